What follows belongs to an exercise in optimizing a design on an open flow for small area, a short achievable clock period and few clock cycles per item; a production flow would make more cautious choices.
At most, simulation tests tie the RTL to the original design; equivalence was not proved.
Runs are listed by start time; runs that overlapped did not see each other's results, and the first one shown may already differ from the original design.
Not every run is shown, and edits may drop behaviour that the tests do not exercise.
Function not checked in run 2: the RTL went through the layout flow alone.
No activity file was given, so power comes from the tool's default toggle rates.

## flow/config.mk

```make
export PLATFORM = sky130hd
export DESIGN_NAME = aes_engine
export DESIGN_NICKNAME = aes_engine
export VERILOG_FILES = /design/flow/design.v
export SDC_FILE = /design/flow/constraint.sdc
export NUM_CORES = 8
export LEC_CHECK = 0
export CAP_MARGIN = 20
export CORE_MARGIN = 2
export CORE_UTILIZATION = 30
export SLEW_MARGIN = 20
```

## flow/constraint.sdc

```tcl
create_clock -name core_clock -period 11.0 [get_ports {clk}]
set_input_delay 2.2000 -clock core_clock [delete_from_list [all_inputs] [get_ports {clk}]]
set_output_delay 2.2000 -clock core_clock [all_outputs]
set_load 0.01 [all_outputs]
```

## flow/design.v

```verilog
`timescale 1ns/1ps
module aes_sbox (
  input  wire [7:0] a,
  output reg  [7:0] y
);
  always @(*) begin
    case (a)
      8'h00: y = 8'h63;
      8'h01: y = 8'h7c;
      8'h02: y = 8'h77;
      8'h03: y = 8'h7b;
      8'h04: y = 8'hf2;
      8'h05: y = 8'h6b;
      8'h06: y = 8'h6f;
      8'h07: y = 8'hc5;
      8'h08: y = 8'h30;
      8'h09: y = 8'h01;
      8'h0a: y = 8'h67;
      8'h0b: y = 8'h2b;
      8'h0c: y = 8'hfe;
      8'h0d: y = 8'hd7;
      8'h0e: y = 8'hab;
      8'h0f: y = 8'h76;
      8'h10: y = 8'hca;
      8'h11: y = 8'h82;
      8'h12: y = 8'hc9;
      8'h13: y = 8'h7d;
      8'h14: y = 8'hfa;
      8'h15: y = 8'h59;
      8'h16: y = 8'h47;
      8'h17: y = 8'hf0;
      8'h18: y = 8'had;
      8'h19: y = 8'hd4;
      8'h1a: y = 8'ha2;
      8'h1b: y = 8'haf;
      8'h1c: y = 8'h9c;
      8'h1d: y = 8'ha4;
      8'h1e: y = 8'h72;
      8'h1f: y = 8'hc0;
      8'h20: y = 8'hb7;
      8'h21: y = 8'hfd;
      8'h22: y = 8'h93;
      8'h23: y = 8'h26;
      8'h24: y = 8'h36;
      8'h25: y = 8'h3f;
      8'h26: y = 8'hf7;
      8'h27: y = 8'hcc;
      8'h28: y = 8'h34;
      8'h29: y = 8'ha5;
      8'h2a: y = 8'he5;
      8'h2b: y = 8'hf1;
      8'h2c: y = 8'h71;
      8'h2d: y = 8'hd8;
      8'h2e: y = 8'h31;
      8'h2f: y = 8'h15;
      8'h30: y = 8'h04;
      8'h31: y = 8'hc7;
      8'h32: y = 8'h23;
      8'h33: y = 8'hc3;
      8'h34: y = 8'h18;
      8'h35: y = 8'h96;
      8'h36: y = 8'h05;
      8'h37: y = 8'h9a;
      8'h38: y = 8'h07;
      8'h39: y = 8'h12;
      8'h3a: y = 8'h80;
      8'h3b: y = 8'he2;
      8'h3c: y = 8'heb;
      8'h3d: y = 8'h27;
      8'h3e: y = 8'hb2;
      8'h3f: y = 8'h75;
      8'h40: y = 8'h09;
      8'h41: y = 8'h83;
      8'h42: y = 8'h2c;
      8'h43: y = 8'h1a;
      8'h44: y = 8'h1b;
      8'h45: y = 8'h6e;
      8'h46: y = 8'h5a;
      8'h47: y = 8'ha0;
      8'h48: y = 8'h52;
      8'h49: y = 8'h3b;
      8'h4a: y = 8'hd6;
      8'h4b: y = 8'hb3;
      8'h4c: y = 8'h29;
      8'h4d: y = 8'he3;
      8'h4e: y = 8'h2f;
      8'h4f: y = 8'h84;
      8'h50: y = 8'h53;
      8'h51: y = 8'hd1;
      8'h52: y = 8'h00;
      8'h53: y = 8'hed;
      8'h54: y = 8'h20;
      8'h55: y = 8'hfc;
      8'h56: y = 8'hb1;
      8'h57: y = 8'h5b;
      8'h58: y = 8'h6a;
      8'h59: y = 8'hcb;
      8'h5a: y = 8'hbe;
      8'h5b: y = 8'h39;
      8'h5c: y = 8'h4a;
      8'h5d: y = 8'h4c;
      8'h5e: y = 8'h58;
      8'h5f: y = 8'hcf;
      8'h60: y = 8'hd0;
      8'h61: y = 8'hef;
      8'h62: y = 8'haa;
      8'h63: y = 8'hfb;
      8'h64: y = 8'h43;
      8'h65: y = 8'h4d;
      8'h66: y = 8'h33;
      8'h67: y = 8'h85;
      8'h68: y = 8'h45;
      8'h69: y = 8'hf9;
      8'h6a: y = 8'h02;
      8'h6b: y = 8'h7f;
      8'h6c: y = 8'h50;
      8'h6d: y = 8'h3c;
      8'h6e: y = 8'h9f;
      8'h6f: y = 8'ha8;
      8'h70: y = 8'h51;
      8'h71: y = 8'ha3;
      8'h72: y = 8'h40;
      8'h73: y = 8'h8f;
      8'h74: y = 8'h92;
      8'h75: y = 8'h9d;
      8'h76: y = 8'h38;
      8'h77: y = 8'hf5;
      8'h78: y = 8'hbc;
      8'h79: y = 8'hb6;
      8'h7a: y = 8'hda;
      8'h7b: y = 8'h21;
      8'h7c: y = 8'h10;
      8'h7d: y = 8'hff;
      8'h7e: y = 8'hf3;
      8'h7f: y = 8'hd2;
      8'h80: y = 8'hcd;
      8'h81: y = 8'h0c;
      8'h82: y = 8'h13;
      8'h83: y = 8'hec;
      8'h84: y = 8'h5f;
      8'h85: y = 8'h97;
      8'h86: y = 8'h44;
      8'h87: y = 8'h17;
      8'h88: y = 8'hc4;
      8'h89: y = 8'ha7;
      8'h8a: y = 8'h7e;
      8'h8b: y = 8'h3d;
      8'h8c: y = 8'h64;
      8'h8d: y = 8'h5d;
      8'h8e: y = 8'h19;
      8'h8f: y = 8'h73;
      8'h90: y = 8'h60;
      8'h91: y = 8'h81;
      8'h92: y = 8'h4f;
      8'h93: y = 8'hdc;
      8'h94: y = 8'h22;
      8'h95: y = 8'h2a;
      8'h96: y = 8'h90;
      8'h97: y = 8'h88;
      8'h98: y = 8'h46;
      8'h99: y = 8'hee;
      8'h9a: y = 8'hb8;
      8'h9b: y = 8'h14;
      8'h9c: y = 8'hde;
      8'h9d: y = 8'h5e;
      8'h9e: y = 8'h0b;
      8'h9f: y = 8'hdb;
      8'ha0: y = 8'he0;
      8'ha1: y = 8'h32;
      8'ha2: y = 8'h3a;
      8'ha3: y = 8'h0a;
      8'ha4: y = 8'h49;
      8'ha5: y = 8'h06;
      8'ha6: y = 8'h24;
      8'ha7: y = 8'h5c;
      8'ha8: y = 8'hc2;
      8'ha9: y = 8'hd3;
      8'haa: y = 8'hac;
      8'hab: y = 8'h62;
      8'hac: y = 8'h91;
      8'had: y = 8'h95;
      8'hae: y = 8'he4;
      8'haf: y = 8'h79;
      8'hb0: y = 8'he7;
      8'hb1: y = 8'hc8;
      8'hb2: y = 8'h37;
      8'hb3: y = 8'h6d;
      8'hb4: y = 8'h8d;
      8'hb5: y = 8'hd5;
      8'hb6: y = 8'h4e;
      8'hb7: y = 8'ha9;
      8'hb8: y = 8'h6c;
      8'hb9: y = 8'h56;
      8'hba: y = 8'hf4;
      8'hbb: y = 8'hea;
      8'hbc: y = 8'h65;
      8'hbd: y = 8'h7a;
      8'hbe: y = 8'hae;
      8'hbf: y = 8'h08;
      8'hc0: y = 8'hba;
      8'hc1: y = 8'h78;
      8'hc2: y = 8'h25;
      8'hc3: y = 8'h2e;
      8'hc4: y = 8'h1c;
      8'hc5: y = 8'ha6;
      8'hc6: y = 8'hb4;
      8'hc7: y = 8'hc6;
      8'hc8: y = 8'he8;
      8'hc9: y = 8'hdd;
      8'hca: y = 8'h74;
      8'hcb: y = 8'h1f;
      8'hcc: y = 8'h4b;
      8'hcd: y = 8'hbd;
      8'hce: y = 8'h8b;
      8'hcf: y = 8'h8a;
      8'hd0: y = 8'h70;
      8'hd1: y = 8'h3e;
      8'hd2: y = 8'hb5;
      8'hd3: y = 8'h66;
      8'hd4: y = 8'h48;
      8'hd5: y = 8'h03;
      8'hd6: y = 8'hf6;
      8'hd7: y = 8'h0e;
      8'hd8: y = 8'h61;
      8'hd9: y = 8'h35;
      8'hda: y = 8'h57;
      8'hdb: y = 8'hb9;
      8'hdc: y = 8'h86;
      8'hdd: y = 8'hc1;
      8'hde: y = 8'h1d;
      8'hdf: y = 8'h9e;
      8'he0: y = 8'he1;
      8'he1: y = 8'hf8;
      8'he2: y = 8'h98;
      8'he3: y = 8'h11;
      8'he4: y = 8'h69;
      8'he5: y = 8'hd9;
      8'he6: y = 8'h8e;
      8'he7: y = 8'h94;
      8'he8: y = 8'h9b;
      8'he9: y = 8'h1e;
      8'hea: y = 8'h87;
      8'heb: y = 8'he9;
      8'hec: y = 8'hce;
      8'hed: y = 8'h55;
      8'hee: y = 8'h28;
      8'hef: y = 8'hdf;
      8'hf0: y = 8'h8c;
      8'hf1: y = 8'ha1;
      8'hf2: y = 8'h89;
      8'hf3: y = 8'h0d;
      8'hf4: y = 8'hbf;
      8'hf5: y = 8'he6;
      8'hf6: y = 8'h42;
      8'hf7: y = 8'h68;
      8'hf8: y = 8'h41;
      8'hf9: y = 8'h99;
      8'hfa: y = 8'h2d;
      8'hfb: y = 8'h0f;
      8'hfc: y = 8'hb0;
      8'hfd: y = 8'h54;
      8'hfe: y = 8'hbb;
      8'hff: y = 8'h16;
      default: y = 8'h00;
    endcase
  end
endmodule
`timescale 1ns/1ps
module aes_inv_sbox (
  input  wire [7:0] a,
  output reg  [7:0] y
);
  always @(*) begin
    case (a)
      8'h00: y = 8'h52;
      8'h01: y = 8'h09;
      8'h02: y = 8'h6a;
      8'h03: y = 8'hd5;
      8'h04: y = 8'h30;
      8'h05: y = 8'h36;
      8'h06: y = 8'ha5;
      8'h07: y = 8'h38;
      8'h08: y = 8'hbf;
      8'h09: y = 8'h40;
      8'h0a: y = 8'ha3;
      8'h0b: y = 8'h9e;
      8'h0c: y = 8'h81;
      8'h0d: y = 8'hf3;
      8'h0e: y = 8'hd7;
      8'h0f: y = 8'hfb;
      8'h10: y = 8'h7c;
      8'h11: y = 8'he3;
      8'h12: y = 8'h39;
      8'h13: y = 8'h82;
      8'h14: y = 8'h9b;
      8'h15: y = 8'h2f;
      8'h16: y = 8'hff;
      8'h17: y = 8'h87;
      8'h18: y = 8'h34;
      8'h19: y = 8'h8e;
      8'h1a: y = 8'h43;
      8'h1b: y = 8'h44;
      8'h1c: y = 8'hc4;
      8'h1d: y = 8'hde;
      8'h1e: y = 8'he9;
      8'h1f: y = 8'hcb;
      8'h20: y = 8'h54;
      8'h21: y = 8'h7b;
      8'h22: y = 8'h94;
      8'h23: y = 8'h32;
      8'h24: y = 8'ha6;
      8'h25: y = 8'hc2;
      8'h26: y = 8'h23;
      8'h27: y = 8'h3d;
      8'h28: y = 8'hee;
      8'h29: y = 8'h4c;
      8'h2a: y = 8'h95;
      8'h2b: y = 8'h0b;
      8'h2c: y = 8'h42;
      8'h2d: y = 8'hfa;
      8'h2e: y = 8'hc3;
      8'h2f: y = 8'h4e;
      8'h30: y = 8'h08;
      8'h31: y = 8'h2e;
      8'h32: y = 8'ha1;
      8'h33: y = 8'h66;
      8'h34: y = 8'h28;
      8'h35: y = 8'hd9;
      8'h36: y = 8'h24;
      8'h37: y = 8'hb2;
      8'h38: y = 8'h76;
      8'h39: y = 8'h5b;
      8'h3a: y = 8'ha2;
      8'h3b: y = 8'h49;
      8'h3c: y = 8'h6d;
      8'h3d: y = 8'h8b;
      8'h3e: y = 8'hd1;
      8'h3f: y = 8'h25;
      8'h40: y = 8'h72;
      8'h41: y = 8'hf8;
      8'h42: y = 8'hf6;
      8'h43: y = 8'h64;
      8'h44: y = 8'h86;
      8'h45: y = 8'h68;
      8'h46: y = 8'h98;
      8'h47: y = 8'h16;
      8'h48: y = 8'hd4;
      8'h49: y = 8'ha4;
      8'h4a: y = 8'h5c;
      8'h4b: y = 8'hcc;
      8'h4c: y = 8'h5d;
      8'h4d: y = 8'h65;
      8'h4e: y = 8'hb6;
      8'h4f: y = 8'h92;
      8'h50: y = 8'h6c;
      8'h51: y = 8'h70;
      8'h52: y = 8'h48;
      8'h53: y = 8'h50;
      8'h54: y = 8'hfd;
      8'h55: y = 8'hed;
      8'h56: y = 8'hb9;
      8'h57: y = 8'hda;
      8'h58: y = 8'h5e;
      8'h59: y = 8'h15;
      8'h5a: y = 8'h46;
      8'h5b: y = 8'h57;
      8'h5c: y = 8'ha7;
      8'h5d: y = 8'h8d;
      8'h5e: y = 8'h9d;
      8'h5f: y = 8'h84;
      8'h60: y = 8'h90;
      8'h61: y = 8'hd8;
      8'h62: y = 8'hab;
      8'h63: y = 8'h00;
      8'h64: y = 8'h8c;
      8'h65: y = 8'hbc;
      8'h66: y = 8'hd3;
      8'h67: y = 8'h0a;
      8'h68: y = 8'hf7;
      8'h69: y = 8'he4;
      8'h6a: y = 8'h58;
      8'h6b: y = 8'h05;
      8'h6c: y = 8'hb8;
      8'h6d: y = 8'hb3;
      8'h6e: y = 8'h45;
      8'h6f: y = 8'h06;
      8'h70: y = 8'hd0;
      8'h71: y = 8'h2c;
      8'h72: y = 8'h1e;
      8'h73: y = 8'h8f;
      8'h74: y = 8'hca;
      8'h75: y = 8'h3f;
      8'h76: y = 8'h0f;
      8'h77: y = 8'h02;
      8'h78: y = 8'hc1;
      8'h79: y = 8'haf;
      8'h7a: y = 8'hbd;
      8'h7b: y = 8'h03;
      8'h7c: y = 8'h01;
      8'h7d: y = 8'h13;
      8'h7e: y = 8'h8a;
      8'h7f: y = 8'h6b;
      8'h80: y = 8'h3a;
      8'h81: y = 8'h91;
      8'h82: y = 8'h11;
      8'h83: y = 8'h41;
      8'h84: y = 8'h4f;
      8'h85: y = 8'h67;
      8'h86: y = 8'hdc;
      8'h87: y = 8'hea;
      8'h88: y = 8'h97;
      8'h89: y = 8'hf2;
      8'h8a: y = 8'hcf;
      8'h8b: y = 8'hce;
      8'h8c: y = 8'hf0;
      8'h8d: y = 8'hb4;
      8'h8e: y = 8'he6;
      8'h8f: y = 8'h73;
      8'h90: y = 8'h96;
      8'h91: y = 8'hac;
      8'h92: y = 8'h74;
      8'h93: y = 8'h22;
      8'h94: y = 8'he7;
      8'h95: y = 8'had;
      8'h96: y = 8'h35;
      8'h97: y = 8'h85;
      8'h98: y = 8'he2;
      8'h99: y = 8'hf9;
      8'h9a: y = 8'h37;
      8'h9b: y = 8'he8;
      8'h9c: y = 8'h1c;
      8'h9d: y = 8'h75;
      8'h9e: y = 8'hdf;
      8'h9f: y = 8'h6e;
      8'ha0: y = 8'h47;
      8'ha1: y = 8'hf1;
      8'ha2: y = 8'h1a;
      8'ha3: y = 8'h71;
      8'ha4: y = 8'h1d;
      8'ha5: y = 8'h29;
      8'ha6: y = 8'hc5;
      8'ha7: y = 8'h89;
      8'ha8: y = 8'h6f;
      8'ha9: y = 8'hb7;
      8'haa: y = 8'h62;
      8'hab: y = 8'h0e;
      8'hac: y = 8'haa;
      8'had: y = 8'h18;
      8'hae: y = 8'hbe;
      8'haf: y = 8'h1b;
      8'hb0: y = 8'hfc;
      8'hb1: y = 8'h56;
      8'hb2: y = 8'h3e;
      8'hb3: y = 8'h4b;
      8'hb4: y = 8'hc6;
      8'hb5: y = 8'hd2;
      8'hb6: y = 8'h79;
      8'hb7: y = 8'h20;
      8'hb8: y = 8'h9a;
      8'hb9: y = 8'hdb;
      8'hba: y = 8'hc0;
      8'hbb: y = 8'hfe;
      8'hbc: y = 8'h78;
      8'hbd: y = 8'hcd;
      8'hbe: y = 8'h5a;
      8'hbf: y = 8'hf4;
      8'hc0: y = 8'h1f;
      8'hc1: y = 8'hdd;
      8'hc2: y = 8'ha8;
      8'hc3: y = 8'h33;
      8'hc4: y = 8'h88;
      8'hc5: y = 8'h07;
      8'hc6: y = 8'hc7;
      8'hc7: y = 8'h31;
      8'hc8: y = 8'hb1;
      8'hc9: y = 8'h12;
      8'hca: y = 8'h10;
      8'hcb: y = 8'h59;
      8'hcc: y = 8'h27;
      8'hcd: y = 8'h80;
      8'hce: y = 8'hec;
      8'hcf: y = 8'h5f;
      8'hd0: y = 8'h60;
      8'hd1: y = 8'h51;
      8'hd2: y = 8'h7f;
      8'hd3: y = 8'ha9;
      8'hd4: y = 8'h19;
      8'hd5: y = 8'hb5;
      8'hd6: y = 8'h4a;
      8'hd7: y = 8'h0d;
      8'hd8: y = 8'h2d;
      8'hd9: y = 8'he5;
      8'hda: y = 8'h7a;
      8'hdb: y = 8'h9f;
      8'hdc: y = 8'h93;
      8'hdd: y = 8'hc9;
      8'hde: y = 8'h9c;
      8'hdf: y = 8'hef;
      8'he0: y = 8'ha0;
      8'he1: y = 8'he0;
      8'he2: y = 8'h3b;
      8'he3: y = 8'h4d;
      8'he4: y = 8'hae;
      8'he5: y = 8'h2a;
      8'he6: y = 8'hf5;
      8'he7: y = 8'hb0;
      8'he8: y = 8'hc8;
      8'he9: y = 8'heb;
      8'hea: y = 8'hbb;
      8'heb: y = 8'h3c;
      8'hec: y = 8'h83;
      8'hed: y = 8'h53;
      8'hee: y = 8'h99;
      8'hef: y = 8'h61;
      8'hf0: y = 8'h17;
      8'hf1: y = 8'h2b;
      8'hf2: y = 8'h04;
      8'hf3: y = 8'h7e;
      8'hf4: y = 8'hba;
      8'hf5: y = 8'h77;
      8'hf6: y = 8'hd6;
      8'hf7: y = 8'h26;
      8'hf8: y = 8'he1;
      8'hf9: y = 8'h69;
      8'hfa: y = 8'h14;
      8'hfb: y = 8'h63;
      8'hfc: y = 8'h55;
      8'hfd: y = 8'h21;
      8'hfe: y = 8'h0c;
      8'hff: y = 8'h7d;
      default: y = 8'h00;
    endcase
  end
endmodule
`timescale 1ns/1ps
module aes_engine (
  input  wire         clk,
  input  wire         rst,           
  input  wire         key_valid,
  output wire         key_ready,
  input  wire [255:0] key,           
  input  wire [1:0]   key_len,       
  input  wire         in_valid,
  output wire         in_ready,
  input  wire [127:0] in_data,
  input  wire         in_decrypt,    
  output wire         out_valid,
  input  wire         out_ready,
  output wire [127:0] out_data
);
  localparam [2:0] S_NOKEY  = 3'd0,   
                   S_EXPAND = 3'd1,   
                   S_IDLE   = 3'd2,   
                   S_ROUND  = 3'd3,   
                   S_DONE   = 3'd4;   
  reg  [2:0]   state;
  reg  [3:0]   nk;           
  reg  [3:0]   nr;           
  reg  [5:0]   widx;         
  reg  [3:0]   round;        
  reg          decrypt;      
  reg  [127:0] st;           
  assign key_ready = (state == S_NOKEY) || (state == S_IDLE);
  assign in_ready  = (state == S_IDLE) && !key_valid;
  assign out_valid = (state == S_DONE);
  assign out_data  = st;
  wire key_fire = key_valid && key_ready;
  wire in_fire  = in_valid && in_ready;
  reg  [31:0]  w      [0:59];    
  reg  [31:0]  win    [0:7];     
  reg  [255:0] key_r;            
  reg  [7:0]   rcon;
  reg  [3:0]   kpos;             
  wire [5:0]   wtotal = {nr, 2'b00} + 6'd4;
  reg  [31:0]  w_back;
  always @(*) begin
    case (nk)
      4'd4:    w_back = win[3];
      4'd6:    w_back = win[5];
      default: w_back = win[7];
    endcase
  end
  wire [31:0] rot_word = {win[0][23:0], win[0][31:24]};
  wire [31:0] sw_in    = (kpos == 4'd0) ? rot_word : win[0];
  wire [31:0] sw_out;
  genvar gi;
  generate
    for (gi = 0; gi < 4; gi = gi + 1) begin : g_ksbox
      aes_sbox u_sbox (.a(sw_in[8*gi +: 8]), .y(sw_out[8*gi +: 8]));
    end
  endgenerate
  wire [31:0] key_word = key_r[255 - 32*widx[2:0] -: 32];
  reg  [31:0] w_next;
  always @(*) begin
    if (widx < {2'b00, nk})
      w_next = key_word;
    else if (kpos == 4'd0)
      w_next = w_back ^ sw_out ^ {rcon, 24'h0};
    else if (nk == 4'd8 && kpos == 4'd4)
      w_next = w_back ^ sw_out;
    else
      w_next = w_back ^ win[0];
  end
  function [7:0] xtime;
    input [7:0] b;
    begin
      xtime = {b[6:0], 1'b0} ^ (b[7] ? 8'h1b : 8'h00);
    end
  endfunction
  integer i;
  always @(posedge clk) begin
    if (state == S_EXPAND) begin
      w[widx] <= w_next;
      win[0]  <= w_next;
      for (i = 1; i < 8; i = i + 1)
        win[i] <= win[i-1];
      if (widx >= {2'b00, nk} && kpos == 4'd0)
        rcon <= xtime(rcon);
      if (kpos == nk - 4'd1)
        kpos <= 4'd0;
      else
        kpos <= kpos + 4'd1;
    end
    if (key_fire) begin
      key_r <= key;
      rcon  <= 8'h01;
      kpos  <= 4'd0;
    end
  end
  function [127:0] round_key;
    input [3:0] r;
    begin
      round_key = {w[{r, 2'b00}], w[{r, 2'b01}], w[{r, 2'b10}], w[{r, 2'b11}]};
    end
  endfunction
  wire [127:0] enc_sub;
  wire [127:0] enc_shift;
  wire [127:0] enc_mix;
  generate
    for (gi = 0; gi < 16; gi = gi + 1) begin : g_enc_sbox
      aes_sbox u_sbox (.a(st[127 - 8*(gi) -: 8]), .y(enc_sub[127 - 8*(gi) -: 8]));
    end
    for (gi = 0; gi < 16; gi = gi + 1) begin : g_enc_shift
      assign enc_shift[127 - 8*(gi) -: 8] =
        enc_sub[127 - 8*((gi % 4) + 4 * (((gi / 4) + (gi % 4)) % 4)) -: 8];
    end
    for (gi = 0; gi < 4; gi = gi + 1) begin : g_mix
      wire [7:0] a0 = enc_shift[127 - 8*(4*gi + 0) -: 8];
      wire [7:0] a1 = enc_shift[127 - 8*(4*gi + 1) -: 8];
      wire [7:0] a2 = enc_shift[127 - 8*(4*gi + 2) -: 8];
      wire [7:0] a3 = enc_shift[127 - 8*(4*gi + 3) -: 8];
      assign enc_mix[127 - 8*(4*gi + 0) -: 8] = xtime(a0) ^ xtime(a1) ^ a1 ^ a2 ^ a3;
      assign enc_mix[127 - 8*(4*gi + 1) -: 8] = a0 ^ xtime(a1) ^ xtime(a2) ^ a2 ^ a3;
      assign enc_mix[127 - 8*(4*gi + 2) -: 8] = a0 ^ a1 ^ xtime(a2) ^ xtime(a3) ^ a3;
      assign enc_mix[127 - 8*(4*gi + 3) -: 8] = xtime(a0) ^ a0 ^ a1 ^ a2 ^ xtime(a3);
    end
  endgenerate
  wire [127:0] dec_shift;
  wire [127:0] dec_sub;
  wire [127:0] dec_ark;
  wire [127:0] dec_mix;
  function [7:0] gmul;    
    input [7:0] b;
    input [3:0] c;
    reg   [7:0] b2, b4, b8;
    begin
      b2 = xtime(b);
      b4 = xtime(b2);
      b8 = xtime(b4);
      gmul = (c[0] ? b : 8'h00) ^ (c[1] ? b2 : 8'h00) ^
             (c[2] ? b4 : 8'h00) ^ (c[3] ? b8 : 8'h00);
    end
  endfunction
  generate
    for (gi = 0; gi < 16; gi = gi + 1) begin : g_dec_shift
      assign dec_shift[127 - 8*(gi) -: 8] =
        st[127 - 8*((gi % 4) + 4 * (((gi / 4) + 4 - (gi % 4)) % 4)) -: 8];
    end
    for (gi = 0; gi < 16; gi = gi + 1) begin : g_dec_sbox
      aes_inv_sbox u_sbox (.a(dec_shift[127 - 8*(gi) -: 8]), .y(dec_sub[127 - 8*(gi) -: 8]));
    end
    for (gi = 0; gi < 4; gi = gi + 1) begin : g_invmix
      wire [7:0] a0 = dec_ark[127 - 8*(4*gi + 0) -: 8];
      wire [7:0] a1 = dec_ark[127 - 8*(4*gi + 1) -: 8];
      wire [7:0] a2 = dec_ark[127 - 8*(4*gi + 2) -: 8];
      wire [7:0] a3 = dec_ark[127 - 8*(4*gi + 3) -: 8];
      assign dec_mix[127 - 8*(4*gi + 0) -: 8] = gmul(a0, 4'd14) ^ gmul(a1, 4'd11) ^ gmul(a2, 4'd13) ^ gmul(a3, 4'd9);
      assign dec_mix[127 - 8*(4*gi + 1) -: 8] = gmul(a0, 4'd9)  ^ gmul(a1, 4'd14) ^ gmul(a2, 4'd11) ^ gmul(a3, 4'd13);
      assign dec_mix[127 - 8*(4*gi + 2) -: 8] = gmul(a0, 4'd13) ^ gmul(a1, 4'd9)  ^ gmul(a2, 4'd14) ^ gmul(a3, 4'd11);
      assign dec_mix[127 - 8*(4*gi + 3) -: 8] = gmul(a0, 4'd11) ^ gmul(a1, 4'd13) ^ gmul(a2, 4'd9)  ^ gmul(a3, 4'd14);
    end
  endgenerate
  wire         last_round = (round == nr);
  wire [127:0] enc_key    = round_key(round);
  wire [127:0] dec_key    = round_key(nr - round);
  wire [127:0] first_key  = in_decrypt ? round_key(nr) : round_key(4'd0);
  assign dec_ark = dec_sub ^ dec_key;
  wire [127:0] enc_next = (last_round ? enc_shift : enc_mix) ^ enc_key;
  wire [127:0] dec_next = last_round ? dec_ark : dec_mix;
  always @(posedge clk) begin
    if (rst) begin
      state <= S_NOKEY;
    end else begin
      case (state)
        S_NOKEY, S_IDLE: begin
          if (key_fire) begin
            case (key_len)
              2'd0:    begin nk <= 4'd4; nr <= 4'd10; end
              2'd1:    begin nk <= 4'd6; nr <= 4'd12; end
              default: begin nk <= 4'd8; nr <= 4'd14; end
            endcase
            widx  <= 6'd0;
            state <= S_EXPAND;
          end else if (in_fire) begin
            st      <= in_data ^ first_key;
            decrypt <= in_decrypt;
            round   <= 4'd1;
            state   <= S_ROUND;
          end
        end
        S_EXPAND: begin
          widx <= widx + 6'd1;
          if (widx == wtotal - 6'd1)
            state <= S_IDLE;
        end
        S_ROUND: begin
          st    <= decrypt ? dec_next : enc_next;
          round <= round + 4'd1;
          if (last_round)
            state <= S_DONE;
        end
        S_DONE: begin
          if (out_ready)
            state <= S_IDLE;
        end
        default: state <= S_NOKEY;
      endcase
    end
  end
endmodule
```

## flow/run.sh

```bash
#!/bin/bash
# synth_recipe.tcl (not shown) runs the flow's synth.tcl, then flattens the netlist and writes it again
# the make line also repeats each setting of config.mk as NAME=value (left out here)
make -C /OpenROAD-flow-scripts/flow DESIGN_CONFIG=/design/flow/config.mk WORK_HOME=/design/flow/orfs CLKGATE_MAP_FILE= SYNTH_SCRIPT=/design/flow/synth_recipe.tcl finish
```

==> impl_metrics.csv, run 1 <==
group,metric,value,unit
hold_path,hold_end,"win[5][26]",
yosys,ys_top_cells_by_count,"nand2_1 (2,686), edfxtp_1 (2,576), nor2_1 (2,293), a21oi_1 (2,245), o21ai_0 (2,211)",
global_route,use_met3,0.154,
route,wl_per_cell,45.3,µm
worst_setup_path,cp_top_family,"compound AO/OA/AOI/OAI gates",
yosys,synth_area_leaders,"edfxtp_1 (31%), mux4_2 (9.0%), a21oi_1 (4.5%)",
clocking,ctsLongestPathBuffers,4,
global_route,track_usage,0.389,
global_route,grt-busiest-layer,"met2",
timing,fmax,96.7,MHz
global_route,grt-ovfl-total,0,
pwr,powerDensity,267,nW/µm²
clocking,cts-buffers-inserted,341,
cells_and_area,final_layout_size_suffix_gt1_frac,0.145,
cells_and_area,nFillCells,85700,
worst_setup_path,r2r_end,"g_mix[3].a2[3]",
global_route,grt_pass1_wl,2310000,µm
clocking,cts_hold_buf,0,
worst_setup_path,critPathArrivalTime,11.25,ns
yosys,syn_area,252000,µm²
timing,hold_viol_final,0,
route,wirelength,1740000,µm
yosys,syn_avg_cell_area,9.26,µm²
floorplan,rows,336,
clocking,cts.sinks,2853,
worst_setup_path,worstPathCellList,"inv_1, fa_4, buf_12, buf_4, mux4_2, a2111oi_0, a31oi_1, xor2_1, xor2_1, xnor3_1, nand3_1, and3_4, inv_2, a2111o_1, a21oi_1, nor3_1, a311oi_1, a31oi_1, a22oi_1, o211a_1, buf_4",
yosys,synth_most_common_cell,"nand2_1",
route,drc_errors,0,
global_route,met1_usage,0.487,
job,cap_violations,0,
run_status,status,"finished clean",
cells_and_area,fin_nets,27700,
yosys,yosys_warnings,4,
worst_setup_path,worst-path-stages,21,
placed_design,place_inst,37600,
worst_setup_path,setup.worst_path.class,"reg -> reg",
hold_path,min_from,"win[4][26]",
pwr,leakagePower,0.0958,µW
hold_path,hold_class,"reg -> reg",
clocking,clkTransAtPathRegs,0.09,ns
yosys,yosysUniqueCellTypes,145,
floorplan,coreArea,837000,µm²
route,dr_total_vias,274000,
clocking,clock_latency,1.12,ns
worst_setup_path,startpoint_type,"flop",
cells_and_area,design_area,284000,µm²
yosys,ys_ff_latch,2853,
yosys,synth_area_leader_cell,"edfxtp_1",
placed_design,dpl.hpwl,1250000,µm
floorplan,io_pins,523,
yosys,synth_seq_area_share,0.329,
timing,setup_tns,0,ns
global_route,grt_pass1_vias,252000,
timing,slew_violations,0,
floorplan,die_area,848000,µm²
clocking,cts_root_buf,"clkbuf_16",
timing,min_period,10.34,ns
route,drt_first_pass_iters,12,
floorplan,initial_utilization,0.301,
worst_setup_path,cpPeakStageDelay,1.22,ns
clocking,postCtsResizedCells,0,
worst_setup_path,path_buf_inv,5,
worst_setup_path,ff2ff_path_depth,21,
route,viasPerCell,7.13,
timing,fin_ws,0.660,ns
yosys,synth_top_area_share,0.307,
clocking,postCtsSetupRepairBufs,0,
worst_setup_path,cp_data_required_time,11.91,ns
global_route,antenna_found_initial,184,
yosys,synthCells,27200,
worst_setup_path,ff2ff_setup_slack,0.66,ns
worst_setup_path,r2r-start,"nr[1]",
yosys,synth_edf_count,2576,
placed_design,io_buffers,522,
floorplan,die_w,921,µm
global_route,grt_use_met2,0.545,
placed_design,place_congestion,1.10,
route,antenna_left,0,
timing,fin_skew,0.138,ns
yosys,async_flop_share,0,
timing,setup_violations,0,
timing,slew_headroom,0.0587,
global_route,grt_max_degree,155,
floorplan,fp.dieH,921,µm
placed_design,pre_cts_slack,1.13,ns
hold_path,worstHoldPathCells,0,
worst_setup_path,endpoint_kind,"flop",
clocking,h-tree-depth,5,
pwr,vdd.ir_drop.worst,0.425,mV
clocking,cts_tree,"built",
yosys,synthFlopType,"edfxtp_1",
timing,worst_pin_slew,1.41,ns
worst_setup_path,cp_max_fo,39,
timing,rsz0062_at_grt,"false",
route,drt_iter0_drc,53700,
timing,finalCritPeriodShare,0.940,
cells_and_area,area_growth_syn_to_layout,12.9,%
worst_setup_path,slowest_stage,"fa_4",
placed_design,dpl_cell_area,273000,µm²
cells_and_area,layout.cells.non_filler,38400,
[sequential cells by signal, indices dropped and copies added (netlist names), 32 cells and up, named ones only]
register             cells
g_mix.a1                32
g_dec_sbox.u_sbox.y    128
g_mix.a3                32
g_mix.a0                32
win                    256
w                     1920
key_r                  256
st                     128
g_mix.a2                32
[placed cells by master (no fill, tap or decap), types with 621 or more instances in the layout]
| master | n |
|---|---|
| mux4_2 | 1006 |
| nand3_1 | 776 |
| nand2_1 | 2674 |
| o21ai_0 | 2184 |
| a21oi_1 | 2215 |
| a211oi_1 | 672 |
| edfxtp_1 | 2576 |
| nor3_1 | 801 |
| buf_4 | 1418 |
| xnor2_1 | 824 |
| nor2_1 | 2203 |
| a31oi_1 | 621 |
[power breakdown]
group | switching (µW) | leakage, µW | internal, µW
Combinational | 32400 | 0.0646 | 14700
Clock | 5280 | 0.00543 | 6530
Sequential | 1440 | 0.0257 | 15500
Total | 39100 | 0.0958 | 36700
[per-stage QoR]
step / util / hold slack [ns] / total power [µW]
after floorplan: - / 0.400 / 42900
after global placement: 0.326 / 0.401 / 62000
after detailed placement: 0.326 / 0.405 / 61800
after CTS: 0.339 / 0.358 / 73700
after global routing: 0.340 / 0.365 / 77200
final: 0.340 / 0.359 / 75900
[worst max path at each step]
| stage | from | endpoint | slack [ns] |
|---|---|---|---|
| final | nr[1] | g_mix[3].a2[3] | 0.66 |
| after detailed placement | round[0] | g_dec_sbox[3].u_sbox.y[6] | 1.13 |
| after CTS | nr[1] | g_dec_sbox[3].u_sbox.y[6] | 0.97 |
| after floorplan | in_valid | g_mix[3].a2[4] | 1.44 |
| after global placement | nr[1] | g_mix[3].a1[6] | 1.07 |
| after global routing | round[0] | g_dec_sbox[3].u_sbox.y[6] | 0.55 |
[layer usage]
layer	vias up	wire length, µm	share of wire
met5	-	1020	0.00058
met4	116	161000	0.092
met3	5763	257000	0.15
met2	25900	692000	0.40
met1	136000	629000	0.36
li1	106000	-	-
[layout make-up]
type	instances	area (µm²)	area share
Timing Repair Buffer	2055	18100	0.0635
Multi-Input combinational cell	21400	157000	0.553
Sequential cell	2853	82900	0.291
Clock inverter	194	2130	0.00748
Antenna cell	121	303	0.00106
Tap cell	11200	14000	0.0491
Clock buffer	431	9110	0.0320
Inverter	186	733	0.00258
[cell families (layout without fill, tap and decap cells)]
logic type,after synthesis,after routing,synth area share
buf+inv,2958,2866,0.0567
fa+ha+maj,430,430,0.0214
mux,1749,1749,0.123
flops,2853,2853,0.329
other cells,0,121,0
compound gates,9825,9825,0.259
simple gates,7800,7800,0.138
xor+xnor,1590,1590,0.0721
Testbench counts, summed over its fixed seeds: cycles 24,896, blocks 1,536.
==> run 2: changes to the inputs <==
==> flow/design.v (replaced) <==
`timescale 1ns/1ps
module aes_sbox_a (
  input  wire [7:0] x,
  output wire [7:0] v
);
  wire [7:0] t;
  assign t[0] = x[0] ^ x[1] ^ x[2] ^ x[6];
  assign t[1] = x[3] ^ x[6];
  assign t[2] = x[1] ^ x[3] ^ x[5];
  assign t[3] = x[1] ^ x[2] ^ x[4];
  assign t[4] = x[2] ^ x[3] ^ x[4] ^ x[5] ^ x[6];
  assign t[5] = x[2] ^ x[3];
  assign t[6] = x[1] ^ x[2] ^ x[3] ^ x[4] ^ x[5] ^ x[6];
  assign t[7] = x[5] ^ x[7];
  aes_gf_inv u_inv (.t(t), .v(v));
endmodule
module aes_sbox_b (
  input  wire [7:0] v,
  output wire [7:0] y
);
  assign y[0] = ~(v[0] ^ v[3] ^ v[7]);
  assign y[1] = ~(v[0] ^ v[1] ^ v[2] ^ v[3] ^ v[4] ^ v[5] ^ v[7]);
  assign y[2] = v[0] ^ v[1] ^ v[3] ^ v[6] ^ v[7];
  assign y[3] = v[0] ^ v[3] ^ v[6] ^ v[7];
  assign y[4] = v[0] ^ v[2] ^ v[5] ^ v[6];
  assign y[5] = ~(v[2] ^ v[3] ^ v[4] ^ v[6]);
  assign y[6] = ~(v[4]);
  assign y[7] = v[2] ^ v[5] ^ v[6] ^ v[7];
endmodule
module aes_gf_inv (
  input  wire [7:0] t,
  output wire [7:0] v
);
  function [1:0] g4m; input [1:0] a, b; begin
    g4m[1] = (a[1] & b[1]) ^ (a[1] & b[0]) ^ (a[0] & b[1]);
    g4m[0] = (a[0] & b[0]) ^ (a[1] & b[1]);
  end endfunction
  function [1:0] g4sq; input [1:0] a; begin g4sq = {a[1], a[0] ^ a[1]}; end endfunction
  function [1:0] g4n; input [1:0] a; begin g4n = g4m(a, 2'd3); end endfunction
  function [3:0] g16m; input [3:0] a, b; reg [1:0] h; begin
    h = g4m(a[3:2], b[3:2]);
    g16m[3:2] = h ^ g4m(a[3:2], b[1:0]) ^ g4m(a[1:0], b[3:2]);
    g16m[1:0] = g4m(a[1:0], b[1:0]) ^ g4n(h);
  end endfunction
  function [3:0] g16inv; input [3:0] a; reg [1:0] d, di; begin
    d  = g4n(g4sq(a[3:2])) ^ g4m(a[3:2], a[1:0]) ^ g4sq(a[1:0]);
    di = g4sq(d);
    g16inv[3:2] = g4m(a[3:2], di);
    g16inv[1:0] = g4m(a[1:0] ^ a[3:2], di);
  end endfunction
  wire [3:0] ah = t[7:4], al = t[3:0];
  wire [3:0] d  = g16m(g16m(ah, ah), 4'd13) ^ g16m(ah, al) ^ g16m(al, al);
  wire [3:0] di = g16inv(d);
  assign v[7:4] = g16m(ah, di);
  assign v[3:0] = g16m(al ^ ah, di);
endmodule
`timescale 1ns/1ps
module aes_sbox_ad (
  input  wire [7:0] x,
  input  wire       dec,
  output wire [7:0] v
);
  wire [7:0] te, td;
  assign te[0] = x[0] ^ x[1] ^ x[2] ^ x[6];
  assign te[1] = x[3] ^ x[6];
  assign te[2] = x[1] ^ x[3] ^ x[5];
  assign te[3] = x[1] ^ x[2] ^ x[4];
  assign te[4] = x[2] ^ x[3] ^ x[4] ^ x[5] ^ x[6];
  assign te[5] = x[2] ^ x[3];
  assign te[6] = x[1] ^ x[2] ^ x[3] ^ x[4] ^ x[5] ^ x[6];
  assign te[7] = x[5] ^ x[7];
  assign td[0] = x[1] ^ x[2] ^ x[4] ^ x[6];
  assign td[1] = x[2] ^ x[3];
  assign td[2] = x[3] ^ x[4] ^ x[5] ^ x[6] ^ x[7];
  assign td[3] = ~(x[0] ^ x[4] ^ x[7]);
  assign td[4] = ~(x[6]);
  assign td[5] = ~(x[0] ^ x[1] ^ x[2] ^ x[4] ^ x[5] ^ x[7]);
  assign td[6] = ~(x[0] ^ x[3]);
  assign td[7] = x[1] ^ x[2] ^ x[6] ^ x[7];
  aes_gf_inv u_inv (.t(dec ? td : te), .v(v));
endmodule
module aes_inv_sbox_b (
  input  wire [7:0] v,
  output wire [7:0] y
);
  assign y[0] = v[0] ^ v[1] ^ v[4] ^ v[5] ^ v[6];
  assign y[1] = v[4] ^ v[6];
  assign y[2] = v[1] ^ v[2] ^ v[3] ^ v[4] ^ v[5];
  assign y[3] = v[1] ^ v[2] ^ v[3] ^ v[4];
  assign y[4] = v[1] ^ v[2] ^ v[5] ^ v[6];
  assign y[5] = v[1] ^ v[3] ^ v[6];
  assign y[6] = v[2] ^ v[3] ^ v[4];
  assign y[7] = v[1] ^ v[3] ^ v[6] ^ v[7];
endmodule
`timescale 1ns/1ps
module aes_engine (
  input  wire         clk,
  input  wire         rst,           
  input  wire         key_valid,
  output wire         key_ready,
  input  wire [255:0] key,           
  input  wire [1:0]   key_len,       
  input  wire         in_valid,
  output wire         in_ready,
  input  wire [127:0] in_data,
  input  wire         in_decrypt,    
  output wire         out_valid,
  input  wire         out_ready,
  output wire [127:0] out_data
);
  genvar gi;
  function [7:0] xtime;
    input [7:0] b;
    begin
      xtime = {b[6:0], 1'b0} ^ (b[7] ? 8'h1b : 8'h00);
    end
  endfunction
  reg  [1:0]   klen;         
  reg          key_ok;       
  reg          first;        
  reg          gs;           
  reg          run;          
  reg  [4:0]   t;            
  reg          vx, dx;       
  reg          vy, dy;       
  reg          xn, dxn;      
  reg          in_rdy;
  reg          key_rdy;
  reg          in_dec_q;     
  reg          o_valid;
  reg  [127:0] R;            
  reg  [127:0] Mreg;         
  reg  [127:0] O;            
  wire [3:0] nr    = (klen == 2'd0) ? 4'd10 : (klen == 2'd1) ? 4'd12 : 4'd14;
  wire [4:0] tlast = {nr, 1'b0};
  assign key_ready = key_rdy;
  assign in_ready  = in_rdy;
  assign out_valid = o_valid;
  assign out_data  = O;
  wire key_fire = key_valid && key_rdy && !rst;
  wire in_fire  = in_valid && in_rdy && !rst;
  wire x_fin   = run && (t == tlast - 5'd1);
  wire y_fin   = run && (t == tlast);
  wire stall_x = x_fin && vx && o_valid;
  wire block_y = y_fin && vy && o_valid && !out_ready;
  wire res_x   = x_fin && vx && !stall_x;
  wire res_y   = y_fin && vy && !block_y;
  wire load_o  = res_x || res_y;
  reg  [31:0]  W0 [0:7];
  reg  [31:0]  W1 [0:7];
  reg  [3:0]   gr0, gr1;     
  reg  [31:0]  M0, M1;       
  wire step_cyc = run && !t[0] && (t <= tlast - 5'd2);
  wire step0    = step_cyc && !(first && gs);
  wire step1    = step_cyc && !(first && !gs);
  wire bwd0     = gs;        
  wire bwd1     = !gs;
  function [7:0] rcon_of;
    input [1:0] kl;
    input [3:0] rr;
    begin
      rcon_of = 8'h00;
      case (kl)
        2'd0: case (rr)
          4'd0: rcon_of = 8'h01; 4'd1: rcon_of = 8'h02; 4'd2: rcon_of = 8'h04;
          4'd3: rcon_of = 8'h08; 4'd4: rcon_of = 8'h10; 4'd5: rcon_of = 8'h20;
          4'd6: rcon_of = 8'h40; 4'd7: rcon_of = 8'h80; 4'd8: rcon_of = 8'h1b;
          4'd9: rcon_of = 8'h36;
          default: rcon_of = 8'h00;
        endcase
        2'd1: case (rr)
          4'd0: rcon_of = 8'h01; 4'd1: rcon_of = 8'h02; 4'd3: rcon_of = 8'h04;
          4'd4: rcon_of = 8'h08; 4'd6: rcon_of = 8'h10; 4'd7: rcon_of = 8'h20;
          4'd9: rcon_of = 8'h40; 4'd10: rcon_of = 8'h80;
          default: rcon_of = 8'h00;
        endcase
        default: case (rr)
          4'd0: rcon_of = 8'h01; 4'd2: rcon_of = 8'h02; 4'd4: rcon_of = 8'h04;
          4'd6: rcon_of = 8'h08; 4'd8: rcon_of = 8'h10; 4'd10: rcon_of = 8'h20;
          4'd12: rcon_of = 8'h40;
          default: rcon_of = 8'h00;
        endcase
      endcase
    end
  endfunction
  function [1:0] mod3;
    input [3:0] rr;
    begin
      case (rr)
        4'd0, 4'd3, 4'd6, 4'd9,  4'd12, 4'd15: mod3 = 2'd0;
        4'd1, 4'd4, 4'd7, 4'd10, 4'd13:        mod3 = 2'd1;
        default:                               mod3 = 2'd2;
      endcase
    end
  endfunction
  function [31:0] sw_in;
    input [1:0]   kl;
    input         bwd;
    input [3:0]   gr;
    input [255:0] w;      
    reg   [31:0]  w0, w1, w2, w3, w5, w7;
    reg   [3:0]   rr;
    begin
      w0 = w[255:224]; w1 = w[223:192]; w2 = w[191:160]; w3 = w[159:128];
      w5 = w[95:64];   w7 = w[31:0];
      rr = bwd ? gr - 4'd1 : gr;
      if (!bwd) begin
        case (kl)
          2'd0:    sw_in = w3;
          2'd1:    sw_in = (mod3(rr) == 2'd1) ? (w0 ^ w1 ^ w5) : w5;
          default: sw_in = w7;
        endcase
      end else begin
        case (kl)
          2'd0:    sw_in = w3 ^ w2;
          2'd1:    sw_in = (mod3(rr) == 2'd1) ? w3 : w1;
          default: sw_in = w3;
        endcase
      end
    end
  endfunction
  function [255:0] w_step;
    input [1:0]   kl;
    input         bwd;
    input [3:0]   gr;
    input [255:0] w;
    input [31:0]  s;
    reg   [31:0]  w0, w1, w2, w3, w4, w5, w6, w7, tw, n0, n1, n2, n3;
    reg   [3:0]   rr;
    reg   [1:0]   ph;
    reg           rot;
    begin
      w0 = w[255:224]; w1 = w[223:192]; w2 = w[191:160]; w3 = w[159:128];
      w4 = w[127:96];  w5 = w[95:64];   w6 = w[63:32];   w7 = w[31:0];
      rr  = bwd ? gr - 4'd1 : gr;
      ph  = mod3(rr);
      rot = (kl != 2'd2) || !rr[0];
      tw  = (rot ? {s[23:0], s[31:24]} : s) ^ {rcon_of(kl, rr), 24'h0};
      if (!bwd) begin
        case (kl)
          2'd0: begin
            n0 = w0 ^ tw; n1 = w1 ^ n0; n2 = w2 ^ n1; n3 = w3 ^ n2;
            w_step = {n0, n1, n2, n3, w4, w5, w6, w7};
          end
          2'd1: begin
            n0 = w0 ^ ((ph == 2'd0) ? tw : w5);
            n1 = w1 ^ n0;
            n2 = w2 ^ ((ph == 2'd1) ? tw : n1);
            n3 = w3 ^ n2;
            w_step = {w4, w5, n0, n1, n2, n3, w6, w7};
          end
          default: begin
            n0 = w0 ^ tw; n1 = w1 ^ n0; n2 = w2 ^ n1; n3 = w3 ^ n2;
            w_step = {w4, w5, w6, w7, n0, n1, n2, n3};
          end
        endcase
      end else begin
        case (kl)
          2'd0: begin
            w_step = {w0 ^ tw, w1 ^ w0, w2 ^ w1, w3 ^ w2, w4, w5, w6, w7};
          end
          2'd1: begin
            n0 = w2 ^ ((ph == 2'd0) ? tw : w1);
            n2 = w4 ^ ((ph == 2'd1) ? tw : w3);
            w_step = {n0, w3 ^ w2, n2, w5 ^ w4, w0, w1, w6, w7};
          end
          default: begin
            w_step = {w4 ^ tw, w5 ^ w4, w6 ^ w5, w7 ^ w6, w0, w1, w2, w3};
          end
        endcase
      end
    end
  endfunction
  wire [255:0] win0 = {W0[0], W0[1], W0[2], W0[3], W0[4], W0[5], W0[6], W0[7]};
  wire [255:0] win1 = {W1[0], W1[1], W1[2], W1[3], W1[4], W1[5], W1[6], W1[7]};
  wire [127:0] rk0  = win0[255:128];
  wire [127:0] rk1  = win1[255:128];
  wire [31:0] swi0 = sw_in(klen, bwd0, gr0, win0);
  wire [31:0] swi1 = sw_in(klen, bwd1, gr1, win1);
  wire [31:0] swv0, swv1;
  wire [31:0] sws0, sws1;
  generate
    for (gi = 0; gi < 4; gi = gi + 1) begin : g_ksbox
      aes_sbox_a u_a0 (.x(swi0[8*gi +: 8]), .v(swv0[8*gi +: 8]));
      aes_sbox_a u_a1 (.x(swi1[8*gi +: 8]), .v(swv1[8*gi +: 8]));
      aes_sbox_b u_b0 (.v(M0[8*gi +: 8]), .y(sws0[8*gi +: 8]));
      aes_sbox_b u_b1 (.v(M1[8*gi +: 8]), .y(sws1[8*gi +: 8]));
    end
  endgenerate
  wire [255:0] wnext0 = w_step(klen, bwd0, gr0, win0, sws0);
  wire [255:0] wnext1 = w_step(klen, bwd1, gr1, win1, sws1);
  integer i;
  always @(posedge clk) begin
    M0 <= swv0;
    M1 <= swv1;
    if (key_rdy) begin
      for (i = 0; i < 8; i = i + 1) begin
        W0[i] <= key[255 - 32*i -: 32];
        W1[i] <= key[255 - 32*i -: 32];
      end
      gr0 <= 4'd0;
      gr1 <= 4'd0;
    end else begin
      if (step0) begin
        for (i = 0; i < 8; i = i + 1)
          W0[i] <= wnext0[255 - 32*i -: 32];
        gr0 <= bwd0 ? gr0 - 4'd1 : gr0 + 4'd1;
      end
      if (step1) begin
        for (i = 0; i < 8; i = i + 1)
          W1[i] <= wnext1[255 - 32*i -: 32];
        gr1 <= bwd1 ? gr1 - 4'd1 : gr1 + 4'd1;
      end
    end
  end
  wire s1_dec = t[0] ? dy : dx;
  wire s2_dec = t[0] ? dx : dy;
  wire s2_fin = (t >= tlast - 5'd1);
  wire s2_gen = gs ^ s2_dec ^ s2_fin;
  wire ld_gen = gs ^ in_dec_q;
  wire [127:0] rk2 = s2_gen ? rk1 : rk0;
  wire [127:0] rkl = ld_gen ? rk1 : rk0;
  wire [127:0] v1;
  generate
    for (gi = 0; gi < 16; gi = gi + 1) begin : g_s1
      aes_sbox_ad u_a (.x(R[127 - 8*(gi) -: 8]), .dec(s1_dec), .v(v1[127 - 8*(gi) -: 8]));
    end
  endgenerate
  wire [127:0] ye, yd, s2;
  generate
    for (gi = 0; gi < 16; gi = gi + 1) begin : g_s2
      aes_sbox_b     u_e (.v(Mreg[127 - 8*(gi) -: 8]), .y(ye[127 - 8*(gi) -: 8]));
      aes_inv_sbox_b u_d (.v(Mreg[127 - 8*(gi) -: 8]), .y(yd[127 - 8*(gi) -: 8]));
      assign s2[127 - 8*(gi) -: 8] = s2_dec ?
        yd[127 - 8*((gi % 4) + 4 * (((gi / 4) + 4 - (gi % 4)) % 4)) -: 8] :
        ye[127 - 8*((gi % 4) + 4 * (((gi / 4) + (gi % 4)) % 4)) -: 8];
    end
  endgenerate
  wire [127:0] x2 = s2 ^ rk2;
  wire [127:0] u2, mx2;
  generate
    for (gi = 0; gi < 4; gi = gi + 1) begin : g_mix
      wire [7:0] s0 = s2[127 - 8*(4*gi + 0) -: 8];
      wire [7:0] s1 = s2[127 - 8*(4*gi + 1) -: 8];
      wire [7:0] s2b = s2[127 - 8*(4*gi + 2) -: 8];
      wire [7:0] s3 = s2[127 - 8*(4*gi + 3) -: 8];
      wire [7:0] a0 = x2[127 - 8*(4*gi + 0) -: 8];
      wire [7:0] a1 = x2[127 - 8*(4*gi + 1) -: 8];
      wire [7:0] a2 = x2[127 - 8*(4*gi + 2) -: 8];
      wire [7:0] a3 = x2[127 - 8*(4*gi + 3) -: 8];
      wire [7:0] e0 = xtime(xtime(a0 ^ a2));
      wire [7:0] e1 = xtime(xtime(a1 ^ a3));
      wire [7:0] b0 = s2_dec ? (a0 ^ e0) : s0;
      wire [7:0] b1 = s2_dec ? (a1 ^ e1) : s1;
      wire [7:0] b2 = s2_dec ? (a2 ^ e0) : s2b;
      wire [7:0] b3 = s2_dec ? (a3 ^ e1) : s3;
      assign mx2[127 - 8*(4*gi + 0) -: 8] = xtime(b0) ^ xtime(b1) ^ b1 ^ b2 ^ b3;
      assign mx2[127 - 8*(4*gi + 1) -: 8] = b0 ^ xtime(b1) ^ xtime(b2) ^ b2 ^ b3;
      assign mx2[127 - 8*(4*gi + 2) -: 8] = b0 ^ b1 ^ xtime(b2) ^ xtime(b3) ^ b3;
      assign mx2[127 - 8*(4*gi + 3) -: 8] = xtime(b0) ^ b0 ^ b1 ^ b2 ^ xtime(b3);
    end
  endgenerate
  wire [127:0] rnext = mx2 ^ (s2_dec ? 128'd0 : rk2);
  wire st2_to_r = run && (t != 5'd0) && (t <= tlast - 5'd2);
  wire st1_go   = run && (t <= tlast - 5'd1) && !stall_x;
  always @(posedge clk) begin
    if (in_rdy)
      R <= in_data ^ rkl;
    else if (st2_to_r)
      R <= rnext;
    if (st1_go)
      Mreg <= v1;
    if (load_o)
      O <= x2;
  end
  reg        run_n, key_ok_n, first_n, vx_n;
  reg  [4:0] t_n;
  reg        o_valid_n;
  always @(*) begin
    run_n    = run;
    t_n      = t;
    key_ok_n = key_ok;
    first_n  = first;
    vx_n     = vx;
    o_valid_n = load_o || (o_valid && !out_ready);
    if (key_fire) begin
      run_n    = 1'b0;
      key_ok_n = 1'b1;
      first_n  = 1'b1;
    end else if (!run) begin
      if (in_fire) begin
        run_n = 1'b1;
        t_n   = tlast;           
      end else if (key_ok && first && in_valid && in_decrypt) begin
        run_n = 1'b1;            
        t_n   = 5'd0;
        vx_n  = 1'b0;
      end
    end else begin
      if (t < tlast - 5'd1)
        t_n = t + 5'd1;
      else if (t == tlast - 5'd1) begin
        if (!stall_x)
          t_n = tlast;
      end else if (!block_y) begin
        if (xn) begin
          t_n  = 5'd0;
          vx_n = 1'b1;
        end else
          run_n = 1'b0;
      end
      if (t == tlast - 5'd2)
        first_n = 1'b0;
    end
  end
  wire can_x_idle = !run_n && key_ok_n && !(first_n && in_decrypt);
  wire can_x_next = run_n && (t_n == tlast - 5'd1) && !(vx_n && o_valid_n);
  wire can_y      = run_n && (t_n == 5'd0) && vx_n && !(first_n && in_decrypt);
  always @(posedge clk) begin
    in_dec_q <= in_decrypt;
    if (rst) begin
      key_ok  <= 1'b0;
      run     <= 1'b0;
      o_valid <= 1'b0;
      in_rdy  <= 1'b0;
      key_rdy <= 1'b0;
      xn      <= 1'b0;
      first   <= 1'b0;
      gs      <= 1'b1;
    end else begin
      run     <= run_n;
      t       <= t_n;
      key_ok  <= key_ok_n;
      first   <= first_n;
      vx      <= vx_n;
      o_valid <= o_valid_n;
      key_rdy <= key_valid && !key_fire;
      in_rdy  <= in_valid && !in_fire && (can_x_idle || can_x_next || can_y);
      if (key_fire) begin
        klen <= key_len;
        gs   <= 1'b1;
        xn   <= 1'b0;
      end
      if (run && t == tlast - 5'd2)
        gs <= !gs;
      if (in_fire) begin
        if (run && t == 5'd0) begin
          vy <= 1'b1;
          dy <= in_dec_q;
        end else begin
          xn  <= 1'b1;
          dxn <= in_dec_q;
        end
      end
      if (run_n && t_n == 5'd0 && !(run && t == 5'd0)) begin
        if (vx_n) begin
          dx <= dxn;
          xn <= 1'b0;
        end
        vy <= 1'b0;
      end
      if (!run && in_fire)
        vy <= 1'b0;              
    end
  end
endmodule
==> impl_metrics.csv, run 2 <==
group,metric,value,unit
run_status,status,"finished clean",
worst_setup_path,setup.worst_path.class,"reg -> reg",
clocking,clkTransAtPathRegs,0.06,ns
floorplan,initial_utilization,0.302,
global_route,grt-ovfl-total,0,
worst_setup_path,critPathArrivalTime,10.77,ns
placed_design,io_buffers,522,
timing,min_period,10.01,ns
route,drt_first_pass_iters,10,
floorplan,coreArea,407000,µm²
clocking,clock_latency,0.93,ns
clocking,cts_hold_buf,0,
yosys,ys_ff_latch,989,
worst_setup_path,cpPeakStageDelay,1.07,ns
global_route,grt_max_degree,175,
route,viasPerCell,5.83,
floorplan,die_w,644,µm
worst_setup_path,cp_top_family,"XOR/XNOR gates",
worst_setup_path,cp_data_required_time,11.76,ns
yosys,ys_top_cells_by_count,"xnor2_1 (3,073), nand2_1 (1,653), nor2_1 (1,378), o21ai_0 (1,300), xor2_1 (1,147)",
cells_and_area,nFillCells,42600,
worst_setup_path,path_buf_inv,5,
clocking,postCtsSetupRepairBufs,0,
timing,fmax,99.9,MHz
timing,rsz0062_at_grt,"false",
timing,finalCritPeriodShare,0.910,
clocking,cts-buffers-inserted,139,
yosys,synthCells,15500,
worst_setup_path,slowest_stage,"nor2_4",
timing,hold_viol_final,0,
timing,fin_ws,0.990,ns
timing,hold-worst-slack,0.416,ns
hold_path,hold_class,"reg -> reg",
timing,fin_skew,0.0911,ns
clocking,postCtsResizedCells,0,
worst_setup_path,cp_common_cell,"xnor2_1",
yosys,synth_area_leader_cell,"edfxtp_1",
yosys,yosysUniqueCellTypes,135,
route,antenna_left,0,
yosys,synthFlopType,"edfxtp_1",
floorplan,io_pins,523,
floorplan,fp.dieH,644,µm
timing,setup_tns,0,ns
job,cap_violations,0,
yosys,syn_avg_cell_area,7.93,µm²
yosys,synth_seq_area_share,0.235,
cells_and_area,final_util,0.341,
route,wl_per_cell,30.5,µm
route,dr_total_vias,122000,
timing,slew_headroom,0.0554,
floorplan,die_area,415000,µm²
placed_design,pre_cts_slack,1.31,ns
clocking,h-tree-depth,4,
cells_and_area,area_growth_syn_to_layout,13.1,%
clocking,ctsLongestPathBuffers,4,
route,wirelength,638000,µm
placed_design,place_congestion,1.06,
global_route,antenna_found_initial,91,
clocking,cts_tree,"built",
cells_and_area,fin_nets,15900,
yosys,async_flop_share,0,
yosys,syn_area,123000,µm²
timing,setup_violations,0,
floorplan,rows,234,
cells_and_area,reg.largest.list,"W0: 256 flops, W1: 256 flops",
route,drc_errors,0,
cells_and_area,final_layout_size_suffix_gt1_frac,0.0633,
yosys,synth_most_common_cell,"xnor2_1",
global_route,track_usage,0.293,
yosys,synth_edf_count,908,
route,drt_iter0_drc,18600,
worst_setup_path,cp_max_fo,44,
placed_design,dpl.hpwl,486000,µm
timing,worst_pin_slew,1.38,ns
worst_setup_path,endpoint_kind,"flop",
clocking,cts.sinks,989,
yosys,synth_area_leaders,"edfxtp_1 (22%), xnor2_1 (22%), xor2_1 (8.2%)",
global_route,grt_pass1_wl,870000,µm
cells_and_area,final_common_cell,"xnor2_1",
yosys,yosys_warnings,4,
yosys,synth_top_area_share,0.222,
cells_and_area,layout_common_cells,"xnor2_1 (3,059), nand2_1 (1,645), nor2_1 (1,361)",
timing,slew_violations,0,
global_route,grt_pass1_vias,108000,
worst_setup_path,startpoint_type,"flop",
clocking,cts_root_buf,"clkbuf_16",
run 2: final timing paths:
path	from	to	slack [ns]	depth (start not counted)
hold / removal	dxn	dx	0.42	0
setup reg to reg	gs	M0[31]	0.99	29
setup / recovery	gs	M0[31]	0.99	29
hold reg to reg	dxn	dx	0.42	0
run 2: layout make-up:
type                            instances  area, µm²  area share
Multi-Input combinational cell      12900      88400       0.637
Sequential cell                       989      28900       0.208
Timing Repair Buffer                  904       8490      0.0611
Tap cell                             5428       6790      0.0489
Clock buffer                          171       3780      0.0273
Inverter                              380       1460      0.0105
Clock inverter                         80        916     0.00659
Antenna cell                           55        138    0.000991
run 2: metrics by stage:
stage,instance area (µm²),std cells
after global placement,134000,20600
after detailed placement,134000,20600
after global routing,139000,20900
after floorplan,123000,15500
final,139000,20900
after CTS,138000,20900
run 2: cells by family after synthesis:
kind of cell    after synthesis  synth area share
fa+ha+maj                   152            0.0154
simple gates               3899             0.136
flops                       989             0.235
mux                         532            0.0447
other cells                   1         0.0000305
xor+xnor                   4300             0.314
compound gates             4045             0.204
buf+inv                    1581            0.0504
run 2: routing by layer:
layer / vias up / share of wire / global-route usage
met5: - / 0.00050 / 0
met3: 1970 / 0.13 / 0.100
li1: 53300 / - / -
met1: 58400 / 0.37 / 0.361
met2: 8329 / 0.39 / 0.403
met4: 46 / 0.11 / 0.256
Power of run 2 is left out: the tool's default activity adds up to more than one toggle a clock period on the data nets, which glitch-free logic cannot reach.
==> run 3: changes to the inputs <==
--- a/flow/design.v
+++ b/flow/design.v
@@ -111,2 +111,3 @@
   genvar gi;
+  integer i;
   function [7:0] xtime;
@@ -117,2 +118,8 @@
   endfunction
+  function [4:0] tlast_of;        
+    input [1:0] kl;
+    begin
+      tlast_of = (kl == 2'd0) ? 5'd20 : (kl == 2'd1) ? 5'd24 : 5'd28;
+    end
+  endfunction
   reg  [1:0]   klen;         
@@ -125,7 +132,14 @@
   reg          vy, dy;       
-  reg          xn, dxn;      
-  reg          in_rdy;
+  reg          in_rdy;       
   reg          key_rdy;
-  reg          in_dec_q;     
   reg          o_valid;
+  reg          x_fin;        
+  reg          y_slot;       
+  reg          t_zero;       
+  reg          s1_dec;       
+  reg          s2_dec;       
+  reg          s2_gen;       
+  reg          st2_to_r;     
+  reg          st1_act;      
+  reg          step0, step1; 
   reg  [127:0] R;            
@@ -133,6 +147,9 @@
   reg  [127:0] O;            
-  wire [3:0] nr    = (klen == 2'd0) ? 4'd10 : (klen == 2'd1) ? 4'd12 : 4'd14;
-  wire [4:0] tlast = {nr, 1'b0};
+  wire [4:0] tlast = tlast_of(klen);
+  wire x_res   = x_fin && vx;
+  wire y_res   = y_slot && vy;
+  wire stall   = (x_res || y_res) && o_valid && !out_ready;
+  wire load_o  = (x_res || y_res) && !stall;
   assign key_ready = key_rdy;
-  assign in_ready  = in_rdy;
+  assign in_ready  = in_rdy && !stall && !(first && in_decrypt);
   assign out_valid = o_valid;
@@ -140,10 +157,3 @@
   wire key_fire = key_valid && key_rdy && !rst;
-  wire in_fire  = in_valid && in_rdy && !rst;
-  wire x_fin   = run && (t == tlast - 5'd1);
-  wire y_fin   = run && (t == tlast);
-  wire stall_x = x_fin && vx && o_valid;
-  wire block_y = y_fin && vy && o_valid && !out_ready;
-  wire res_x   = x_fin && vx && !stall_x;
-  wire res_y   = y_fin && vy && !block_y;
-  wire load_o  = res_x || res_y;
+  wire in_fire  = in_valid && in_ready && !rst;
   reg  [31:0]  W0 [0:7];
@@ -152,7 +162,3 @@
   reg  [31:0]  M0, M1;       
-  wire step_cyc = run && !t[0] && (t <= tlast - 5'd2);
-  wire step0    = step_cyc && !(first && gs);
-  wire step1    = step_cyc && !(first && !gs);
-  wire bwd0     = gs;        
-  wire bwd1     = !gs;
+  reg  [20:0]  gc0, gc1;
   function [7:0] rcon_of;
@@ -195,26 +201,38 @@
   endfunction
-  function [31:0] sw_in;
-    input [1:0]   kl;
-    input         bwd;
-    input [3:0]   gr;
-    input [255:0] w;      
-    reg   [31:0]  w0, w1, w2, w3, w5, w7;
-    reg   [3:0]   rr;
+  function [20:0] gctl;
+    input [1:0] kl;
+    input       bwd;
+    input [3:0] gr;
+    reg   [3:0] rr;
+    reg   [1:0] ph;
+    reg   [5:0] sel;
     begin
-      w0 = w[255:224]; w1 = w[223:192]; w2 = w[191:160]; w3 = w[159:128];
-      w5 = w[95:64];   w7 = w[31:0];
       rr = bwd ? gr - 4'd1 : gr;
-      if (!bwd) begin
+      ph = mod3(rr);
+      if (!bwd)
         case (kl)
-          2'd0:    sw_in = w3;
-          2'd1:    sw_in = (mod3(rr) == 2'd1) ? (w0 ^ w1 ^ w5) : w5;
-          default: sw_in = w7;
+          2'd0:    sel = 6'b000001;
+          2'd1:    sel = (ph == 2'd1) ? 6'b001000 : 6'b000100;
+          default: sel = 6'b010000;
         endcase
-      end else begin
+      else
         case (kl)
-          2'd0:    sw_in = w3 ^ w2;
-          2'd1:    sw_in = (mod3(rr) == 2'd1) ? w3 : w1;
-          default: sw_in = w3;
+          2'd0:    sel = 6'b000010;
+          2'd1:    sel = (ph == 2'd1) ? 6'b000001 : 6'b100000;
+          default: sel = 6'b000001;
         endcase
-      end
+      gctl = {sel, bwd, kl == 2'd0, kl == 2'd1, kl == 2'd2, ph == 2'd0, ph == 2'd1,
+              (kl != 2'd2) || !rr[0], rcon_of(kl, rr)};
+    end
+  endfunction
+  function [31:0] sw_in;
+    input [5:0]   sel;
+    input [255:0] w;      
+    reg   [31:0]  w0, w1, w2, w3, w5, w7;
+    begin
+      w0 = w[255:224]; w1 = w[223:192]; w2 = w[191:160]; w3 = w[159:128];
+      w5 = w[95:64];   w7 = w[31:0];
+      sw_in = ({32{sel[0]}} & w3) | ({32{sel[1]}} & (w3 ^ w2)) |
+              ({32{sel[2]}} & w5) | ({32{sel[3]}} & (w0 ^ w1 ^ w5)) |
+              ({32{sel[4]}} & w7) | ({32{sel[5]}} & w1);
     end
@@ -222,5 +240,3 @@
   function [255:0] w_step;
-    input [1:0]   kl;
-    input         bwd;
-    input [3:0]   gr;
+    input [20:0]  c;
     input [255:0] w;
@@ -228,44 +244,21 @@
     reg   [31:0]  w0, w1, w2, w3, w4, w5, w6, w7, tw, n0, n1, n2, n3;
-    reg   [3:0]   rr;
-    reg   [1:0]   ph;
-    reg           rot;
+    reg           bwd, k4, k6, k8, ph0, ph1, rot;
     begin
+      {bwd, k4, k6, k8, ph0, ph1, rot} = c[14:8];
       w0 = w[255:224]; w1 = w[223:192]; w2 = w[191:160]; w3 = w[159:128];
       w4 = w[127:96];  w5 = w[95:64];   w6 = w[63:32];   w7 = w[31:0];
-      rr  = bwd ? gr - 4'd1 : gr;
-      ph  = mod3(rr);
-      rot = (kl != 2'd2) || !rr[0];
-      tw  = (rot ? {s[23:0], s[31:24]} : s) ^ {rcon_of(kl, rr), 24'h0};
+      tw = (rot ? {s[23:0], s[31:24]} : s) ^ {c[7:0], 24'h0};
       if (!bwd) begin
-        case (kl)
-          2'd0: begin
-            n0 = w0 ^ tw; n1 = w1 ^ n0; n2 = w2 ^ n1; n3 = w3 ^ n2;
-            w_step = {n0, n1, n2, n3, w4, w5, w6, w7};
-          end
-          2'd1: begin
-            n0 = w0 ^ ((ph == 2'd0) ? tw : w5);
-            n1 = w1 ^ n0;
-            n2 = w2 ^ ((ph == 2'd1) ? tw : n1);
-            n3 = w3 ^ n2;
-            w_step = {w4, w5, n0, n1, n2, n3, w6, w7};
-          end
-          default: begin
-            n0 = w0 ^ tw; n1 = w1 ^ n0; n2 = w2 ^ n1; n3 = w3 ^ n2;
-            w_step = {w4, w5, w6, w7, n0, n1, n2, n3};
-          end
-        endcase
+        n0 = w0 ^ ((k6 && !ph0) ? w5 : tw);
+        n1 = w1 ^ n0;
+        n2 = w2 ^ ((k6 && ph1) ? tw : n1);
+        n3 = w3 ^ n2;
+        w_step = k4 ? {n0, n1, n2, n3, w4, w5, w6, w7} :
+                 k6 ? {w4, w5, n0, n1, n2, n3, w6, w7} :
+                      {w4, w5, w6, w7, n0, n1, n2, n3};
       end else begin
-        case (kl)
-          2'd0: begin
-            w_step = {w0 ^ tw, w1 ^ w0, w2 ^ w1, w3 ^ w2, w4, w5, w6, w7};
-          end
-          2'd1: begin
-            n0 = w2 ^ ((ph == 2'd0) ? tw : w1);
-            n2 = w4 ^ ((ph == 2'd1) ? tw : w3);
-            w_step = {n0, w3 ^ w2, n2, w5 ^ w4, w0, w1, w6, w7};
-          end
-          default: begin
-            w_step = {w4 ^ tw, w5 ^ w4, w6 ^ w5, w7 ^ w6, w0, w1, w2, w3};
-          end
-        endcase
+        w_step = k4 ? {w0 ^ tw, w1 ^ w0, w2 ^ w1, w3 ^ w2, w4, w5, w6, w7} :
+                 k6 ? {w2 ^ (ph0 ? tw : w1), w3 ^ w2, w4 ^ (ph1 ? tw : w3), w5 ^ w4,
+                       w0, w1, w6, w7} :
+                      {w4 ^ tw, w5 ^ w4, w6 ^ w5, w7 ^ w6, w0, w1, w2, w3};
       end
@@ -277,6 +270,5 @@
   wire [127:0] rk1  = win1[255:128];
-  wire [31:0] swi0 = sw_in(klen, bwd0, gr0, win0);
-  wire [31:0] swi1 = sw_in(klen, bwd1, gr1, win1);
-  wire [31:0] swv0, swv1;
-  wire [31:0] sws0, sws1;
+  wire [31:0] swi0 = sw_in(gc0[20:15], win0);
+  wire [31:0] swi1 = sw_in(gc1[20:15], win1);
+  wire [31:0] swv0, swv1, sws0, sws1;
   generate
@@ -289,5 +281,6 @@
   endgenerate
-  wire [255:0] wnext0 = w_step(klen, bwd0, gr0, win0, sws0);
-  wire [255:0] wnext1 = w_step(klen, bwd1, gr1, win1, sws1);
-  integer i;
+  wire [255:0] wnext0 = w_step(gc0, win0, sws0);
+  wire [255:0] wnext1 = w_step(gc1, win1, sws1);
+  wire go0 = step0 && !stall;
+  wire go1 = step1 && !stall;
   always @(posedge clk) begin
@@ -295,3 +288,3 @@
     M1 <= swv1;
-    if (key_rdy) begin
+    if (key_fire) begin
       for (i = 0; i < 8; i = i + 1) begin
@@ -300,24 +293,13 @@
       end
-      gr0 <= 4'd0;
-      gr1 <= 4'd0;
     end else begin
-      if (step0) begin
+      if (go0)
         for (i = 0; i < 8; i = i + 1)
           W0[i] <= wnext0[255 - 32*i -: 32];
-        gr0 <= bwd0 ? gr0 - 4'd1 : gr0 + 4'd1;
-      end
-      if (step1) begin
+      if (go1)
         for (i = 0; i < 8; i = i + 1)
           W1[i] <= wnext1[255 - 32*i -: 32];
-        gr1 <= bwd1 ? gr1 - 4'd1 : gr1 + 4'd1;
-      end
     end
   end
-  wire s1_dec = t[0] ? dy : dx;
-  wire s2_dec = t[0] ? dx : dy;
-  wire s2_fin = (t >= tlast - 5'd1);
-  wire s2_gen = gs ^ s2_dec ^ s2_fin;
-  wire ld_gen = gs ^ in_dec_q;
   wire [127:0] rk2 = s2_gen ? rk1 : rk0;
-  wire [127:0] rkl = ld_gen ? rk1 : rk0;
+  wire [127:0] rkl = (gs ^ in_decrypt) ? rk1 : rk0;
   wire [127:0] v1;
@@ -339,9 +321,9 @@
   wire [127:0] x2 = s2 ^ rk2;
-  wire [127:0] u2, mx2;
+  wire [127:0] mx2;
   generate
     for (gi = 0; gi < 4; gi = gi + 1) begin : g_mix
-      wire [7:0] s0 = s2[127 - 8*(4*gi + 0) -: 8];
-      wire [7:0] s1 = s2[127 - 8*(4*gi + 1) -: 8];
-      wire [7:0] s2b = s2[127 - 8*(4*gi + 2) -: 8];
-      wire [7:0] s3 = s2[127 - 8*(4*gi + 3) -: 8];
+      wire [7:0] c0 = s2[127 - 8*(4*gi + 0) -: 8];
+      wire [7:0] c1 = s2[127 - 8*(4*gi + 1) -: 8];
+      wire [7:0] c2 = s2[127 - 8*(4*gi + 2) -: 8];
+      wire [7:0] c3 = s2[127 - 8*(4*gi + 3) -: 8];
       wire [7:0] a0 = x2[127 - 8*(4*gi + 0) -: 8];
@@ -352,6 +334,6 @@
       wire [7:0] e1 = xtime(xtime(a1 ^ a3));
-      wire [7:0] b0 = s2_dec ? (a0 ^ e0) : s0;
-      wire [7:0] b1 = s2_dec ? (a1 ^ e1) : s1;
-      wire [7:0] b2 = s2_dec ? (a2 ^ e0) : s2b;
-      wire [7:0] b3 = s2_dec ? (a3 ^ e1) : s3;
+      wire [7:0] b0 = s2_dec ? (a0 ^ e0) : c0;
+      wire [7:0] b1 = s2_dec ? (a1 ^ e1) : c1;
+      wire [7:0] b2 = s2_dec ? (a2 ^ e0) : c2;
+      wire [7:0] b3 = s2_dec ? (a3 ^ e1) : c3;
       assign mx2[127 - 8*(4*gi + 0) -: 8] = xtime(b0) ^ xtime(b1) ^ b1 ^ b2 ^ b3;
@@ -363,6 +345,5 @@
   wire [127:0] rnext = mx2 ^ (s2_dec ? 128'd0 : rk2);
-  wire st2_to_r = run && (t != 5'd0) && (t <= tlast - 5'd2);
-  wire st1_go   = run && (t <= tlast - 5'd1) && !stall_x;
+  wire ld_r = in_rdy && !stall;    
   always @(posedge clk) begin
-    if (in_rdy)
+    if (ld_r)
       R <= in_data ^ rkl;
@@ -370,3 +351,3 @@
       R <= rnext;
-    if (st1_go)
+    if (st1_act && !stall)
       Mreg <= v1;
@@ -375,91 +356,70 @@
   end
-  reg        run_n, key_ok_n, first_n, vx_n;
+  reg        run_n, key_ok_n, first_n, gs_n, vx_n, dx_n, vy_n, dy_n;
+  reg        o_valid_n, in_rdy_n;
   reg  [4:0] t_n;
-  reg        o_valid_n;
+  reg  [1:0] klen_n;
+  reg  [3:0] gr0_n, gr1_n;
   always @(*) begin
-    run_n    = run;
-    t_n      = t;
-    key_ok_n = key_ok;
-    first_n  = first;
-    vx_n     = vx;
+    run_n    = run;      t_n     = t;      key_ok_n = key_ok;  first_n = first;
+    gs_n     = gs;       klen_n  = klen;   vx_n     = vx;      dx_n    = dx;
+    vy_n     = vy;       dy_n    = dy;
     o_valid_n = load_o || (o_valid && !out_ready);
+    gr0_n = go0 ? (gs ? gr0 - 4'd1 : gr0 + 4'd1) : gr0;
+    gr1_n = go1 ? (gs ? gr1 + 4'd1 : gr1 - 4'd1) : gr1;
     if (key_fire) begin
-      run_n    = 1'b0;
-      key_ok_n = 1'b1;
-      first_n  = 1'b1;
-    end else if (!run) begin
-      if (in_fire) begin
-        run_n = 1'b1;
-        t_n   = tlast;           
-      end else if (key_ok && first && in_valid && in_decrypt) begin
-        run_n = 1'b1;            
-        t_n   = 5'd0;
-        vx_n  = 1'b0;
-      end
-    end else begin
-      if (t < tlast - 5'd1)
-        t_n = t + 5'd1;
-      else if (t == tlast - 5'd1) begin
-        if (!stall_x)
-          t_n = tlast;
-      end else if (!block_y) begin
-        if (xn) begin
-          t_n  = 5'd0;
-          vx_n = 1'b1;
+      run_n = 1'b0; key_ok_n = 1'b1; first_n = 1'b1; gs_n = 1'b1;
+      klen_n = key_len; gr0_n = 4'd0; gr1_n = 4'd0;
+    end else if (!stall) begin
+      if (!run || t == tlast) begin
+        if (in_fire) begin
+          run_n = 1'b1; t_n = 5'd0; vx_n = 1'b1; dx_n = in_decrypt; vy_n = 1'b0;
+        end else if (!run && key_ok && first && in_valid && in_decrypt) begin
+          run_n = 1'b1; t_n = 5'd0; vx_n = 1'b0; vy_n = 1'b0;
         end else
           run_n = 1'b0;
-      end
-      if (t == tlast - 5'd2)
-        first_n = 1'b0;
-    end
-  end
-  wire can_x_idle = !run_n && key_ok_n && !(first_n && in_decrypt);
-  wire can_x_next = run_n && (t_n == tlast - 5'd1) && !(vx_n && o_valid_n);
-  wire can_y      = run_n && (t_n == 5'd0) && vx_n && !(first_n && in_decrypt);
-  always @(posedge clk) begin
-    in_dec_q <= in_decrypt;
-    if (rst) begin
-      key_ok  <= 1'b0;
-      run     <= 1'b0;
-      o_valid <= 1'b0;
-      in_rdy  <= 1'b0;
-      key_rdy <= 1'b0;
-      xn      <= 1'b0;
-      first   <= 1'b0;
-      gs      <= 1'b1;
-    end else begin
-      run     <= run_n;
-      t       <= t_n;
-      key_ok  <= key_ok_n;
-      first   <= first_n;
-      vx      <= vx_n;
-      o_valid <= o_valid_n;
-      key_rdy <= key_valid && !key_fire;
-      in_rdy  <= in_valid && !in_fire && (can_x_idle || can_x_next || can_y);
-      if (key_fire) begin
-        klen <= key_len;
-        gs   <= 1'b1;
-        xn   <= 1'b0;
-      end
-      if (run && t == tlast - 5'd2)
-        gs <= !gs;
-      if (in_fire) begin
-        if (run && t == 5'd0) begin
-          vy <= 1'b1;
-          dy <= in_dec_q;
-        end else begin
-          xn  <= 1'b1;
-          dxn <= in_dec_q;
+      end else if (t == tlast - 5'd1) begin
+        if (in_fire) begin
+          t_n = 5'd0; vx_n = 1'b1; dx_n = in_decrypt;
+        end else
+          t_n = tlast;
+      end else begin
+        t_n = t + 5'd1;
+        if (t_zero) begin
+          vy_n = in_fire; dy_n = in_decrypt;
         end
       end
-      if (run_n && t_n == 5'd0 && !(run && t == 5'd0)) begin
-        if (vx_n) begin
-          dx <= dxn;
-          xn <= 1'b0;
-        end
-        vy <= 1'b0;
+      if (run && t == tlast - 5'd2) begin
+        first_n = 1'b0; gs_n = !gs;
       end
-      if (!run && in_fire)
-        vy <= 1'b0;              
     end
+    in_rdy_n = (!run_n && key_ok_n) ||
+               (run_n && (t_n == tlast_of(klen_n) - 5'd1 || t_n == tlast_of(klen_n))) ||
+               (run_n && t_n == 5'd0 && vx_n);
+    if (rst) begin
+      run_n = 1'b0; key_ok_n = 1'b0; o_valid_n = 1'b0; in_rdy_n = 1'b0;
+      first_n = 1'b0; gs_n = 1'b1;
+    end
+  end
+  wire [4:0] tl_n = tlast_of(klen_n);
+  always @(posedge clk) begin
+    run <= run_n;   t <= t_n;     key_ok <= key_ok_n;  first <= first_n;
+    gs <= gs_n;     klen <= klen_n;
+    vx <= vx_n;     dx <= dx_n;   vy <= vy_n;          dy <= dy_n;
+    o_valid <= o_valid_n;
+    in_rdy  <= in_rdy_n;
+    key_rdy <= !rst;
+    gr0 <= gr0_n;   gr1 <= gr1_n;
+    x_fin    <= run_n && (t_n == tl_n - 5'd1);
+    y_slot   <= run_n && (t_n == 5'd0 || t_n == tl_n);
+    t_zero   <= (t_n == 5'd0);
+    s1_dec   <= t_n[0] ? dy_n : dx_n;
+    s2_dec   <= t_n[0] ? dx_n : dy_n;
+    s2_gen   <= gs_n ^ (t_n[0] ? dx_n : dy_n) ^
+                (t_n == tl_n - 5'd1 || t_n == 5'd0 || t_n == tl_n);
+    st2_to_r <= run_n && (t_n != 5'd0) && (t_n <= tl_n - 5'd2);
+    st1_act  <= run_n && (t_n <= tl_n - 5'd1);
+    step0    <= run_n && !t_n[0] && (t_n <= tl_n - 5'd2) && !(first_n && gs_n);
+    step1    <= run_n && !t_n[0] && (t_n <= tl_n - 5'd2) && !(first_n && !gs_n);
+    gc0      <= gctl(klen_n, gs_n, gr0_n);
+    gc1      <= gctl(klen_n, !gs_n, gr1_n);
   end
--- a/flow/config.mk
+++ b/flow/config.mk
@@ -9,3 +9,4 @@
 export CORE_MARGIN = 2
-export CORE_UTILIZATION = 30
+export CORE_UTILIZATION = 50
+export SETUP_SLACK_MARGIN = 5
 export SLEW_MARGIN = 20
==> impl_metrics.csv, run 3 <==
group,metric,value,unit
yosys,synth_most_common_cell,"xnor2_1",
timing,worst_pin_slew,1.37,ns
clocking,cts_hold_buf,0,
floorplan,coreArea,251000,µm²
worst_setup_path,cpPeakStageDelay,1.18,ns
placed_design,pre_cts_slack,3.34,ns
cells_and_area,reg.largest.list,"W0: 256 flops, W1: 256 flops",
worst_setup_path,cp_common_cell,"xnor2_1",
floorplan,initial_utilization,0.503,
timing,setup_tns,0,ns
worst_setup_path,cp_data_required_time,11.51,ns
worst_setup_path,path_buf_inv,1,
yosys,synth_edf_count,897,
route,drt_iter0_drc,17400,
yosys,synth_area_leaders,"edfxtp_1 (21%), xnor2_1 (19%), xor2_1 (8.7%)",
route,wl_met3,75100,µm
clocking,cts_tree,"built",
global_route,antenna_found_initial,58,
global_route,grt_pass1_wl,795000,µm
yosys,syn_area,126000,µm²
yosys,synthCells,15500,
yosys,async_flop_share,0,
timing,rsz0062_at_grt,"true",
route,met2_length,231000,µm
worst_setup_path,cp_top_family,"XOR/XNOR gates",
yosys,yosys_warnings,4,
timing,fmax,165,MHz
floorplan,die_w,507,µm
hold_path,hold_class,"reg -> reg",
placed_design,io_buffers,522,
job,cap_violations,0,
timing,fin_ws,4.95,ns
yosys,synth_top_area_share,0.213,
route,drc_errors,0,
cells_and_area,fin_nets,16200,
cells_and_area,final_layout_size_suffix_gt1_frac,0.117,
clocking,clock_latency,0.86,ns
clocking,h-tree-depth,4,
floorplan,rows,184,
worst_setup_path,startpoint_type,"flop",
timing,hold-worst-slack,0.487,ns
yosys,ys_top_cells_by_count,"xnor2_1 (2,770), nor2_1 (1,588), nand2_1 (1,484), a21oi_1 (1,249), xor2_1 (1,249)",
route,dr_total_vias,120000,
route,antenna_left,0,
route,wl_per_cell,30.1,µm
cells_and_area,final_common_cell,"xnor2_1",
floorplan,io_pins,523,
cells_and_area,layout_common_cells,"xnor2_1 (2,632), nor2_1 (1,569), nand2_1 (1,457)",
yosys,ys_ff_latch,1033,
route,met1Wirelength,211000,µm
clocking,clkTransAtPathRegs,0.06,ns
yosys,syn_avg_cell_area,8.14,µm²
clocking,cts_root_buf,"clkbuf_16",
global_route,grt_max_degree,161,
yosys,yosysUniqueCellTypes,125,
clocking,cts-buffers-inserted,139,
worst_setup_path,setup.worst_path.class,"reg -> reg",
timing,slew_violations,0,
route,top_layer,"met5",
placed_design,dpl.hpwl,428000,µm
clocking,ctsLongestPathBuffers,3,
timing,fin_skew,0.0463,ns
cells_and_area,regArea,29700,µm²
worst_setup_path,slowest_stage,"mux2i_1",
route,viasPerCell,6.28,
worst_setup_path,worstPathCellList,"buf_4, mux2i_1, xor2_1, xnor2_1, xnor2_1, xnor2_1, xnor2_1, xnor2_1, nand2_1, xor2_1, xnor2_1, xnor2_1, xnor2_1, a21oi_1",
global_route,track_usage,0.428,
floorplan,die_area,257000,µm²
worst_setup_path,cp_max_fo,37,
placed_design,dpl_cell_area,133000,µm²
worst_setup_path,endpoint_kind,"flop",
worst_setup_path,critPathArrivalTime,6.57,ns
global_route,grt-ovfl-total,0,
yosys,synth_area_leader_cell,"edfxtp_1",
yosys,synth_seq_area_share,0.235,
global_route,grt_pass1_vias,106000,
timing,setup_violations,0,
run_status,status,"finished clean",
yosys,synthFlopType,"edfxtp_1",
route,wirelength,576000,µm
route,drt_first_pass_iters,9,
cells_and_area,design_area,146000,µm²
timing,hold_viol_final,0,
cells_and_area,multi_input_area,94200,µm²
timing,slew_headroom,0.0616,
floorplan,fp.dieH,507,µm
timing,min_period,6.05,ns
cells_and_area,nFillCells,23000,
timing,finalCritPeriodShare,0.550,
placed_design,place_congestion,1.06,
clocking,cts.sinks,1033,
cells_and_area,area_growth_syn_to_layout,15.2,%
run 3: worst reg2reg max path, stage by stage (launching register included):
cell and delay, ns:
dfxtp_4 0.47, buf_4 0.71, mux2i_1 1.21, xor2_1 0.19, xnor2_1 0.44, xnor2_1 0.26, xnor2_1 0.43, xnor2_1 0.24
xnor2_1 0.16, nand2_1 0.08, xor2_1 0.46, xnor2_1 0.18, xnor2_1 0.17, xnor2_1 0.50, a21oi_1 0.26
run 3: what timing repair did:
| action | 4_1_cts | 5_1_grt |
|---|---|---|
| resized for setup | 297 | 374 |
| gates cloned | 7 | 8 |
| setup endpoints to repair | 196 | 195 |
| setup buffers | 106 | 326 |
| pin swaps | 54 | 151 |
run 3: worst paths after layout:
kind | start | end | slack (ns) | depth (start not counted)
max reg2reg | s2_gen | R[68] | 4.95 | 14
max | s2_gen | R[68] | 4.95 | 14
min reg2reg | key_ok | key_ok | 0.49 | 1
min | key_ok | key_ok | 0.49 | 1
run 3: final cells by class:
type | instances | share of cell area
Tap cell | 3348 | 0.0288
Inverter | 362 | 0.00999
Clock inverter | 78 | 0.00608
Sequential cell | 1033 | 0.204
Multi-Input combinational cell | 12900 | 0.647
Antenna cell | 38 | 0.000653
Clock buffer | 173 | 0.0266
Timing Repair Buffer | 1232 | 0.0767
run 3: logic make-up (layout without fill, tap and decap cells):
kind of cell,after synthesis,after routing,synth area share
simple gates,3938,3938,0.133
flops,1033,1033,0.235
xor+xnor,4272,4277,0.320
fa+ha+maj,159,159,0.0159
compound gates,3724,3726,0.181
buf+inv,1636,1845,0.0528
mux,756,756,0.0640
other cells,1,39,0.0000297
run 3: per-layer routing:
metal  vias up  GRT usage
li1      53600          -
met1     57100      0.533
met4        34      0.355
met2      7595      0.596
met5         -          0
met3      1779      0.141
run 3: stage by stage:
| step | std cells | util |
|---|---|---|
| 2_1_floorplan | 15500 | - |
| 3_3_place_gp | 18400 | 0.529 |
| 3_5_place_dp | 18400 | 0.529 |
| 4_1_cts | 18700 | 0.559 |
| 5_1_grt | 19100 | 0.579 |
| 6_report | 19100 | 0.579 |
Testbench counts for the RTL of run 3, summed over its fixed seeds: cycles 19,497, blocks 1,536.
Power of run 3 is left out for the same reason.
==> run 4: changes to the inputs <==
--- a/flow/design.v
+++ b/flow/design.v
@@ -127,3 +127,2 @@
   reg          first;        
-  reg          gs;           
   reg          run;          
@@ -143,3 +142,3 @@
   reg          st1_act;      
-  reg          step0, step1; 
+  reg          stepf, stepb; 
   reg  [127:0] R;            
@@ -158,7 +157,5 @@
   wire in_fire  = in_valid && in_ready && !rst;
-  reg  [31:0]  W0 [0:7];
-  reg  [31:0]  W1 [0:7];
-  reg  [3:0]   gr0, gr1;     
-  reg  [31:0]  M0, M1;       
-  reg  [20:0]  gc0, gc1;
+  reg  [255:0] WF, WB;      
+  reg  [31:0]  MF, MB;      
+  reg  [16:0]  gcf, gcb;
   function [7:0] rcon_of;
@@ -201,25 +198,17 @@
   endfunction
-  function [20:0] gctl;
+  function [16:0] gctl;
     input [1:0] kl;
     input       bwd;
-    input [3:0] gr;
-    reg   [3:0] rr;
+    input [3:0] rr;
     reg   [1:0] ph;
-    reg   [5:0] sel;
+    reg   [2:0] sel;
     begin
-      rr = bwd ? gr - 4'd1 : gr;
       ph = mod3(rr);
-      if (!bwd)
-        case (kl)
-          2'd0:    sel = 6'b000001;
-          2'd1:    sel = (ph == 2'd1) ? 6'b001000 : 6'b000100;
-          default: sel = 6'b010000;
-        endcase
-      else
-        case (kl)
-          2'd0:    sel = 6'b000010;
-          2'd1:    sel = (ph == 2'd1) ? 6'b000001 : 6'b100000;
-          default: sel = 6'b000001;
-        endcase
-      gctl = {sel, bwd, kl == 2'd0, kl == 2'd1, kl == 2'd2, ph == 2'd0, ph == 2'd1,
+      case (kl)
+        2'd0:    sel = 3'b001;
+        2'd1:    sel = bwd ? ((ph == 2'd1) ? 3'b100 : 3'b010)
+                           : ((ph == 2'd1) ? 3'b100 : 3'b010);
+        default: sel = 3'b000;
+      endcase
+      gctl = {sel, kl == 2'd0, kl == 2'd1, kl == 2'd2, ph == 2'd0, ph == 2'd1,
               (kl != 2'd2) || !rr[0], rcon_of(kl, rr)};
@@ -227,16 +216,21 @@
   endfunction
-  function [31:0] sw_in;
-    input [5:0]   sel;
-    input [255:0] w;      
-    reg   [31:0]  w0, w1, w2, w3, w5, w7;
+  function [31:0] sw_in_f;
+    input [2:0]   sel;
+    input [255:0] w;
+    begin
+      sw_in_f = sel[0] ? w[159:128] :
+                sel[1] ? w[95:64] :
+                sel[2] ? (w[255:224] ^ w[223:192] ^ w[95:64]) : w[31:0];
+    end
+  endfunction
+  function [31:0] sw_in_b;
+    input [2:0]   sel;
+    input [255:0] w;
     begin
-      w0 = w[255:224]; w1 = w[223:192]; w2 = w[191:160]; w3 = w[159:128];
-      w5 = w[95:64];   w7 = w[31:0];
-      sw_in = ({32{sel[0]}} & w3) | ({32{sel[1]}} & (w3 ^ w2)) |
-              ({32{sel[2]}} & w5) | ({32{sel[3]}} & (w0 ^ w1 ^ w5)) |
-              ({32{sel[4]}} & w7) | ({32{sel[5]}} & w1);
+      sw_in_b = sel[0] ? (w[159:128] ^ w[191:160]) :
+                sel[1] ? w[223:192] : w[159:128];
     end
   endfunction
-  function [255:0] w_step;
-    input [20:0]  c;
+  function [255:0] w_step_f;
+    input [16:0]  c;
     input [255:0] w;
@@ -244,5 +238,5 @@
     reg   [31:0]  w0, w1, w2, w3, w4, w5, w6, w7, tw, n0, n1, n2, n3;
-    reg           bwd, k4, k6, k8, ph0, ph1, rot;
+    reg           k4, k6, k8, ph0, ph1, rot;
     begin
-      {bwd, k4, k6, k8, ph0, ph1, rot} = c[14:8];
+      {k4, k6, k8, ph0, ph1, rot} = c[13:8];
       w0 = w[255:224]; w1 = w[223:192]; w2 = w[191:160]; w3 = w[159:128];
@@ -250,12 +244,23 @@
       tw = (rot ? {s[23:0], s[31:24]} : s) ^ {c[7:0], 24'h0};
-      if (!bwd) begin
-        n0 = w0 ^ ((k6 && !ph0) ? w5 : tw);
-        n1 = w1 ^ n0;
-        n2 = w2 ^ ((k6 && ph1) ? tw : n1);
-        n3 = w3 ^ n2;
-        w_step = k4 ? {n0, n1, n2, n3, w4, w5, w6, w7} :
+      n0 = w0 ^ ((k6 && !ph0) ? w5 : tw);
+      n1 = w1 ^ n0;
+      n2 = w2 ^ ((k6 && ph1) ? tw : n1);
+      n3 = w3 ^ n2;
+      w_step_f = k4 ? {n0, n1, n2, n3, w4, w5, w6, w7} :
                  k6 ? {w4, w5, n0, n1, n2, n3, w6, w7} :
                       {w4, w5, w6, w7, n0, n1, n2, n3};
-      end else begin
-        w_step = k4 ? {w0 ^ tw, w1 ^ w0, w2 ^ w1, w3 ^ w2, w4, w5, w6, w7} :
+    end
+  endfunction
+  function [255:0] w_step_b;
+    input [16:0]  c;
+    input [255:0] w;
+    input [31:0]  s;
+    reg   [31:0]  w0, w1, w2, w3, w4, w5, w6, w7, tw;
+    reg           k4, k6, k8, ph0, ph1, rot;
+    begin
+      {k4, k6, k8, ph0, ph1, rot} = c[13:8];
+      w0 = w[255:224]; w1 = w[223:192]; w2 = w[191:160]; w3 = w[159:128];
+      w4 = w[127:96];  w5 = w[95:64];   w6 = w[63:32];   w7 = w[31:0];
+      tw = (rot ? {s[23:0], s[31:24]} : s) ^ {c[7:0], 24'h0};
+      w_step_b = k4 ? {w0 ^ tw, w1 ^ w0, w2 ^ w1, w3 ^ w2, w4, w5, w6, w7} :
                  k6 ? {w2 ^ (ph0 ? tw : w1), w3 ^ w2, w4 ^ (ph1 ? tw : w3), w5 ^ w4,
@@ -263,43 +268,40 @@
                       {w4 ^ tw, w5 ^ w4, w6 ^ w5, w7 ^ w6, w0, w1, w2, w3};
-      end
     end
   endfunction
-  wire [255:0] win0 = {W0[0], W0[1], W0[2], W0[3], W0[4], W0[5], W0[6], W0[7]};
-  wire [255:0] win1 = {W1[0], W1[1], W1[2], W1[3], W1[4], W1[5], W1[6], W1[7]};
-  wire [127:0] rk0  = win0[255:128];
-  wire [127:0] rk1  = win1[255:128];
-  wire [31:0] swi0 = sw_in(gc0[20:15], win0);
-  wire [31:0] swi1 = sw_in(gc1[20:15], win1);
-  wire [31:0] swv0, swv1, sws0, sws1;
+  wire [127:0] rkf = WF[255:128];
+  wire [127:0] rkb = WB[255:128];
+  wire [31:0] swif = sw_in_f(gcf[16:14], x_fin ? WB : WF);
+  wire [31:0] swib = sw_in_b(gcb[16:14], x_fin ? WF : WB);
+  wire [31:0] swvf, swvb, swsf, swsb;
   generate
     for (gi = 0; gi < 4; gi = gi + 1) begin : g_ksbox
-      aes_sbox_a u_a0 (.x(swi0[8*gi +: 8]), .v(swv0[8*gi +: 8]));
-      aes_sbox_a u_a1 (.x(swi1[8*gi +: 8]), .v(swv1[8*gi +: 8]));
-      aes_sbox_b u_b0 (.v(M0[8*gi +: 8]), .y(sws0[8*gi +: 8]));
-      aes_sbox_b u_b1 (.v(M1[8*gi +: 8]), .y(sws1[8*gi +: 8]));
+      aes_sbox_a u_af (.x(swif[8*gi +: 8]), .v(swvf[8*gi +: 8]));
+      aes_sbox_a u_ab (.x(swib[8*gi +: 8]), .v(swvb[8*gi +: 8]));
+      aes_sbox_b u_bf (.v(MF[8*gi +: 8]), .y(swsf[8*gi +: 8]));
+      aes_sbox_b u_bb (.v(MB[8*gi +: 8]), .y(swsb[8*gi +: 8]));
     end
   endgenerate
-  wire [255:0] wnext0 = w_step(gc0, win0, sws0);
-  wire [255:0] wnext1 = w_step(gc1, win1, sws1);
-  wire go0 = step0 && !stall;
-  wire go1 = step1 && !stall;
+  wire [255:0] wnextf = w_step_f(gcf, WF, swsf);
+  wire [255:0] wnextb = w_step_b(gcb, WB, swsb);
+  wire gof  = stepf && !stall;
+  wire gob  = stepb && !stall;
+  wire swap = x_fin && !stall;
   always @(posedge clk) begin
-    M0 <= swv0;
-    M1 <= swv1;
+    MF <= swvf;
+    MB <= swvb;
     if (key_fire) begin
-      for (i = 0; i < 8; i = i + 1) begin
-        W0[i] <= key[255 - 32*i -: 32];
-        W1[i] <= key[255 - 32*i -: 32];
-      end
+      WF <= key;
+      WB <= key;
+    end else if (swap) begin
+      WF <= WB;
+      WB <= WF;
     end else begin
-      if (go0)
-        for (i = 0; i < 8; i = i + 1)
-          W0[i] <= wnext0[255 - 32*i -: 32];
-      if (go1)
-        for (i = 0; i < 8; i = i + 1)
-          W1[i] <= wnext1[255 - 32*i -: 32];
+      if (gof)
+        WF <= wnextf;
+      if (gob)
+        WB <= wnextb;
     end
   end
-  wire [127:0] rk2 = s2_gen ? rk1 : rk0;
-  wire [127:0] rkl = (gs ^ in_decrypt) ? rk1 : rk0;
+  wire [127:0] rk2 = s2_gen ? rkb : rkf;
+  wire [127:0] rkl = (in_decrypt ^ x_fin) ? rkb : rkf;
   wire [127:0] v1;
@@ -356,3 +358,3 @@
   end
-  reg        run_n, key_ok_n, first_n, gs_n, vx_n, dx_n, vy_n, dy_n;
+  reg        run_n, key_ok_n, first_n, vx_n, dx_n, vy_n, dy_n;
   reg        o_valid_n, in_rdy_n;
@@ -360,13 +362,9 @@
   reg  [1:0] klen_n;
-  reg  [3:0] gr0_n, gr1_n;
   always @(*) begin
     run_n    = run;      t_n     = t;      key_ok_n = key_ok;  first_n = first;
-    gs_n     = gs;       klen_n  = klen;   vx_n     = vx;      dx_n    = dx;
-    vy_n     = vy;       dy_n    = dy;
+    klen_n   = klen;     vx_n    = vx;     dx_n     = dx;      vy_n    = vy;
+    dy_n     = dy;
     o_valid_n = load_o || (o_valid && !out_ready);
-    gr0_n = go0 ? (gs ? gr0 - 4'd1 : gr0 + 4'd1) : gr0;
-    gr1_n = go1 ? (gs ? gr1 + 4'd1 : gr1 - 4'd1) : gr1;
     if (key_fire) begin
-      run_n = 1'b0; key_ok_n = 1'b1; first_n = 1'b1; gs_n = 1'b1;
-      klen_n = key_len; gr0_n = 4'd0; gr1_n = 4'd0;
+      run_n = 1'b0; key_ok_n = 1'b1; first_n = 1'b1; klen_n = key_len;
     end else if (!stall) begin
@@ -390,5 +388,4 @@
       end
-      if (run && t == tlast - 5'd2) begin
-        first_n = 1'b0; gs_n = !gs;
-      end
+      if (run && t == tlast - 5'd2)
+        first_n = 1'b0;
     end
@@ -399,3 +396,3 @@
       run_n = 1'b0; key_ok_n = 1'b0; o_valid_n = 1'b0; in_rdy_n = 1'b0;
-      first_n = 1'b0; gs_n = 1'b1;
+      first_n = 1'b0;
     end
@@ -403,5 +400,8 @@
   wire [4:0] tl_n = tlast_of(klen_n);
+  wire [3:0] nr_n = tl_n[4:1];
+  wire       pre_n = !run_n || t_n >= tl_n - 5'd1;
+  wire [3:0] j_n   = pre_n ? 4'd0 : t_n[4:1] + {3'd0, t_n[0]};
   always @(posedge clk) begin
     run <= run_n;   t <= t_n;     key_ok <= key_ok_n;  first <= first_n;
-    gs <= gs_n;     klen <= klen_n;
+    klen <= klen_n;
     vx <= vx_n;     dx <= dx_n;   vy <= vy_n;          dy <= dy_n;
@@ -410,3 +410,2 @@
     key_rdy <= !rst;
-    gr0 <= gr0_n;   gr1 <= gr1_n;
     x_fin    <= run_n && (t_n == tl_n - 5'd1);
@@ -416,10 +415,9 @@
     s2_dec   <= t_n[0] ? dx_n : dy_n;
-    s2_gen   <= gs_n ^ (t_n[0] ? dx_n : dy_n) ^
-                (t_n == tl_n - 5'd1 || t_n == 5'd0 || t_n == tl_n);
+    s2_gen   <= (t_n[0] ? dx_n : dy_n) ^ (t_n == 5'd0 || t_n == tl_n);
     st2_to_r <= run_n && (t_n != 5'd0) && (t_n <= tl_n - 5'd2);
     st1_act  <= run_n && (t_n <= tl_n - 5'd1);
-    step0    <= run_n && !t_n[0] && (t_n <= tl_n - 5'd2) && !(first_n && gs_n);
-    step1    <= run_n && !t_n[0] && (t_n <= tl_n - 5'd2) && !(first_n && !gs_n);
-    gc0      <= gctl(klen_n, gs_n, gr0_n);
-    gc1      <= gctl(klen_n, !gs_n, gr1_n);
+    stepf    <= run_n && !t_n[0] && (t_n <= tl_n - 5'd2);
+    stepb    <= run_n && !t_n[0] && (t_n <= tl_n - 5'd2) && !first_n;
+    gcf      <= gctl(klen_n, 1'b0, j_n);
+    gcb      <= gctl(klen_n, 1'b1, nr_n - j_n - 4'd1);
   end
==> impl_metrics.csv, run 4 <==
group,metric,value,unit
run_status,status,"finished clean",
route,drc_errors,0,
yosys,syn_area,114000,µm²
yosys,synthFlopType,"edfxtp_1",
floorplan,io_pins,523,
yosys,syn_avg_cell_area,8.49,µm²
yosys,yosys_warnings,2,
cells_and_area,layout_common_cells,"xnor2_1 (2,387), nor2_1 (1,443), a21oi_1 (1,173)",
floorplan,rows,175,
timing,finalCritPeriodShare,0.554,
timing,fin_skew,0.0509,ns
floorplan,die_area,232000,µm²
worst_setup_path,cp_max_fo,7,
clocking,cts_root_buf,"clkbuf_16",
placed_design,place_congestion,1.06,
timing,hold-worst-slack,0.494,ns
worst_setup_path,critPathArrivalTime,6.82,ns
yosys,synth_most_common_cell,"xnor2_1",
yosys,synth_area_leaders,"edfxtp_1 (24%), xnor2_1 (20%), xor2_1 (7.5%)",
worst_setup_path,path_buf_inv,6,
global_route,grt_max_degree,197,
yosys,synthCells,13400,
route,drt_iter0_drc,14900,
timing,rsz0062_at_grt,"true",
worst_setup_path,startpoint_type,"flop",
cells_and_area,reg.largest.list,"WB: 256 flops, WF: 256 flops",
job,cap_violations,0,
yosys,ys_ff_latch,1014,
hold_path,min_from,"dy",
clocking,cts.sinks,1014,
worst_setup_path,cp_top_family,"XOR/XNOR gates",
cells_and_area,area_growth_syn_to_layout,19.3,%
timing,worst_pin_slew,1.30,ns
clocking,cts-buffers-inserted,132,
yosys,synth_edf_count,897,
yosys,yosysUniqueCellTypes,137,
route,wl_per_cell,31.4,µm
global_route,antenna_found_initial,33,
yosys,synth_top_area_share,0.236,
worst_setup_path,cp_common_cell,"xnor2_2",
timing,setup_tns,0,ns
global_route,grt_pass1_vias,98600,
cells_and_area,final_util,0.599,
hold_path,hold_class,"reg -> reg",
yosys,synthSimpleGateAreaFrac,0.124,
cells_and_area,fin_nets,14500,
timing,slew_violations,0,
floorplan,coreArea,227000,µm²
cells_and_area,layout.cells.non_filler,17100,
timing,fmax,164,MHz
yosys,async_flop_share,0,
route,antenna_left,0,
placed_design,io_buffers,522,
yosys,synth-xor-area-share,0.308,
clocking,clkTransAtPathRegs,0.06,ns
cells_and_area,final_common_cell,"xnor2_1",
worst_setup_path,r2r_end,"MB[17]",
clocking,h-tree-depth,4,
worst_setup_path,setup.worst_path.class,"reg -> reg",
placed_design,place_inst,16200,
placed_design,dpl.hpwl,398000,µm
yosys,synth_comb_area_leader,"XOR/XNOR gates",
timing,hold_viol_final,0,
global_route,grt_pass1_wl,729000,µm
global_route,grt-ovfl-total,0,
route,viasPerCell,6.36,
worst_setup_path,slowest_stage,"mux4_2",
yosys,synth_seq_area_share,0.257,
timing,setup_violations,0,
timing,slew_headroom,0.134,
yosys,synth_fa_ha_area_frac,0.0180,
worst_setup_path,r2r-start,"x_fin",
worst_setup_path,ff2ff_setup_slack,4.91,ns
worst_setup_path,ff2ff_path_depth,27,
floorplan,initial_utilization,0.502,
yosys,synth_compound_area_frac,0.166,
floorplan,fp.dieH,481,µm
hold_path,worstHoldPathCells,2,
clocking,cts_hold_buf,0,
worst_setup_path,cpPeakStageDelay,0.60,ns
global_route,track_usage,0.437,
yosys,synth_area_leader_cell,"edfxtp_1",
route,dr_total_vias,108000,
clocking,ctsLongestPathBuffers,3,
hold_path,hold_end,"dy",
worst_setup_path,endpoint_kind,"flop",
timing,min_period,6.09,ns
worst_setup_path,cp_data_required_time,11.73,ns
floorplan,die_w,481,µm
clocking,clock_latency,0.87,ns
route,wirelength,536000,µm
cells_and_area,final_layout_size_suffix_gt1_frac,0.142,
route,drt_first_pass_iters,8,
yosys,ys_top_cells_by_count,"xnor2_1 (2,611), nor2_1 (1,461), a21oi_1 (1,192), nand2_1 (1,058), xor2_1 (978)",
clocking,cts_tree,"built",
yosys,synth_mux_area_frac,0.0818,
## run 4: cell families (layout without fill, tap and decap cells)
family / Yosys count / in the layout
xor gates and xnor gates: 3755 / 3760
and+or+nand+nor: 3298 / 3304
AOI/OAI and AO/OA: 3060 / 3064
buffers and inverters: 1260 / 1869
DFF: 1014 / 1014
muxes: 867 / 867
adders and majority gates: 164 / 164
other: 1 / 14
## run 4: worst register-to-register path: cells and delay by family (launching register included)
kind / cells / cell delay (ns)
AOI/OAI and AO/OA: 4 / 0.70
xor gates and xnor gates: 12 / 2.79
DFF: 1 / 0.36
muxes: 1 / 0.60
and+or+nand+nor: 2 / 0.31
adders and majority gates: 2 / 0.36
buffers and inverters: 6 / 0.85
## run 4: routing by layer
layer,up-vias,part of all wire,global-route usage
li1,47500,-,-
met1,52300,0.37,0.558
met2,7167,0.41,0.627
met3,1501,0.12,0.117
met4,20,0.095,0.332
met5,-,0.00026,0.00456
## run 4: worst max path at each step
stage	depth (start not counted)	end	startpoint	slack, ns
floorplan	6	WB[128]	out_ready	4.54
global placement	22	MB[15]	gcb[14]	3.17
detailed placement	23	MB[2]	x_fin	2.96
CTS	24	MF[9]	x_fin	4.95
global route	27	MB[17]	x_fin	4.75
finish	27	MB[17]	x_fin	4.91
## run 4: final cells by class
class | instances | area, µm²
sequential | 1014 | 29300
clock buffer | 162 | 3480
clock inverter | 76 | 832
multi-input combinational | 11200 | 84800
timing repair buffer | 1347 | 12600
tap | 3009 | 3760
inverter | 284 | 1170
antenna | 13 | 32.5
fill | 19900 | 90900
## run 4: repair_timing
action / CTS / global route
cloned: 18 / 18
setup buffers: 219 / 336
endpoints found under the setup margin: 213 / 216
pin swaps: 115 / 241
resized for setup: 469 / 446
## run 4: stage by stage
step / cell area, µm² / worst slack (ns)
after detailed placement: 121000 / 2.96
after global placement: 121000 / 3.17
after global routing: 136000 / 4.75
after CTS: 130000 / 4.95
after floorplan: 114000 / 4.54
final: 136000 / 4.91
Testbench counts for the RTL of run 4, summed over its fixed seeds: cycles 19,497, blocks 1,536.
Power of run 4 is left out for the same reason.
==> run 5: changes to the inputs <==
==> flow/flow/run.sh (new file) <==
#!/bin/bash
# Own layout flow: the standard synthesis (standard.sh synth), then the
# combinational logic between the registers is mapped again by ABC with an
# area-oriented script (the registers, their names and cell types are kept as
# they are), then the standard layout (standard.sh) from that netlist.
# Each tool's output goes to a log file of its own in this folder.
set -euo pipefail
R=orfs/results/${FLOW_PLATFORM}/aes_engine/base
L=orfs/logs/${FLOW_PLATFORM}/aes_engine/base

bash standard.sh synth > synth.log 2>&1

YOSYS=yosys
if [[ -x "${FLOW_HOME}/../tools/install/yosys/bin/yosys" ]]; then
  YOSYS="${FLOW_HOME}/../tools/install/yosys/bin/yosys"
fi
cp "$R/1_2_yosys.v" std_synth.v
# the synthesis's own don't-use list, as its ABC call had it
grep -o -- "-dont_use [^ ]*" "$L/1_2_yosys.log" | sort -u | tr '\n' ' ' > dont_use.txt
NETIN=std_synth.v NETOUT=remapped.v ABCSCR=flow/area.abc \
  LIB="${FLOW_HOME}/platforms/${FLOW_PLATFORM}/lib/sky130_fd_sc_hd__tt_025C_1v80.lib" \
  DONT_USE="$(cat dont_use.txt)" \
  "$YOSYS" -c flow/remap.tcl > remap.log 2>&1
python3 flow/regs.py std_synth.v > regs_std.txt
python3 flow/regs.py remapped.v > regs_remapped.txt
cmp regs_std.txt regs_remapped.txt > regs_cmp.log 2>&1
cp remapped.v "$R/1_2_yosys.v"
rm -f "$R/1_synth.odb"

bash standard.sh > layout.log 2>&1
==> flow/flow/area.abc (new file) <==
strash; dch; map -a; topo; dnsize
==> flow/flow/regs.py (new file) <==
# Lists a netlist's sequential and tie cells as "type name", sorted.
import re, sys
txt = open(sys.argv[1]).read()
out = []
for m in re.finditer(r'^\s*(sky130_fd_sc_hd__\w+)\s+(\S+)\s*\(', txt, re.M):
    t, n = m.group(1), m.group(2)
    if re.match(r'sky130_fd_sc_hd__(e?s?df|sdf|dl|conb)', t):
        out.append(f"{t} {n}")
print("\n".join(sorted(out)))
==> flow/flow/remap.tcl (new file) <==
# Maps the combinational logic of a synthesized netlist again with ABC, keeping
# every register (and tie cell) instance, its name and its cell type.
yosys -import
set lib $::env(LIB)
read_liberty -ignore_miss_func $lib
read_verilog $::env(NETIN)
hierarchy -top $::env(FLOW_TOP)
# the netlist's sequential and tie cells stay as they are
set fh [open $::env(NETIN) r]
set txt [read $fh]
close $fh
set keep [dict create]
foreach m [regexp -all -inline {sky130_fd_sc_hd__[A-Za-z0-9_]+} $txt] {
  if {[regexp {^sky130_fd_sc_hd__(e?s?df|sdf|dl|conb)} $m]} { dict set keep $m 1 }
}
foreach m [dict keys $keep] {
  puts "keeping cell type $m"
  yosys blackbox $m
}
flatten
opt_clean -purge
tee -o remap_before.txt stat
abc -script $::env(ABCSCR) -liberty $lib {*}$::env(DONT_USE)
opt_clean -purge
yosys rename -hide w:*.*
hilomap -singleton -hicell sky130_fd_sc_hd__conb_1 HI -locell sky130_fd_sc_hd__conb_1 LO
splitnets
opt_clean -purge
insbuf -buf sky130_fd_sc_hd__buf_4 A X
tee -o remap_after.txt stat -liberty $lib
write_verilog -noattr -nohex -nodec $::env(NETOUT)

# the written netlist, read back against the library's cells, must be fully mapped
design -reset
read_liberty -lib $lib
read_verilog $::env(NETOUT)
hierarchy -check -top $::env(FLOW_TOP)
check -assert -mapped
==> flow/standard.sh (new file) <==
#!/bin/bash
# synth_recipe.tcl (not shown) runs the flow's synth.tcl, then flattens the netlist and writes it again
# the make line also repeats each setting of config.mk as NAME=value (left out here)
make -C /OpenROAD-flow-scripts/flow DESIGN_CONFIG=/design/flow/config.mk WORK_HOME=/design/flow/orfs CLKGATE_MAP_FILE= SYNTH_SCRIPT=/design/flow/synth_recipe.tcl "${@:-finish}"
removed: flow/run.sh
==> impl_metrics.csv, run 5 <==
group,metric,value,unit
yosys,yosys_warnings,2,
route,wl_per_cell,28.6,µm
worst_setup_path,cp_data_required_time,11.49,ns
timing,slew_headroom,0.0907,
timing,rsz0062_at_grt,"true",
clocking,cts_tree,"built",
cells_and_area,reg.largest.list,"WB: 256 flops, WF: 256 flops",
clocking,cts-buffers-inserted,132,
placed_design,place_inst,17900,
route,dr_total_vias,116000,
clocking,clock_latency,0.86,ns
placed_design,dpl.hpwl,385000,µm
cells_and_area,layout.cells.non_filler,18300,
cells_and_area,area_growth_syn_to_layout,17.4,%
timing,min_period,6.14,ns
cells_and_area,final_layout_size_suffix_gt1_frac,0.0663,
global_route,grt-ovfl-total,0,
route,viasPerCell,6.36,
clocking,cts.sinks,1014,
timing,hold_viol_final,0,
floorplan,fp.dieH,458,µm
timing,setup_violations,0,
yosys,synthCells,14600,
timing,worst_pin_slew,1.35,ns
yosys,syn_area,103000,µm²
run_status,status,"finished clean",
route,top_layer,"met5",
worst_setup_path,cp_max_fo,6,
clocking,clkTransAtPathRegs,0.06,ns
hold_path,hold_class,"reg -> reg",
placed_design,place_congestion,1.09,
clocking,h-tree-depth,4,
worst_setup_path,startpoint_type,"flop",
floorplan,rows,166,
cells_and_area,final_common_cell,"nand2_1",
timing,slew_violations,0,
job,cap_violations,0,
global_route,antenna_found_initial,31,
yosys,syn_avg_cell_area,7.08,µm²
global_route,grt_pass1_wl,728000,µm
worst_setup_path,critPathArrivalTime,6.63,ns
clocking,cts_root_buf,"clkbuf_16",
global_route,track_usage,0.474,
route,drt_iter0_drc,18400,
timing,fin_skew,0.0301,ns
timing,fmax,163,MHz
cells_and_area,final_util,0.591,
worst_setup_path,ff2ff_setup_slack,4.86,ns
clocking,ctsLongestPathBuffers,3,
floorplan,coreArea,205000,µm²
route,met1Wirelength,181000,µm
placed_design,io_buffers,522,
cells_and_area,layout_common_cells,"nand2_1 (2,847), o21ai_0 (1,728), xor2_1 (1,712)",
worst_setup_path,endpoint_kind,"flop",
route,antenna_left,0,
floorplan,initial_utilization,0.503,
route,drt_first_pass_iters,9,
floorplan,die_area,210000,µm²
clocking,cts_hold_buf,0,
floorplan,die_w,458,µm
route,met2_length,208000,µm
global_route,grt_max_degree,175,
global_route,grt_pass1_vias,105000,
route,wl_met3,73500,µm
route,drc_errors,0,
timing,finalCritPeriodShare,0.558,
timing,setup_tns,0,ns
cells_and_area,fin_nets,15900,
route,wirelength,523000,µm
worst_setup_path,setup.worst_path.class,"reg -> reg",
floorplan,io_pins,523,
run 5: area by class of cell:
type	count	area (µm²)
inverter	1495	5830
clock buffer	169	3660
antenna	20	50.0
clock inverter	73	798
fill	19100	83700
timing repair buffer	808	8230
tap	2688	3360
timing repair inverter	4	40.0
multi-input combinational	12000	69600
sequential	1014	29300
run 5: metrics by stage:
step | area (µm²) | worst slack [ns] | hold WS [ns]
after floorplan | 103000 | -3.24 | 0.437
after global placement | 114000 | 3.07 | 0.464
after detailed placement | 114000 | 3.21 | 0.468
after CTS | 119000 | 4.88 | 0.482
after global routing | 121000 | 4.89 | 0.503
final | 121000 | 4.86 | 0.485
run 5: critical path: stages, from the launching register on:
cell      delay (ns)
edfxtp_1        0.55
clkinv_1        0.38
o21ai_0         1.05
clkinv_1        0.55
xor2_1          0.77
xnor2_1         0.19
xnor2_1         0.31
xnor2_1         0.10
nand2_1         0.08
nand2_1         0.14
xnor2_1         0.44
xor2_1          0.27
xor2_2          0.61
o21ai_0         0.33
run 5: worst paths after layout:
path | endpoint | start | cells past startpoint
hold reg to reg | dx | dx | 1
setup reg to reg | R[21] | WF[147] | 13
setup / recovery | R[21] | WF[147] | 13
hold / removal | dx | dx | 1
run 5: repair_timing:
action                     CTS  global route
setup endpoints to repair  158           268
gates cloned                 4             9
pin swaps                    6            23
gates resized for setup    158           263
hold endpoints to repair     0             0
setup buffers               23            65
run 5: layer usage:
layer	global-route usage	vias up
met3	0.168	2294
li1	-	51700
met5	0.00941	-
met2	0.670	8708
met4	0.429	28
met1	0.562	53700
Power of run 5 is left out for the same reason.
==> run 6: changes to the inputs <==
--- a/flow/design.v
+++ b/flow/design.v
@@ -6,11 +6,11 @@
   wire [7:0] t;
-  assign t[0] = x[0] ^ x[1] ^ x[2] ^ x[6];
-  assign t[1] = x[3] ^ x[6];
-  assign t[2] = x[1] ^ x[3] ^ x[5];
-  assign t[3] = x[1] ^ x[2] ^ x[4];
-  assign t[4] = x[2] ^ x[3] ^ x[4] ^ x[5] ^ x[6];
-  assign t[5] = x[2] ^ x[3];
-  assign t[6] = x[1] ^ x[2] ^ x[3] ^ x[4] ^ x[5] ^ x[6];
-  assign t[7] = x[5] ^ x[7];
-  aes_gf_inv u_inv (.t(t), .v(v));
+  assign t[0] = x[0] ^ x[1] ^ x[2] ^ x[5];
+  assign t[1] = x[0] ^ x[2] ^ x[3] ^ x[4] ^ x[5] ^ x[6] ^ x[7];
+  assign t[2] = x[0] ^ x[1] ^ x[2] ^ x[4];
+  assign t[3] = x[0] ^ x[1] ^ x[2] ^ x[5] ^ x[7];
+  assign t[4] = x[0] ^ x[3] ^ x[5];
+  assign t[5] = x[0] ^ x[5];
+  assign t[6] = x[0] ^ x[1] ^ x[2] ^ x[6] ^ x[7];
+  assign t[7] = x[0] ^ x[2];
+  aes_gf_inv_k u_inv (.t(t), .v(v));
 endmodule
@@ -20,12 +20,12 @@
 );
-  assign y[0] = ~(v[0] ^ v[3] ^ v[7]);
-  assign y[1] = ~(v[0] ^ v[1] ^ v[2] ^ v[3] ^ v[4] ^ v[5] ^ v[7]);
-  assign y[2] = v[0] ^ v[1] ^ v[3] ^ v[6] ^ v[7];
-  assign y[3] = v[0] ^ v[3] ^ v[6] ^ v[7];
-  assign y[4] = v[0] ^ v[2] ^ v[5] ^ v[6];
-  assign y[5] = ~(v[2] ^ v[3] ^ v[4] ^ v[6]);
-  assign y[6] = ~(v[4]);
-  assign y[7] = v[2] ^ v[5] ^ v[6] ^ v[7];
+  assign y[0] = ~(v[2] ^ v[5] ^ v[6]);
+  assign y[1] = ~(v[5] ^ v[6] ^ v[7]);
+  assign y[2] = v[6];
+  assign y[3] = v[1] ^ v[2] ^ v[3] ^ v[6] ^ v[7];
+  assign y[4] = v[2] ^ v[4] ^ v[5];
+  assign y[5] = ~(v[2] ^ v[4]);
+  assign y[6] = ~(v[0] ^ v[2] ^ v[3] ^ v[4] ^ v[6] ^ v[7]);
+  assign y[7] = v[1] ^ v[7];
 endmodule
-module aes_gf_inv (
+module aes_gf_inv_k (
   input  wire [7:0] t,
@@ -33,24 +33,23 @@
 );
-  function [1:0] g4m; input [1:0] a, b; begin
-    g4m[1] = (a[1] & b[1]) ^ (a[1] & b[0]) ^ (a[0] & b[1]);
-    g4m[0] = (a[0] & b[0]) ^ (a[1] & b[1]);
+  function [1:0] g4m; input [1:0] a, b; reg e; begin
+    e = (a[1] ^ a[0]) & (b[1] ^ b[0]);
+    g4m = {(a[1] & b[1]) ^ e, (a[0] & b[0]) ^ e};
   end endfunction
-  function [1:0] g4sq; input [1:0] a; begin g4sq = {a[1], a[0] ^ a[1]}; end endfunction
-  function [1:0] g4n; input [1:0] a; begin g4n = g4m(a, 2'd3); end endfunction
-  function [3:0] g16m; input [3:0] a, b; reg [1:0] h; begin
-    h = g4m(a[3:2], b[3:2]);
-    g16m[3:2] = h ^ g4m(a[3:2], b[1:0]) ^ g4m(a[1:0], b[3:2]);
-    g16m[1:0] = g4m(a[1:0], b[1:0]) ^ g4n(h);
+  function [1:0] g4n; input [1:0] a; begin g4n = {a[0] ^ a[1], a[1]}; end endfunction
+  function [3:0] g16m; input [3:0] a, b; reg [1:0] e; begin
+    e = g4n(g4m(a[3:2] ^ a[1:0], b[3:2] ^ b[1:0]));
+    g16m = {g4m(a[3:2], b[3:2]) ^ e, g4m(a[1:0], b[1:0]) ^ e};
   end endfunction
-  function [3:0] g16inv; input [3:0] a; reg [1:0] d, di; begin
-    d  = g4n(g4sq(a[3:2])) ^ g4m(a[3:2], a[1:0]) ^ g4sq(a[1:0]);
-    di = g4sq(d);
-    g16inv[3:2] = g4m(a[3:2], di);
-    g16inv[1:0] = g4m(a[1:0] ^ a[3:2], di);
+  function [3:0] g16inv; input [3:0] a; reg [1:0] d, di, s; begin
+    s  = a[3:2] ^ a[1:0];
+    d  = g4m(a[3:2], a[1:0]) ^ g4n({s[0], s[1]});
+    di = {d[0], d[1]};
+    g16inv = {g4m(di, a[1:0]), g4m(di, a[3:2])};
   end endfunction
   wire [3:0] ah = t[7:4], al = t[3:0];
-  wire [3:0] d  = g16m(g16m(ah, ah), 4'd13) ^ g16m(ah, al) ^ g16m(al, al);
+  wire [3:0] s  = ah ^ al;
+  wire [3:0] sq = {s[1] ^ s[3], s[0] ^ s[1] ^ s[2] ^ s[3], s[0] ^ s[1], s[0]};
+  wire [3:0] d  = g16m(ah, al) ^ sq;
   wire [3:0] di = g16inv(d);
-  assign v[7:4] = g16m(ah, di);
-  assign v[3:0] = g16m(al ^ ah, di);
+  assign v = {g16m(di, al), g16m(di, ah)};
 endmodule
@@ -63,19 +62,19 @@
   wire [7:0] te, td;
-  assign te[0] = x[0] ^ x[1] ^ x[2] ^ x[6];
-  assign te[1] = x[3] ^ x[6];
-  assign te[2] = x[1] ^ x[3] ^ x[5];
-  assign te[3] = x[1] ^ x[2] ^ x[4];
-  assign te[4] = x[2] ^ x[3] ^ x[4] ^ x[5] ^ x[6];
-  assign te[5] = x[2] ^ x[3];
-  assign te[6] = x[1] ^ x[2] ^ x[3] ^ x[4] ^ x[5] ^ x[6];
-  assign te[7] = x[5] ^ x[7];
-  assign td[0] = x[1] ^ x[2] ^ x[4] ^ x[6];
-  assign td[1] = x[2] ^ x[3];
-  assign td[2] = x[3] ^ x[4] ^ x[5] ^ x[6] ^ x[7];
-  assign td[3] = ~(x[0] ^ x[4] ^ x[7]);
-  assign td[4] = ~(x[6]);
-  assign td[5] = ~(x[0] ^ x[1] ^ x[2] ^ x[4] ^ x[5] ^ x[7]);
-  assign td[6] = ~(x[0] ^ x[3]);
-  assign td[7] = x[1] ^ x[2] ^ x[6] ^ x[7];
-  aes_gf_inv u_inv (.t(dec ? td : te), .v(v));
+  assign te[0] = x[0] ^ x[3] ^ x[5] ^ x[6] ^ x[7];
+  assign te[1] = x[0] ^ x[1] ^ x[5] ^ x[7];
+  assign te[2] = x[0] ^ x[1] ^ x[2] ^ x[3] ^ x[4];
+  assign te[3] = x[0] ^ x[4] ^ x[7];
+  assign te[4] = x[0] ^ x[2] ^ x[4] ^ x[7];
+  assign te[5] = x[0] ^ x[1] ^ x[4] ^ x[6] ^ x[7];
+  assign te[6] = x[0] ^ x[2] ^ x[3] ^ x[4];
+  assign te[7] = x[0] ^ x[1] ^ x[2] ^ x[3] ^ x[4] ^ x[5];
+  assign td[0] = ~(x[1] ^ x[2] ^ x[3] ^ x[5] ^ x[6]);
+  assign td[1] = ~(x[0] ^ x[1] ^ x[3] ^ x[5]);
+  assign td[2] = x[4];
+  assign td[3] = ~(x[2] ^ x[3] ^ x[4] ^ x[5] ^ x[7]);
+  assign td[4] = x[1] ^ x[2] ^ x[3] ^ x[5];
+  assign td[5] = ~(x[2] ^ x[3] ^ x[4] ^ x[6] ^ x[7]);
+  assign td[6] = x[0] ^ x[3] ^ x[4] ^ x[6];
+  assign td[7] = x[2] ^ x[7];
+  aes_gf_inv_d u_inv (.t(dec ? td : te), .v(v));
 endmodule
@@ -85,10 +84,49 @@
 );
-  assign y[0] = v[0] ^ v[1] ^ v[4] ^ v[5] ^ v[6];
-  assign y[1] = v[4] ^ v[6];
-  assign y[2] = v[1] ^ v[2] ^ v[3] ^ v[4] ^ v[5];
-  assign y[3] = v[1] ^ v[2] ^ v[3] ^ v[4];
-  assign y[4] = v[1] ^ v[2] ^ v[5] ^ v[6];
-  assign y[5] = v[1] ^ v[3] ^ v[6];
-  assign y[6] = v[2] ^ v[3] ^ v[4];
-  assign y[7] = v[1] ^ v[3] ^ v[6] ^ v[7];
+  assign y[0] = v[0] ^ v[3] ^ v[4] ^ v[5] ^ v[7];
+  assign y[1] = v[2] ^ v[6];
+  assign y[2] = v[3] ^ v[4];
+  assign y[3] = v[0] ^ v[1] ^ v[3] ^ v[5];
+  assign y[4] = v[1] ^ v[3] ^ v[6] ^ v[7];
+  assign y[5] = v[2] ^ v[7];
+  assign y[6] = v[2] ^ v[3] ^ v[5] ^ v[6];
+  assign y[7] = v[0] ^ v[1] ^ v[3] ^ v[4] ^ v[5] ^ v[6];
+endmodule
+module aes_sbox_be (
+  input  wire [7:0] v,
+  output wire [7:0] y
+);
+  assign y[0] = ~(v[5] ^ v[6] ^ v[7]);
+  assign y[1] = ~(v[1] ^ v[2] ^ v[3] ^ v[5] ^ v[6]);
+  assign y[2] = v[1] ^ v[4] ^ v[5] ^ v[6] ^ v[7];
+  assign y[3] = v[0] ^ v[2] ^ v[4] ^ v[5] ^ v[7];
+  assign y[4] = v[2];
+  assign y[5] = ~(v[0] ^ v[3] ^ v[4] ^ v[5]);
+  assign y[6] = ~(v[0] ^ v[4]);
+  assign y[7] = v[1] ^ v[4] ^ v[5] ^ v[6];
+endmodule
+module aes_gf_inv_d (
+  input  wire [7:0] t,
+  output wire [7:0] v
+);
+  function [1:0] g4m; input [1:0] a, b; reg e; begin
+    e = (a[1] ^ a[0]) & (b[1] ^ b[0]);
+    g4m = {(a[1] & b[1]) ^ e, (a[0] & b[0]) ^ e};
+  end endfunction
+  function [1:0] g4n; input [1:0] a; begin g4n = {a[0] ^ a[1], a[1]}; end endfunction
+  function [3:0] g16m; input [3:0] a, b; reg [1:0] e; begin
+    e = g4n(g4m(a[3:2] ^ a[1:0], b[3:2] ^ b[1:0]));
+    g16m = {g4m(a[3:2], b[3:2]) ^ e, g4m(a[1:0], b[1:0]) ^ e};
+  end endfunction
+  function [3:0] g16inv; input [3:0] a; reg [1:0] d, di, s; begin
+    s  = a[3:2] ^ a[1:0];
+    d  = g4m(a[3:2], a[1:0]) ^ g4n({s[0], s[1]});
+    di = {d[0], d[1]};
+    g16inv = {g4m(di, a[1:0]), g4m(di, a[3:2])};
+  end endfunction
+  wire [3:0] ah = t[7:4], al = t[3:0];
+  wire [3:0] s  = ah ^ al;
+  wire [3:0] sq = {s[1] ^ s[3], s[0] ^ s[1] ^ s[2] ^ s[3], s[0] ^ s[1], s[0]};
+  wire [3:0] d  = g16m(ah, al) ^ sq;
+  wire [3:0] di = g16inv(d);
+  assign v = {g16m(di, al), g16m(di, ah)};
 endmodule
@@ -160,2 +198,3 @@
   reg  [16:0]  gcf, gcb;
+  reg          wb_new;       
   function [7:0] rcon_of;
@@ -248,4 +287,4 @@
       n3 = w3 ^ n2;
-      w_step_f = k4 ? {n0, n1, n2, n3, w4, w5, w6, w7} :
-                 k6 ? {w4, w5, n0, n1, n2, n3, w6, w7} :
+      w_step_f = k4 ? {n0, n1, n2, n3, n0, n1, n2, n3} :
+                 k6 ? {w4, w5, n0, n1, n2, n3, n2, n3} :
                       {w4, w5, w6, w7, n0, n1, n2, n3};
@@ -264,5 +303,5 @@
       tw = (rot ? {s[23:0], s[31:24]} : s) ^ {c[7:0], 24'h0};
-      w_step_b = k4 ? {w0 ^ tw, w1 ^ w0, w2 ^ w1, w3 ^ w2, w4, w5, w6, w7} :
+      w_step_b = k4 ? {w0 ^ tw, w1 ^ w0, w2 ^ w1, w3 ^ w2, w0, w1, w2, w3} :
                  k6 ? {w2 ^ (ph0 ? tw : w1), w3 ^ w2, w4 ^ (ph1 ? tw : w3), w5 ^ w4,
-                       w0, w1, w6, w7} :
+                       w0, w1, w2, w3} :
                       {w4 ^ tw, w5 ^ w4, w6 ^ w5, w7 ^ w6, w0, w1, w2, w3};
@@ -272,3 +311,4 @@
   wire [127:0] rkb = WB[255:128];
-  wire [31:0] swif = sw_in_f(gcf[16:14], x_fin ? WB : WF);
+  wire        rdf  = x_fin || wb_new;
+  wire [31:0] swif = sw_in_f(gcf[16:14], rdf ? WB : WF);
   wire [31:0] swib = sw_in_b(gcb[16:14], x_fin ? WF : WB);
@@ -291,17 +331,16 @@
     MB <= swvb;
-    if (key_fire) begin
-      WF <= key;
-      WB <= key;
-    end else if (swap) begin
+    wb_new <= key_fire;
+    if (swap || wb_new)
       WF <= WB;
+    else if (gof)
+      WF <= wnextf;
+    if (key_fire)
+      WB <= key;
+    else if (swap)
       WB <= WF;
-    end else begin
-      if (gof)
-        WF <= wnextf;
-      if (gob)
-        WB <= wnextb;
-    end
+    else if (gob)
+      WB <= wnextb;
   end
   wire [127:0] rk2 = s2_gen ? rkb : rkf;
-  wire [127:0] rkl = (in_decrypt ^ x_fin) ? rkb : rkf;
+  wire [127:0] rkl = ((in_decrypt ^ x_fin) || wb_new) ? rkb : rkf;
   wire [127:0] v1;
@@ -315,3 +354,3 @@
     for (gi = 0; gi < 16; gi = gi + 1) begin : g_s2
-      aes_sbox_b     u_e (.v(Mreg[127 - 8*(gi) -: 8]), .y(ye[127 - 8*(gi) -: 8]));
+      aes_sbox_be    u_e (.v(Mreg[127 - 8*(gi) -: 8]), .y(ye[127 - 8*(gi) -: 8]));
       aes_inv_sbox_b u_d (.v(Mreg[127 - 8*(gi) -: 8]), .y(yd[127 - 8*(gi) -: 8]));
==> flow/flow/area.abc (replaced) <==
strash
&get -n
&st
&syn2
&dch -f
&nf -a
&put
topo
dnsize
==> impl_metrics.csv, run 6 <==
group,metric,value,unit
cells_and_area,final_util,0.587,
job,cap_violations,0,
yosys,syn_avg_cell_area,8.60,µm²
worst_setup_path,cp_data_required_time,11.38,ns
route,wirelength,445000,µm
yosys,syn_area,97700,µm²
yosys,yosys_warnings,3,
floorplan,rows,162,
hold_path,min_from,"dx",
cells_and_area,area_growth_syn_to_layout,16.8,%
timing,finalCritPeriodShare,0.550,
worst_setup_path,cp_max_fo,160,
floorplan,fp.dieH,446,µm
global_route,grt_pass1_wl,620000,µm
route,viasPerCell,6.30,
global_route,antenna_found_initial,32,
global_route,grt_max_degree,178,
route,dr_total_vias,93900,
placed_design,dpl.hpwl,332000,µm
cells_and_area,regArea,29300,µm²
floorplan,io_pins,523,
route,wl_per_cell,29.9,µm
timing,fmax,165,MHz
global_route,track_usage,0.429,
cells_and_area,reg.largest.list,"WB: 256 flops, WF: 256 flops",
worst_setup_path,ff2ff_path_depth,11,
worst_setup_path,worstPathCellList,"buf_16, buf_8, mux2i_1, xnor2_1, xnor2_1, xnor2_1, mux2_1, xnor2_1, xnor2_1, xnor2_1, o21ai_0",
route,antenna_left,0,
hold_path,worstHoldPathCells,2,
route,drt_first_pass_iters,9,
timing,hold_viol_final,0,
floorplan,coreArea,195000,µm²
clocking,h-tree-depth,3,
yosys,synthCells,11400,
worst_setup_path,path_buf_inv,2,
timing,setup_tns,0,ns
timing,min_period,6.05,ns
cells_and_area,fin_nets,12600,
floorplan,initial_utilization,0.502,
timing,worst_pin_slew,1.26,ns
clocking,cts_tree,"built",
worst_setup_path,endpoint_kind,"flop",
timing,fin_skew,0.0588,ns
worst_setup_path,setup.worst_path.class,"reg -> reg",
worst_setup_path,cp_common_cell,"xnor2_1",
placed_design,place_congestion,1.05,
floorplan,die_area,199000,µm²
worst_setup_path,worst-path-stages,11,
route,drc_errors,0,
cells_and_area,final_layout_size_suffix_gt1_frac,0.0574,
hold_path,hold_class,"reg -> reg",
floorplan,die_w,446,µm
clocking,ctsLongestPathBuffers,3,
cells_and_area,layout_common_cells,"xnor2_1 (1,973), nor2_1 (1,485), a21oi_1 (1,263)",
clocking,clock_latency,0.84,ns
clocking,cts.sinks,1015,
worst_setup_path,ff2ff_setup_slack,4.95,ns
cells_and_area,multi_input_area,69700,µm²
global_route,grt-ovfl-total,0,
cells_and_area,nFillCells,17500,
placed_design,place_inst,14600,
worst_setup_path,startpoint_type,"flop",
cells_and_area,final_common_cell,"xnor2_1",
timing,rsz0062_at_grt,"true",
clocking,clkTransAtPathRegs,0.06,ns
clocking,cts_root_buf,"clkbuf_16",
hold_path,hold_end,"dx",
run_status,status,"finished clean",
worst_setup_path,cpPeakStageDelay,1.00,ns
route,drt_iter0_drc,12100,
global_route,grt_pass1_vias,87100,
timing,setup_violations,0,
timing,slew_headroom,0.136,
worst_setup_path,r2r-start,"s2_dec",
worst_setup_path,critPathArrivalTime,6.43,ns
cells_and_area,layout.cells.non_filler,14900,
worst_setup_path,cp_top_family,"XOR/XNOR gates",
worst_setup_path,r2r_end,"R[0]",
worst_setup_path,slowest_stage,"xnor2_1",
timing,hold-worst-slack,0.504,ns
placed_design,io_buffers,522,
clocking,cts-buffers-inserted,119,
timing,slew_violations,0,
-- run 6: cell type report --
class,instances,share of cell area
clock inverters,60,0.00544
clock buffers,161,0.0288
repair buffers,740,0.0647
diodes,13,0.000285
well taps,2542,0.0279
inverters,150,0.00522
multi-input cells,10200,0.611
flip-flops and latches,1015,0.257
-- run 6: worst max path at each step --
stage               startpoint       to
floorplan                  rst    WB[0]
global placement           rst  gcb[10]
detailed placement         rst  gcb[10]
CTS                     wb_new    MF[9]
global route             x_fin    MF[6]
finish                  s2_dec     R[0]
-- run 6: metrics by stage --
| stage | cell area [µm²] | worst slack, ns |
|---|---|---|
| floorplan | 97700 | -13.75 |
| global placement | 108000 | 2.90 |
| detailed placement | 108000 | 2.98 |
| CTS | 113000 | 4.84 |
| global route | 114000 | 4.84 |
| finish | 114000 | 4.95 |
-- run 6: tightest hold or removal path, delay by kind of cell (launching register included) --
kind	cells	cell delay, ns
buffers and inverters	1	0.06
DFF	1	0.31
muxes	1	0.11
-- run 6: what timing repair did --
action | 4_1_cts | 5_1_grt
gates resized for setup | 169 | 153
pin swaps | 7 | 16
hold buffers | 0 | 0
setup buffers | 23 | 24
cloned | 7 | 2
endpoints found under the setup margin | 200 | 188
-- run 6: per-layer routing --
layer / wire length (µm) / global-route usage / vias to the layer above / share of wire
met4: 45100 / 0.354 / 30 / 0.10
met5: 219 / 0 / - / 0.00049
li1: - / - / 41900 / -
met3: 50400 / 0.116 / 1393 / 0.11
met2: 186000 / 0.632 / 5569 / 0.42
met1: 163000 / 0.525 / 45000 / 0.37
Testbench counts for the RTL of run 6, summed over its fixed seeds: cycles 19,497, blocks 1,536.
Power of run 6 is left out for the same reason.
==> run 7: changes to the inputs <==
--- a/flow/design.v
+++ b/flow/design.v
@@ -57,3 +57,4 @@
 module aes_sbox_ad (
-  input  wire [7:0] x,
+  input  wire [7:0] xe,
+  input  wire [7:0] xd,
   input  wire       dec,
@@ -62,18 +63,18 @@
   wire [7:0] te, td;
-  assign te[0] = x[0] ^ x[3] ^ x[5] ^ x[6] ^ x[7];
-  assign te[1] = x[0] ^ x[1] ^ x[5] ^ x[7];
-  assign te[2] = x[0] ^ x[1] ^ x[2] ^ x[3] ^ x[4];
-  assign te[3] = x[0] ^ x[4] ^ x[7];
-  assign te[4] = x[0] ^ x[2] ^ x[4] ^ x[7];
-  assign te[5] = x[0] ^ x[1] ^ x[4] ^ x[6] ^ x[7];
-  assign te[6] = x[0] ^ x[2] ^ x[3] ^ x[4];
-  assign te[7] = x[0] ^ x[1] ^ x[2] ^ x[3] ^ x[4] ^ x[5];
-  assign td[0] = ~(x[1] ^ x[2] ^ x[3] ^ x[5] ^ x[6]);
-  assign td[1] = ~(x[0] ^ x[1] ^ x[3] ^ x[5]);
-  assign td[2] = x[4];
-  assign td[3] = ~(x[2] ^ x[3] ^ x[4] ^ x[5] ^ x[7]);
-  assign td[4] = x[1] ^ x[2] ^ x[3] ^ x[5];
-  assign td[5] = ~(x[2] ^ x[3] ^ x[4] ^ x[6] ^ x[7]);
-  assign td[6] = x[0] ^ x[3] ^ x[4] ^ x[6];
-  assign td[7] = x[2] ^ x[7];
+  assign te[0] = xe[0] ^ xe[4] ^ xe[5] ^ xe[6];
+  assign te[1] = xe[0] ^ xe[1] ^ xe[2] ^ xe[5] ^ xe[6] ^ xe[7];
+  assign te[2] = xe[0] ^ xe[5] ^ xe[6] ^ xe[7];
+  assign te[3] = xe[0] ^ xe[1] ^ xe[5] ^ xe[6];
+  assign te[4] = xe[0];
+  assign te[5] = xe[0] ^ xe[1] ^ xe[3] ^ xe[4] ^ xe[7];
+  assign te[6] = xe[0] ^ xe[1] ^ xe[2] ^ xe[3] ^ xe[6];
+  assign te[7] = xe[0] ^ xe[5] ^ xe[6];
+  assign td[0] = ~(xd[0] ^ xd[1] ^ xd[4] ^ xd[6]);
+  assign td[1] = xd[4] ^ xd[7];
+  assign td[2] = ~(xd[0] ^ xd[1] ^ xd[3] ^ xd[6]);
+  assign td[3] = ~(xd[4] ^ xd[6]);
+  assign td[4] = ~(xd[2] ^ xd[5] ^ xd[7]);
+  assign td[5] = ~(xd[4] ^ xd[6] ^ xd[7]);
+  assign td[6] = xd[0] ^ xd[1] ^ xd[4] ^ xd[5] ^ xd[6];
+  assign td[7] = ~(xd[0] ^ xd[3] ^ xd[4]);
   aes_gf_inv_d u_inv (.t(dec ? td : te), .v(v));
@@ -84,10 +85,10 @@
 );
-  assign y[0] = v[0] ^ v[3] ^ v[4] ^ v[5] ^ v[7];
-  assign y[1] = v[2] ^ v[6];
-  assign y[2] = v[3] ^ v[4];
-  assign y[3] = v[0] ^ v[1] ^ v[3] ^ v[5];
-  assign y[4] = v[1] ^ v[3] ^ v[6] ^ v[7];
-  assign y[5] = v[2] ^ v[7];
-  assign y[6] = v[2] ^ v[3] ^ v[5] ^ v[6];
-  assign y[7] = v[0] ^ v[1] ^ v[3] ^ v[4] ^ v[5] ^ v[6];
+  assign y[0] = v[4];
+  assign y[1] = v[3] ^ v[7];
+  assign y[2] = v[1] ^ v[2] ^ v[3] ^ v[7];
+  assign y[3] = v[0] ^ v[2] ^ v[3] ^ v[4] ^ v[5] ^ v[7];
+  assign y[4] = v[0] ^ v[7];
+  assign y[5] = v[0] ^ v[1] ^ v[3] ^ v[4] ^ v[5] ^ v[6];
+  assign y[6] = v[0] ^ v[1] ^ v[3] ^ v[5] ^ v[6] ^ v[7];
+  assign y[7] = v[2] ^ v[7];
 endmodule
@@ -97,10 +98,10 @@
 );
-  assign y[0] = ~(v[5] ^ v[6] ^ v[7]);
-  assign y[1] = ~(v[1] ^ v[2] ^ v[3] ^ v[5] ^ v[6]);
-  assign y[2] = v[1] ^ v[4] ^ v[5] ^ v[6] ^ v[7];
-  assign y[3] = v[0] ^ v[2] ^ v[4] ^ v[5] ^ v[7];
-  assign y[4] = v[2];
-  assign y[5] = ~(v[0] ^ v[3] ^ v[4] ^ v[5]);
-  assign y[6] = ~(v[0] ^ v[4]);
-  assign y[7] = v[1] ^ v[4] ^ v[5] ^ v[6];
+  assign y[0] = ~(v[0] ^ v[2] ^ v[7]);
+  assign y[1] = ~(v[2] ^ v[3] ^ v[7]);
+  assign y[2] = v[0] ^ v[3] ^ v[4] ^ v[5] ^ v[6];
+  assign y[3] = v[0] ^ v[1] ^ v[2] ^ v[3] ^ v[5];
+  assign y[4] = v[1] ^ v[3] ^ v[5];
+  assign y[5] = ~(v[0] ^ v[6]);
+  assign y[6] = ~(v[1] ^ v[5]);
+  assign y[7] = v[3] ^ v[5];
 endmodule
@@ -114,3 +115,3 @@
   end endfunction
-  function [1:0] g4n; input [1:0] a; begin g4n = {a[0] ^ a[1], a[1]}; end endfunction
+  function [1:0] g4n; input [1:0] a; begin g4n = {a[0], a[0] ^ a[1]}; end endfunction
   function [3:0] g16m; input [3:0] a, b; reg [1:0] e; begin
@@ -127,3 +128,3 @@
   wire [3:0] s  = ah ^ al;
-  wire [3:0] sq = {s[1] ^ s[3], s[0] ^ s[1] ^ s[2] ^ s[3], s[0] ^ s[1], s[0]};
+  wire [3:0] sq = {s[2] ^ s[3], s[2], s[0] ^ s[2], s[1] ^ s[3]};
   wire [3:0] d  = g16m(ah, al) ^ sq;
@@ -296,3 +297,3 @@
     input [31:0]  s;
-    reg   [31:0]  w0, w1, w2, w3, w4, w5, w6, w7, tw;
+    reg   [31:0]  w0, w1, w2, w3, w4, w5, w6, w7, tw, a0, a1, a2, a3;
     reg           k4, k6, k8, ph0, ph1, rot;
@@ -303,6 +304,8 @@
       tw = (rot ? {s[23:0], s[31:24]} : s) ^ {c[7:0], 24'h0};
-      w_step_b = k4 ? {w0 ^ tw, w1 ^ w0, w2 ^ w1, w3 ^ w2, w0, w1, w2, w3} :
-                 k6 ? {w2 ^ (ph0 ? tw : w1), w3 ^ w2, w4 ^ (ph1 ? tw : w3), w5 ^ w4,
-                       w0, w1, w2, w3} :
-                      {w4 ^ tw, w5 ^ w4, w6 ^ w5, w7 ^ w6, w0, w1, w2, w3};
+      a0 = k4 ? w0 : k6 ? w2 : w4;
+      a1 = k4 ? w1 : k6 ? w3 : w5;
+      a2 = k4 ? w2 : k6 ? w4 : w6;
+      a3 = k4 ? w3 : k6 ? w5 : w7;
+      w_step_b = {a0 ^ ((k6 && !ph0) ? w1 : tw), a1 ^ a0, a2 ^ ((k6 && ph1) ? tw : a1),
+                  a3 ^ a2, w0, w1, w2, w3};
     end
@@ -348,3 +351,6 @@
     for (gi = 0; gi < 16; gi = gi + 1) begin : g_s1
-      aes_sbox_ad u_a (.x(R[127 - 8*(gi) -: 8]), .dec(s1_dec), .v(v1[127 - 8*(gi) -: 8]));
+      aes_sbox_ad u_a (
+        .xe(R[127 - 8*((gi % 4) + 4 * (((gi / 4) + (gi % 4)) % 4)) -: 8]),
+        .xd(R[127 - 8*((gi % 4) + 4 * (((gi / 4) + 4 - (gi % 4)) % 4)) -: 8]),
+        .dec(s1_dec), .v(v1[127 - 8*(gi) -: 8]));
     end
@@ -356,5 +362,3 @@
       aes_inv_sbox_b u_d (.v(Mreg[127 - 8*(gi) -: 8]), .y(yd[127 - 8*(gi) -: 8]));
-      assign s2[127 - 8*(gi) -: 8] = s2_dec ?
-        yd[127 - 8*((gi % 4) + 4 * (((gi / 4) + 4 - (gi % 4)) % 4)) -: 8] :
-        ye[127 - 8*((gi % 4) + 4 * (((gi / 4) + (gi % 4)) % 4)) -: 8];
+      assign s2[127 - 8*(gi) -: 8] = s2_dec ? yd[127 - 8*(gi) -: 8] : ye[127 - 8*(gi) -: 8];
     end
==> impl_metrics.csv, run 7 <==
group,metric,value,unit
floorplan,io_pins,523,
worst_setup_path,cp_common_cell,"xnor2_1",
timing,slew_headroom,0.0373,
worst_setup_path,r2r-start,"s2_gen",
route,dr_total_vias,94800,
clocking,cts-buffers-inserted,131,
cells_and_area,fin_nets,12800,
hold_path,hold_class,"reg -> reg",
timing,min_period,6.17,ns
yosys,syn_avg_cell_area,8.56,µm²
timing,rsz0062_at_grt,"true",
hold_path,hold_end,"vx",
cells_and_area,layout_common_cells,"xnor2_1 (1,921), nor2_1 (1,462), nand2_1 (1,288)",
worst_setup_path,critPathArrivalTime,6.67,ns
floorplan,die_area,200000,µm²
floorplan,coreArea,195000,µm²
timing,fin_skew,0.0590,ns
worst_setup_path,setup.worst_path.class,"reg -> reg",
route,wl_per_cell,29.1,µm
floorplan,die_w,448,µm
yosys,synthCells,11500,
placed_design,dpl.hpwl,332000,µm
worst_setup_path,cp_data_required_time,11.49,ns
worst_setup_path,startpoint_type,"flop",
job,cap_violations,0,
placed_design,dpl_cell_area,108000,µm²
worst_setup_path,slowest_stage,"mux2i_1",
clocking,cts_root_buf,"clkbuf_16",
global_route,track_usage,0.422,
worst_setup_path,r2r_end,"R[97]",
floorplan,fp.dieH,448,µm
worst_setup_path,endpoint_kind,"flop",
worst_setup_path,ff2ff_path_depth,11,
worst_setup_path,ff2ff_setup_slack,4.83,ns
clocking,cts_hold_buf,0,
route,drt_iter0_drc,12600,
run_status,status,"finished clean",
timing,hold-worst-slack,0.487,ns
worst_setup_path,cpPeakStageDelay,1.00,ns
cells_and_area,nFillCells,17500,
placed_design,io_buffers,522,
timing,worst_pin_slew,1.44,ns
clocking,ctsLongestPathBuffers,3,
route,wirelength,439000,µm
global_route,antenna_found_initial,29,
global_route,grt-ovfl-total,0,
cells_and_area,final_common_cell,"xnor2_1",
timing,hold_viol_final,0,
cells_and_area,area_growth_syn_to_layout,17.0,%
worst_setup_path,worstPathCellList,"buf_6, mux2i_1, xor2_1, xnor2_1, xor2_1, xnor2_1, a21oi_1, xnor2_1, xnor2_1, o211ai_1, o21ai_0",
hold_path,min_from,"vx",
cells_and_area,reg.largest.list,"WB: 256 flops, WF: 256 flops",
clocking,clkTransAtPathRegs,0.06,ns
timing,setup_violations,0,
timing,fmax,162,MHz
timing,slew_violations,0,
yosys,yosys_warnings,3,
placed_design,place_congestion,1.05,
global_route,grt_pass1_vias,87200,
global_route,grt_pass1_wl,613000,µm
cells_and_area,design_area,115000,µm²
timing,setup_tns,0,ns
route,drc_errors,0,
route,antenna_left,0,
floorplan,rows,162,
clocking,clock_latency,0.85,ns
clocking,cts.sinks,1015,
clocking,h-tree-depth,4,
yosys,syn_area,98400,µm²
clocking,cts_tree,"built",
worst_setup_path,cp_max_fo,39,
route,drt_first_pass_iters,9,
cells_and_area,final_layout_size_suffix_gt1_frac,0.0573,
timing,finalCritPeriodShare,0.561,
global_route,grt_max_degree,173,
hold_path,worstHoldPathCells,2,
floorplan,initial_utilization,0.504,
route,viasPerCell,6.27,
==> run 7: how the worst max path moves through the flow <==
stage	startpoint	end	slack [ns]	cells after the start
3_3_place_gp	rst	gcb[9]	2.57	18
4_1_cts	gcf[15]	MF[13]	4.80	18
6_report	s2_gen	R[97]	4.83	11
2_1_floorplan	out_ready	WF[204]	-27.61	5
5_1_grt	rst	gcb[9]	4.85	17
3_5_place_dp	rst	gcb[9]	2.57	17
==> run 7: final cells by class <==
type                            instances  area [µm²]  area share
Multi-Input combinational cell      10300       70200       0.610
Sequential cell                      1015       29300       0.255
Timing Repair Buffer                  728        7180      0.0624
Clock buffer                          163        3500      0.0304
Tap cell                             2624        3280      0.0285
Clock inverter                         75         856     0.00744
Inverter                              177         724     0.00630
Antenna cell                           13        32.5    0.000283
==> run 7: worst max-delay path, delay by kind of cell (launching register included) <==
family	cells	cell delay, ns
AOI/OAI and AO/OA	3	1.20
muxes	1	1.00
xor gates and xnor gates	6	2.39
buffers and inverters	1	0.53
DFF	1	0.67
==> run 7: repair_timing <==
item | 4_1_cts | 5_1_grt
gates resized for setup | 136 | 188
pin swaps | 11 | 13
cloned | 5 | 1
endpoints found under the setup margin | 231 | 207
setup buffers | 19 | 29
==> run 7: metrics by stage <==
step	util	cells	worst slack, ns
6_report	0.590	15100	4.83
5_1_grt	0.589	15100	4.85
4_1_cts	0.583	15100	4.80
3_5_place_dp	0.556	14800	2.57
3_3_place_gp	0.555	14800	2.57
2_1_floorplan	-	11500	-27.61
==> run 7: layer usage <==
layer / share of wire / track usage / vias up / routed length, µm
li1: - / - / 42400 / -
met1: 0.36 / 0.512 / 45300 / 159000
met2: 0.43 / 0.626 / 5658 / 187000
met3: 0.11 / 0.104 / 1381 / 48000
met4: 0.10 / 0.361 / 24 / 45000
met5: 0.00039 / 0 / - / 171
Testbench counts for the RTL of run 7, summed over its fixed seeds: cycles 19,497, blocks 1,536.
Power of run 7 is left out for the same reason.
==> run 8: changes to the inputs <==
--- a/flow/design.v
+++ b/flow/design.v
@@ -33,23 +33,191 @@
 );
-  function [1:0] g4m; input [1:0] a, b; reg e; begin
-    e = (a[1] ^ a[0]) & (b[1] ^ b[0]);
-    g4m = {(a[1] & b[1]) ^ e, (a[0] & b[0]) ^ e};
-  end endfunction
-  function [1:0] g4n; input [1:0] a; begin g4n = {a[0] ^ a[1], a[1]}; end endfunction
-  function [3:0] g16m; input [3:0] a, b; reg [1:0] e; begin
-    e = g4n(g4m(a[3:2] ^ a[1:0], b[3:2] ^ b[1:0]));
-    g16m = {g4m(a[3:2], b[3:2]) ^ e, g4m(a[1:0], b[1:0]) ^ e};
-  end endfunction
-  function [3:0] g16inv; input [3:0] a; reg [1:0] d, di, s; begin
-    s  = a[3:2] ^ a[1:0];
-    d  = g4m(a[3:2], a[1:0]) ^ g4n({s[0], s[1]});
-    di = {d[0], d[1]};
-    g16inv = {g4m(di, a[1:0]), g4m(di, a[3:2])};
-  end endfunction
-  wire [3:0] ah = t[7:4], al = t[3:0];
-  wire [3:0] s  = ah ^ al;
-  wire [3:0] sq = {s[1] ^ s[3], s[0] ^ s[1] ^ s[2] ^ s[3], s[0] ^ s[1], s[0]};
-  wire [3:0] d  = g16m(ah, al) ^ sq;
-  wire [3:0] di = g16inv(d);
-  assign v = {g16m(di, al), g16m(di, ah)};
+  wire n0, n1, n2, n3, n4, n5, n6, n7, n8, n9, n10, n11, n12, n13, n14, n15, n16, n17, n18, n19, n20, n21, n22, n23, n24, n25, n26, n27, n28, n29, n30, n31, n32, n33, n34, n35, n36, n37, n38, n39, n40, n41, n42, n43, n44, n45, n46, n47, n48, n49, n50, n51, n52, n53, n54, n55, n56, n57, n58, n59, n60, n61, n62, n63, n64, n65, n66, n67, n68, n69, n70, n71, n72, n73, n74, n75, n76, n77, n78, n79, n80, n81, n82, n83, n84, n85, n86, n87, n88, n89, n90, n91, n92, n93, n94, n95, n96, n97, n98, n99, n100, n101, n102, n103, n104, n105, n106, n107, n108, n109, n110, n111, n112, n113, n114, n115, n116, n117, n118, n119, n120, n121, n122, n123, n124, n125, n126, n127, n128, n129, n130, n131, n132, n133, n134, n135, n136, n137, n138, n139, n140, n141, n142, n143, n144, n145, n146, n147, n148, n149, n150, n151, n152, n153, n154, n155, n156, n157, n158, n159, n160, n161, n162, n163, n164, n165, n166, n167, n168, n169, n170, n171, n172, n173, n174, n175, n176, n177, n178, n179;
+  assign n66 = ~(t[1] | t[3]);
+  assign n76 = t[1] & t[3];
+  assign n86 = ~(n76 | n66);
+  assign n96 = ~(t[5] | t[7]);
+  assign n101 = t[5] & t[7];
+  assign n102 = ~(n101 | n96);
+  assign n103 = n102 & n86;
+  assign n104 = ~(t[2] | t[0]);
+  assign n105 = t[2] & t[0];
+  assign n106 = ~(n105 | n104);
+  assign n107 = ~n106 & n86;
+  assign n108 = n106 & ~n86;
+  assign n109 = ~(n108 | n107);
+  assign n110 = ~(t[6] | t[4]);
+  assign n111 = t[6] & t[4];
+  assign n112 = ~(n111 | n110);
+  assign n113 = ~n112 & n102;
+  assign n114 = n112 & ~n102;
+  assign n115 = ~(n114 | n113);
+  assign n116 = ~(n115 | n109);
+  assign n117 = ~n116 & n103;
+  assign n118 = n116 & ~n103;
+  assign n119 = ~(n118 | n117);
+  assign n120 = t[1] & t[5];
+  assign n123 = ~(n122 | n121);
+  assign n126 = ~(n125 | n124);
+  assign n127 = n126 & n123;
+  assign n128 = ~(t[0] | t[4]);
+  assign n129 = ~(n128 | n127);
+  assign n130 = ~(n129 | n120);
+  assign n131 = n130 & n119;
+  assign n132 = ~(n130 | n119);
+  assign n133 = ~(n132 | n131);
+  assign n134 = ~(n126 | n123);
+  assign n135 = ~(n134 | n127);
+  assign n138 = ~(n137 | n136);
+  assign n139 = ~(n138 | t[3]);
+  assign n140 = t[2] & ~t[7];
+  assign n141 = n140 & ~n139;
+  assign n142 = ~n140 & n139;
+  assign n143 = ~(n142 | n141);
+  assign n144 = ~n143 & n119;
+  assign n145 = n143 & ~n119;
+  assign n146 = ~(n145 | n144);
+  assign n147 = n146 & n135;
+  assign n148 = ~(n146 | n135);
+  assign n149 = ~(n148 | n147);
+  assign n150 = n149 & n133;
+  assign n151 = ~(n134 | n120);
+  assign n152 = n125 & n122;
+  assign n153 = ~(n152 | n151);
+  assign n154 = n112 & n106;
+  assign n155 = ~n154 & n103;
+  assign n156 = n154 & ~n103;
+  assign n157 = ~(n156 | n155);
+  assign n158 = n157 & n153;
+  assign n159 = ~(n157 | n153);
+  assign n160 = ~(n159 | n158);
+  assign n161 = ~(t[2] | t[7]);
+  assign n162 = n161 & ~n157;
+  assign n163 = ~n161 & n157;
+  assign n164 = ~(n163 | n162);
+  assign n167 = ~(n166 | n165);
+  assign n168 = n167 & ~t[6];
+  assign n169 = ~(t[1] | t[5]);
+  assign n170 = ~(n169 | n120);
+  assign n171 = ~n170 & n168;
+  assign n172 = n170 & ~n168;
+  assign n173 = ~(n172 | n171);
+  assign n174 = n173 & n164;
+  assign n175 = ~(n173 | n164);
+  assign n176 = ~(n175 | n174);
+  assign n177 = ~(n176 | n160);
+  assign n178 = n177 & ~n150;
+  assign n179 = ~n177 & n150;
+  assign n0 = ~(n179 | n178);
+  assign n1 = n0 & n133;
+  assign n2 = ~(n160 | n133);
+  assign n3 = ~(n2 | n1);
+  assign n4 = n3 & t[2];
+  assign n5 = ~n160 & n149;
+  assign n6 = ~n5 & n133;
+  assign n7 = ~n6 & n176;
+  assign n8 = ~(n7 | n178);
+  assign n9 = ~(n8 | n2);
+  assign n10 = ~(n9 | n1);
+  assign n11 = ~n10 & n167;
+  assign n12 = n160 & ~n149;
+  assign n13 = ~n12 & n176;
+  assign n14 = n0 & n149;
+  assign n15 = ~(n14 | n13);
+  assign n16 = n15 & n8;
+  assign n17 = ~n12 & n7;
+  assign n18 = ~(n17 | n16);
+  assign n19 = ~n18 & n86;
+  assign n20 = ~(n176 | n149);
+  assign n21 = ~(n20 | n14);
+  assign n22 = ~n21 & n3;
+  assign n23 = n21 & ~n3;
+  assign n24 = ~(n23 | n22);
+  assign n25 = n24 & n18;
+  assign n26 = ~(n24 | n18);
+  assign n27 = ~(n26 | n25);
+  assign n28 = n27 & ~n109;
+  assign n29 = n28 & ~n19;
+  assign n30 = ~n28 & n19;
+  assign n31 = ~(n30 | n29);
+  assign n32 = ~n31 & n11;
+  assign n33 = n31 & ~n11;
+  assign n34 = ~(n33 | n32);
+  assign n35 = n34 & n4;
+  assign n36 = ~(n34 | n4);
+  assign v[6] = ~(n36 | n35);
+  assign n37 = n21 & t[0];
+  assign n38 = ~(n20 | n13);
+  assign n39 = ~(n38 | n14);
+  assign n40 = ~n39 & n126;
+  assign n41 = ~n40 & n31;
+  assign n42 = n40 & ~n31;
+  assign n43 = ~(n42 | n41);
+  assign n44 = n43 & n37;
+  assign n45 = ~(n43 | n37);
+  assign v[4] = ~(n45 | n44);
+  assign n46 = n3 & t[6];
+  assign n47 = ~n10 & n138;
+  assign n48 = ~n18 & n102;
+  assign n49 = n27 & ~n115;
+  assign n50 = n49 & ~n48;
+  assign n51 = ~n49 & n48;
+  assign n52 = ~(n51 | n50);
+  assign n53 = ~n52 & n47;
+  assign n54 = n52 & ~n47;
+  assign n55 = ~(n54 | n53);
+  assign n56 = n55 & n46;
+  assign n57 = ~(n55 | n46);
+  assign v[2] = ~(n57 | n56);
+  assign n58 = n21 & t[4];
+  assign n59 = ~n39 & n123;
+  assign n60 = ~n59 & n52;
+  assign n61 = n59 & ~n52;
+  assign n62 = ~(n61 | n60);
+  assign n63 = n62 & n58;
+  assign n64 = ~(n62 | n58);
+  assign v[0] = ~(n64 | n63);
+  assign n65 = ~n24 & n112;
+  assign n67 = n65 & ~n48;
+  assign n68 = ~n65 & n48;
+  assign n69 = ~(n68 | n67);
+  assign n70 = n8 & t[7];
+  assign n71 = ~n70 & n47;
+  assign n72 = n70 & ~n47;
+  assign n73 = ~(n72 | n71);
+  assign n74 = n73 & n69;
+  assign n75 = ~(n73 | n69);
+  assign v[3] = ~(n75 | n74);
+  assign n77 = ~n15 & t[5];
+  assign n78 = ~n77 & n59;
+  assign n79 = n77 & ~n59;
+  assign n80 = ~(n79 | n78);
+  assign n81 = n80 & n69;
+  assign n82 = ~(n80 | n69);
+  assign v[1] = ~(n82 | n81);
+  assign n83 = n8 & t[3];
+  assign n84 = ~n24 & n106;
+  assign n85 = n84 & ~n19;
+  assign n87 = ~n84 & n19;
+  assign n88 = ~(n87 | n85);
+  assign n89 = ~n88 & n11;
+  assign n90 = n88 & ~n11;
+  assign n91 = ~(n90 | n89);
+  assign n92 = n91 & n83;
+  assign n93 = ~(n91 | n83);
+  assign v[7] = ~(n93 | n92);
+  assign n94 = ~n15 & t[1];
+  assign n95 = ~n88 & n40;
+  assign n97 = n88 & ~n40;
+  assign n98 = ~(n97 | n95);
+  assign n99 = n98 & n94;
+  assign n100 = ~(n98 | n94);
+  assign v[5] = ~(n100 | n99);
+  assign n121 = ~(t[5] | t[4]);
+  assign n122 = t[5] & t[4];
+  assign n124 = ~(t[1] | t[0]);
+  assign n125 = t[1] & t[0];
+  assign n136 = ~(t[7] | t[6]);
+  assign n137 = t[7] & t[6];
+  assign n165 = ~(t[3] | t[2]);
+  assign n166 = t[3] & t[2];
 endmodule
@@ -111,23 +279,192 @@
 );
-  function [1:0] g4m; input [1:0] a, b; reg e; begin
-    e = (a[1] ^ a[0]) & (b[1] ^ b[0]);
-    g4m = {(a[1] & b[1]) ^ e, (a[0] & b[0]) ^ e};
-  end endfunction
-  function [1:0] g4n; input [1:0] a; begin g4n = {a[0], a[0] ^ a[1]}; end endfunction
-  function [3:0] g16m; input [3:0] a, b; reg [1:0] e; begin
-    e = g4n(g4m(a[3:2] ^ a[1:0], b[3:2] ^ b[1:0]));
-    g16m = {g4m(a[3:2], b[3:2]) ^ e, g4m(a[1:0], b[1:0]) ^ e};
-  end endfunction
-  function [3:0] g16inv; input [3:0] a; reg [1:0] d, di, s; begin
-    s  = a[3:2] ^ a[1:0];
-    d  = g4m(a[3:2], a[1:0]) ^ g4n({s[0], s[1]});
-    di = {d[0], d[1]};
-    g16inv = {g4m(di, a[1:0]), g4m(di, a[3:2])};
-  end endfunction
-  wire [3:0] ah = t[7:4], al = t[3:0];
-  wire [3:0] s  = ah ^ al;
-  wire [3:0] sq = {s[2] ^ s[3], s[2], s[0] ^ s[2], s[1] ^ s[3]};
-  wire [3:0] d  = g16m(ah, al) ^ sq;
-  wire [3:0] di = g16inv(d);
-  assign v = {g16m(di, al), g16m(di, ah)};
+  wire n0, n1, n2, n3, n4, n5, n6, n7, n8, n9, n10, n11, n12, n13, n14, n15, n16, n17, n18, n19, n20, n21, n22, n23, n24, n25, n26, n27, n28, n29, n30, n31, n32, n33, n34, n35, n36, n37, n38, n39, n40, n41, n42, n43, n44, n45, n46, n47, n48, n49, n50, n51, n52, n53, n54, n55, n56, n57, n58, n59, n60, n61, n62, n63, n64, n65, n66, n67, n68, n69, n70, n71, n72, n73, n74, n75, n76, n77, n78, n79, n80, n81, n82, n83, n84, n85, n86, n87, n88, n89, n90, n91, n92, n93, n94, n95, n96, n97, n98, n99, n100, n101, n102, n103, n104, n105, n106, n107, n108, n109, n110, n111, n112, n113, n114, n115, n116, n117, n118, n119, n120, n121, n122, n123, n124, n125, n126, n127, n128, n129, n130, n131, n132, n133, n134, n135, n136, n137, n138, n139, n140, n141, n142, n143, n144, n145, n146, n147, n148, n149, n150, n151, n152, n153, n154, n155, n156, n157, n158, n159, n160, n161, n162, n163, n164, n165, n166, n167, n168, n169, n170, n171, n172, n173, n174, n175, n176, n177, n178, n179, n180;
+  assign n66 = ~t[1] & t[3];
+  assign n76 = t[1] & ~t[3];
+  assign n86 = ~(n76 | n66);
+  assign n96 = t[1] & t[4];
+  assign n102 = ~t[5] & t[7];
+  assign n103 = t[5] & ~t[7];
+  assign n104 = ~(n103 | n102);
+  assign n105 = n104 & n86;
+  assign n108 = ~(n107 | n106);
+  assign n109 = n108 & t[5];
+  assign n110 = ~n109 & n105;
+  assign n111 = n109 & ~n105;
+  assign n112 = ~(n111 | n110);
+  assign n113 = ~t[2] & t[0];
+  assign n114 = t[2] & ~t[0];
+  assign n115 = ~(n114 | n113);
+  assign n116 = ~t[6] & t[4];
+  assign n117 = t[6] & ~t[4];
+  assign n118 = ~(n117 | n116);
+  assign n119 = ~(n118 | n115);
+  assign n120 = ~n119 & n112;
+  assign n121 = n119 & ~n112;
+  assign n122 = ~(n121 | n120);
+  assign n123 = n122 & n96;
+  assign n124 = ~(n122 | n96);
+  assign n125 = ~(n124 | n123);
+  assign n128 = ~(n127 | n126);
+  assign n129 = ~(n128 | t[2]);
+  assign n130 = ~n118 & n104;
+  assign n131 = n118 & ~n104;
+  assign n132 = ~(n131 | n130);
+  assign n133 = ~(n132 | n86);
+  assign n134 = ~(n115 | n104);
+  assign n135 = n134 & ~n133;
+  assign n136 = ~n134 & n133;
+  assign n137 = ~(n136 | n135);
+  assign n138 = t[3] & ~t[6];
+  assign n139 = ~n138 & n137;
+  assign n140 = n138 & ~n137;
+  assign n141 = ~(n140 | n139);
+  assign n142 = n141 & n129;
+  assign n143 = ~(n141 | n129);
+  assign n144 = ~(n143 | n142);
+  assign n145 = ~(n144 | n125);
+  assign n146 = ~(t[2] | t[6]);
+  assign n147 = ~n146 & n119;
+  assign n148 = n146 & ~n119;
+  assign n149 = ~(n148 | n147);
+  assign n152 = ~(n151 | n150);
+  assign n153 = n152 & n128;
+  assign n154 = ~(n104 | n86);
+  assign n155 = ~n154 & n153;
+  assign n156 = n154 & ~n153;
+  assign n157 = ~(n156 | n155);
+  assign n158 = n157 & n149;
+  assign n159 = ~(n157 | n149);
+  assign n160 = ~(n159 | n158);
+  assign n161 = n160 & ~n145;
+  assign n162 = n115 & n104;
+  assign n163 = ~n132 & n86;
+  assign n166 = ~(n165 | n164);
+  assign n167 = n166 & t[0];
+  assign n168 = ~n167 & n96;
+  assign n169 = n167 & ~n96;
+  assign n170 = ~(n169 | n168);
+  assign n171 = ~n170 & n163;
+  assign n172 = n170 & ~n163;
+  assign n173 = ~(n172 | n171);
+  assign n174 = n173 & n162;
+  assign n175 = ~(n173 | n162);
+  assign n176 = ~(n175 | n174);
+  assign n177 = n176 & ~n144;
+  assign n178 = ~(n177 | n161);
+  assign n179 = n177 & n161;
+  assign n180 = ~(n179 | n178);
+  assign n0 = n176 & n125;
+  assign n1 = ~(n176 | n145);
+  assign n2 = ~(n160 | n144);
+  assign n3 = n160 & n144;
+  assign n4 = ~(n3 | n2);
+  assign n5 = ~n4 & n125;
+  assign n6 = ~n5 & n1;
+  assign n7 = ~(n6 | n0);
+  assign n8 = ~n7 & n180;
+  assign n9 = n7 & ~n180;
+  assign n10 = ~(n9 | n8);
+  assign n11 = n10 & ~n86;
+  assign n12 = ~(n2 | n125);
+  assign n13 = ~n12 & n178;
+  assign n14 = n180 & ~n144;
+  assign n15 = ~(n14 | n13);
+  assign n16 = ~(n160 | n125);
+  assign n17 = n16 & n176;
+  assign n18 = ~(n17 | n0);
+  assign n19 = n18 & ~n5;
+  assign n20 = n19 & ~n15;
+  assign n21 = ~n19 & n15;
+  assign n22 = ~(n21 | n20);
+  assign n23 = n22 & ~n115;
+  assign n24 = n23 & ~n11;
+  assign n25 = ~n23 & n11;
+  assign n26 = ~(n25 | n24);
+  assign n27 = ~(n17 | n1);
+  assign n28 = ~n27 & n152;
+  assign n29 = n19 & t[2];
+  assign n30 = ~n29 & n28;
+  assign n31 = n29 & ~n28;
+  assign n32 = ~(n31 | n30);
+  assign n33 = n32 & n26;
+  assign n34 = ~(n32 | n26);
+  assign v[6] = ~(n34 | n33);
+  assign n35 = ~n15 & t[0];
+  assign n36 = ~(n13 | n3);
+  assign n37 = n36 & n108;
+  assign n38 = ~n37 & n26;
+  assign n39 = n37 & ~n26;
+  assign n40 = ~(n39 | n38);
+  assign n41 = n40 & n35;
+  assign n42 = ~(n40 | n35);
+  assign v[4] = ~(n42 | n41);
+  assign n43 = ~n27 & n128;
+  assign n44 = n10 & ~n104;
+  assign n45 = n22 & ~n118;
+  assign n46 = n45 & ~n44;
+  assign n47 = ~n45 & n44;
+  assign n48 = ~(n47 | n46);
+  assign n49 = n19 & t[6];
+  assign n50 = ~n49 & n48;
+  assign n51 = n49 & ~n48;
+  assign n52 = ~(n51 | n50);
+  assign n53 = n52 & n43;
+  assign n54 = ~(n52 | n43);
+  assign v[2] = ~(n54 | n53);
+  assign n55 = ~n15 & t[4];
+  assign n56 = n36 & n166;
+  assign n57 = ~n56 & n48;
+  assign n58 = n56 & ~n48;
+  assign n59 = ~(n58 | n57);
+  assign n60 = n59 & n55;
+  assign n61 = ~(n59 | n55);
+  assign v[0] = ~(n61 | n60);
+  assign n62 = n7 & t[7];
+  assign n63 = n10 & ~n132;
+  assign n64 = n22 & ~n104;
+  assign n65 = n64 & ~n63;
+  assign n67 = ~n64 & n63;
+  assign n68 = ~(n67 | n65);
+  assign n69 = ~n68 & n43;
+  assign n70 = n68 & ~n43;
+  assign n71 = ~(n70 | n69);
+  assign n72 = n71 & n62;
+  assign n73 = ~(n71 | n62);
+  assign v[3] = ~(n73 | n72);
+  assign n74 = ~n180 & t[5];
+  assign n75 = ~n68 & n56;
+  assign n77 = n68 & ~n56;
+  assign n78 = ~(n77 | n75);
+  assign n79 = n78 & n74;
+  assign n80 = ~(n78 | n74);
+  assign v[1] = ~(n80 | n79);
+  assign n81 = n7 & t[3];
+  assign n82 = ~n81 & n28;
+  assign n83 = n81 & ~n28;
+  assign n84 = ~(n83 | n82);
+  assign n85 = ~(n22 | n86);
+  assign n87 = n10 & n115;
+  assign n88 = ~n10 & n86;
+  assign n89 = ~(n88 | n87);
+  assign n90 = n89 & ~n85;
+  assign n91 = n87 & n85;
+  assign n92 = ~(n91 | n90);
+  assign n93 = n92 & n84;
+  assign n94 = ~(n92 | n84);
+  assign v[7] = ~(n94 | n93);
+  assign n95 = ~n180 & t[1];
+  assign n97 = ~n95 & n37;
+  assign n98 = n95 & ~n37;
+  assign n99 = ~(n98 | n97);
+  assign n100 = n99 & n92;
+  assign n101 = ~(n99 | n92);
+  assign v[5] = ~(n101 | n100);
+  assign n106 = ~(t[1] | t[0]);
+  assign n107 = t[1] & t[0];
+  assign n126 = ~(t[7] | t[6]);
+  assign n127 = t[7] & t[6];
+  assign n150 = ~(t[3] | t[2]);
+  assign n151 = t[3] & t[2];
+  assign n164 = ~(t[5] | t[4]);
+  assign n165 = t[5] & t[4];
 endmodule
@@ -347,3 +684,3 @@
   wire [127:0] rk2 = s2_gen ? rkb : rkf;
-  wire [127:0] rkl = ((in_decrypt ^ x_fin) || wb_new) ? rkb : rkf;
+  wire         lsel = (in_decrypt ^ x_fin) || wb_new;   
   wire [127:0] v1;
@@ -389,9 +726,10 @@
   endgenerate
-  wire [127:0] rnext = mx2 ^ (s2_dec ? 128'd0 : rk2);
-  wire ld_r = in_rdy && !stall;    
+  wire ld_r   = in_rdy && !stall;
+  wire kf_sel = ld_r ? !lsel : !s2_dec && !s2_gen;
+  wire kb_sel = ld_r ?  lsel : !s2_dec &&  s2_gen;
+  wire [127:0] r_in = (ld_r ? in_data : mx2) ^
+                      ({128{kf_sel}} & rkf) ^ ({128{kb_sel}} & rkb);
   always @(posedge clk) begin
-    if (ld_r)
-      R <= in_data ^ rkl;
-    else if (st2_to_r)
-      R <= rnext;
+    if (ld_r || st2_to_r)
+      R <= r_in;
     if (st1_act && !stall)
==> flow/flow/run.sh (replaced) <==
#!/bin/bash
# Own layout flow. It is the standard layout (standard.sh) with one change
# in synthesis: ABC maps the logic with an area-oriented script (flow/own.abc)
# instead of ORFS's speed script. The synthesis is otherwise the standard flow's own
# (synth_recipe.tcl, ORFS's synth.tcl), so registers come out with the same
# names and cell types; run.sh checks that against the standard synthesis
# and stops if they differ. Each tool's output goes to a log file of its own.
set -euo pipefail
W=$(pwd)
R=orfs/results/${FLOW_PLATFORM}/aes_engine/base
OWN=$W/own

# the standard synthesis, for reference
bash standard.sh synth > synth_std.log 2>&1

# the same synthesis with the area-oriented ABC script
OWN_WORK=$W OWN_ABC_SCRIPT=$W/flow/own.abc \
  make -C "$FLOW_HOME" DESIGN_CONFIG="$W/config.mk" WORK_HOME="$OWN" CLKGATE_MAP_FILE= \
  SYNTH_SCRIPT="$W/flow/own_synth.tcl" "$OWN/results/${FLOW_PLATFORM}/aes_engine/base/1_2_yosys.v" \
  > synth_own.log 2>&1

python3 flow/regs.py "$R/1_2_yosys.v" > regs_std.txt
python3 flow/regs.py "$OWN/results/${FLOW_PLATFORM}/aes_engine/base/1_2_yosys.v" > regs_own.txt
cmp regs_std.txt regs_own.txt > regs_cmp.log 2>&1

cp "$R/1_2_yosys.v" std_synth.v
cp "$OWN/results/${FLOW_PLATFORM}/aes_engine/base/1_2_yosys.v" "$R/1_2_yosys.v"
rm -f "$R/1_synth.odb"

bash standard.sh > layout.log 2>&1
==> flow/flow/own.abc (new file) <==
strash; dch -f; amap; topo; dnsize
==> flow/flow/own_synth.tcl (new file) <==
# The standard flow's synthesis (synth_recipe.tcl in the work folder, which runs ORFS's
# synth.tcl) with one change: the ABC script that maps the logic is
# $OWN_ABC_SCRIPT instead of ORFS's. Registers are inferred and named exactly
# as in the standard synthesis.
proc abc {args} {
  set i [lsearch -exact $args -script]
  if {$i >= 0} {
    lset args [expr {$i + 1}] $::env(OWN_ABC_SCRIPT)
  }
  yosys abc {*}$args
}
source $::env(OWN_WORK)/synth_recipe.tcl
==> flow/flow/regs.py (replaced) <==
# Lists a netlist's registers (flip-flop and latch cells) as "type name", sorted.
import re, sys
txt = open(sys.argv[1]).read()
out = []
for m in re.finditer(r'^\s*(sky130_fd_sc_hd__\w+)\s+(\S+)\s*\(', txt, re.M):
    t, n = m.group(1), m.group(2)
    if re.match(r'sky130_fd_sc_hd__(e?s?df|dl(x|r|clkp)|sdl)', t):
        out.append(f"{t} {n}")
print("\n".join(sorted(out)))
removed: flow/flow/area.abc
removed: flow/flow/remap.tcl
==> impl_metrics.csv, run 8 <==
group,metric,value,unit
global_route,track_usage,0.506,
route,viasPerCell,7.09,
timing,worst_pin_slew,1.45,ns
timing,setup_tns,0,ns
worst_setup_path,setup.worst_path.class,"reg -> reg",
worst_setup_path,r2r-start,"x_fin",
placed_design,place_congestion,1.08,
floorplan,die_area,180000,µm²
cells_and_area,layout.cells.non_filler,16400,
hold_path,hold_class,"reg -> reg",
cells_and_area,layout_common_cells,"o22ai_1 (2,118), nor2_1 (2,118), clkinv_1 (1,687)",
clocking,cts-buffers-inserted,120,
cells_and_area,area_growth_syn_to_layout,31.2,%
worst_setup_path,worst-path-stages,38,
route,wirelength,493000,µm
timing,slew_violations,0,
worst_setup_path,endpoint_kind,"flop",
cells_and_area,nFillCells,14800,
job,cap_violations,0,
worst_setup_path,ff2ff_setup_slack,4.29,ns
worst_setup_path,cp_data_required_time,11.79,ns
timing,fin_ws,4.29,ns
worst_setup_path,cp_top_family,"compound AO/OA/AOI/OAI gates",
global_route,grt_max_degree,180,
global_route,antenna_found_initial,50,
yosys,yosys_warnings,1,
yosys,synthCells,12600,
timing,setup_violations,0,
route,antenna_left,0,
floorplan,fp.dieH,424,µm
route,drc_errors,0,
cells_and_area,design_area,116000,µm²
route,dr_total_vias,116000,
worst_setup_path,critPathArrivalTime,7.50,ns
placed_design,place_inst,15600,
worst_setup_path,startpoint_type,"flop",
worst_setup_path,path_buf_inv,10,
run_status,status,"finished clean",
timing,hold_viol_final,0,
timing,slew_headroom,0.0312,
global_route,grt_pass1_vias,100000,
timing,rsz0062_at_grt,"true",
worst_setup_path,ff2ff_path_depth,38,
timing,fin_skew,0.0979,ns
floorplan,die_w,424,µm
worst_setup_path,slowest_stage,"o22ai_1",
timing,finalCritPeriodShare,0.610,
clocking,ctsLongestPathBuffers,3,
cells_and_area,multi_input_area,60100,µm²
worst_setup_path,r2r_end,"MF[8]",
global_route,grt-ovfl-total,0,
global_route,grt_pass1_wl,673000,µm
yosys,syn_avg_cell_area,7.03,µm²
worst_setup_path,cp_max_fo,7,
yosys,syn_area,88400,µm²
route,drt_first_pass_iters,14,
worst_setup_path,critPathCapture,"MF[8]",
placed_design,io_buffers,522,
clocking,cts.sinks,1015,
placed_design,pre_cts_slack,0.198,ns
cells_and_area,reg.largest.list,"WB: 256 flops, WF: 256 flops",
route,drt_iter0_drc,21000,
timing,fmax,149,MHz
clocking,cts_root_buf,"clkbuf_16",
floorplan,initial_utilization,0.502,
placed_design,dpl_cell_area,98200,µm²
cells_and_area,regArea,29300,µm²
cells_and_area,final_layout_size_suffix_gt1_frac,0.174,
floorplan,rows,154,
floorplan,io_pins,523,
clocking,h-tree-depth,3,
floorplan,coreArea,176000,µm²
cells_and_area,fin_nets,14400,
route,wl_per_cell,30.1,µm
clocking,clock_latency,0.89,ns
worst_setup_path,cpPeakStageDelay,0.78,ns
timing,min_period,6.71,ns
clocking,clkTransAtPathRegs,0.06,ns
placed_design,dpl.hpwl,333000,µm
clocking,cts_tree,"built",
worst_setup_path,startpoint,"x_fin",
clocking,cts_hold_buf,0,
## run 8: cell types whose count changed in the layout (fill, tap and decap cells not counted), moves of 158 or more
cell / change
nand2_1: -440
o22ai_1: +2022
clkinv_1: +1501
o21ai_0: -198
mux2i_1: -790
o22ai_4: +158
nor2_1: +656
a21oi_2: +187
buf_4: +383
xor2_1: -1079
a22oi_1: +161
o22ai_2: +360
xnor2_1: -1894
## run 8: worst reg2reg max path: cells and delay by family, from the launching register on
family,cells,cell delay [ns]
DFF,1,0.39
buffers and inverters,10,1.70
and+or+nand+nor,12,1.34
adders and majority gates,1,0.30
AOI/OAI and AO/OA,15,2.93
## run 8: per-stage QoR
stage,util,hold slack (ns)
6_report,0.659,0.496
5_1_grt,0.658,0.509
4_1_cts,0.621,0.495
3_5_place_dp,0.558,0.484
3_3_place_gp,0.558,0.497
2_1_floorplan,-,0.463
## run 8: repair_timing
action                                   CTS  global route
gates cloned                              20             4
endpoints found under the setup margin   315           348
resized for setup                       1131          1189
pin swaps                                167           269
setup buffers                            257           248
## run 8: worst min path at each step
stage / start / endpoint / slack (ns) / cells after the start
after global placement: key_ok / key_ok / 0.50 / 2
after floorplan: first / first / 0.46 / 2
final: first / first / 0.50 / 2
after detailed placement: first / first / 0.48 / 2
after global routing: first / first / 0.51 / 2
after CTS: first / first / 0.49 / 2
## run 8: cell type report
type                    count  area share
multi-input cells        9583       0.518
flip-flops and latches   1015       0.253
repair buffers           1192      0.0996
inverters                1977      0.0681
clock buffers             148      0.0279
well taps                2340      0.0253
clock inverters            77     0.00663
diodes                     38    0.000820
repair inverters            6    0.000464
## run 8: routing by layer
metal  routed length, µm  vias to the layer above  track usage
met3               80400                     3037        0.217
met1              161000                    52500        0.592
li1                    -                    50500            -
met4               59500                       46        0.453
met2              191000                    10000        0.699
met5                 576                        -      0.00317
Testbench counts for the RTL of run 8, summed over its fixed seeds: cycles 19,497, blocks 1,536.
Power of run 8 is left out for the same reason.
==> run 9: changes to the inputs <==
--- a/flow/flow/run.sh
+++ b/flow/flow/run.sh
@@ -1,8 +1,12 @@
 #!/bin/bash
-# Own layout flow. It is the standard layout (standard.sh) with one change
-# in synthesis: ABC maps the logic with an area-oriented script (flow/own.abc)
-# instead of ORFS's speed script. The synthesis is otherwise the standard flow's own
-# (synth_recipe.tcl, ORFS's synth.tcl), so registers come out with the same
-# names and cell types; run.sh checks that against the standard synthesis
-# and stops if they differ. Each tool's output goes to a log file of its own.
+# Own layout flow. It is the standard layout (standard.sh) with two
+# changes:
+# - synthesis: ABC maps the logic with an area-oriented script (flow/own.abc)
+#   instead of ORFS's speed script. The synthesis is otherwise the standard flow's own
+#   (synth_recipe.tcl, ORFS's synth.tcl), so registers come out with the same
+#   names and cell types; run.sh checks that against the standard synthesis
+#   and stops if they differ;
+# - placement: every input and output port still gets a buffer, but the
+#   smallest one (buf_1) rather than the one buffer_ports picks by default.
+# Each tool's output goes to a log file of its own.
 set -euo pipefail
@@ -29,2 +33,2 @@
 
-bash standard.sh > layout.log 2>&1
+BUFFER_PORTS_ARGS="-buffer_cell sky130_fd_sc_hd__buf_1" bash standard.sh > layout.log 2>&1
==> flow/flow/own.abc (replaced) <==
strash
&get -n
&deepsyn -T 300
&put
dch -f
map -a
topo
dnsize
==> impl_metrics.csv, run 9 <==
group,metric,value,unit
timing,hold_viol_final,0,
cells_and_area,regArea,29300,µm²
global_route,grt-ovfl-total,0,
route,drc_errors,0,
yosys,syn_avg_cell_area,7.71,µm²
clocking,clock_latency,0.86,ns
timing,fin_skew,0.0685,ns
worst_setup_path,ff2ff_path_depth,17,
yosys,yosys_warnings,1,
route,antenna_left,0,
floorplan,io_pins,523,
cells_and_area,area_growth_syn_to_layout,17.6,%
worst_setup_path,r2r_end,"R[12]",
cells_and_area,fin_nets,13100,
clocking,clkTransAtPathRegs,0.07,ns
cells_and_area,nFillCells,16300,
clocking,ctsLongestPathBuffers,3,
placed_design,io_buffers,522,
hold_path,min_from,"key_ok",
worst_setup_path,cp_max_fo,43,
job,cap_violations,0,
timing,min_period,6.28,ns
global_route,grt_pass1_vias,87100,
clocking,cts_tree,"built",
worst_setup_path,r2r-start,"s2_gen",
worst_setup_path,startpoint_type,"flop",
worst_setup_path,setup.worst_path.class,"reg -> reg",
worst_setup_path,critPathArrivalTime,6.86,ns
cells_and_area,multi_input_area,57800,µm²
timing,fmax,159,MHz
worst_setup_path,ff2ff_setup_slack,4.72,ns
floorplan,fp.dieH,426,µm
placed_design,place_inst,14600,
clocking,cts_root_buf,"clkbuf_16",
timing,slew_violations,0,
run_status,status,"finished clean",
clocking,cts.sinks,1015,
yosys,syn_area,89100,µm²
global_route,grt_use_met2,0.676,
global_route,antenna_found_initial,43,
clocking,cts_hold_buf,0,
hold_path,hold_class,"reg -> reg",
cells_and_area,layout_common_cells,"nand2_1 (2,145), xor2_1 (1,432), clkinv_1 (1,252)",
cells_and_area,final_common_cell,"nand2_1",
hold_path,hold_end,"key_ok",
global_route,grt_pass1_wl,632000,µm
route,wl_per_cell,30.8,µm
floorplan,initial_utilization,0.505,
cells_and_area,layout.cells.non_filler,15100,
global_route,use_met3,0.199,
worst_setup_path,endpoint_kind,"flop",
global_route,met1_usage,0.577,
global_route,grt-busiest-layer,"met2",
cells_and_area,reg.largest.list,"WB: 256 flops, WF: 256 flops",
route,dr_total_vias,96400,
floorplan,rows,154,
cells_and_area,final_layout_size_suffix_gt1_frac,0.0937,
global_route,grt_max_degree,132,
timing,setup_violations,0,
hold_path,worstHoldPathCells,2,
floorplan,die_w,426,µm
route,drt_iter0_drc,16300,
timing,slew_headroom,0.0875,
placed_design,dpl.hpwl,336000,µm
timing,worst_pin_slew,1.35,ns
timing,rsz0062_at_grt,"true",
floorplan,coreArea,177000,µm²
global_route,track_usage,0.489,
yosys,synthCells,11600,
placed_design,place_congestion,1.11,
route,wirelength,464000,µm
route,viasPerCell,6.41,
route,drt_first_pass_iters,12,
clocking,cts-buffers-inserted,119,
clocking,h-tree-depth,3,
timing,finalCritPeriodShare,0.571,
worst_setup_path,cp_data_required_time,11.58,ns
floorplan,die_area,182000,µm²
run 9: timing repair:
item / in CTS / in global routing
gates resized for setup: 338 / 349
setup buffers: 87 / 102
pin swaps: 51 / 112
cloned: 8 / 2
endpoints found under the setup margin: 141 / 212
endpoints found under the hold margin: 0 / 0
run 9: stage by stage:
stage / TNS [ns] / worst slack (ns) / util / hold WS [ns] / area (µm²)
global placement: 0 / 1.70 / 0.541 / 0.499 / 95700
floorplan: -418.48 / -2.15 / - / 0.446 / 89300
CTS: 0 / 4.89 / 0.578 / 0.505 / 102000
detailed placement: 0 / 1.88 / 0.542 / 0.495 / 95700
finish: 0 / 4.72 / 0.593 / 0.507 / 105000
global route: 0 / 4.85 / 0.593 / 0.541 / 105000
run 9: cell type report:
| cell class | instances | share of cell area |
|---|---|---|
| inverter | 1316 | 0.0494 |
| clock buffer | 152 | 0.0310 |
| antenna | 24 | 0.000573 |
| multi-input combinational | 9235 | 0.551 |
| tap | 2340 | 0.0279 |
| timing repair buffer | 896 | 0.0535 |
| clock inverter | 72 | 0.00668 |
| sequential | 1015 | 0.280 |
| timing repair inverter | 3 | 0.000418 |
run 9: metal layers:
metal  wire, µm  vias up
met5        367        -
met4      54700       18
met3      69800     2036
met2     181000     7594
met1     158000    44900
li1           -    41900
run 9: critical path: stages (launching register included):
cell	delay, ns
dfxtp_4	0.64
buf_4	0.58
buf_4	0.43
nand2_1	0.11
o21ai_1	0.53
xnor2_1	0.19
xnor2_1	0.52
buf_4	0.28
xor2_1	0.25
xnor2_1	0.09
o21ai_0	0.20
buf_4	0.23
xor2_1	0.18
xor2_1	0.46
xnor2_1	0.21
xor2_1	0.62
a21oi_1	0.20
xor2_1	0.18
run 9: worst max path at each step:
stage	startpoint	to	slack, ns
global placement	rst	gcb[4]	1.70
detailed placement	rst	gcb[4]	1.88
floorplan	out_ready	WF[172]	-2.15
CTS	gcf[15]	MF[8]	4.89
global route	x_fin	MF[8]	4.85
finish	s2_gen	R[12]	4.72
Power of run 9 is left out for the same reason.
==> run 10: changes to the inputs <==
--- a/flow/design.v
+++ b/flow/design.v
@@ -513,5 +513,5 @@
   reg          t_zero;       
-  reg          s1_dec;       
-  reg          s2_dec;       
-  reg          s2_gen;       
+  reg  [3:0]   s1_dec;
+  reg  [1:0]   s2_dec;
+  reg  [1:0]   s2_gen;
   reg          st2_to_r;     
@@ -537,2 +537,4 @@
   reg          wb_new;       
+  reg          rdf;          
+  reg          rdb;          
   function [7:0] rcon_of;
@@ -651,5 +653,4 @@
   wire [127:0] rkb = WB[255:128];
-  wire        rdf  = x_fin || wb_new;
   wire [31:0] swif = sw_in_f(gcf[16:14], rdf ? WB : WF);
-  wire [31:0] swib = sw_in_b(gcb[16:14], x_fin ? WF : WB);
+  wire [31:0] swib = sw_in_b(gcb[16:14], rdb ? WF : WB);
   wire [31:0] swvf, swvb, swsf, swsb;
@@ -676,3 +677,3 @@
       WF <= wnextf;
-    if (key_fire)
+    if (key_valid && key_rdy)      
       WB <= key;
@@ -683,3 +684,4 @@
   end
-  wire [127:0] rk2 = s2_gen ? rkb : rkf;
+  wire [127:0] rk2 = {s2_gen[1] ? rkb[127:64] : rkf[127:64],
+                      s2_gen[0] ? rkb[63:0]   : rkf[63:0]};
   wire         lsel = (in_decrypt ^ x_fin) || wb_new;   
@@ -691,3 +693,3 @@
         .xd(R[127 - 8*((gi % 4) + 4 * (((gi / 4) + 4 - (gi % 4)) % 4)) -: 8]),
-        .dec(s1_dec), .v(v1[127 - 8*(gi) -: 8]));
+        .dec(s1_dec[3 - gi / 4]), .v(v1[127 - 8*(gi) -: 8]));
     end
@@ -699,3 +701,3 @@
       aes_inv_sbox_b u_d (.v(Mreg[127 - 8*(gi) -: 8]), .y(yd[127 - 8*(gi) -: 8]));
-      assign s2[127 - 8*(gi) -: 8] = s2_dec ? yd[127 - 8*(gi) -: 8] : ye[127 - 8*(gi) -: 8];
+      assign s2[127 - 8*(gi) -: 8] = s2_dec[1 - gi / 8] ? yd[127 - 8*(gi) -: 8] : ye[127 - 8*(gi) -: 8];
     end
@@ -716,6 +718,6 @@
       wire [7:0] e1 = xtime(xtime(a1 ^ a3));
-      wire [7:0] b0 = s2_dec ? (a0 ^ e0) : c0;
-      wire [7:0] b1 = s2_dec ? (a1 ^ e1) : c1;
-      wire [7:0] b2 = s2_dec ? (a2 ^ e0) : c2;
-      wire [7:0] b3 = s2_dec ? (a3 ^ e1) : c3;
+      wire [7:0] b0 = s2_dec[1 - gi / 2] ? (a0 ^ e0) : c0;
+      wire [7:0] b1 = s2_dec[1 - gi / 2] ? (a1 ^ e1) : c1;
+      wire [7:0] b2 = s2_dec[1 - gi / 2] ? (a2 ^ e0) : c2;
+      wire [7:0] b3 = s2_dec[1 - gi / 2] ? (a3 ^ e1) : c3;
       assign mx2[127 - 8*(4*gi + 0) -: 8] = xtime(b0) ^ xtime(b1) ^ b1 ^ b2 ^ b3;
@@ -727,6 +729,7 @@
   wire ld_r   = in_rdy && !stall;
-  wire kf_sel = ld_r ? !lsel : !s2_dec && !s2_gen;
-  wire kb_sel = ld_r ?  lsel : !s2_dec &&  s2_gen;
+  wire [1:0] kf_sel = ld_r ? {2{!lsel}} : ~s2_dec & ~s2_gen;
+  wire [1:0] kb_sel = ld_r ? {2{ lsel}} : ~s2_dec &  s2_gen;
   wire [127:0] r_in = (ld_r ? in_data : mx2) ^
-                      ({128{kf_sel}} & rkf) ^ ({128{kb_sel}} & rkb);
+                      ({{64{kf_sel[1]}}, {64{kf_sel[0]}}} & rkf) ^
+                      ({{64{kb_sel[1]}}, {64{kb_sel[0]}}} & rkb);
   always @(posedge clk) begin
@@ -792,7 +795,12 @@
     x_fin    <= run_n && (t_n == tl_n - 5'd1);
+    rdf      <= (run_n && (t_n == tl_n - 5'd1)) || key_fire;
+    rdb      <= run_n && (t_n == tl_n - 5'd1 || t_n == tl_n - 5'd2);
     y_slot   <= run_n && (t_n == 5'd0 || t_n == tl_n);
     t_zero   <= (t_n == 5'd0);
-    s1_dec   <= t_n[0] ? dy_n : dx_n;
-    s2_dec   <= t_n[0] ? dx_n : dy_n;
-    s2_gen   <= (t_n[0] ? dx_n : dy_n) ^ (t_n == 5'd0 || t_n == tl_n);
+    for (i = 0; i < 4; i = i + 1)
+      s1_dec[i] <= (run_n && t_n != tl_n) ? (t_n[0] ? dy_n : dx_n) : (run_n ? i[1] : i[0]);
+    for (i = 0; i < 2; i = i + 1) begin
+      s2_dec[i] <= run_n ? (t_n[0] ? dx_n : dy_n) : i[0];
+      s2_gen[i] <= run_n ? ((t_n[0] ? dx_n : dy_n) ^ (t_n == 5'd0 || t_n == tl_n)) : i[0];
+    end
     st2_to_r <= run_n && (t_n != 5'd0) && (t_n <= tl_n - 5'd2);
==> impl_metrics.csv, run 10 <==
group,metric,value,unit
floorplan,io_pins,523,
worst_setup_path,critPathArrivalTime,6.98,ns
placed_design,dpl.hpwl,333000,µm
timing,fmax,160,MHz
floorplan,initial_utilization,0.502,
timing,hold_viol_final,0,
placed_design,place_congestion,1.08,
global_route,grt_max_degree,130,
global_route,grt_pass1_vias,86400,
worst_setup_path,startpoint_type,"flop",
timing,slew_headroom,0.0948,
worst_setup_path,cp_max_fo,6,
timing,min_period,6.24,ns
floorplan,fp.dieH,427,µm
placed_design,pre_cts_slack,2.14,ns
timing,setup_violations,0,
placed_design,io_buffers,522,
clocking,cts.sinks,1022,
worst_setup_path,endpoint_kind,"flop",
timing,worst_pin_slew,1.36,ns
timing,rsz0062_at_grt,"true",
worst_setup_path,setup.worst_path.class,"reg -> reg",
route,antenna_left,0,
yosys,syn_avg_cell_area,7.75,µm²
cells_and_area,regArea,29500,µm²
worst_setup_path,cp_top_family,"buffers and inverters",
route,wl_per_cell,30.5,µm
clocking,clock_latency,0.86,ns
cells_and_area,area_growth_syn_to_layout,17.9,%
yosys,synthCells,11500,
cells_and_area,final_layout_size_suffix_gt1_frac,0.0957,
worst_setup_path,worst-path-stages,36,
global_route,antenna_found_initial,39,
yosys,yosys_warnings,1,
worst_setup_path,ff2ff_setup_slack,4.76,ns
global_route,grt-ovfl-total,0,
floorplan,die_w,427,µm
route,drt_first_pass_iters,10,
job,cap_violations,0,
cells_and_area,multi_input_area,58100,µm²
clocking,cts_tree,"built",
cells_and_area,final_common_cell,"nand2_1",
worst_setup_path,cpPeakStageDelay,0.52,ns
route,viasPerCell,6.32,
hold_path,hold_class,"reg -> reg",
timing,slew_violations,0,
worst_setup_path,path_buf_inv,12,
hold_path,worstHoldPathCells,2,
floorplan,die_area,182000,µm²
route,dr_total_vias,95000,
timing,finalCritPeriodShare,0.567,
cells_and_area,reg.largest.list,"WB: 256 flops, WF: 256 flops",
floorplan,rows,155,
clocking,cts_root_buf,"clkbuf_16",
clocking,h-tree-depth,4,
global_route,track_usage,0.480,
global_route,grt_pass1_wl,622000,µm
timing,fin_skew,0.0583,ns
cells_and_area,nFillCells,16400,
cells_and_area,layout_common_cells,"nand2_1 (2,092), xor2_1 (1,503), clkinv_1 (1,232)",
worst_setup_path,ff2ff_path_depth,36,
timing,fin_ws,4.76,ns
route,drc_errors,0,
worst_setup_path,cp_data_required_time,11.74,ns
clocking,ctsLongestPathBuffers,3,
yosys,syn_area,89400,µm²
worst_setup_path,slowest_stage,"dfxtp_4",
clocking,cts-buffers-inserted,131,
run_status,status,"finished clean",
cells_and_area,fin_nets,13100,
route,drt_iter0_drc,13700,
clocking,clkTransAtPathRegs,0.06,ns
floorplan,coreArea,178000,µm²
route,wirelength,459000,µm
## run 10: final cells by class
class | count | share of cell area
antenna | 12 | 0.000285
multi-input combinational | 9213 | 0.551
timing repair buffer | 900 | 0.0517
clock inverter | 62 | 0.00649
inverter | 1301 | 0.0483
timing repair inverter | 1 | 0.000107
clock buffer | 174 | 0.0343
sequential | 1022 | 0.279
tap | 2355 | 0.0280
## run 10: path summary, 6_finish.rpt
path	startpoint	end
worst min-delay path	key_ok	key_ok
worst max-delay path	gcb[14]	MB[28]
worst max register to register	gcb[14]	MB[28]
worst min register to register	key_ok	key_ok
## run 10: per-stage QoR
stage	hold slack (ns)	instance area [µm²]	utilization	cells	TNS [ns]
6_report	0.508	105000	0.592	15000	0
5_1_grt	0.529	105000	0.592	15000	0
4_1_cts	0.502	102000	0.575	14900	0
3_5_place_dp	0.493	95900	0.538	14600	0
3_3_place_gp	0.497	95800	0.538	14600	0
2_1_floorplan	0.447	89500	-	11500	-1182.43
## run 10: worst reg2reg max path: cells and delay by family, from the launching register on
kind	cells	cell delay, ns
XOR/XNOR	6	1.22
flip-flops	1	0.52
AO/OA/AOI/OAI	4	0.65
adder cells (fa/ha/maj)	3	0.93
buffers and inverters	12	1.75
AND/OR/NAND/NOR	11	1.09
## run 10: timing repair
action                                  4_1_cts  5_1_grt
gates resized for setup                     286      385
cloned                                        9        5
hold buffers                                  0        0
setup buffers                                97       98
endpoints found under the setup margin      182      201
pin swaps                                    71      129
## run 10: routing by layer
layer / wire length [µm] / GRT usage / vias to the layer above
met1: 153000 / 0.544 / 44200
met2: 181000 / 0.668 / 7068
met3: 69800 / 0.214 / 2044
li1: - / - / 41700
met5: 415 / 0 / -
met4: 54400 / 0.448 / 50
Testbench counts for the RTL of run 10, summed over its fixed seeds: cycles 19,497, blocks 1,536.
Power of run 10 is left out for the same reason.
==> run 11: changes to the inputs <==
--- a/flow/design.v
+++ b/flow/design.v
@@ -509,3 +509,2 @@
   reg          key_rdy;
-  reg          o_valid;
   reg          x_fin;        
@@ -521,3 +520,2 @@
   reg  [127:0] Mreg;         
-  reg  [127:0] O;            
   wire [4:0] tlast = tlast_of(klen);
@@ -525,8 +523,6 @@
   wire y_res   = y_slot && vy;
-  wire stall   = (x_res || y_res) && o_valid && !out_ready;
-  wire load_o  = (x_res || y_res) && !stall;
+  wire stall   = (x_res || y_res) && !out_ready;
   assign key_ready = key_rdy;
   assign in_ready  = in_rdy && !stall && !(first && in_decrypt);
-  assign out_valid = o_valid;
-  assign out_data  = O;
+  assign out_valid = x_res || y_res;
   wire key_fire = key_valid && key_rdy && !rst;
@@ -705,2 +701,3 @@
   wire [127:0] x2 = s2 ^ rk2;
+  assign out_data = x2;            
   wire [127:0] mx2;
@@ -739,7 +736,5 @@
       Mreg <= v1;
-    if (load_o)
-      O <= x2;
   end
   reg        run_n, key_ok_n, first_n, vx_n, dx_n, vy_n, dy_n;
-  reg        o_valid_n, in_rdy_n;
+  reg        in_rdy_n;
   reg  [4:0] t_n;
@@ -750,3 +745,2 @@
     dy_n     = dy;
-    o_valid_n = load_o || (o_valid && !out_ready);
     if (key_fire) begin
@@ -779,3 +773,3 @@
     if (rst) begin
-      run_n = 1'b0; key_ok_n = 1'b0; o_valid_n = 1'b0; in_rdy_n = 1'b0;
+      run_n = 1'b0; key_ok_n = 1'b0; in_rdy_n = 1'b0;
       first_n = 1'b0;
@@ -791,3 +785,2 @@
     vx <= vx_n;     dx <= dx_n;   vy <= vy_n;          dy <= dy_n;
-    o_valid <= o_valid_n;
     in_rdy  <= in_rdy_n;
==> flow/run.sh (new file) <==
#!/bin/bash
# synth_recipe.tcl (not shown) runs the flow's synth.tcl, then flattens the netlist and writes it again
# the make line also repeats each setting of config.mk as NAME=value (left out here)
make -C /OpenROAD-flow-scripts/flow DESIGN_CONFIG=/design/flow/config.mk WORK_HOME=/design/flow/orfs CLKGATE_MAP_FILE= SYNTH_SCRIPT=/design/flow/synth_recipe.tcl finish
removed: flow/flow/run.sh
removed: flow/flow/own.abc
removed: flow/flow/own_synth.tcl
removed: flow/flow/regs.py
removed: flow/standard.sh
==> impl_metrics.csv, run 11 <==
group,metric,value,unit
run_status,status,"finished clean",
floorplan,fp.dieH,451,µm
worst_setup_path,cp_data_required_time,8.80,ns
timing,fin_skew,0.0505,ns
placed_design,dpl.hpwl,385000,µm
floorplan,initial_utilization,0.502,
timing,slew_violations,0,
clocking,cts.sinks,893,
route,viasPerCell,6.50,
worst_setup_path,endpoint_kind,"output pin",
clocking,cts_root_buf,"clkbuf_16",
yosys,syn_avg_cell_area,8.14,µm²
global_route,track_usage,0.477,
yosys,synth_edf_count,769,
route,antenna_left,0,
worst_setup_path,critPathArrivalTime,3.91,ns
timing,setup_violations,0,
global_route,grt_max_degree,191,
timing,min_period,6.11,ns
yosys,synthCells,12300,
cells_and_area,final_common_cell,"xnor2_1",
timing,worst_pin_slew,1.38,ns
cells_and_area,final_layout_size_suffix_gt1_frac,0.112,
yosys,synth_area_leaders,"edfxtp_1 (23%), xnor2_1 (18%), xor2_1 (7.4%)",
route,drt_first_pass_iters,10,
yosys,ys_top_cells_by_count,"xnor2_1 (2,049), nor2_1 (1,342), nand2_1 (1,330), a21oi_1 (1,073), xor2_1 (850)",
floorplan,die_area,204000,µm²
yosys,yosys_warnings,1,
yosys,synthFlopType,"edfxtp_1",
worst_setup_path,cp_max_fo,29,
route,drt_iter0_drc,14400,
global_route,grt-ovfl-total,0,
route,drc_errors,0,
cells_and_area,layout_common_cells,"xnor2_1 (1,929), nor2_1 (1,327), nand2_1 (1,324)",
cells_and_area,fin_nets,13100,
hold_path,hold_class,"reg -> reg",
route,wl_per_cell,33.1,µm
clocking,ctsLongestPathBuffers,3,
timing,slew_headroom,0.0748,
timing,rsz0062_at_grt,"true",
floorplan,die_w,451,µm
clocking,clkTransAtPathRegs,0.07,ns
clocking,cts_hold_buf,0,
yosys,ys_ff_latch,893,
timing,finalCritPeriodShare,0.555,
worst_setup_path,startpoint_type,"flop",
cells_and_area,design_area,117000,µm²
timing,setup_tns,0,ns
yosys,synth_seq_area_share,0.256,
cells_and_area,reg.largest.list,"WB: 256 flops, WF: 256 flops",
clocking,h-tree-depth,3,
placed_design,place_congestion,1.16,
cells_and_area,final_util,0.588,
yosys,async_flop_share,0,
yosys,syn_area,100000,µm²
route,dr_total_vias,100000,
floorplan,coreArea,199000,µm²
placed_design,io_buffers,522,
yosys,synth_area_leader_cell,"edfxtp_1",
global_route,grt_pass1_wl,693000,µm
yosys,yosysUniqueCellTypes,123,
floorplan,io_pins,523,
floorplan,rows,164,
worst_setup_path,setup.worst_path.class,"reg -> out",
placed_design,dpl_cell_area,108000,µm²
global_route,grt_pass1_vias,90700,
timing,hold_viol_final,0,
cells_and_area,area_growth_syn_to_layout,17.2,%
yosys,synth_most_common_cell,"xnor2_1",
global_route,antenna_found_initial,42,
job,cap_violations,0,
route,wirelength,510000,µm
timing,fmax,164,MHz
yosys,synth_top_area_share,0.231,
clocking,cts_tree,"built",
clocking,cts-buffers-inserted,114,
clocking,clock_latency,0.85,ns
-- run 11: what timing repair did --
item                       in CTS  in global routing
resized for setup             247                237
setup buffers                  98                172
pin swaps                      39                 75
cloned                          9                  2
setup endpoints to repair     189                222
hold endpoints to repair        0                  0
-- run 11: cell type report --
cell class	count	area [µm²]
Fill cell	18000	82100
Multi-Input combinational cell	10300	72800
Sequential cell	893	25600
Timing Repair Buffer	1090	10400
Tap cell	2656	3320
Clock buffer	148	3110
Inverter	274	1070
Clock inverter	70	776
Antenna cell	33	82.6
-- run 11: final timing paths --
| kind | from | to | slack [ns] | cells past startpoint |
|---|---|---|---|---|
| max | s2_gen[1] | out_data[80] | 4.89 | 5 |
| min | dy | dy | 0.50 | 2 |
| max reg2reg | gcb[14] | MB[26] | 4.98 | 22 |
| min reg2reg | dy | dy | 0.50 | 2 |
-- run 11: critical path, stage by stage (launching register included) --
cell and delay, ns:
dfxtp_4 0.57, buf_6 0.35, buf_12 0.32, mux2i_1 0.77, xnor2_1 0.36, clkdlybuf4s50_1 0.65
-- run 11: cells by family after synthesis --
logic type	after synthesis	share of synthesized area
buffers and inverters	1115	0.0444
adders and majority gates	119	0.0149
xor gates and xnor gates	3006	0.277
DFF	893	0.256
AOI/OAI and AO/OA	3052	0.182
and+or+nand+nor	3263	0.136
other	1	0.0000375
muxes	824	0.0899
-- run 11: stage by stage --
stage | cells | hold WS (ns) | worst slack, ns
2_1_floorplan | 12300 | 0.438 | 4.14
3_3_place_gp | 14900 | 0.459 | 3.14
3_5_place_dp | 14900 | 0.487 | 3.04
4_1_cts | 15200 | 0.502 | 4.90
5_1_grt | 15400 | 0.529 | 4.83
6_report | 15400 | 0.504 | 4.89
-- run 11: per-layer routing --
layer,vias to the layer above,part of all wire,track usage
li1,43200,-,-
met3,1856,0.13,0.165
met1,48000,0.35,0.559
met4,20,0.11,0.438
met2,7267,0.41,0.682
met5,-,0.00035,0.00829
Testbench counts for the RTL of run 11, summed over its fixed seeds: cycles 19,433, blocks 1,536.
Power of run 11 is left out for the same reason.
==> run 12: changes to the inputs <==
==> flow/flow/run.sh (new file) <==
#!/bin/bash
# Own layout flow. It is the standard layout (standard.sh) with two
# changes:
# - synthesis: ABC maps the logic with an area-oriented script (flow/own.abc)
#   instead of ORFS's speed script. The synthesis is otherwise the standard flow's own
#   (synth_recipe.tcl, ORFS's synth.tcl), so registers come out with the same
#   names and cell types; run.sh checks that against the standard synthesis
#   and stops if they differ;
# - placement: every input and output port still gets a buffer, but the
#   smallest one (buf_1) rather than the one buffer_ports picks by default.
# Each tool's output goes to a log file of its own.
set -euo pipefail
W=$(pwd)
R=orfs/results/${FLOW_PLATFORM}/aes_engine/base
OWN=$W/own

# the standard synthesis, for reference
bash standard.sh synth > synth_std.log 2>&1

# the same synthesis with the area-oriented ABC script
OWN_WORK=$W OWN_ABC_SCRIPT=$W/flow/own.abc \
  make -C "$FLOW_HOME" DESIGN_CONFIG="$W/config.mk" WORK_HOME="$OWN" CLKGATE_MAP_FILE= \
  SYNTH_SCRIPT="$W/flow/own_synth.tcl" "$OWN/results/${FLOW_PLATFORM}/aes_engine/base/1_2_yosys.v" \
  > synth_own.log 2>&1

python3 flow/regs.py "$R/1_2_yosys.v" > regs_std.txt
python3 flow/regs.py "$OWN/results/${FLOW_PLATFORM}/aes_engine/base/1_2_yosys.v" > regs_own.txt
cmp regs_std.txt regs_own.txt > regs_cmp.log 2>&1

cp "$R/1_2_yosys.v" std_synth.v
cp "$OWN/results/${FLOW_PLATFORM}/aes_engine/base/1_2_yosys.v" "$R/1_2_yosys.v"
rm -f "$R/1_synth.odb"

BUFFER_PORTS_ARGS="-buffer_cell sky130_fd_sc_hd__buf_1" bash standard.sh > layout.log 2>&1
==> flow/flow/own.abc (new file) <==
strash
&get -n
&deepsyn -T 300
&put
dch -f
map -a
topo
dnsize
==> flow/flow/own_synth.tcl (new file) <==
# The standard flow's synthesis (synth_recipe.tcl in the work folder, which runs ORFS's
# synth.tcl) with one change: the ABC script that maps the logic is
# $OWN_ABC_SCRIPT instead of ORFS's, and it leaves out the _0 cells (no
# smaller than their _1 versions, but weaker drivers). Registers are inferred
# and named exactly as in the standard synthesis.
proc abc {args} {
  set i [lsearch -exact $args -script]
  if {$i >= 0} {
    lset args [expr {$i + 1}] $::env(OWN_ABC_SCRIPT)
    lappend args -dont_use sky130_fd_sc_hd__*_0
  }
  yosys abc {*}$args
}
source $::env(OWN_WORK)/synth_recipe.tcl
==> flow/flow/regs.py (new file) <==
# Lists a netlist's registers (flip-flop and latch cells) as "type name", sorted.
import re, sys
txt = open(sys.argv[1]).read()
out = []
for m in re.finditer(r'^\s*(sky130_fd_sc_hd__\w+)\s+(\S+)\s*\(', txt, re.M):
    t, n = m.group(1), m.group(2)
    if re.match(r'sky130_fd_sc_hd__(e?s?df|dl(x|r|clkp)|sdl)', t):
        out.append(f"{t} {n}")
print("\n".join(sorted(out)))
==> flow/standard.sh (new file) <==
#!/bin/bash
# synth_recipe.tcl (not shown) runs the flow's synth.tcl, then flattens the netlist and writes it again
# the make line also repeats each setting of config.mk as NAME=value (left out here)
make -C /OpenROAD-flow-scripts/flow DESIGN_CONFIG=/design/flow/config.mk WORK_HOME=/design/flow/orfs CLKGATE_MAP_FILE= SYNTH_SCRIPT=/design/flow/synth_recipe.tcl "${@:-finish}"
--- a/flow/config.mk
+++ b/flow/config.mk
@@ -7,3 +7,3 @@
 export LEC_CHECK = 0
-export CAP_MARGIN = 20
+export CAP_MARGIN = 40
 export CORE_MARGIN = 2
@@ -11,2 +11,2 @@
 export SETUP_SLACK_MARGIN = 5
-export SLEW_MARGIN = 20
+export SLEW_MARGIN = 40
removed: flow/run.sh
==> impl_metrics.csv, run 12 <==
group,metric,value,unit
cells_and_area,layout_common_cells,"nand2_1 (2,206), xor2_1 (1,445), clkinv_1 (1,254)",
route,viasPerCell,6.47,
placed_design,place_congestion,1.12,
cells_and_area,fin_nets,12800,
yosys,yosys_warnings,1,
timing,fin_ws,4.93,ns
route,antenna_left,0,
floorplan,die_w,418,µm
route,drt_first_pass_iters,13,
cells_and_area,nFillCells,15700,
clocking,h-tree-depth,3,
floorplan,die_area,175000,µm²
clocking,cts_tree,"built",
placed_design,pre_cts_slack,2.93,ns
global_route,antenna_found_initial,30,
global_route,track_usage,0.499,
floorplan,io_pins,523,
clocking,clock_latency,0.83,ns
worst_setup_path,r2r-start,"s2_gen[0]",
worst_setup_path,critPathArrivalTime,6.55,ns
global_route,grt_pass1_vias,85300,
worst_setup_path,r2r_end,"R[33]",
route,wirelength,459000,µm
timing,min_period,6.07,ns
clocking,cts-buffers-inserted,109,
yosys,syn_area,85700,µm²
floorplan,initial_utilization,0.505,
floorplan,rows,151,
timing,hold-worst-slack,0.500,ns
cells_and_area,reg.largest.list,"WB: 256 flops, WF: 256 flops",
timing,worst_pin_slew,1.09,ns
worst_setup_path,startpoint_type,"flop",
floorplan,fp.dieH,418,µm
timing,fmax,165,MHz
timing,hold_viol_final,0,
yosys,syn_avg_cell_area,7.51,µm²
yosys,synthCells,11400,
floorplan,coreArea,170000,µm²
cells_and_area,final_layout_size_suffix_gt1_frac,0.0939,
route,dr_total_vias,94900,
placed_design,io_buffers,522,
cells_and_area,final_common_cell,"nand2_1",
clocking,cts.sinks,893,
timing,slew_headroom,0.272,
route,wl_per_cell,31.3,µm
timing,slew_violations,0,
worst_setup_path,ff2ff_path_depth,16,
worst_setup_path,cp_data_required_time,11.48,ns
worst_setup_path,cp_max_fo,47,
worst_setup_path,critPathCapture,"R[33]",
run_status,status,"finished clean",
timing,rsz0062_at_grt,"true",
worst_setup_path,startpoint,"s2_gen[0]",
global_route,grt_max_degree,162,
cells_and_area,area_growth_syn_to_layout,16.8,%
clocking,ctsLongestPathBuffers,3,
worst_setup_path,endpoint_kind,"flop",
route,drt_iter0_drc,14800,
timing,fin_skew,0.0948,ns
job,cap_violations,0,
timing,setup_violations,0,
clocking,clkTransAtPathRegs,0.06,ns
hold_path,hold_class,"reg -> reg",
timing,finalCritPeriodShare,0.552,
placed_design,dpl.hpwl,337000,µm
worst_setup_path,ff2ff_setup_slack,4.93,ns
global_route,grt-ovfl-total,0,
global_route,grt_pass1_wl,623000,µm
clocking,cts_root_buf,"clkbuf_16",
worst_setup_path,setup.worst_path.class,"reg -> reg",
route,drc_errors,0,
clocking,cts_hold_buf,0,
run 12: cell count changes in the layout (fill, tap and decap cells not counted), moves of 520 or more:
cell             before   now
o21ai_1              40  1007
xnor2_1            1929   818
xor2_1              806  1445
nand2_1            1324  2206
clkdlybuf4s50_1     520     0
o21ai_0             830     0
mux2i_1             601    34
clkinv_1             18  1254
buf_1                 0   520
run 12: worst min-delay path by stage:
stage | start | end | slack, ns | depth (start not counted)
detailed placement | key_ok | key_ok | 0.49 | 2
floorplan | vx | vx | 0.45 | 2
global route | key_ok | key_ok | 0.53 | 2
CTS | key_ok | key_ok | 0.50 | 2
global placement | key_ok | key_ok | 0.48 | 2
finish | key_ok | key_ok | 0.50 | 2
run 12: per-stage QoR:
stage               setup TNS (ns)  area (µm²)  utilization  std cells
finish                           0      100000        0.589      14700
detailed placement               0       92200        0.543      14300
global placement                 0       91700        0.540      14300
CTS                              0       97300        0.573      14500
floorplan                 -1162.29       85800            -      11400
global route                     0      100000        0.589      14600
run 12: final cells by class:
| cell class | count | area (µm²) | share of cell area |
|---|---|---|---|
| clock buffer | 147 | 3070 | 0.0307 |
| tap | 2218 | 2780 | 0.0277 |
| inverter | 1307 | 5050 | 0.0504 |
| sequential | 893 | 25600 | 0.256 |
| clock inverter | 59 | 717 | 0.00716 |
| multi-input combinational | 9213 | 58100 | 0.580 |
| timing repair buffer | 798 | 4770 | 0.0476 |
| antenna | 21 | 52.6 | 0.000525 |
run 12: layer usage:
metal / GRT usage / wire [µm] / vias to the layer above
met1: 0.567 / 153000 / 43700
met5: 0.0147 / 593 / -
met2: 0.687 / 177000 / 7768
met4: 0.446 / 54200 / 40
met3: 0.242 / 74000 / 2366
li1: - / - / 41000
run 12: worst max-delay path: stages, from the launching register on:
cell and delay, ns:
dfxtp_4 0.71, buf_6 0.50, nand2_1 0.10, o21ai_1 0.25, xnor2_1 0.18, xor2_1 0.42, xor2_1 0.57, xor2_1 0.29
clkinv_1 0.18, a21oi_1 0.14, o21ai_1 0.08, nand2_1 0.22, xor2_1 0.28, xor2_1 0.27, xor2_1 0.78, a21oi_1 0.17
xor2_1 0.48
run 12: timing repair:
action | CTS | global route
gates resized for setup | 203 | 278
endpoints found under the setup margin | 98 | 139
gates cloned | 5 | 9
setup buffers | 39 | 90
pin swaps | 30 | 85
Power of run 12 is left out for the same reason.
==> run 13: changes to the inputs <==
==> flow/flow/run.sh (replaced) <==
#!/bin/bash
# Own layout flow. It is the standard layout (standard.sh) with one change
# in synthesis: ABC maps the logic with an area-oriented script (flow/own.abc)
# instead of ORFS's speed script. The synthesis is otherwise the standard flow's own
# (synth_recipe.tcl, ORFS's synth.tcl), so registers come out with the same
# names and cell types; run.sh checks that against the standard synthesis and
# stops if they differ. Each tool's output goes to a log file of its own.
set -euo pipefail
W=$(pwd)
R=orfs/results/${FLOW_PLATFORM}/aes_engine/base
OWN=$W/own

# the standard synthesis, for reference
bash standard.sh synth > synth_std.log 2>&1

# the same synthesis with the area-oriented ABC script
OWN_WORK=$W OWN_ABC_SCRIPT=$W/flow/own.abc \
  make -C "$FLOW_HOME" DESIGN_CONFIG="$W/config.mk" WORK_HOME="$OWN" CLKGATE_MAP_FILE= \
  SYNTH_SCRIPT="$W/flow/own_synth.tcl" "$OWN/results/${FLOW_PLATFORM}/aes_engine/base/1_2_yosys.v" \
  > synth_own.log 2>&1

python3 flow/regs.py "$R/1_2_yosys.v" > regs_std.txt
python3 flow/regs.py "$OWN/results/${FLOW_PLATFORM}/aes_engine/base/1_2_yosys.v" > regs_own.txt
cmp regs_std.txt regs_own.txt > regs_cmp.log 2>&1

cp "$R/1_2_yosys.v" std_synth.v
cp "$OWN/results/${FLOW_PLATFORM}/aes_engine/base/1_2_yosys.v" "$R/1_2_yosys.v"
rm -f "$R/1_synth.odb"

bash standard.sh > layout.log 2>&1
==> impl_metrics.csv, run 13 <==
group,metric,value,unit
timing,fin_skew,0.0608,ns
worst_setup_path,cp_max_fo,53,
floorplan,fp.dieH,418,µm
cells_and_area,layout_common_cells,"nand2_1 (2,199), xor2_1 (1,438), clkinv_1 (1,244)",
worst_setup_path,cp_top_family,"buffers and inverters",
timing,slew_violations,0,
route,drt_first_pass_iters,13,
placed_design,place_inst,14300,
timing,setup_tns,0,ns
worst_setup_path,r2r_end,"MF[24]",
worst_setup_path,startpoint_type,"flop",
clocking,cts_tree,"built",
clocking,cts_hold_buf,0,
cells_and_area,area_growth_syn_to_layout,21.3,%
worst_setup_path,cpPeakStageDelay,0.82,ns
timing,min_period,6.14,ns
cells_and_area,nFillCells,15300,
cells_and_area,reg.largest.list,"WB: 256 flops, WF: 256 flops",
global_route,grt_pass1_vias,87200,
global_route,grt_max_degree,119,
worst_setup_path,worst-path-stages,5,
timing,slew_headroom,0.270,
worst_setup_path,startpoint,"s2_gen[0]",
run_status,status,"finished clean",
worst_setup_path,ff2ff_setup_slack,4.94,ns
floorplan,die_area,175000,µm²
clocking,ctsLongestPathBuffers,3,
worst_setup_path,endpoint_kind,"output pin",
worst_setup_path,critPathCapture,"out_data[35]",
clocking,cts_root_buf,"clkbuf_16",
floorplan,die_w,418,µm
yosys,synthCells,11400,
clocking,cts.sinks,893,
floorplan,coreArea,170000,µm²
timing,fin_ws,4.86,ns
worst_setup_path,slowest_stage,"o21ai_2",
route,wirelength,453000,µm
clocking,clkTransAtPathRegs,0.07,ns
worst_setup_path,critPathArrivalTime,3.94,ns
global_route,grt-ovfl-total,0,
route,drt_iter0_drc,15300,
cells_and_area,final_layout_size_suffix_gt1_frac,0.0991,
worst_setup_path,r2r-start,"rdf",
worst_setup_path,ff2ff_path_depth,29,
global_route,antenna_found_initial,30,
yosys,syn_area,85700,µm²
timing,finalCritPeriodShare,0.558,
placed_design,pre_cts_slack,2.46,ns
clocking,h-tree-depth,3,
clocking,clock_latency,0.85,ns
timing,setup_violations,0,
placed_design,io_buffers,522,
clocking,cts-buffers-inserted,108,
global_route,grt_pass1_wl,623000,µm
worst_setup_path,worstPathCellList,"buf_16, o21ai_2, xor2_1, clkinv_1, clkdlybuf4s50_1",
worst_setup_path,cp_data_required_time,8.80,ns
yosys,syn_avg_cell_area,7.51,µm²
timing,rsz0062_at_grt,"true",
cells_and_area,fin_nets,12900,
timing,fmax,163,MHz
placed_design,place_congestion,1.14,
route,drc_errors,0,
floorplan,io_pins,523,
hold_path,hold_class,"reg -> reg",
cells_and_area,layout.cells.non_filler,14700,
route,antenna_left,0,
hold_path,min_from,"key_ok",
route,wl_per_cell,30.9,µm
job,cap_violations,0,
route,dr_total_vias,94900,
cells_and_area,final_common_cell,"nand2_1",
route,viasPerCell,6.46,
yosys,yosys_warnings,1,
worst_setup_path,setup.worst_path.class,"reg -> out",
placed_design,dpl_cell_area,95500,µm²
floorplan,initial_utilization,0.505,
cells_and_area,design_area,104000,µm²
floorplan,rows,151,
timing,hold_viol_final,0,
timing,worst_pin_slew,1.10,ns
global_route,track_usage,0.496,
worst_setup_path,path_buf_inv,3,
placed_design,dpl.hpwl,330000,µm
-- run 13: repair_timing --
action                                  CTS  global route
endpoints found under the setup margin  166           165
gates resized for setup                 264           303
pin swaps                                41            93
cloned                                   10             5
setup buffers                            54            90
-- run 13: area by class of cell --
type / count / area (µm²) / share of cell area
Clock inverter: 57 / 751 / 0.00722
Inverter: 1307 / 5060 / 0.0487
Timing Repair Buffer: 819 / 8260 / 0.0795
Sequential cell: 893 / 25600 / 0.246
Multi-Input combinational cell: 9214 / 58200 / 0.560
Tap cell: 2218 / 2780 / 0.0267
Clock buffer: 146 / 3210 / 0.0309
Antenna cell: 20 / 50.0 / 0.000481
-- run 13: stage by stage --
step                utilization  hold slack [ns]
finish                    0.612            0.502
global route              0.612            0.524
CTS                       0.597            0.499
detailed placement        0.562            0.487
global placement          0.560            0.489
floorplan                     -            0.446
-- run 13: worst min path at each step --
| stage | to | cells past startpoint |
|---|---|---|
| 4_1_cts | vx | 2 |
| 3_5_place_dp | key_ok | 2 |
| 3_3_place_gp | dx | 2 |
| 2_1_floorplan | vx | 2 |
| 6_report | key_ok | 2 |
| 5_1_grt | key_ok | 2 |
-- run 13: worst reg2reg max path: cells and delay by family (launching register included) --
family                     cells  cell delay [ns]
AOI/OAI and AO/OA              5             1.06
buffers and inverters          8             1.38
xor gates and xnor gates       6             1.26
and+or+nand+nor                9             1.59
adders and majority gates      1             0.27
DFF                            1             0.35
-- run 13: layer usage --
layer / wire length (µm) / track usage / vias up
met3: 72400 / 0.236 / 2432
li1: - / - / 41000
met4: 55000 / 0.460 / 44
met2: 175000 / 0.683 / 7612
met5: 1200 / 0.0336 / -
met1: 150000 / 0.557 / 43800
Power of run 13 is left out for the same reason.

-- re-timing with driven ports --
Ports are ideal in the flow. The routed layouts listed here were re-timed in OpenROAD.
Step 1 (the two cells are an assumption about what drives the block):
set clk [get_ports {clk}]
set_driving_cell -lib_cell sky130_fd_sc_hd__clkbuf_16 $clk
set_driving_cell -lib_cell sky130_fd_sc_hd__buf_2 [delete_from_list [all_inputs] $clk]
Step 2 adds t to the input delays and takes it off the output delays; t is the mean of the earliest and latest rising clock arrival at the registers after step 1. Input paths then give back, and output paths get back, about the clock's delay inside the block.
Three values: ideal ports, drivers, drivers and shift; two values: the first two.
| run | t (ns) | setup slack, ns | worst register clock-pin slew, ns |
|---|---|---|---|
| run 1 | 1.195 | 0.660 / 0.660 / 0.660 | 0.09 / 0.09 |
| run 2 | 0.994 | 0.990 / 0.990 / 0.990 | 0.08 / 0.08 |
| run 3 | 0.942 | 4.947 / 4.947 / 4.350 | 0.07 / 0.07 |
| run 4 | 0.955 | 4.908 / 4.908 / 4.227 | 0.07 / 0.07 |
| run 5 | 0.950 | 4.861 / 4.861 / 4.052 | 0.07 / 0.07 |
| run 6 | 0.907 | 4.951 / 4.951 / 4.460 | 0.07 / 0.07 |
| run 7 | 0.928 | 4.828 / 4.828 / 4.312 | 0.07 / 0.07 |
| run 8 | 0.940 | 4.292 / 4.292 / 4.292 | 0.07 / 0.07 |
| run 9 | 0.928 | 4.723 / 4.723 / 4.037 | 0.07 / 0.07 |
| run 10 | 0.921 | 4.764 / 4.764 / 4.112 | 0.07 / 0.07 |
| run 11 | 0.926 | 4.895 / 4.797 / 4.313 | 0.07 / 0.07 |
| run 12 | 0.881 | 4.933 / 4.871 / 4.139 | 0.07 / 0.07 |
| run 13 | 0.910 | 4.863 / 4.771 / 4.068 | 0.07 / 0.07 |
After both steps setup and hold are still met in every run listed. For run 5, which loses most, drivers alone change the setup slack by 0.000 ns; drivers and shift together by -0.809 ns.
